This design comes from an exercise in tuning for small area, a short achievable clock period and few clock cycles on the open sky130 flow, not from production work.
Where RTL was checked, it was by simulation tests only, not by an equivalence proof against the original.
The runs stand in the order in which they began. Some may have run side by side, so a run need not build on the results above it, and the first need not be the original design.
Some runs may be left out. An edit can pass the tests and still lose a function that they never use.
The RTL of runs 3 to 6 and 20 was laid out without a check of its function.
Power figures rest on the tool's default switching activity, not on a simulated workload.

**flow/run.sh**
```bash
#!/bin/bash
# synth_recipe.tcl (not shown) runs the flow's synth.tcl, then flattens the netlist and writes it again
# the make line also repeats each setting of config.mk as NAME=value (left out here)
make -C /OpenROAD-flow-scripts/flow DESIGN_CONFIG=/design/flow/config.mk WORK_HOME=/design/flow/orfs CLKGATE_MAP_FILE= SYNTH_SCRIPT=/design/flow/synth_recipe.tcl finish
```
**flow/config.mk**
```make
export PLATFORM = sky130hd
export DESIGN_NAME = audit_hash
export DESIGN_NICKNAME = audit_hash
export VERILOG_FILES = /design/flow/design.v
export SDC_FILE = /design/flow/constraint.sdc
export NUM_CORES = 4
export LEC_CHECK = 0
export CAP_MARGIN = 20
export CORE_MARGIN = 2
export CORE_UTILIZATION = 40
export PLACE_DENSITY = 0.6
export SLEW_MARGIN = 20
```
**flow/constraint.sdc**
```tcl
create_clock -name core_clock -period 10.0 [get_ports {clk}]
set_input_delay 2.0000 -clock core_clock [delete_from_list [all_inputs] [get_ports {clk}]]
set_output_delay 2.0000 -clock core_clock [all_outputs]
set_load 0.01 [all_outputs]
```
**flow/design.v**
```verilog
module audit_hash (
    input  wire         clk,
    input  wire         rst,
    input  wire         in_valid,
    output wire         in_ready,
    input  wire [63:0]  in_data,
    output reg          out_valid,
    output wire [255:0] out_hash
);
    localparam [2:0] S_LOAD = 3'd0,
                     S_RUN1 = 3'd1,
                     S_FIN1 = 3'd2,
                     S_RUN2 = 3'd3,
                     S_FIN2 = 3'd4;
    localparam [255:0] IV = {32'h6a09e667, 32'hbb67ae85, 32'h3c6ef372, 32'ha54ff53a,
                             32'h510e527f, 32'h9b05688c, 32'h1f83d9ab, 32'h5be0cd19};
    reg [5:0]   round;
    reg [31:0] k_t;
    always @(*) begin
        case (round)
            6'd0: k_t = 32'h428a2f98; 6'd1: k_t = 32'h71374491; 6'd2: k_t = 32'hb5c0fbcf; 6'd3: k_t = 32'he9b5dba5;
            6'd4: k_t = 32'h3956c25b; 6'd5: k_t = 32'h59f111f1; 6'd6: k_t = 32'h923f82a4; 6'd7: k_t = 32'hab1c5ed5;
            6'd8: k_t = 32'hd807aa98; 6'd9: k_t = 32'h12835b01; 6'd10: k_t = 32'h243185be; 6'd11: k_t = 32'h550c7dc3;
            6'd12: k_t = 32'h72be5d74; 6'd13: k_t = 32'h80deb1fe; 6'd14: k_t = 32'h9bdc06a7; 6'd15: k_t = 32'hc19bf174;
            6'd16: k_t = 32'he49b69c1; 6'd17: k_t = 32'hefbe4786; 6'd18: k_t = 32'h0fc19dc6; 6'd19: k_t = 32'h240ca1cc;
            6'd20: k_t = 32'h2de92c6f; 6'd21: k_t = 32'h4a7484aa; 6'd22: k_t = 32'h5cb0a9dc; 6'd23: k_t = 32'h76f988da;
            6'd24: k_t = 32'h983e5152; 6'd25: k_t = 32'ha831c66d; 6'd26: k_t = 32'hb00327c8; 6'd27: k_t = 32'hbf597fc7;
            6'd28: k_t = 32'hc6e00bf3; 6'd29: k_t = 32'hd5a79147; 6'd30: k_t = 32'h06ca6351; 6'd31: k_t = 32'h14292967;
            6'd32: k_t = 32'h27b70a85; 6'd33: k_t = 32'h2e1b2138; 6'd34: k_t = 32'h4d2c6dfc; 6'd35: k_t = 32'h53380d13;
            6'd36: k_t = 32'h650a7354; 6'd37: k_t = 32'h766a0abb; 6'd38: k_t = 32'h81c2c92e; 6'd39: k_t = 32'h92722c85;
            6'd40: k_t = 32'ha2bfe8a1; 6'd41: k_t = 32'ha81a664b; 6'd42: k_t = 32'hc24b8b70; 6'd43: k_t = 32'hc76c51a3;
            6'd44: k_t = 32'hd192e819; 6'd45: k_t = 32'hd6990624; 6'd46: k_t = 32'hf40e3585; 6'd47: k_t = 32'h106aa070;
            6'd48: k_t = 32'h19a4c116; 6'd49: k_t = 32'h1e376c08; 6'd50: k_t = 32'h2748774c; 6'd51: k_t = 32'h34b0bcb5;
            6'd52: k_t = 32'h391c0cb3; 6'd53: k_t = 32'h4ed8aa4a; 6'd54: k_t = 32'h5b9cca4f; 6'd55: k_t = 32'h682e6ff3;
            6'd56: k_t = 32'h748f82ee; 6'd57: k_t = 32'h78a5636f; 6'd58: k_t = 32'h84c87814; 6'd59: k_t = 32'h8cc70208;
            6'd60: k_t = 32'h90befffa; 6'd61: k_t = 32'ha4506ceb; 6'd62: k_t = 32'hbef9a3f7; 6'd63: k_t = 32'hc67178f2;
            default: k_t = 32'h0;
        endcase
    end
    reg [2:0]   st;
    reg [2:0]   widx;
    reg [63:0]  ebuf [0:7];
    reg [255:0] head;
    reg [255:0] hs;              
    reg [31:0]  a, b, c, d, e, f, g, h;
    reg [31:0]  w [0:15];        
    assign in_ready = (st == S_LOAD);
    assign out_hash = head;
    wire [31:0] s1  = {e[5:0], e[31:6]} ^ {e[10:0], e[31:11]} ^ {e[24:0], e[31:25]};
    wire [31:0] ch  = (e & f) ^ (~e & g);
    wire [31:0] t1  = h + s1 + ch + k_t + w[0];
    wire [31:0] s0  = {a[1:0], a[31:2]} ^ {a[12:0], a[31:13]} ^ {a[21:0], a[31:22]};
    wire [31:0] maj = (a & b) ^ (a & c) ^ (b & c);
    wire [31:0] t2  = s0 + maj;
    wire [31:0] ls0 = {w[1][6:0], w[1][31:7]} ^ {w[1][17:0], w[1][31:18]} ^ (w[1] >> 3);
    wire [31:0] ls1 = {w[14][16:0], w[14][31:17]} ^ {w[14][18:0], w[14][31:19]} ^ (w[14] >> 10);
    wire [31:0] w_new = ls1 + w[9] + ls0 + w[0];
    wire [255:0] hsum = {hs[255:224] + a, hs[223:192] + b, hs[191:160] + c, hs[159:128] + d,
                         hs[127:96]  + e, hs[95:64]   + f, hs[63:32]   + g, hs[31:0]    + h};
    integer i;
    always @(posedge clk) begin
        if (rst) begin
            st        <= S_LOAD;
            widx      <= 3'd0;
            head      <= 256'd0;
            out_valid <= 1'b0;
        end else begin
            out_valid <= 1'b0;
            case (st)
                S_LOAD: begin
                    if (in_valid) begin
                        ebuf[widx] <= in_data;
                        widx <= widx + 3'd1;
                        if (widx == 3'd7) begin
                            for (i = 0; i < 8; i = i + 1)
                                w[i] <= head[255 - 32*i -: 32];
                            for (i = 0; i < 4; i = i + 1) begin
                                w[8 + 2*i]     <= ebuf[i][63:32];
                                w[8 + 2*i + 1] <= ebuf[i][31:0];
                            end
                            {a, b, c, d, e, f, g, h} <= IV;
                            hs    <= IV;
                            round <= 6'd0;
                            st    <= S_RUN1;
                        end
                    end
                end
                S_RUN1, S_RUN2: begin
                    h <= g;
                    g <= f;
                    f <= e;
                    e <= d + t1;
                    d <= c;
                    c <= b;
                    b <= a;
                    a <= t1 + t2;
                    for (i = 0; i < 15; i = i + 1)
                        w[i] <= w[i + 1];
                    w[15] <= w_new;
                    round <= round + 6'd1;
                    if (round == 6'd63)
                        st <= (st == S_RUN1) ? S_FIN1 : S_FIN2;
                end
                S_FIN1: begin
                    hs <= hsum;
                    {a, b, c, d, e, f, g, h} <= hsum;
                    for (i = 0; i < 4; i = i + 1) begin
                        w[2*i]     <= ebuf[4 + i][63:32];
                        w[2*i + 1] <= ebuf[4 + i][31:0];
                    end
                    w[8]  <= 32'h8000_0000;
                    for (i = 9; i < 15; i = i + 1)
                        w[i] <= 32'd0;
                    w[15] <= 32'd768;
                    round <= 6'd0;
                    st    <= S_RUN2;
                end
                S_FIN2: begin
                    head      <= hsum;
                    out_valid <= 1'b1;
                    st        <= S_LOAD;
                end
                default: st <= S_LOAD;
            endcase
        end
    end
endmodule
```
==> results of run 1 <==
-- cells by family after synthesis --
kind of cell / after synthesis / synth area share [%]
flip-flops: 1837 / 54.2
adder cells (fa/ha/maj): 588 / 9.16
AND/OR/NAND/NOR: 2519 / 11.5
multiplexers: 51 / 0.581
AO/OA/AOI/OAI: 2347 / 15.6
XOR/XNOR: 595 / 5.43
buffers and inverters: 894 / 3.51
-- path summary, 6_finish.rpt --
kind / endpoint / start / cells past startpoint / slack [ns]
setup / recovery: a[30] / e[27] / 31 / 1.52
hold / removal: head[164] / head[164] / 2 / 0.48
setup reg to reg: a[30] / e[27] / 31 / 1.52
hold reg to reg: head[164] / head[164] / 2 / 0.48
-- cells in the mapped netlist (90+ instances only) --
master	n
xor2_1	235
dfxtp_1	295
ha_1	391
clkbuf_1	435
xnor2_1	358
fa_1	195
nor2_1	460
edfxtp_1	1542
a21oi_1	535
a21o_1	301
nand2_1	1233
inv_1	393
nand3_1	366
o21ai_0	602
a22oi_1	262
a211oi_1	90
o21a_1	156
nand2b_1	100
-- per-stage QoR --
step	power (mW)	utilization, %	setup TNS, ns
after CTS	16.2	45.5	0
after global routing	16.5	45.5	0
after detailed placement	8.75	42.8	0
final	16.1	45.6	0
after floorplan	8.55	-	-265.04
after global placement	8.74	42.8	0
-- flip-flops by register name (all words and copies together), names as in the netlist, 256 cells and up --
register  cells
hs          256
head        256
w           512
ebuf        512
-- layer usage --
metal / routed length (um) / part of all wire (%) / GRT usage [%]
met5: 49 / 0.012 / 0
met4: 27200 / 6.7 / 19.0
met3: 34000 / 8.4 / 5.84
met2: 184000 / 46 / 50.3
met1: 159000 / 39 / 42.0
-- worst min-delay path, cell delays in order, from the launching register on --
cell     delay [ns]
dfxtp_1        0.32
nand2_1        0.06
a21oi_1        0.05
-- cells in the final DEF (no fill, tap or decap), types with 90 or more instances in the layout --
cell and count:
a211oi_1 90, clkbuf_16 199, nor2_1 455, a21o_1 301, nand2b_1 98, clkdlybuf4s50_1 320
a22oi_1 262, xor2_1 235, nand2_1 1232, xnor2_1 357, ha_1 391, o21a_1 156
a21oi_1 535, o21ai_0 602, nand3_1 366, buf_4 95, inv_1 392, dfxtp_1 293
fa_1 195, edfxtp_1 1542
-- area by class of cell --
| type | count | area, sq um |
|---|---|---|
| Timing Repair Buffer | 430 | 4150 |
| Inverter | 396 | 1490 |
| Multi-Input combinational cell | 6100 | 40900 |
| Sequential cell | 1837 | 52200 |
| Antenna cell | 17 | 42.5 |
| Tap cell | 3185 | 3990 |
| Clock buffer | 250 | 5290 |
| Clock inverter | 111 | 1230 |
| Fill cell | 22305 | 131000 |
-- where the power goes --
part           switching [mW]  internal, mW
Clock                    3.22          4.32
Sequential             0.0103          8.26
Combinational           0.241        0.0775
==> out/qor.txt, run 1 <==
CTS Root Buffer Type: clkbuf_16
Synth-to-Final Area Change: 13.5%
Sequential area share after synthesis: 54.2%
Hold Crit Class: reg2reg
Avg Cell Area, Syn: 10.9 sq um
Placed cells: 11947
Clock tree buffer depth: 3
Max-cap viol count: 0
Worst-Margin Slew: 1.25 ns
Dpl ws: 1.76 ns
First-pass GRT wire length: 555000 um
Final Hold Fails: 0
Post-DP HPWL: 296000 um
Peak VDD IR: 0.000166 V
Reg clk slew, reported paths: 0.06 ns
Register bit count reported by yosys: 1837
CTS Hold Bufs: 0
Synth async-reset ratio: 0%
Worst Path Buf+Inv: 5
Critical Path AT: 9.03 ns
CP max FO: 6
Synth area leaders: edfxtp_1, dfxtp_1, ha_1
CTS sink cnt: 1837
Fin. max-slew vios: 0
Critical Path End Type: flop
Status: finished clean
Pin count of the biggest net entering global routing: 157
Crit-path leading delay family: compound AO/OA/AOI/OAI gates
Clk Latency, worst-skew pair: 0.88 ns
Power Density: 147 nW/um^2
Row Count: 180
Synth Flop Type: edfxtp_1
Die width: 495 um
Port Buffers: 324
Synth top area share: 48.1%
Fin crit period: 8.48 ns
Syn_nets: 9484
Setup ws final: 1.52 ns
Final ANT Viol Nets: 0
GPL Wtd Cong: 0.975
Initial Util: 40.1%
H-Tree Depth: 4
Most frequent cell on the critical path: inv_1
Post-synth EDFFs: 1542
Crit path largest cell delay: 0.56 ns
GRT overflow: 0
Mapped Cells: 8831
Share of layout cells above drive strength 1: 5.87%
CTS tree: built
Final setup fails: 0
DIE HEIGHT: 495 um
Drt via density: 6.00
Synth area leader: edfxtp_1
Antenna violations before repair: 30
Leak: 38.9 nW
Slew HR: 16.7%
Via count: 74002
# DRC: 0
Hold WS: 0.478 ns
Vias in the first global route: 70157
Post-route cell area: 109000 sq um
Post-CTS setup buffer count: 0
Post-Route Skew: 0.0399 ns
Post-DR wirelength/cell: 32.7 um
Drt pass-1 iters: 6
CP max stage cell: edfxtp_1
Max Clk Rate: 0.118 GHz
TritonCTS buffer count: 196
Tot GR Track Use: 32.3%
CP Launch Type: flop
Die area: 245000 sq um
Tcrit/Tclk final: 84.8%
CP required: 10.54 ns
Post-CTS sizing: 0
DP Area: 103000 sq um
Final std cells w/o fill: 12326
Drt first-iter violations: 9470
Netlist cell types: 99
Nets: 9614
Core area: 240000 sq um
CP Class: reg2reg
I/O pins: 325
RSZ-0062 raised after global routing: false
Final WL: 403000 um
Mapped Area: 96300 sq um
YS warnings: 2
Testbench counts, summed over its fixed seeds: cycles 105,992.
==> run 2: changes to the inputs <==
==> flow/design.v (replaced) <==
module audit_hash (
    input  wire         clk,
    input  wire         rst,
    input  wire         in_valid,
    output wire         in_ready,
    input  wire [63:0]  in_data,
    output reg          out_valid,
    output wire [255:0] out_hash
);
    localparam [31:0] IV0 = 32'h6a09e667, IV1 = 32'hbb67ae85, IV2 = 32'h3c6ef372, IV3 = 32'ha54ff53a,
                      IV4 = 32'h510e527f, IV5 = 32'h9b05688c, IV6 = 32'h1f83d9ab, IV7 = 32'h5be0cd19;
    reg         st;          
    reg  [6:0]  t;           
    reg         first;       
    reg  [2:0]  wc;          
    reg         hiok;        
    reg  [31:0] a, b, c, d, e, f, g, hk;
    reg  [31:0] w [0:15];
    reg  [31:0] ha [0:3];
    reg  [31:0] he [0:3];
    wire rounds = ~t[6];
    wire late   = t[6] | (t[5] & t[4]);                  
    wire ffw    = (t[6:2] == 5'b10000);                  
    wire [3:0] pos = t[3:0] - (st ? 4'd6 : 4'd4);        
    reg  [63:0] ibuf;
    reg         bfull;
    wire [3:0] pos_hi  = {st, wc[1:0], 1'b0};
    wire       push_hi = bfull & ~hiok & late & (wc[2] == ~st) & (pos == pos_hi);
    wire       push_lo = hiok;
    assign in_ready = ~bfull | hiok;
    wire       take = in_ready & in_valid;
    wire [5:0] kidx = t[6] ? 6'd0 : t[5:0] + 6'd1;
    reg [31:0] k_t;
    always @(*) begin
        case (kidx)
            6'd0: k_t = 32'h428a2f98; 6'd1: k_t = 32'h71374491; 6'd2: k_t = 32'hb5c0fbcf; 6'd3: k_t = 32'he9b5dba5;
            6'd4: k_t = 32'h3956c25b; 6'd5: k_t = 32'h59f111f1; 6'd6: k_t = 32'h923f82a4; 6'd7: k_t = 32'hab1c5ed5;
            6'd8: k_t = 32'hd807aa98; 6'd9: k_t = 32'h12835b01; 6'd10: k_t = 32'h243185be; 6'd11: k_t = 32'h550c7dc3;
            6'd12: k_t = 32'h72be5d74; 6'd13: k_t = 32'h80deb1fe; 6'd14: k_t = 32'h9bdc06a7; 6'd15: k_t = 32'hc19bf174;
            6'd16: k_t = 32'he49b69c1; 6'd17: k_t = 32'hefbe4786; 6'd18: k_t = 32'h0fc19dc6; 6'd19: k_t = 32'h240ca1cc;
            6'd20: k_t = 32'h2de92c6f; 6'd21: k_t = 32'h4a7484aa; 6'd22: k_t = 32'h5cb0a9dc; 6'd23: k_t = 32'h76f988da;
            6'd24: k_t = 32'h983e5152; 6'd25: k_t = 32'ha831c66d; 6'd26: k_t = 32'hb00327c8; 6'd27: k_t = 32'hbf597fc7;
            6'd28: k_t = 32'hc6e00bf3; 6'd29: k_t = 32'hd5a79147; 6'd30: k_t = 32'h06ca6351; 6'd31: k_t = 32'h14292967;
            6'd32: k_t = 32'h27b70a85; 6'd33: k_t = 32'h2e1b2138; 6'd34: k_t = 32'h4d2c6dfc; 6'd35: k_t = 32'h53380d13;
            6'd36: k_t = 32'h650a7354; 6'd37: k_t = 32'h766a0abb; 6'd38: k_t = 32'h81c2c92e; 6'd39: k_t = 32'h92722c85;
            6'd40: k_t = 32'ha2bfe8a1; 6'd41: k_t = 32'ha81a664b; 6'd42: k_t = 32'hc24b8b70; 6'd43: k_t = 32'hc76c51a3;
            6'd44: k_t = 32'hd192e819; 6'd45: k_t = 32'hd6990624; 6'd46: k_t = 32'hf40e3585; 6'd47: k_t = 32'h106aa070;
            6'd48: k_t = 32'h19a4c116; 6'd49: k_t = 32'h1e376c08; 6'd50: k_t = 32'h2748774c; 6'd51: k_t = 32'h34b0bcb5;
            6'd52: k_t = 32'h391c0cb3; 6'd53: k_t = 32'h4ed8aa4a; 6'd54: k_t = 32'h5b9cca4f; 6'd55: k_t = 32'h682e6ff3;
            6'd56: k_t = 32'h748f82ee; 6'd57: k_t = 32'h78a5636f; 6'd58: k_t = 32'h84c87814; 6'd59: k_t = 32'h8cc70208;
            6'd60: k_t = 32'h90befffa; 6'd61: k_t = 32'ha4506ceb; 6'd62: k_t = 32'hbef9a3f7; 6'd63: k_t = 32'hc67178f2;
            default: k_t = 32'h0;
        endcase
    end
    wire [31:0] s1  = {e[5:0], e[31:6]} ^ {e[10:0], e[31:11]} ^ {e[24:0], e[31:25]};
    wire [31:0] ch  = (e & f) ^ (~e & g);
    wire [31:0] s0  = {a[1:0], a[31:2]} ^ {a[12:0], a[31:13]} ^ {a[21:0], a[31:22]};
    wire [31:0] maj = (a & b) ^ (a & c) ^ (b & c);
    wire [31:0] t1  = hk + s1 + ch;
    wire [31:0] a_new = t1 + s0 + maj;
    wire [31:0] e_new = d + t1;
    wire [31:0] ls0 = {w[1][6:0], w[1][31:7]} ^ {w[1][17:0], w[1][31:18]} ^ (w[1] >> 3);
    wire [31:0] ls1 = {w[14][16:0], w[14][31:17]} ^ {w[14][18:0], w[14][31:19]} ^ (w[14] >> 10);
    wire [31:0] w_new = ls1 + w[9] + ls0 + w[0];
    wire go2 = ~st & t[6] & (t[3:0] == 4'd3) & ~wc[2];            
    wire pe  = rounds ? (t[5:0] != 6'd63)
                      : (st ? (t[3:0] == 4'd5) : go2);
    wire [31:0] hk_next = g + (pe ? k_t + w[1] : 32'd0);
    reg  [31:0] iva, ive;        
    reg  [31:0] lda, lde;        
    always @(*) begin
        case (t[1:0])
            2'd0: begin iva = IV3; ive = IV7; end
            2'd1: begin iva = IV2; ive = IV6; end
            2'd2: begin iva = IV1; ive = IV5; end
            default: begin iva = IV0; ive = IV4; end
        endcase
        case (t[1:0])
            2'd1: begin lda = IV0; lde = IV4; end
            2'd0: begin lda = IV1; lde = IV5; end
            2'd3: begin lda = IV2; lde = IV6; end
            default: begin lda = IV3; lde = IV7; end
        endcase
    end
    wire [31:0] opa  = st ? ha[0] : (ffw ? iva : 32'd0);
    wire [31:0] ope  = st ? he[0] : (ffw ? ive : 32'd0);
    wire [31:0] suma = d + opa;
    wire [31:0] sume = hk + ope;
    wire        sw1 = st ? (t[6] & (t[3:1] == 3'b010)) : (t[6:1] < 6'd3);
    wire [2:0]  m   = st ? {2'b00, t[0]} : t[2:0] + 3'd2;
    wire [31:0] hw  = first ? 32'd0 :
                      m[2] ? (m[0] ? he[1] : he[3]) : (m[0] ? ha[1] : ha[3]);
    wire [31:0] padw = (pos == 4'd8) ? 32'h80000000 : (pos == 4'd15) ? 32'd768 : 32'd0;
    wire        pad  = ~st & late & pos[3];
    wire [31:0] w15 = (rounds & ~late) ? w_new :
                      push_hi ? ibuf[63:32] :
                      push_lo ? ibuf[31:0] :
                      pad     ? padw : w[0];
    assign out_hash = {ha[3], ha[2], ha[1], ha[0], he[3], he[2], he[1], he[0]};
    wire [2:0] wc_next = push_lo ? wc + 3'd1 : wc;
    wire go1 = st & t[6] & (t[3:0] == 4'd5) & wc_next[2];
    integer i;
    always @(posedge clk) begin
        b <= a; c <= b; d <= c;
        f <= e; g <= f;
        hk <= hk_next;
        if (rounds) begin
            a <= a_new;
            e <= e_new;
        end else if (~st) begin
            a <= suma;
            e <= sume;
        end else begin
            a <= lda;
            e <= lde;
        end
        for (i = 0; i < 15; i = i + 1)
            if (i != 1) w[i] <= w[i + 1];
        w[1]  <= sw1 ? hw : w[2];
        w[15] <= w15;
        for (i = 0; i < 3; i = i + 1) begin
            ha[i] <= ha[i + 1];
            he[i] <= he[i + 1];
        end
        ha[3] <= ffw ? suma : ha[0];
        he[3] <= ffw ? sume : he[0];
        if (take)
            ibuf <= in_data;
        if (rst) begin
            bfull     <= 1'b0;
            st        <= 1'b1;
            t         <= 7'd60;
            first     <= 1'b1;
            wc        <= 3'd0;
            hiok      <= 1'b0;
            out_valid <= 1'b0;
        end else begin
            hiok      <= push_hi;
            bfull     <= take | (bfull & ~push_lo);
            wc        <= wc_next;
            out_valid <= st & (t == 7'd67) & ~first;
            if (~st & (t == 7'd5))
                first <= 1'b0;
            if (go1 | go2) begin
                st <= ~st;
                t  <= 7'd0;
            end else begin
                t[3:0] <= t[3:0] + 4'd1;
                if (t[3:0] == 4'd15 && t[6:4] != 3'd5)
                    t[6:4] <= t[6:4] + 3'd1;
            end
        end
    end
endmodule
==> out/qor.txt, run 2 <==
Antenna violations before repair: 12 (-60%)
Die width: 353 um (-29%)
Fin crit period: 8.38 ns (-0.102 ns)
Port Buffers: 324 (unchanged)
Drt via density: 5.56 (-7.5%)
Max reg flops: 512
Post-CTS setup buffer count: 0 (unchanged)
Core area: 120000 sq um (-50%)
Largest register by flop count: w
DIE HEIGHT: 353 um (-29%)
Tot GR Track Use: 29.0% (-3.3 points)
Post-layout util: 48.2% (+2.6 points)
Max-cap viol count: 0 (unchanged)
Die area: 124000 sq um (-49%)
GPL Wtd Cong: 0.986 (+1.2%)
Filler instances: 11174 (-50%)
TritonCTS buffer count: 113 (-42%)
CP required: 10.66 ns (+0.12 ns)
CP Class: reg2reg
Final Hold Fails: 0 (unchanged)
Pin count of the biggest net entering global routing: 94 (-40%)
Netlist cell types: 91 (-8.1%)
Fin. max-slew vios: 0 (unchanged)
Final setup fails: 0 (unchanged)
Row Count: 127 (-29%)
CP max FO: 15 (+9)
Register Area: 22700 sq um (-56%)
Tcrit/Tclk final: 83.8% (-1.0 points)
Register bit count reported by yosys: 1103 (-40%)
CTS Root Buffer Type: clkbuf_16
Initial Util: 40.4% (+0.25 points)
Drt pass-1 iters: 6 (unchanged)
Hold Crit Class: reg2reg
Reg clk slew, reported paths: 0.07 ns (about the same)
Post-DR wirelength/cell: 27.1 um (-17%)
Post-route cell area: 58000 sq um (-47%)
Critical Path End Type: flop
Slew HR: 23.0% (+6.4 points)
Max Clk Rate: 0.119 GHz (+1.2%)
Drt first-iter violations: 4208 (-56%)
Vias in the first global route: 36377 (-48%)
Synth area leader: dfxtp_1
Crit path largest cell delay: 0.76 ns (+0.20 ns)
Status: finished clean
Most frequent cells in the layout: dfxtp_1, nand2_1, a21oi_1, o21ai_0, xnor2_1
CP Launch Type: flop
Regs by FF count: w: 512 flops, ha: 128 flops, he: 128 flops
Synth async-reset ratio: 0% (unchanged)
Nets: 5578 (-42%)
CTS tree: built
CTS sink cnt: 1103 (-40%)
Sequential area share after synthesis: 46.8% (-7.5 points)
Clk Latency, worst-skew pair: 0.77 ns (-0.11 ns)
Setup Total Neg Slack: 0 ns (unchanged)
Most frequent cell on the critical path: a21oi_1
Critical Path AT: 9.04 ns (about the same)
First-pass GRT wire length: 262000 um (-53%)
I/O pins: 325 (unchanged)
Clock tree buffer depth: 3 (unchanged)
Syn_nets: 5258 (-45%)
Synth area leaders: dfxtp_1, ha_1, xnor2_1
CP max stage cell: dfxtp_1
Post-synth EDFFs: 64 (-96%)
Count leader, synth: dfxtp_1
Commonest non-fill, non-tap cell in the layout: dfxtp_1
Share of layout cells above drive strength 1: 7.23% (+1.4 points)
# DRC: 0 (unchanged)
RSZ-0062 raised after global routing: false
GRT overflow: 0 (unchanged)
Worst-Margin Slew: 1.15 ns (-0.0957 ns)
H-Tree Depth: 3 (-1)
Synth-to-Final Area Change: 19.3%
YS warnings: 4 (+2)
Top cells by count, synth: dfxtp_1, nand2_1, a21oi_1
Via count: 37866 (-49%)
Mapped Cells: 4782 (-46%)
Avg Cell Area, Syn: 10.2 sq um (-6.8%)
DP Area: 53800 sq um (-48%)
Post-CTS sizing: 0 (unchanged)
Synth top area share: 42.8% (-5.3 points)
Final ANT Viol Nets: 0 (unchanged)
Post-DP HPWL: 144000 um (-51%)
Area of the multi-input gates: 24500 sq um (-40%)
Dpl ws: 1.84 ns (+0.0813 ns)
Mapped Area: 48600 sq um (-50%)
Post-Route Skew: 0.0674 ns (+0.0275 ns)
Final WL: 185000 um (-54%)
Setup ws final: 1.62 ns (+0.102 ns)
Synth Flop Type: dfxtp_1
CTS Hold Bufs: 0 (unchanged)
[run 2: cell count changes after synthesis, moves of 194 or more]
cell	delta
nand3_1	-300
inv_1	-194
o21ai_0	-253
a22oi_1	-251
clkbuf_1	-273
nand2_1	-815
dfxtp_1	+744
edfxtp_1	-1478
nor2_1	-203
[run 2: critical path, delay by kind of cell (launching register included)]
| family | cells | cell delay (ns) |
|---|---|---|
| simple gates | 3 | 0.42 |
| fa+ha+maj | 4 | 1.65 |
| buf+inv | 3 | 0.87 |
| flops | 1 | 0.76 |
| compound gates | 22 | 4.27 |
| xor+xnor | 2 | 0.28 |
[run 2: final timing paths]
| kind | start | endpoint | slack (ns) | cells after the start |
|---|---|---|---|---|
| worst max-delay path | t[1] | hk[31] | 1.62 | 34 |
| worst min-delay path | w[10][24] | w[9][24] | 0.30 | 0 |
| worst max register to register | t[1] | hk[31] | 1.62 | 34 |
| worst min register to register | w[10][24] | w[9][24] | 0.30 | 0 |
[run 2: cells by family (layout without fill, tap and decap cells)]
group           after synthesis  count (layout)  synth area share (%)
buf+inv                     394             813                  3.06
compound gates             1274            1274                  16.4
simple gates               1002            1002                  9.28
fa+ha+maj                   432             432                  13.0
other cells                   0               2                     0
mux                          79              79                  2.47
xor+xnor                    498             498                  9.01
flops                      1103            1103                  46.8
[run 2: stage by stage]
| step | instances | hold WS (ns) |
|---|---|---|
| 2_1_floorplan | 4782 | 0.310 |
| 3_3_place_gp | 6599 | 0.310 |
| 3_5_place_dp | 6599 | 0.312 |
| 4_1_cts | 6813 | 0.310 |
| 5_1_grt | 6813 | 0.319 |
| 6_report | 6815 | 0.301 |
[run 2: final cells by class]
| class | instances | share of cell area (%) |
|---|---|---|
| antenna | 2 | 0.00863 |
| clock buffer | 163 | 5.78 |
| clock inverter | 51 | 1.42 |
| inverter | 200 | 1.29 |
| multi-input combinational | 3285 | 42.2 |
| sequential | 1103 | 39.2 |
| tap | 1612 | 3.48 |
| timing repair buffer | 399 | 6.56 |
[run 2: metal layers]
metal,vias up,wire length (um),GRT usage (%)
met3,352,12100,4.17
met5,-,13,0
met1,18519,80100,39.1
li1,17367,-,-
met4,2,9740,13.6
met2,1626,82700,45.8
Testbench counts for the RTL of run 2, summed over its fixed seeds: cycles 106,048.
Power of run 2 is left out: the tool's default activity adds up to more than one toggle a clock period on the data nets, which glitch-free logic cannot reach.
==> run 3: changes to the inputs <==
--- a/flow/design.v
+++ b/flow/design.v
@@ -31,22 +31,70 @@
     wire       take = in_ready & in_valid;
-    wire [5:0] kidx = t[6] ? 6'd0 : t[5:0] + 6'd1;
     reg [31:0] k_t;
     always @(*) begin
-        case (kidx)
-            6'd0: k_t = 32'h428a2f98; 6'd1: k_t = 32'h71374491; 6'd2: k_t = 32'hb5c0fbcf; 6'd3: k_t = 32'he9b5dba5;
-            6'd4: k_t = 32'h3956c25b; 6'd5: k_t = 32'h59f111f1; 6'd6: k_t = 32'h923f82a4; 6'd7: k_t = 32'hab1c5ed5;
-            6'd8: k_t = 32'hd807aa98; 6'd9: k_t = 32'h12835b01; 6'd10: k_t = 32'h243185be; 6'd11: k_t = 32'h550c7dc3;
-            6'd12: k_t = 32'h72be5d74; 6'd13: k_t = 32'h80deb1fe; 6'd14: k_t = 32'h9bdc06a7; 6'd15: k_t = 32'hc19bf174;
-            6'd16: k_t = 32'he49b69c1; 6'd17: k_t = 32'hefbe4786; 6'd18: k_t = 32'h0fc19dc6; 6'd19: k_t = 32'h240ca1cc;
-            6'd20: k_t = 32'h2de92c6f; 6'd21: k_t = 32'h4a7484aa; 6'd22: k_t = 32'h5cb0a9dc; 6'd23: k_t = 32'h76f988da;
-            6'd24: k_t = 32'h983e5152; 6'd25: k_t = 32'ha831c66d; 6'd26: k_t = 32'hb00327c8; 6'd27: k_t = 32'hbf597fc7;
-            6'd28: k_t = 32'hc6e00bf3; 6'd29: k_t = 32'hd5a79147; 6'd30: k_t = 32'h06ca6351; 6'd31: k_t = 32'h14292967;
-            6'd32: k_t = 32'h27b70a85; 6'd33: k_t = 32'h2e1b2138; 6'd34: k_t = 32'h4d2c6dfc; 6'd35: k_t = 32'h53380d13;
-            6'd36: k_t = 32'h650a7354; 6'd37: k_t = 32'h766a0abb; 6'd38: k_t = 32'h81c2c92e; 6'd39: k_t = 32'h92722c85;
-            6'd40: k_t = 32'ha2bfe8a1; 6'd41: k_t = 32'ha81a664b; 6'd42: k_t = 32'hc24b8b70; 6'd43: k_t = 32'hc76c51a3;
-            6'd44: k_t = 32'hd192e819; 6'd45: k_t = 32'hd6990624; 6'd46: k_t = 32'hf40e3585; 6'd47: k_t = 32'h106aa070;
-            6'd48: k_t = 32'h19a4c116; 6'd49: k_t = 32'h1e376c08; 6'd50: k_t = 32'h2748774c; 6'd51: k_t = 32'h34b0bcb5;
-            6'd52: k_t = 32'h391c0cb3; 6'd53: k_t = 32'h4ed8aa4a; 6'd54: k_t = 32'h5b9cca4f; 6'd55: k_t = 32'h682e6ff3;
-            6'd56: k_t = 32'h748f82ee; 6'd57: k_t = 32'h78a5636f; 6'd58: k_t = 32'h84c87814; 6'd59: k_t = 32'h8cc70208;
-            6'd60: k_t = 32'h90befffa; 6'd61: k_t = 32'ha4506ceb; 6'd62: k_t = 32'hbef9a3f7; 6'd63: k_t = 32'hc67178f2;
+        if (t[6]) k_t = 32'h428a2f98;
+        else case (t[5:0])
+            6'd0: k_t = 32'h71374491;
+            6'd1: k_t = 32'hb5c0fbcf;
+            6'd2: k_t = 32'he9b5dba5;
+            6'd3: k_t = 32'h3956c25b;
+            6'd4: k_t = 32'h59f111f1;
+            6'd5: k_t = 32'h923f82a4;
+            6'd6: k_t = 32'hab1c5ed5;
+            6'd7: k_t = 32'hd807aa98;
+            6'd8: k_t = 32'h12835b01;
+            6'd9: k_t = 32'h243185be;
+            6'd10: k_t = 32'h550c7dc3;
+            6'd11: k_t = 32'h72be5d74;
+            6'd12: k_t = 32'h80deb1fe;
+            6'd13: k_t = 32'h9bdc06a7;
+            6'd14: k_t = 32'hc19bf174;
+            6'd15: k_t = 32'he49b69c1;
+            6'd16: k_t = 32'hefbe4786;
+            6'd17: k_t = 32'h0fc19dc6;
+            6'd18: k_t = 32'h240ca1cc;
+            6'd19: k_t = 32'h2de92c6f;
+            6'd20: k_t = 32'h4a7484aa;
+            6'd21: k_t = 32'h5cb0a9dc;
+            6'd22: k_t = 32'h76f988da;
+            6'd23: k_t = 32'h983e5152;
+            6'd24: k_t = 32'ha831c66d;
+            6'd25: k_t = 32'hb00327c8;
+            6'd26: k_t = 32'hbf597fc7;
+            6'd27: k_t = 32'hc6e00bf3;
+            6'd28: k_t = 32'hd5a79147;
+            6'd29: k_t = 32'h06ca6351;
+            6'd30: k_t = 32'h14292967;
+            6'd31: k_t = 32'h27b70a85;
+            6'd32: k_t = 32'h2e1b2138;
+            6'd33: k_t = 32'h4d2c6dfc;
+            6'd34: k_t = 32'h53380d13;
+            6'd35: k_t = 32'h650a7354;
+            6'd36: k_t = 32'h766a0abb;
+            6'd37: k_t = 32'h81c2c92e;
+            6'd38: k_t = 32'h92722c85;
+            6'd39: k_t = 32'ha2bfe8a1;
+            6'd40: k_t = 32'ha81a664b;
+            6'd41: k_t = 32'hc24b8b70;
+            6'd42: k_t = 32'hc76c51a3;
+            6'd43: k_t = 32'hd192e819;
+            6'd44: k_t = 32'hd6990624;
+            6'd45: k_t = 32'hf40e3585;
+            6'd46: k_t = 32'h106aa070;
+            6'd47: k_t = 32'h19a4c116;
+            6'd48: k_t = 32'h1e376c08;
+            6'd49: k_t = 32'h2748774c;
+            6'd50: k_t = 32'h34b0bcb5;
+            6'd51: k_t = 32'h391c0cb3;
+            6'd52: k_t = 32'h4ed8aa4a;
+            6'd53: k_t = 32'h5b9cca4f;
+            6'd54: k_t = 32'h682e6ff3;
+            6'd55: k_t = 32'h748f82ee;
+            6'd56: k_t = 32'h78a5636f;
+            6'd57: k_t = 32'h84c87814;
+            6'd58: k_t = 32'h8cc70208;
+            6'd59: k_t = 32'h90befffa;
+            6'd60: k_t = 32'ha4506ceb;
+            6'd61: k_t = 32'hbef9a3f7;
+            6'd62: k_t = 32'hc67178f2;
+            6'd63: k_t = 32'h428a2f98;
             default: k_t = 32'h0;
@@ -58,5 +106,4 @@
     wire [31:0] maj = (a & b) ^ (a & c) ^ (b & c);
-    wire [31:0] t1  = hk + s1 + ch;
-    wire [31:0] a_new = t1 + s0 + maj;
-    wire [31:0] e_new = d + t1;
+    wire [31:0] a_new = hk + s1 + ch + s0 + maj;
+    wire [31:0] e_new = hk + s1 + ch + d;
     wire [31:0] ls0 = {w[1][6:0], w[1][31:7]} ^ {w[1][17:0], w[1][31:18]} ^ (w[1] >> 3);
--- a/flow/config.mk
+++ b/flow/config.mk
@@ -7,2 +7,3 @@
 export LEC_CHECK = 0
+export ABC_CLOCK_PERIOD_IN_PS = 4000
 export CAP_MARGIN = 20
@@ -11,2 +12,3 @@
 export PLACE_DENSITY = 0.6
+export SETUP_SLACK_MARGIN = 5
 export SLEW_MARGIN = 20
==> out/qor.txt, run 3 <==
First-pass GRT wire length: 265000 um (+1.3%)
Netlist cell types: 92 (+1.1%)
Core area: 119000 sq um (-0.66%)
Synth area leader: dfxtp_1
Tcrit/Tclk final: 61.2% (-23 points)
Setup Total Neg Slack: 0 ns (unchanged)
I/O pins: 325 (unchanged)
Drt first-iter violations: 3722 (-12%)
Synth top area share: 43.3% (+0.52 points)
Avg Cell Area, Syn: 10.3 sq um (+1.7%)
Nets: 5636 (+1.0%)
Port Buffers: 324 (unchanged)
Area share of fa/ha/maj cells after synthesis: 13.3% (+0.23 points)
Max Clk Rate: 0.163 GHz (+37%)
Pin count of the biggest net entering global routing: 79 (-16%)
GPL Wtd Cong: 0.963 (-2.4%)
CTS sink cnt: 1103 (unchanged)
YS warnings: 4 (unchanged)
Fin. max-slew vios: 0 (unchanged)
Worst-Margin Slew: 0.959 ns (-0.191 ns)
Syn_nets: 5123 (-2.6%)
Met3 usage in global routing: 7.70% (+3.5 points)
Proportion of synthesized area in mux cells: 2.76% (+0.30 points)
# DRC: 0 (unchanged)
Mapped Area: 48000 sq um (-1.2%)
Slew HR: 35.7% (+13 points)
Vias in the first global route: 37041 (+1.8%)
TritonCTS buffer count: 114 (+0.88%)
Met1 GRT Util: 38.6% (-0.46 points)
CP max FO: 5 (-10)
Post-Route Skew: 0.106 ns (+0.0385 ns)
Final setup fails: 0 (unchanged)
Largest family of logic cells by synthesized area: compound AO/OA/AOI/OAI gates
M2 GR Usage: 46.9% (+1.1 points)
Post-synth EDFFs: 64 (unchanged)
Largest register by flop count: w
Post-DR wirelength/cell: 27.5 um (+1.6%)
Tot GR Track Use: 30.1% (+1.2 points)
Synth area leaders: dfxtp_1, ha_1, xnor2_1
Synth-to-Final Area Change: 28.3%
Drt via density: 5.53 (-0.55%)
Register bit count reported by yosys: 1103 (unchanged)
CP Class: reg2reg
Via count: 37963 (+0.26%)
Sequential area share after synthesis: 47.3% (+0.57 points)
Count leader, synth: dfxtp_1
Row Count: 127 (unchanged)
GRT overflow: 0 (unchanged)
Hold Crit Class: reg2reg
CTS tree: built
DIE HEIGHT: 350 um (-0.60%)
Max-cap viol count: 0 (unchanged)
Max reg flops: 512 (unchanged)
Top cells by count, synth: dfxtp_1, nand2_1, xnor2_1
CTS Hold Bufs: 0 (unchanged)
Critical Path End Type: flop
Drt pass-1 iters: 8 (+2)
Compound-cell area share of the yosys netlist: 16.1% (-0.31 points)
Final ANT Viol Nets: 0 (unchanged)
Die area: 123000 sq um (-1.2%)
Post-DP HPWL: 143000 um (-0.53%)
Reg clk slew, reported paths: 0.06 ns (about the same)
Mapped Cells: 4645 (-2.9%)
CP required: 10.65 ns (about the same)
Final WL: 189000 um (+2.4%)
Regs by FF count: w: 512 flops, ha: 128 flops, he: 128 flops
H-Tree Depth: 3 (unchanged)
Antenna violations before repair: 14 (+2)
Clk Latency, worst-skew pair: 0.80 ns (+0.03 ns)
Fin crit period: 6.12 ns (-2.26 ns)
Commonest non-fill, non-tap cell in the layout: dfxtp_1
Synth async-reset ratio: 0% (unchanged)
Critical Path AT: 6.77 ns (-2.27 ns)
RSZ-0062 raised after global routing: true
Simple-Gate Fraction of Synth Area: 8.90% (-0.38 points)
Die width: 350 um (-0.60%)
Most frequent cells in the layout: dfxtp_1, nand2_1, clkdlybuf4s50_1, xnor2_1, o21ai_0
Final Hold Fails: 0 (unchanged)
Synth Flop Type: dfxtp_1
CTS Root Buffer Type: clkbuf_16
Share of layout cells above drive strength 1: 17.5% (+10 points)
Status: finished clean
Clock tree buffer depth: 3 (unchanged)
Initial Util: 40.2% (-0.22 points)
Busiest grt layer: met2
XOR/XNOR Fraction of Synth Area: 8.78% (-0.23 points)
CP Launch Type: flop
## run 3: changes by cell type in the layout (fill, tap and decap cells not counted), moves of 38 or more
cell | before | now
a21oi_1 | 351 | 261
a21oi_2 | 8 | 51
buf_4 | 75 | 190
dfxtp_1 | 1035 | 988
ha_1 | 276 | 231
ha_4 | 0 | 38
nand2_1 | 417 | 367
o21ai_0 | 349 | 269
xnor2_1 | 344 | 296
## run 3: path summary, 6_finish.rpt
check / start / to / slack (ns) / depth (start not counted)
max: e[13] / a[24] / 3.88 / 27
min: w[4][0] / w[3][0] / 0.26 / 0
max reg2reg: e[13] / a[24] / 3.88 / 27
min reg2reg: w[4][0] / w[3][0] / 0.26 / 0
## run 3: layout make-up
cell class,instances,area [sq um]
Timing Repair Buffer,570,5580
Multi-Input combinational cell,3174,26300
Antenna cell,1,2.50
Clock buffer,160,3270
Inverter,195,781
Sequential cell,1103,22800
Clock inverter,55,816
Tap cell,1612,2020
Fill cell,10763,57900
## run 3: per-layer routing
metal	wire, um	share of wire (%)
met4	10900	5.7
met2	84600	45
met1	76400	40
met3	17100	9.0
met5	80	0.042
## run 3: cell families (layout without fill, tap and decap cells)
family                   count (synthesis)  in the layout
flip-flops                            1103           1103
other                                    0              1
multiplexers                            88             88
adder cells (fa/ha/maj)                435            435
buffers and inverters                  368            980
AND/OR/NAND/NOR                        963            963
XOR/XNOR                               481            481
AO/OA/AOI/OAI                         1207           1207
## run 3: worst max-delay path, cell delays in order, from the launching register on
cell and delay [ns]:
dfxtp_4 0.39, xor2_4 0.20, xnor2_2 0.22, fa_1 0.46, inv_2 0.09, ha_4 0.19, a21o_1 0.16, a21oi_2 0.17
o21bai_1 0.10, o41a_1 0.36, nand2_1 0.09, a21oi_2 0.05, or2_4 0.23, buf_4 0.15, xor2_4 0.17, fa_1 0.50
ha_4 0.29, a21o_1 0.17, a21o_1 0.20, a21o_1 0.17, a21oi_2 0.14, o21ai_2 0.10, o22a_1 0.19, o41a_1 0.40
a221o_1 0.37, a21oi_2 0.16, xor2_1 0.19, o21ai_1 0.07
## run 3: through the flow
step	worst slack (ns)	cells	hold WS, ns	util, %	instance area (sq um)
2_1_floorplan	4.27	4645	0.310	-	48400
3_3_place_gp	2.54	6462	0.310	44.6	53300
3_5_place_dp	2.73	6462	0.312	44.6	53300
4_1_cts	3.98	6817	0.257	50.3	60100
5_1_grt	3.70	6869	0.278	51.5	61600
6_report	3.88	6870	0.264	51.5	61600
## run 3: what timing repair did
item | 4_1_cts | 5_1_grt
endpoints found under the setup margin | 149 | 79
pin swaps | 138 | 130
setup buffers | 135 | 52
resized for setup | 318 | 232
cloned | 5 | 0
Power of run 3 is left out for the same reason.
==> run 4: changes to the inputs <==
--- a/flow/config.mk
+++ b/flow/config.mk
@@ -7,3 +7,2 @@
 export LEC_CHECK = 0
-export ABC_CLOCK_PERIOD_IN_PS = 4000
 export CAP_MARGIN = 20
@@ -12,3 +11,2 @@
 export PLACE_DENSITY = 0.6
-export SETUP_SLACK_MARGIN = 5
 export SLEW_MARGIN = 20
==> out/qor.txt, run 4 <==
Status: finished clean
CTS tree: built
Synth area leader: dfxtp_1
Post-DR wirelength/cell: 26.8 um (-2.5%)
Setup Total Neg Slack: 0 ns (unchanged)
Count leader, synth: dfxtp_1
Synth-to-Final Area Change: 19.2%
Netlist cell types: 92 (unchanged)
CTS Hold Bufs: 0 (unchanged)
Via count: 36633 (-3.5%)
GPL Wtd Cong: 0.986 (+2.4%)
CTS sink cnt: 1103 (unchanged)
Die area: 123000 sq um (unchanged)
Slew HR: 21.9% (-14 points)
Mapped Area: 48000 sq um (unchanged)
Port Buffers: 324 (unchanged)
Fin crit period: 8.18 ns (+2.05 ns)
Commonest non-fill, non-tap cell in the layout: dfxtp_1
CP Class: reg2reg
Synth Flop Type: dfxtp_1
Regs by FF count: w: 512 flops, ha: 128 flops, he: 128 flops
Fin. max-slew vios: 0 (unchanged)
Core area: 119000 sq um (unchanged)
DR top layer: met5
Max reg flops: 512 (unchanged)
First-pass GRT wire length: 254000 um (-4.4%)
YS warnings: 4 (unchanged)
Tot GR Track Use: 28.7% (-1.4 points)
Final setup fails: 0 (unchanged)
GRT overflow: 0 (unchanged)
Met3 wire length: 13200 um (-23%)
Drt via density: 5.48 (-0.80%)
Area of the multi-input gates: 23900 sq um (-9.0%)
Worst-Margin Slew: 1.16 ns (+0.205 ns)
Post-Route Skew: 0.0678 ns (-0.0380 ns)
Row Count: 127 (unchanged)
Syn_nets: 5123 (unchanged)
TritonCTS buffer count: 113 (-0.88%)
CP max FO: 37 (+32)
Reg clk slew, reported paths: 0.07 ns (about the same)
Max-cap viol count: 0 (unchanged)
Clock tree buffer depth: 3 (unchanged)
RSZ-0062 raised after global routing: false
Final WL: 179000 um (-5.2%)
Pin count of the biggest net entering global routing: 76 (-3.8%)
Hold Crit Class: reg2reg
Synth area leaders: dfxtp_1, ha_1, xnor2_1
Top cells by count, synth: dfxtp_1, nand2_1, xnor2_1
Synth async-reset ratio: 0% (unchanged)
Filler instances: 11242 (+4.5%)
Post-CTS sizing: 0 (-100%)
CP required: 10.70 ns (+0.05 ns)
Drt pass-1 iters: 6 (-2)
Post-DP HPWL: 140000 um (-2.1%)
Initial Util: 40.2% (unchanged)
Drt first-iter violations: 3383 (-9.1%)
Nets: 5447 (-3.4%)
DIE HEIGHT: 350 um (unchanged)
H-Tree Depth: 3 (unchanged)
Sequential area share after synthesis: 47.3% (unchanged)
Share of layout cells above drive strength 1: 7.11% (-10 points)
Avg Cell Area, Syn: 10.3 sq um (unchanged)
Vias in the first global route: 35306 (-4.7%)
Critical Path End Type: flop
CTS Root Buffer Type: clkbuf_16
Most frequent cells in the layout: dfxtp_1, nand2_1, clkdlybuf4s50_1, xnor2_1, a21oi_1
Post-CTS setup buffer count: 0 (-100%)
Antenna violations before repair: 11 (-3)
Critical Path AT: 8.87 ns (+2.10 ns)
Tcrit/Tclk final: 81.8% (+21 points)
Mapped Cells: 4645 (unchanged)
Final ANT Viol Nets: 0 (unchanged)
Post-synth EDFFs: 64 (unchanged)
Die width: 350 um (unchanged)
Register Area: 22700 sq um (-0.34%)
Synth top area share: 43.3% (unchanged)
Largest register by flop count: w
# DRC: 0 (unchanged)
Final Hold Fails: 0 (unchanged)
I/O pins: 325 (unchanged)
DR WL met2: 82800 um (-2.2%)
Register bit count reported by yosys: 1103 (unchanged)
Max Clk Rate: 0.122 GHz (-25%)
Clk Latency, worst-skew pair: 0.77 ns (-0.03 ns)
CP Launch Type: flop
WL met1: 75100 um (-1.7%)
## run 4: routing by layer
metal	track usage [%]	up-vias
met2	46.4	1538
met4	12.7	2
met1	37.8	17890
li1	-	16847
met5	0	-
met3	4.96	356
## run 4: cells by family (layout without fill, tap and decap cells)
group           Yosys count  after routing  synth area share (%)
flops                  1103           1103                  47.3
mux                      88             88                  2.76
xor+xnor                481            481                  8.78
fa+ha+maj               435            435                  13.3
simple gates            963            963                  8.90
compound gates         1207           1207                  16.1
buf+inv                 368            788                  2.88
other cells               0              6                     0
## run 4: final cells by class
class	instances	area share, %
repair buffers	382	6.43
multi-input cells	3174	41.8
flip-flops and latches	1103	39.8
clock inverters	60	1.47
clock buffers	151	5.69
diodes	6	0.0262
inverters	195	1.28
well taps	1612	3.53
## run 4: stage by stage
step	cells	hold WS [ns]	setup WS [ns]	area, sq um	util [%]
2_1_floorplan	4645	0.310	3.50	48000	-
3_5_place_dp	6466	0.312	1.95	53100	44.4
5_1_grt	6677	0.302	1.21	57200	47.9
4_1_cts	6677	0.283	1.99	57200	47.9
6_report	6683	0.291	1.82	57200	47.9
3_3_place_gp	6465	0.310	2.10	53100	44.4
## run 4: worst max-delay path, stage by stage, from the launching register on
cell and delay [ns]:
dfxtp_4 0.79, ha_1 0.77, clkinv_1 0.64, nor2_1 0.37
a21oi_1 0.07, o21ai_0 0.66, a21oi_1 0.08, o311ai_0 0.47
ha_1 0.25, nand2_1 0.08, o211ai_1 0.27, a31oi_1 0.21
o211a_1 0.30, o31ai_1 0.49, xnor2_1 0.18, nor2_1 0.06
ha_1 0.36, a21oi_1 0.16, o21ai_0 0.10, a211o_1 0.28
a221oi_1 0.24, o31a_1 0.30, o21bai_1 0.15, o21a_1 0.21
a31o_2 0.26, nand2b_1 0.10, a31o_2 0.16, xnor2_1 0.10
## run 4: path summary, 6_finish.rpt
path / from / end / slack, ns / depth (start not counted)
worst min-delay path: w[15][7] / w[14][7] / 0.29 / 0
worst min register to register: w[15][7] / w[14][7] / 0.29 / 0
worst max-delay path: t[0] / hk[30] / 1.82 / 27
worst max register to register: t[0] / hk[30] / 1.82 / 27
Power of run 4 is left out for the same reason.
==> run 5: changes to the inputs <==
--- a/flow/design.v
+++ b/flow/design.v
@@ -106,4 +106,12 @@
     wire [31:0] maj = (a & b) ^ (a & c) ^ (b & c);
-    wire [31:0] a_new = hk + s1 + ch + s0 + maj;
-    wire [31:0] e_new = hk + s1 + ch + d;
+    wire [31:0] t1s = hk ^ s1 ^ ch;
+    wire [31:0] t1c = {(hk[30:0] & s1[30:0]) | (hk[30:0] & ch[30:0]) | (s1[30:0] & ch[30:0]), 1'b0};
+    wire [31:0] es  = t1s ^ t1c ^ d;
+    wire [31:0] ec  = {(t1s[30:0] & t1c[30:0]) | (t1s[30:0] & d[30:0]) | (t1c[30:0] & d[30:0]), 1'b0};
+    wire [31:0] as1 = t1s ^ t1c ^ s0;
+    wire [31:0] ac1 = {(t1s[30:0] & t1c[30:0]) | (t1s[30:0] & s0[30:0]) | (t1c[30:0] & s0[30:0]), 1'b0};
+    wire [31:0] as2 = as1 ^ ac1 ^ maj;
+    wire [31:0] ac2 = {(as1[30:0] & ac1[30:0]) | (as1[30:0] & maj[30:0]) | (ac1[30:0] & maj[30:0]), 1'b0};
+    wire [31:0] a_new = as2 + ac2;
+    wire [31:0] e_new = es + ec;
     wire [31:0] ls0 = {w[1][6:0], w[1][31:7]} ^ {w[1][17:0], w[1][31:18]} ^ (w[1] >> 3);
@@ -114,3 +122,3 @@
                       : (st ? (t[3:0] == 4'd5) : go2);
-    wire [31:0] hk_next = g + (pe ? k_t + w[1] : 32'd0);
+    wire [31:0] hk_next = g + (pe ? k_t : 32'd0) + (pe ? w[1] : 32'd0);
     reg  [31:0] iva, ive;        
--- a/flow/config.mk
+++ b/flow/config.mk
@@ -7,2 +7,3 @@
 export LEC_CHECK = 0
+export ABC_CLOCK_PERIOD_IN_PS = 2000
 export CAP_MARGIN = 20
@@ -11,2 +12,3 @@
 export PLACE_DENSITY = 0.6
+export SETUP_SLACK_MARGIN = 5
 export SLEW_MARGIN = 20
==> out/qor.txt, run 5 <==
Status: finished clean
Max-cap viol count: 0 (unchanged)
H-Tree Depth: 3 (unchanged)
Clock tree buffer depth: 3 (unchanged)
CP max FO: 16 (-57%)
Synth area leader: dfxtp_1
Hold Crit Class: reg2reg
Die area: 123000 sq um (-0.20%)
Drt first-iter violations: 3768 (+11%)
Drt pass-1 iters: 6 (unchanged)
Mapped Cells: 4581 (-1.4%)
Initial Util: 40.5% (+0.29 points)
Final Hold Fails: 0 (unchanged)
Post-Route Skew: 0.0784 ns (+0.0106 ns)
Share of layout cells above drive strength 1: 12.2% (+5.1 points)
Tot GR Track Use: 29.6% (+0.85 points)
CTS Root Buffer Type: clkbuf_16
Port Buffers: 324 (unchanged)
Regs by FF count: w: 512 flops, ha: 128 flops, he: 128 flops
Critical Path AT: 5.73 ns (-3.14 ns)
Critical R2R Launch: t[0]
GPL Wtd Cong: 0.996 (+0.98%)
Drt via density: 5.44 (-0.80%)
Vias in the first global route: 35227 (-0.22%)
Critical Path End Type: flop
Final setup fails: 0 (unchanged)
Synth async-reset ratio: 0% (unchanged)
Final WL: 185000 um (+3.3%)
First-pass GRT wire length: 257000 um (+1.5%)
CP Launch Type: flop
Nets: 5479 (+0.59%)
Register Area: 22900 sq um (+0.53%)
Synth top area share: 43.4% (+0.088 points)
Post-DP HPWL: 142000 um (+1.2%)
Count leader, synth: dfxtp_1
Clk Latency, worst-skew pair: 0.76 ns (about the same)
# DRC: 0 (unchanged)
DIE HEIGHT: 350 um (about the same)
Synth-to-Final Area Change: 23.1%
Top cells by count, synth: dfxtp_1, nand2_1, inv_1
Most frequent cells in the layout: dfxtp_1, nand2_1, inv_1, o21ai_0, clkdlybuf4s50_1
Largest register by flop count: w
Hold Crit Start: w[12][10]
Final ANT Viol Nets: 0 (unchanged)
Setup crit start: t[0]
Die width: 350 um (about the same)
Max Clk Rate: 0.198 GHz (+62%)
Syn_nets: 5088 (-0.68%)
Setup ws final: 4.96 ns (+3.14 ns)
YS warnings: 4 (unchanged)
Mapped Area: 47900 sq um (-0.20%)
GRT overflow: 0 (unchanged)
Pin count of the biggest net entering global routing: 89 (+17%)
Antenna violations before repair: 16 (+5)
Reg clk slew, reported paths: 0.07 ns (about the same)
Post-synth EDFFs: 64 (unchanged)
TritonCTS buffer count: 113 (unchanged)
Netlist cell types: 83 (-9.8%)
Slew HR: 24.7% (+2.8 points)
Commonest non-fill, non-tap cell in the layout: dfxtp_1
Hold WS: 0.264 ns (-0.0263 ns)
RSZ-0062 raised after global routing: true
Synth area leaders: dfxtp_1, fa_1, ha_1
Setup Total Neg Slack: 0 ns (unchanged)
Core area: 118000 sq um (-0.92%)
CTS tree: built
Register bit count reported by yosys: 1103 (unchanged)
Post-DR wirelength/cell: 27.8 um (+3.5%)
CP required: 10.69 ns (about the same)
Via count: 36275 (-0.98%)
Tcrit/Tclk final: 50.4% (-31 points)
I/O pins: 325 (unchanged)
Row Count: 126 (-0.79%)
Sequential area share after synthesis: 47.4% (+0.096 points)
Worst-Margin Slew: 1.12 ns (-0.0477 ns)
Post-layout util: 49.8% (+1.9 points)
Area of the multi-input gates: 23900 sq um (about the same)
Synth Flop Type: dfxtp_1
CP Class: reg2reg
CTS sink cnt: 1103 (unchanged)
Fin. max-slew vios: 0 (unchanged)
Max reg flops: 512 (unchanged)
Filler instances: 10728 (-4.6%)
Dpl ws: 3.20 ns (+1.24 ns)
Fin crit period: 5.04 ns (-3.14 ns)
Avg Cell Area, Syn: 10.5 sq um (+1.2%)
==> run 5: cell types whose count changed in the layout (fill, tap and decap cells not counted), sizes merged, moves of 54 or more <==
cell and delta:
a21o -67, o21ai +55, a21oi -109, nor2 -86, fa +88, ha -59, buf +54, inv +176
==> run 5: kinds of logic (layout without fill, tap and decap cells) <==
| family | count (synthesis) | after routing | synth area share, % |
|---|---|---|---|
| other | 0 | 4 | 0 |
| DFF | 1103 | 1103 | 47.4 |
| adders and majority gates | 471 | 471 | 15.6 |
| and+or+nand+nor | 898 | 899 | 8.23 |
| buffers and inverters | 544 | 1029 | 4.26 |
| AOI/OAI and AO/OA | 1054 | 1054 | 13.9 |
| xor gates and xnor gates | 422 | 422 | 7.72 |
| muxes | 89 | 89 | 2.93 |
==> run 5: critical path, stage by stage (launching register included) <==
cell and delay [ns]:
dfxtp_4 0.38, buf_16 0.17, ha_1 0.20, buf_8 0.17, nor2_4 0.14, nor3_1 0.06
or3_1 0.40, a21oi_2 0.28, a21oi_2 0.11, o21ai_1 0.17, fa_1 0.43, inv_1 0.07
ha_1 0.28, o21a_2 0.27, a2111oi_4 0.40, o32ai_2 0.18, nand2_1 0.13, a41oi_2 0.15
or4_4 0.46, nand2_1 0.12, o2111ai_1 0.13, a21oi_1 0.17, xnor2_1 0.14
==> run 5: timing repair <==
item	in CTS	in global routing
gates resized for setup	192	119
setup buffers	40	27
endpoints found under the setup margin	132	68
hold buffers	0	0
gates cloned	8	2
pin swaps	25	32
==> run 5: layout make-up <==
cell class                      instances  share of cell area (%)
Clock inverter                         61                    1.52
Inverter                              374                    2.46
Clock buffer                          149                    5.47
Sequential cell                      1103                    38.8
Tap cell                             1600                    3.40
Multi-Input combinational cell       2935                    40.6
Timing Repair Buffer                  444                    7.74
Timing Repair inverter                  1                 0.00849
Antenna cell                            4                  0.0170
==> run 5: path summary, 6_finish.rpt <==
check | cells past startpoint | to | slack, ns
min reg2reg | 0 | w[11][10] | 0.26
min | 0 | w[11][10] | 0.26
max | 22 | hk[28] | 4.96
max reg2reg | 22 | hk[28] | 4.96
==> run 5: per-layer routing <==
layer  global-route usage (%)  vias up  wire length [um]
met5                        0        -                44
met3                     6.24      410             16100
li1                         -    16383                 -
met1                     40.8    17693             79900
met2                     44.5     1781             79600
met4                     13.4        8              9460
==> run 5: metrics by stage <==
step           cell area (sq um)  cells
4_1_cts                    58200   6638
5_1_grt                    59000   6667
6_report                   59000   6671
3_5_place_dp               52900   6380
3_3_place_gp               52900   6380
2_1_floorplan              47900   4581
Power of run 5 is left out for the same reason.
==> run 6: changes to the inputs <==
--- a/flow/config.mk
+++ b/flow/config.mk
@@ -7,3 +7,3 @@
 export LEC_CHECK = 0
-export ABC_CLOCK_PERIOD_IN_PS = 2000
+export ABC_CLOCK_PERIOD_IN_PS = 3000
 export CAP_MARGIN = 20
==> out/qor.txt, run 6 <==
Critical Path AT: 5.73 ns (about the same)
Clk Latency, worst-skew pair: 0.76 ns (about the same)
CTS sink cnt: 1103 (unchanged)
Max Clk Rate: 0.198 GHz (unchanged)
Crit-path cells: buf_16, ha_1, buf_8, nor2_4, nor3_1, or3_1, a21oi_2, a21oi_2, o21ai_1, fa_1, inv_1, ha_1, o21a_2, a2111oi_4, o32ai_2, nand2_1, a41oi_2, or4_4, nand2_1, o2111ai_1, a21oi_1, xnor2_1
CTS tree: built
Share of layout cells above drive strength 1: 12.2% (unchanged)
Post-synth EDFFs: 64 (unchanged)
Synth async-reset ratio: 0% (unchanged)
Commonest non-fill, non-tap cell in the layout: dfxtp_1
First-pass GRT wire length: 257000 um (unchanged)
Status: finished clean
Filler instances: 10728 (unchanged)
Clock tree buffer depth: 3 (unchanged)
GPL Wtd Cong: 0.996 (unchanged)
YS warnings: 4 (unchanged)
CP Launch Type: flop
Antenna violations before repair: 16 (unchanged)
Top cells by count, synth: dfxtp_1, nand2_1, inv_1
Register bit count reported by yosys: 1103 (unchanged)
Fin crit period: 5.04 ns (unchanged)
Post-DP HPWL: 142000 um (unchanged)
Netlist cell types: 83 (unchanged)
Setup Total Neg Slack: 0 ns (unchanged)
Tcrit/Tclk final: 50.4% (unchanged)
Synth-to-Final Area Change: 23.1% (unchanged)
Row Count: 126 (unchanged)
Post-DR wirelength/cell: 27.8 um (unchanged)
Final setup fails: 0 (unchanged)
Synth top area share: 43.4% (unchanged)
R2r setup slk: 4.96 ns (about the same)
Vias in the first global route: 35227 (unchanged)
Mapped Cells: 4581 (unchanged)
Synth area leader: dfxtp_1
Syn_nets: 5088 (unchanged)
Fin. max-slew vios: 0 (unchanged)
I/O pins: 325 (unchanged)
Die width: 350 um (unchanged)
Drt first-iter violations: 3768 (unchanged)
Reg clk slew, reported paths: 0.07 ns (about the same)
CP required: 10.69 ns (about the same)
CP Class: reg2reg
Via count: 36275 (unchanged)
Pin count of the biggest net entering global routing: 89 (unchanged)
Nets: 5479 (unchanged)
Most frequent cells in the layout: dfxtp_1, nand2_1, inv_1, o21ai_0, clkdlybuf4s50_1
Synth area leaders: dfxtp_1, fa_1, ha_1
Die area: 123000 sq um (unchanged)
CTS Root Buffer Type: clkbuf_16
CP max FO: 16 (unchanged)
Crit path largest cell delay: 0.46 ns (about the same)
CP max stage cell: or4_4
CTS Hold Bufs: 0 (unchanged)
# DRC: 0 (unchanged)
DIE HEIGHT: 350 um (unchanged)
Final Hold Fails: 0 (unchanged)
GRT overflow: 0 (unchanged)
Tot GR Track Use: 29.6% (unchanged)
Drt pass-1 iters: 6 (unchanged)
Mapped Area: 47900 sq um (unchanged)
Largest register by flop count: w
Sequential area share after synthesis: 47.4% (unchanged)
Final ANT Viol Nets: 0 (unchanged)
Worst-Margin Slew: 1.12 ns (unchanged)
Initial Util: 40.5% (unchanged)
Hold Crit Class: reg2reg
Synth Flop Type: dfxtp_1
Max-cap viol count: 0 (unchanged)
Core area: 118000 sq um (unchanged)
Max reg flops: 512 (unchanged)
Post-Route Skew: 0.0784 ns (unchanged)
Final WL: 185000 um (unchanged)
Critical Path End Type: flop
Count leader, synth: dfxtp_1
Avg Cell Area, Syn: 10.5 sq um (unchanged)
Slew HR: 24.7% (unchanged)
RSZ-0062 raised after global routing: true
TritonCTS buffer count: 113 (unchanged)
Regs by FF count: w: 512 flops, ha: 128 flops, he: 128 flops
H-Tree Depth: 3 (unchanged)
Port Buffers: 324 (unchanged)
Drt via density: 5.44 (unchanged)
[run 6: cell type report]
| class | count | area [sq um] | share of cell area [%] |
|---|---|---|---|
| inverter | 374 | 1450 | 2.46 |
| antenna | 4 | 10.0 | 0.0170 |
| tap | 1600 | 2000 | 3.40 |
| multi-input combinational | 2935 | 23900 | 40.6 |
| clock inverter | 61 | 898 | 1.52 |
| timing repair buffer | 444 | 4560 | 7.74 |
| timing repair inverter | 1 | 5.00 | 0.00849 |
| clock buffer | 149 | 3230 | 5.47 |
| sequential | 1103 | 22900 | 38.8 |
[run 6: worst max-delay path, delay by kind of cell (launching register included)]
family	cells	cell delay (ns)
flip-flops	1	0.38
adder cells (fa/ha/maj)	3	0.91
AO/OA/AOI/OAI	9	1.86
XOR/XNOR	1	0.14
buffers and inverters	3	0.41
AND/OR/NAND/NOR	6	1.31
[run 6: routing by layer]
metal  routed length [um]  part of all wire, %  global-route usage, %
met1                79900                   43                   40.8
met2                79600                   43                   44.5
met3                16100                  8.7                   6.24
met4                 9460                  5.1                   13.4
met5                   44                0.024                      0
[run 6: kinds of logic (layout without fill, tap and decap cells)]
logic type,Yosys count,in the layout,share of synthesized area (%)
other cells,0,4,0
fa+ha+maj,471,471,15.6
xor+xnor,422,422,7.72
buf+inv,544,1029,4.26
flops,1103,1103,47.4
compound gates,1054,1054,13.9
simple gates,898,899,8.23
mux,89,89,2.93
[run 6: metrics by stage]
step                      std cells  instance area [sq um]  hold slack, ns  util [%]  setup slack [ns]
after CTS                      6638                  58200           0.259      49.2              4.98
after floorplan                4581                  47900           0.310         -              5.02
after detailed placement       6380                  52900           0.312      44.7              3.20
after global routing           6667                  59000           0.263      49.8              4.85
after global placement         6380                  52900           0.310      44.7              3.27
final                          6671                  59000           0.264      49.8              4.96
[run 6: repair_timing]
action                     4_1_cts  5_1_grt
setup buffers                   40       27
pin swaps                       25       32
setup endpoints to repair      132       68
cloned                           8        2
resized for setup              192      119
[run 6: path summary, 6_finish.rpt]
path              startpoint         to  cells past startpoint
hold reg to reg    w[12][10]  w[11][10]                      0
hold / removal     w[12][10]  w[11][10]                      0
setup reg to reg        t[0]     hk[28]                     22
setup / recovery        t[0]     hk[28]                     22
Power of run 6 is left out for the same reason.
==> run 7: changes to the inputs <==
--- a/flow/design.v
+++ b/flow/design.v
@@ -16,2 +16,11 @@
     reg         hiok;        
+    reg  [3:0]  pos;         
+    reg         rounds;      
+    reg         late;        
+    reg         ffw;         
+    reg         pe;          
+    reg         sw1;         
+    reg  [2:0]  m;           
+    reg         push_hi;     
+    reg         pad;         
     reg  [31:0] a, b, c, d, e, f, g, hk;
@@ -20,10 +29,4 @@
     reg  [31:0] he [0:3];
-    wire rounds = ~t[6];
-    wire late   = t[6] | (t[5] & t[4]);                  
-    wire ffw    = (t[6:2] == 5'b10000);                  
-    wire [3:0] pos = t[3:0] - (st ? 4'd6 : 4'd4);        
     reg  [63:0] ibuf;
     reg         bfull;
-    wire [3:0] pos_hi  = {st, wc[1:0], 1'b0};
-    wire       push_hi = bfull & ~hiok & late & (wc[2] == ~st) & (pos == pos_hi);
     wire       push_lo = hiok;
@@ -119,5 +122,2 @@
     wire [31:0] w_new = ls1 + w[9] + ls0 + w[0];
-    wire go2 = ~st & t[6] & (t[3:0] == 4'd3) & ~wc[2];            
-    wire pe  = rounds ? (t[5:0] != 6'd63)
-                      : (st ? (t[3:0] == 4'd5) : go2);
     wire [31:0] hk_next = g + (pe ? k_t : 32'd0) + (pe ? w[1] : 32'd0);
@@ -143,8 +143,6 @@
     wire [31:0] sume = hk + ope;
-    wire        sw1 = st ? (t[6] & (t[3:1] == 3'b010)) : (t[6:1] < 6'd3);
-    wire [2:0]  m   = st ? {2'b00, t[0]} : t[2:0] + 3'd2;
     wire [31:0] hw  = first ? 32'd0 :
                       m[2] ? (m[0] ? he[1] : he[3]) : (m[0] ? ha[1] : ha[3]);
-    wire [31:0] padw = (pos == 4'd8) ? 32'h80000000 : (pos == 4'd15) ? 32'd768 : 32'd0;
-    wire        pad  = ~st & late & pos[3];
+    reg  [1:0]  padk;        
+    wire [31:0] padw = {padk[0], 21'd0, padk[1], padk[1], 8'd0};
     wire [31:0] w15 = (rounds & ~late) ? w_new :
@@ -155,3 +153,13 @@
     wire [2:0] wc_next = push_lo ? wc + 3'd1 : wc;
-    wire go1 = st & t[6] & (t[3:0] == 4'd5) & wc_next[2];
+    wire go2 = ~st & t[6] & (t[3:0] == 4'd3) & ~wc[2];             
+    wire go1 = st & t[6] & (t[3:0] == 4'd5) & wc_next[2];          
+    wire go  = go1 | go2;
+    wire       st_n    = go ? ~st : st;
+    wire [6:0] t_n     = go ? 7'd0 :
+                         {(t[3:0] == 4'd15 && t[6:4] != 3'd5) ? t[6:4] + 3'd1 : t[6:4], t[3:0] + 4'd1};
+    wire [3:0] pos_n   = go ? (st ? 4'd12 : 4'd10) : pos + 4'd1;
+    wire       bfull_n = take | (bfull & ~push_lo);
+    wire       hiok_n  = push_hi;
+    wire       late_n  = t_n[6] | (t_n[5] & t_n[4]);
+    wire       go2_n   = ~st_n & t_n[6] & (t_n[3:0] == 4'd3) & ~wc_next[2];
     integer i;
@@ -187,2 +195,12 @@
             t         <= 7'd60;
+            pos       <= 4'd6;
+            rounds    <= 1'b1;
+            late      <= 1'b1;
+            ffw       <= 1'b0;
+            pe        <= 1'b1;
+            sw1       <= 1'b0;
+            m         <= 3'd0;
+            push_hi   <= 1'b0;
+            pad       <= 1'b0;
+            padk      <= 2'd0;
             first     <= 1'b1;
@@ -192,4 +210,4 @@
         end else begin
-            hiok      <= push_hi;
-            bfull     <= take | (bfull & ~push_lo);
+            hiok      <= hiok_n;
+            bfull     <= bfull_n;
             wc        <= wc_next;
@@ -198,10 +216,15 @@
                 first <= 1'b0;
-            if (go1 | go2) begin
-                st <= ~st;
-                t  <= 7'd0;
-            end else begin
-                t[3:0] <= t[3:0] + 4'd1;
-                if (t[3:0] == 4'd15 && t[6:4] != 3'd5)
-                    t[6:4] <= t[6:4] + 3'd1;
-            end
+            st        <= st_n;
+            t         <= t_n;
+            pos       <= pos_n;
+            rounds    <= ~t_n[6];
+            late      <= late_n;
+            ffw       <= (t_n[6:2] == 5'b10000);
+            pe        <= ~t_n[6] ? (t_n[5:0] != 6'd63) : (st_n ? (t_n[3:0] == 4'd5) : go2_n);
+            sw1       <= st_n ? (t_n[6] & (t_n[3:1] == 3'b010)) : (t_n[6:1] < 6'd3);
+            m         <= st_n ? {2'b00, t_n[0]} : t_n[2:0] + 3'd2;
+            push_hi   <= bfull_n & ~hiok_n & late_n & (wc_next[2] == ~st_n) &
+                         (pos_n == {st_n, wc_next[1:0], 1'b0});
+            pad       <= ~st_n & late_n & pos_n[3];
+            padk      <= {pos_n == 4'd15, pos_n == 4'd8};
         end
==> out/qor.txt, run 7 <==
Final WL: 179000 um (-3.4%)
Final ANT Viol Nets: 0 (unchanged)
Final Hold Fails: 0 (unchanged)
Die area: 126000 sq um (+3.2%)
Mapped Cells: 4694 (+2.5%)
Vias in the first global route: 35897 (+1.9%)
Synth area leader: dfxtp_1
Register Area: 23700 sq um (+3.8%)
Clk Latency, worst-skew pair: 0.78 ns (+0.02 ns)
CP required: 10.57 ns (-0.12 ns)
Largest register by flop count: w
Commonest non-fill, non-tap cell in the layout: dfxtp_1
Mapped Area: 49400 sq um (+3.2%)
H-Tree Depth: 3 (unchanged)
Share of layout cells above drive strength 1: 9.91% (-2.3 points)
CTS Root Buffer Type: clkbuf_16
DIE HEIGHT: 356 um (+1.6%)
Die width: 356 um (+1.6%)
CTS sink cnt: 1149 (+4.2%)
Post-DP HPWL: 138000 um (-2.8%)
Pin count of the biggest net entering global routing: 66 (-26%)
Area of the multi-input gates: 23800 sq um (-0.51%)
Drt via density: 5.36 (-1.5%)
Max Clk Rate: 0.198 GHz (-0.25%)
Fin. max-slew vios: 0 (unchanged)
Top cells by count, synth: dfxtp_1, inv_1, a21oi_1
Nets: 5543 (+1.2%)
Avg Cell Area, Syn: 10.5 sq um (+0.71%)
CTS Hold Bufs: 0 (unchanged)
Sequential area share after synthesis: 47.8% (+0.40 points)
Max reg flops: 512 (unchanged)
Worst-Margin Slew: 1.07 ns (-0.0446 ns)
Max-cap viol count: 0 (unchanged)
Initial Util: 40.5% (about the same)
Hold Crit Class: reg2reg
Most frequent cells in the layout: dfxtp_1, inv_1, clkdlybuf4s50_1, a21oi_1, xnor2_1
Netlist cell types: 76 (-8.4%)
Status: finished clean
Final setup fails: 0 (unchanged)
Post-DR wirelength/cell: 26.4 um (-4.8%)
Tot GR Track Use: 27.8% (-1.7 points)
Post-synth EDFFs: 64 (unchanged)
Synth area leaders: dfxtp_1, fa_1, ha_1
Count leader, synth: dfxtp_1
Post-Route Skew: 0.0563 ns (-0.0221 ns)
Synth-to-Final Area Change: 20.0%
CP Launch Type: flop
TritonCTS buffer count: 117 (+3.5%)
Reg clk slew, reported paths: 0.07 ns (about the same)
CP max FO: 20 (+4)
Port Buffers: 324 (unchanged)
Synth Flop Type: dfxtp_1
GRT overflow: 0 (unchanged)
Drt first-iter violations: 3310 (-12%)
Setup Total Neg Slack: 0 ns (unchanged)
GPL Wtd Cong: 0.999 (+0.37%)
YS warnings: 4 (unchanged)
Filler instances: 11245 (+4.8%)
CTS tree: built
Via count: 36231 (-0.12%)
Critical Path AT: 5.62 ns (-0.11 ns)
Synth top area share: 43.9% (+0.52 points)
Synth async-reset ratio: 0% (unchanged)
Fin crit period: 5.05 ns (+0.0125 ns)
Drt pass-1 iters: 5 (-1)
RSZ-0062 raised after global routing: true
I/O pins: 325 (unchanged)
Regs by FF count: w: 512 flops, ha: 128 flops, he: 128 flops
First-pass GRT wire length: 255000 um (-0.97%)
Tcrit/Tclk final: 50.5% (+0.12 points)
Antenna violations before repair: 5 (-11)
# DRC: 0 (unchanged)
Register bit count reported by yosys: 1149 (+4.2%)
Syn_nets: 5201 (+2.2%)
Clock tree buffer depth: 3 (unchanged)
CP Class: reg2reg
Slew HR: 28.5% (+3.8 points)
Critical Path End Type: flop
Row Count: 128 (+1.6%)
Core area: 122000 sq um (+3.2%)
==> run 7: final cells by class <==
type / count / area share, %
diodes: 3 / 0.0127
clock buffers: 163 / 5.74
clock inverters: 57 / 1.18
inverters: 466 / 2.97
multi-input cells: 2903 / 40.2
flip-flops and latches: 1149 / 40.0
well taps: 1625 / 3.43
repair buffers: 399 / 6.50
==> run 7: repair_timing <==
action | CTS | global route
setup endpoints to repair | 111 | 53
setup buffers | 10 | 11
resized for setup | 84 | 76
endpoints found under the hold margin | 0 | 0
pin swaps | 13 | 21
==> run 7: final timing paths <==
kind | to | depth (start not counted) | startpoint | slack [ns]
max | ha[3][30] | 15 | ffw | 4.95
min | w[5][17] | 0 | w[6][17] | 0.29
max reg2reg | ha[3][30] | 15 | ffw | 4.95
min reg2reg | w[5][17] | 0 | w[6][17] | 0.29
==> run 7: per-layer routing <==
layer / share of wire [%] / global-route usage, % / vias up
li1: - / - / 16626
met1: 43 / 37.6 / 17773
met2: 45 / 43.4 / 1503
met3: 7.2 / 5.15 / 327
met4: 5.1 / 12.6 / 2
met5: 0.0095 / 0 / -
==> run 7: logic make-up (layout without fill, tap and decap cells) <==
kind of cell,count (synthesis),in the layout,share of synthesized area (%)
fa+ha+maj,471,471,15.1
xor+xnor,430,430,7.62
simple gates,782,782,7.31
compound gates,1090,1090,13.7
other cells,0,3,0
flops,1149,1149,47.8
mux,130,130,3.60
buf+inv,642,1085,4.88
==> run 7: worst max-delay path, cell delays in order, from the launching register on <==
cell,delay [ns]
dfxtp_4,0.71
nand2_1,0.15
buf_4,0.30
nor2_1,0.53
o21ai_0,0.26
o21ai_0,0.14
ha_1,0.32
a21o_1,0.20
a21oi_1,0.43
nand3_1,0.21
nor3b_4,0.34
nor3_1,0.13
o21a_1,0.24
mux2_2,0.30
o21ai_1,0.35
o21ai_0,0.20
==> run 7: metrics by stage <==
| step | hold slack (ns) | cell area (sq um) | utilization [%] | setup slack [ns] | std cells |
|---|---|---|---|---|---|
| after floorplan | 0.310 | 49400 | - | 5.18 | 4694 |
| after global placement | 0.310 | 54500 | 44.6 | 3.94 | 6521 |
| after detailed placement | 0.312 | 54500 | 44.6 | 3.92 | 6521 |
| after CTS | 0.288 | 58900 | 48.2 | 5.00 | 6751 |
| after global routing | 0.306 | 59300 | 48.5 | 4.93 | 6762 |
| final | 0.293 | 59300 | 48.5 | 4.95 | 6765 |
Testbench counts for the RTL of run 7, summed over its fixed seeds: cycles 106,048.
Power of run 7 is left out for the same reason.
==> run 8: changes to the inputs <==
==> flow/flow/run.sh (new file) <==
#!/bin/bash
set -euo pipefail
bash standard.sh SETUP_SLACK_MARGIN=6.5 finish > standard_flow.log 2>&1
==> flow/standard.sh (new file) <==
#!/bin/bash
# synth_recipe.tcl (not shown) runs the flow's synth.tcl, then flattens the netlist and writes it again
# the make line also repeats each setting of config.mk as NAME=value (left out here)
make -C /OpenROAD-flow-scripts/flow DESIGN_CONFIG=/design/flow/config.mk WORK_HOME=/design/flow/orfs CLKGATE_MAP_FILE= SYNTH_SCRIPT=/design/flow/synth_recipe.tcl "${@:-finish}"
--- a/flow/config.mk
+++ b/flow/config.mk
@@ -12,3 +12,2 @@
 export PLACE_DENSITY = 0.6
-export SETUP_SLACK_MARGIN = 5
 export SLEW_MARGIN = 20
removed: flow/run.sh
==> out/qor.txt, run 8 <==
Nets: 5866 (+5.8%)
Synth top area share: 43.9% (unchanged)
Top cells by count, synth: dfxtp_1, inv_1, a21oi_1
Vias in the first global route: 37796 (+5.3%)
Pin count of the biggest net entering global routing: 66 (unchanged)
Final setup fails: 0 (unchanged)
Die width: 356 um (unchanged)
Via count: 38986 (+7.6%)
Largest family of logic cells by synthesized area: adder cells
Synth-to-Final Area Change: 33.9%
Status: finished clean
Final ANT Viol Nets: 0 (unchanged)
Drt pass-1 iters: 7 (+2)
Synth area leaders: dfxtp_1, fa_1, ha_1
Core area: 122000 sq um (unchanged)
CP required: 10.60 ns (+0.03 ns)
I/O pins: 325 (unchanged)
Critical Path AT: 5.54 ns (-0.08 ns)
Tcrit/Tclk final: 49.5% (-1.0 points)
DIE HEIGHT: 356 um (unchanged)
Max Clk Rate: 0.202 GHz (+2.1%)
Simple-Gate Fraction of Synth Area: 7.31% (unchanged)
TritonCTS buffer count: 115 (-1.7%)
Post-Route Skew: 0.0628 ns (+0.00650 ns)
Largest register by flop count: w
Register bit count reported by yosys: 1149 (unchanged)
Count leader, synth: dfxtp_1
Commonest non-fill, non-tap cell in the layout: dfxtp_1
Syn_nets: 5201 (unchanged)
CP Class: reg2reg
Row Count: 128 (unchanged)
Clk Latency, worst-skew pair: 0.78 ns (about the same)
Met3 usage in global routing: 5.45% (+0.30 points)
Tot GR Track Use: 29.9% (+2.1 points)
Drt via density: 5.50 (+2.7%)
Synth async-reset ratio: 0% (unchanged)
Sequential area share after synthesis: 47.8% (unchanged)
RSZ-0062 raised after global routing: true
Final WL: 196000 um (+9.8%)
Area of the multi-input gates: 27100 sq um (+14%)
Fin crit period: 4.95 ns (-0.104 ns)
Hold Crit Class: reg2reg
YS warnings: 4 (unchanged)
CP max FO: 3 (-85%)
Die area: 126000 sq um (unchanged)
M2 GR Usage: 46.4% (+3.0 points)
Worst-Margin Slew: 0.907 ns (-0.164 ns)
Area share of fa/ha/maj cells after synthesis: 15.1% (unchanged)
Clock tree buffer depth: 3 (unchanged)
Drt first-iter violations: 4003 (+21%)
Met1 GRT Util: 40.4% (+2.8 points)
Mapped Cells: 4694 (unchanged)
GRT overflow: 0 (unchanged)
Setup Total Neg Slack: 0 ns (unchanged)
Synth Flop Type: dfxtp_1
# DRC: 0 (unchanged)
First-pass GRT wire length: 273000 um (+7.1%)
GPL Wtd Cong: 0.946 (-5.4%)
Synth area leader: dfxtp_1
Post-DR wirelength/cell: 27.7 um (+4.7%)
Critical Path End Type: flop
Most frequent cells in the layout: dfxtp_1, inv_1, buf_4, nand2_1
Port Buffers: 324 (unchanged)
Max reg flops: 512 (unchanged)
CTS Hold Bufs: 0 (unchanged)
Slew HR: 39.0% (+11 points)
Mapped Area: 49400 sq um (unchanged)
Share of layout cells above drive strength 1: 25.4% (+16 points)
Busiest grt layer: met2
Proportion of synthesized area in mux cells: 3.60% (unchanged)
CP Launch Type: flop
Filler instances: 10519 (-6.5%)
Avg Cell Area, Syn: 10.5 sq um (unchanged)
Post-synth EDFFs: 64 (unchanged)
Register Area: 24000 sq um (+1.2%)
Antenna violations before repair: 12 (+7)
CTS Root Buffer Type: clkbuf_16
Reg clk slew, reported paths: 0.06 ns (about the same)
Compound-cell area share of the yosys netlist: 13.7% (unchanged)
Fin. max-slew vios: 0 (unchanged)
CTS sink cnt: 1149 (unchanged)
Final Hold Fails: 0 (unchanged)
CTS tree: built
XOR/XNOR Fraction of Synth Area: 7.62% (unchanged)
Netlist cell types: 76 (unchanged)
Max-cap viol count: 0 (unchanged)
Post-DP HPWL: 139000 um (+1.1%)
Initial Util: 40.5% (unchanged)
Regs by FF count: w: 512 flops, ha: 128 flops, he: 128 flops
H-Tree Depth: 3 (unchanged)
[run 8: changes by cell type in the layout (fill, tap and decap cells not counted), sizes merged]
cell / previous run / this run
inv: 473 / 470
clkdlybuf4s50: 324 / 65
bufinv: 10 / 12
clkinv: 32 / 45
clkinvlp: 8 / 9
nand2: 267 / 269
dlygate4sd2: 0 / 227
bufbuf: 0 / 11
buf: 75 / 381
clkdlybuf4s15: 0 / 25
[run 8: logic make-up (layout without fill, tap and decap cells)]
logic type,Yosys count,after routing
flops,1149,1149
compound gates,1090,1090
simple gates,782,784
buf+inv,642,1408
fa+ha+maj,471,471
xor+xnor,430,430
mux,130,130
other cells,0,3
[run 8: final cells by class]
class                   instances  share of cell area, %
multi-input cells            2905                   41.0
flip-flops and latches       1149                   36.3
repair buffers                722                   10.7
clock buffers                 150                   4.92
well taps                    1625                   3.07
inverters                     466                   2.74
clock inverters                70                   1.30
diodes                          3                 0.0113
[run 8: through the flow]
| stage | std cells | hold slack, ns | worst slack (ns) | utilization, % | instance area, sq um |
|---|---|---|---|---|---|
| after floorplan | 4694 | 0.310 | 5.76 | - | 50400 |
| after global routing | 7088 | 0.311 | 5.05 | 54.2 | 66200 |
| after detailed placement | 6511 | 0.312 | 4.04 | 45.2 | 55200 |
| after global placement | 6511 | 0.310 | 4.08 | 45.2 | 55200 |
| after CTS | 6964 | 0.299 | 5.18 | 52.4 | 64000 |
| final | 7090 | 0.306 | 5.05 | 54.2 | 66200 |
[run 8: critical path, cell delays in order, from the launching register on]
cell and delay, ns:
dfxtp_4 0.36, xnor2_4 0.16, xnor2_4 0.27, fa_1 0.49, inv_2 0.11, fa_1 0.44, fa_1 0.51, inv_1 0.05
ha_2 0.20, inv_2 0.06, fa_2 0.21, nor2b_2 0.06, o21ai_2 0.19, a21oi_2 0.11, o211ai_1 0.53, a21oi_2 0.18
o31ai_4 0.33, nand2b_1 0.11, a21oi_2 0.16, xor2_1 0.17, a21oi_1 0.09
[run 8: path summary, 6_finish.rpt]
check	slack (ns)	from	depth (start not counted)	end
worst min register to register	0.31	w[8][16]	0	w[7][16]
worst max register to register	5.05	e[12]	20	a[27]
worst max-delay path	5.05	e[12]	20	a[27]
worst min-delay path	0.31	w[8][16]	0	w[7][16]
[run 8: layer usage]
metal  vias to the layer above  share of wire (%)
met5                         -             0.0051
met4                         2                6.0
met3                       505                8.0
met2                      2024                 44
met1                     19168                 42
li1                      17287                  -
[run 8: what timing repair did]
| item | CTS | global route |
|---|---|---|
| setup buffers | 220 | 114 |
| gates resized for setup | 995 | 254 |
| endpoints found under the setup margin | 462 | 180 |
| cloned | 13 | 9 |
| pin swaps | 256 | 185 |
Power of run 8 is left out for the same reason.
==> run 9: changes to the inputs <==
==> flow/run.sh (new file) <==
#!/bin/bash
# synth_recipe.tcl (not shown) runs the flow's synth.tcl, then flattens the netlist and writes it again
# the make line also repeats each setting of config.mk as NAME=value (left out here)
make -C /OpenROAD-flow-scripts/flow DESIGN_CONFIG=/design/flow/config.mk WORK_HOME=/design/flow/orfs CLKGATE_MAP_FILE= SYNTH_SCRIPT=/design/flow/synth_recipe.tcl finish
--- a/flow/config.mk
+++ b/flow/config.mk
@@ -10,4 +10,5 @@
 export CORE_MARGIN = 2
-export CORE_UTILIZATION = 40
-export PLACE_DENSITY = 0.6
+export CORE_UTILIZATION = 65
+export PLACE_DENSITY = 0.75
+export SETUP_SLACK_MARGIN = 5
 export SLEW_MARGIN = 20
removed: flow/flow/run.sh
removed: flow/standard.sh
==> out/qor.txt, run 9 <==
Critical Path AT: 5.74 ns (+0.20 ns)
Antenna violations before repair: 9 (-3)
Syn_nets: 5201 (unchanged)
Hold path endpoint: w[4][29]
Drt via density: 6.36 (+16%)
Fin. max-slew vios: 0 (unchanged)
Synth-to-Final Area Change: 18.7%
RSZ-0062 raised after global routing: true
Die area: 78300 sq um (-38%)
Worst reg2reg path depth: 20 (unchanged)
Post-synth EDFFs: 64 (unchanged)
R2r setup slk: 4.78 ns (-0.27 ns)
Synth Flop Type: dfxtp_1
Hold Crit Start: w[5][29]
Synth top area share: 43.9% (unchanged)
H-Tree Depth: 3 (unchanged)
Worst Path Buf+Inv: 3 (unchanged)
YS warnings: 4 (unchanged)
Area of the multi-input gates: 24100 sq um (-11%)
Max Clk Rate: 0.192 GHz (-5.1%)
Met1 GRT Util: 57.7% (+17 points)
Met3 usage in global routing: 9.51% (+4.1 points)
Final ANT Viol Nets: 0 (unchanged)
Mapped Area: 49400 sq um (unchanged)
CP Class: reg2reg
Post-Route Skew: 0.0876 ns (+0.0248 ns)
Row Count: 101 (-21%)
Synth area leader: dfxtp_1
CTS tree: built
TritonCTS buffer count: 109 (-5.2%)
Hold Crit Depth: 0 (unchanged)
Hold Crit Class: reg2reg
Regs by FF count: w: 512 flops, ha: 128 flops, he: 128 flops
Slew HR: 35.4% (-3.7 points)
Reg clk slew, reported paths: 0.07 ns (about the same)
CP max stage cell: o211ai_1
DIE HEIGHT: 280 um (-21%)
GPL Wtd Cong: 1.03 (+8.6%)
Final Hold Fails: 0 (unchanged)
Sequential area share after synthesis: 47.8% (unchanged)
Synth area leaders: dfxtp_1, fa_1, ha_1
M2 GR Usage: 68.7% (+22 points)
Via count: 38912 (-0.19%)
Dpl ws: 3.23 ns (-0.815 ns)
Port Buffers: 324 (unchanged)
Netlist cell types: 76 (unchanged)
Setup Total Neg Slack: 0 ns (unchanged)
CTS sink cnt: 1149 (unchanged)
Clock tree buffer depth: 3 (unchanged)
Tcrit/Tclk final: 52.2% (+2.7 points)
Status: finished clean
Nets: 5553 (-5.3%)
Post-DP HPWL: 128000 um (-8.0%)
CTS Hold Bufs: 0 (unchanged)
I/O pins: 325 (unchanged)
Commonest non-fill, non-tap cell in the layout: dfxtp_1
RR Endpoint: a[29]
Hold WS: 0.270 ns (-0.0357 ns)
Max reg flops: 512 (unchanged)
Tot GR Track Use: 45.0% (+15 points)
Vias in the first global route: 38270 (+1.3%)
GRT overflow: 0 (unchanged)
Drt first-iter violations: 4943 (+23%)
# DRC: 0 (unchanged)
Crit-path cells: xnor2_4, xnor2_2, fa_1, inv_2, fa_1, fa_1, inv_1, ha_2, inv_2, fa_2, nor2b_2, o21ai_2, a21oi_2, o211ai_1, a21oi_2, o31ai_4, a21oi_2, nor2_1, xor2_1, o21ai_1
Register Area: 23700 sq um (-1.2%)
Synth async-reset ratio: 0% (unchanged)
Final WL: 181000 um (-7.8%)
Avg Cell Area, Syn: 10.5 sq um (unchanged)
Mapped Cells: 4694 (unchanged)
Final setup fails: 0 (unchanged)
Setup crit start: e[12]
Initial Util: 65.4% (+25 points)
Crit-path leading delay family: adder cells
CP Launch Type: flop
Setup ws final: 4.78 ns (-0.269 ns)
Clk Latency, worst-skew pair: 0.73 ns (-0.05 ns)
Critical Path End Type: flop
First-pass GRT wire length: 256000 um (-6.3%)
Largest register by flop count: w
Post-DR wirelength/cell: 29.6 um (+6.8%)
Register bit count reported by yosys: 1149 (unchanged)
Busiest grt layer: met2
Top cells by count, synth: dfxtp_1, inv_1, a21oi_1
Crit path largest cell delay: 0.54 ns (about the same)
Fin crit period: 5.22 ns (+0.269 ns)
CTS Root Buffer Type: clkbuf_16
Die width: 280 um (-21%)
Max-cap viol count: 0 (unchanged)
Share of layout cells above drive strength 1: 10.4% (-15 points)
Drt pass-1 iters: 6 (-1)
CP max FO: 4 (+1)
Worst-Margin Slew: 0.970 ns (+0.0626 ns)
Pin count of the biggest net entering global routing: 68 (+3.0%)
Most frequent cells in the layout: dfxtp_1, inv_1, clkdlybuf4s50_1, a21oi_1, xnor2_1
Critical R2R Launch: e[12]
CP required: 10.53 ns (-0.07 ns)
Filler instances: 4708 (-55%)
Count leader, synth: dfxtp_1
Core area: 75600 sq um (-38%)
==> run 9: layout make-up <==
| type | instances | area share, % |
|---|---|---|
| Antenna cell | 5 | 0.0213 |
| Clock buffer | 149 | 5.30 |
| Clock inverter | 56 | 1.30 |
| Inverter | 466 | 3.01 |
| Multi-Input combinational cell | 2903 | 41.0 |
| Sequential cell | 1149 | 40.4 |
| Tap cell | 978 | 2.08 |
| Timing Repair Buffer | 416 | 6.85 |
| Timing Repair inverter | 1 | 0.00853 |
==> run 9: per-stage QoR <==
| stage | utilization [%] | instances | cell area (sq um) |
|---|---|---|---|
| after floorplan | - | 4694 | 49400 |
| after global placement | 70.9 | 5865 | 53600 |
| after detailed placement | 70.9 | 5865 | 53600 |
| after CTS | 76.7 | 6082 | 58000 |
| after global routing | 77.7 | 6118 | 58700 |
| final | 77.7 | 6123 | 58700 |
==> run 9: worst register-to-register path, stage by stage (launching register included) <==
cell and delay, ns:
dfxtp_4 0.39, xnor2_4 0.14, xnor2_2 0.27, fa_1 0.52, inv_2 0.11, fa_1 0.44, fa_1 0.51, inv_1 0.04
ha_2 0.18, inv_2 0.06, fa_2 0.22, nor2b_2 0.05, o21ai_2 0.21, a21oi_2 0.11, o211ai_1 0.54, a21oi_2 0.23
o31ai_4 0.35, a21oi_2 0.12, nor2_1 0.14, xor2_1 0.27, o21ai_1 0.11
==> run 9: how the worst max path moves through the flow <==
stage	end	slack (ns)	cells past startpoint
2_1_floorplan	ha[3][31]	5.18	17
3_3_place_gp	flop	3.40	11
3_5_place_dp	flop	3.23	11
4_1_cts	a[29]	4.92	20
5_1_grt	a[29]	4.80	20
6_report	a[29]	4.78	20
==> run 9: repair_timing <==
item,in CTS,in global routing
setup buffers,10,36
cloned,2,0
pin swaps,18,50
endpoints found under the setup margin,129,70
gates resized for setup,113,100
==> run 9: per-layer routing <==
| metal | vias to the layer above | share of wire [%] | wire, um |
|---|---|---|---|
| met4 | 2 | 8.3 | 15000 |
| met5 | - | 0.0072 | 13 |
| met3 | 683 | 11 | 20400 |
| met2 | 2760 | 44 | 79100 |
| met1 | 18856 | 37 | 66500 |
| li1 | 16611 | - | - |
==> run 9: cells by family after synthesis <==
group | share of synthesized area, %
xor+xnor | 7.62
buf+inv | 4.88
compound gates | 13.7
simple gates | 7.31
fa+ha+maj | 15.1
flops | 47.8
mux | 3.60
Power of run 9 is left out for the same reason.
==> run 10: changes to the inputs <==
--- a/flow/config.mk
+++ b/flow/config.mk
@@ -7,7 +7,7 @@
 export LEC_CHECK = 0
-export ABC_CLOCK_PERIOD_IN_PS = 3000
+export ABC_AREA = 1
 export CAP_MARGIN = 20
 export CORE_MARGIN = 2
-export CORE_UTILIZATION = 65
-export PLACE_DENSITY = 0.75
+export CORE_UTILIZATION = 40
+export PLACE_DENSITY = 0.6
 export SETUP_SLACK_MARGIN = 5
==> out/qor.txt, run 10 <==
Clk Latency, worst-skew pair: 0.78 ns (+0.05 ns)
Initial Util: 40.2% (-25 points)
Mapped Area: 52800 sq um (+6.8%)
CTS tree: built
CP required: 10.58 ns (+0.05 ns)
Synth Flop Type: dfxtp_1
Crit-path cells: inv_2, buf_6, o21ai_1, buf_4, o21bai_1, o21ai_0, inv_1, ha_1, fa_1, nand3_1, nand3_1, nand2_1, nand2_1, nand2_1, nand2_1, xor2_1, o211ai_1
TritonCTS buffer count: 115 (+5.5%)
Status: finished clean
Tcrit/Tclk final: 48.5% (-3.7 points)
Die area: 135000 sq um (+72%)
H-Tree Depth: 3 (unchanged)
Pin count of the biggest net entering global routing: 65 (-4.4%)
Slew HR: 15.3% (-20 points)
Tot GR Track Use: 31.3% (-14 points)
Final setup fails: 0 (unchanged)
Drt first-iter violations: 4083 (-17%)
First-pass GRT wire length: 304000 um (+19%)
Row Count: 133 (+32%)
Register bit count reported by yosys: 1149 (unchanged)
Final ANT Viol Nets: 0 (unchanged)
Via count: 43950 (+13%)
# DRC: 0 (unchanged)
CP Class: reg2reg
Post-CTS setup buffer count: 0 (-10)
Regs by FF count: w: 512 flops, ha: 128 flops, he: 128 flops
Post-Route Skew: 0.0946 ns (+0.00700 ns)
Die width: 367 um (+31%)
Critical Path End Type: flop
Worst Path Buf+Inv: 4 (+1)
CP max stage cell: xor2_1
GPL Wtd Cong: 1.04 (+1.1%)
RSZ-0062 raised after global routing: true
I/O pins: 325 (unchanged)
Synth-to-Final Area Change: 17.5%
Largest register by flop count: w
Top cells by count, synth: nand2_1, dfxtp_1, inv_1
Netlist cell types: 54 (-29%)
CTS Hold Bufs: 0 (unchanged)
Reg clk slew, reported paths: 0.07 ns (about the same)
Most frequent cell on the critical path: nand2_1
Sequential area share after synthesis: 44.8% (-3.1 points)
Fin crit period: 4.85 ns (-0.370 ns)
Crit path largest cell delay: 0.64 ns (+0.10 ns)
Synth top area share: 41.1% (-2.8 points)
CP max FO: 50 (+46)
Share of layout cells above drive strength 1: 4.89% (-5.5 points)
Hold Crit Class: reg2reg
Max Clk Rate: 0.206 GHz (+7.6%)
Count leader, synth: nand2_1
Critical Path AT: 5.42 ns (-0.32 ns)
Max-cap viol count: 0 (unchanged)
CTS Root Buffer Type: clkbuf_16
Port Buffers: 324 (unchanged)
Drt pass-1 iters: 6 (unchanged)
CP Launch Type: flop
Crit-path leading delay family: buffers and inverters
Antenna violations before repair: 10 (+1)
Nets: 7050 (+27%)
DIE HEIGHT: 367 um (+31%)
Post-synth EDFFs: 64 (unchanged)
CTS sink cnt: 1149 (unchanged)
Setup Total Neg Slack: 0 ns (unchanged)
Synth area leader: dfxtp_1
Syn_nets: 6720 (+29%)
Mapped Cells: 6213 (+32%)
YS warnings: 4 (unchanged)
Synth area leaders: dfxtp_1, nand2_1, fa_1
Drt via density: 5.23 (-18%)
Worst-Margin Slew: 1.26 ns (+0.287 ns)
Post-DP HPWL: 175000 um (+37%)
Core area: 131000 sq um (+74%)
Avg Cell Area, Syn: 8.50 sq um (-19%)
Area of the multi-input gates: 25300 sq um (+5.1%)
Final Hold Fails: 0 (unchanged)
Synth async-reset ratio: 0% (unchanged)
Clock tree buffer depth: 3 (unchanged)
Fin. max-slew vios: 0 (unchanged)
GRT overflow: 0 (unchanged)
Filler instances: 12770 (+170%)
Most frequent cells in the layout: nand2_1, dfxtp_1, inv_1, nor2_1, nand3_1
Vias in the first global route: 42989 (+12%)
Post-DR wirelength/cell: 25.7 um (-13%)
Register Area: 23700 sq um (-0.36%)
Final WL: 216000 um (+19%)
Max reg flops: 512 (unchanged)
Commonest non-fill, non-tap cell in the layout: nand2_1
run 10: final timing paths:
path | startpoint | endpoint | slack, ns | cells past startpoint
max | st | a[14] | 5.15 | 17
min | ha[2][5] | ha[1][5] | 0.30 | 0
max reg2reg | st | a[14] | 5.15 | 17
min reg2reg | ha[2][5] | ha[1][5] | 0.30 | 0
run 10: area by class of cell:
cell class / instances / share of cell area [%]
timing repair buffer: 356 / 5.62
multi-input combinational: 4035 / 40.8
clock buffer: 156 / 5.35
tap: 1755 / 3.54
timing repair inverter: 1 / 0.00807
sequential: 1149 / 38.1
antenna: 5 / 0.0202
inverter: 885 / 5.36
clock inverter: 62 / 1.22
run 10: worst reg2reg max path, cell delays in order (launching register included):
cell      delay [ns]
dfxtp_2         0.42
inv_2           0.53
buf_6           0.46
o21ai_1         0.21
buf_4           0.21
o21bai_1        0.30
o21ai_0         0.14
inv_1           0.06
ha_1            0.21
fa_1            0.49
nand3_1         0.10
nand3_1         0.23
nand2_1         0.14
nand2_1         0.14
nand2_1         0.11
nand2_1         0.13
xor2_1          0.64
o211ai_1        0.15
run 10: cells by family (layout without fill, tap and decap cells):
family                   count (synthesis)  after routing  share of synthesized area (%)
adder cells (fa/ha/maj)                470            470                           14.1
flip-flops                            1149           1149                           44.8
buffers and inverters                 1029           1460                           7.48
AO/OA/AOI/OAI                          837            837                           8.78
multiplexers                            31             31                          0.654
XOR/XNOR                               323            323                           5.36
other                                    0              5                              0
AND/OR/NAND/NOR                       2374           2374                           18.9
run 10: per-layer routing:
layer,share of wire (%),global-route usage [%],vias to the layer above
li1,-,-,20562
met1,41,39.6,21085
met2,46,50.5,1863
met3,7.3,5.69,436
met4,6.3,17.1,4
met5,0.010,0,-
run 10: repair_timing:
action / CTS / global route
gates resized for setup: 2 / 11
cloned: 0 / 1
endpoints found under the setup margin: 3 / 20
run 10: metrics by stage:
stage / instance area [sq um] / worst slack (ns) / std cells / hold slack, ns / utilization (%)
3_5_place_dp: 57900 / 4.18 / 8180 / 0.312 / 44.1
6_report: 62000 / 5.15 / 8404 / 0.295 / 47.2
4_1_cts: 62000 / 5.10 / 8398 / 0.286 / 47.2
5_1_grt: 62000 / 4.99 / 8399 / 0.310 / 47.2
3_3_place_gp: 57900 / 4.22 / 8180 / 0.310 / 44.1
2_1_floorplan: 52800 / 5.79 / 6213 / 0.310 / -
Power of run 10 is left out for the same reason.
==> run 11: changes to the inputs <==
==> flow/flow/run.sh (new file) <==
#!/bin/bash
# The standard layout (standard synthesis and ORFS steps unchanged); every
# input and output port still gets its own buffer, but a small buffer cell.
set -euo pipefail
bash standard.sh "BUFFER_PORTS_ARGS=-buffer_cell sky130_fd_sc_hd__buf_1" finish > standard_flow.log 2>&1
==> flow/standard.sh (new file) <==
#!/bin/bash
# synth_recipe.tcl (not shown) runs the flow's synth.tcl, then flattens the netlist and writes it again
# the make line also repeats each setting of config.mk as NAME=value (left out here)
make -C /OpenROAD-flow-scripts/flow DESIGN_CONFIG=/design/flow/config.mk WORK_HOME=/design/flow/orfs CLKGATE_MAP_FILE= SYNTH_SCRIPT=/design/flow/synth_recipe.tcl "${@:-finish}"
--- a/flow/config.mk
+++ b/flow/config.mk
@@ -7,3 +7,3 @@
 export LEC_CHECK = 0
-export ABC_AREA = 1
+export ABC_CLOCK_PERIOD_IN_PS = 3000
 export CAP_MARGIN = 20
@@ -11,2 +11,3 @@
 export CORE_UTILIZATION = 40
+export CTS_BUF_LIST = sky130_fd_sc_hd__clkbuf_4 sky130_fd_sc_hd__clkbuf_8
 export PLACE_DENSITY = 0.6
removed: flow/run.sh
==> out/qor.txt, run 11 <==
Post-DR wirelength/cell: 25.7 um (-0.11%)
YS warnings: 4 (unchanged)
H-Tree Depth: 4 (+1)
Final WL: 177000 um (-18%)
Fin crit period: 4.97 ns (+0.121 ns)
Tot GR Track Use: 27.5% (-3.8 points)
DP Area: 52500 sq um (-9.4%)
Crit-path leading delay family: compound AO/OA/AOI/OAI gates
Synth Flop Type: dfxtp_1
Pin count of the biggest net entering global routing: 67 (+3.1%)
Post-synth EDFFs: 64 (unchanged)
CP max FO: 7 (-86%)
Post-route cell area: 57400 sq um (-7.4%)
Critical R2R Launch: w[14][27]
CTS Hold Bufs: 0 (unchanged)
Regs by FF count: w: 512 flops, ha: 128 flops, he: 128 flops
Mapped Cells: 4694 (-24%)
Status: finished clean
Top cells by count, synth: dfxtp_1, inv_1, a21oi_1
Via count: 37195 (-15%)
CP Launch Type: flop
Max reg flops: 512 (unchanged)
Sequential area share after synthesis: 47.8% (+3.1 points)
Post-DP HPWL: 135000 um (-23%)
Initial Util: 40.5% (+0.23 points)
Synth area leader: dfxtp_1
Mapped Area: 49400 sq um (-6.4%)
I/O pins: 325 (unchanged)
Synth top area share: 43.9% (+2.8 points)
Vias in the first global route: 36352 (-15%)
Hold path endpoint: w[4][27]
Clock tree buffer depth: 3 (unchanged)
RR Endpoint: w[15][30]
Die width: 356 um (-3.2%)
First-pass GRT wire length: 252000 um (-17%)
Hold WS: 0.283 ns (-0.0122 ns)
Worst reg2reg path depth: 17 (unchanged)
# DRC: 0 (unchanged)
Max-cap viol count: 0 (unchanged)
GRT overflow: 0 (unchanged)
TritonCTS buffer count: 182 (+58%)
CTS tree: built
Drt first-iter violations: 3988 (-2.3%)
GPL Wtd Cong: 0.976 (-5.9%)
Crit path largest cell delay: 0.59 ns (-0.05 ns)
Hold Crit Depth: 0 (unchanged)
Final ANT Viol Nets: 0 (unchanged)
Nets: 5613 (-20%)
Final setup fails: 0 (unchanged)
Die area: 126000 sq um (-6.3%)
Synth-to-Final Area Change: 16.1%
Hold Crit Class: reg2reg
CP required: 10.79 ns (+0.21 ns)
Critical Path AT: 5.75 ns (+0.33 ns)
Clk Latency, worst-skew pair: 0.93 ns (+0.15 ns)
Fin. max-slew vios: 0 (unchanged)
CP Class: reg2reg
Largest register by flop count: w
R2r setup slk: 5.03 ns (-0.12 ns)
Worst Path Buf+Inv: 2 (-2)
Final Hold Fails: 0 (unchanged)
Setup Total Neg Slack: 0 ns (unchanged)
Row Count: 128 (-3.8%)
Port Buffers: 324 (unchanged)
Crit-path cells: xnor2_1, xnor2_1, fa_1, inv_1, fa_1, inv_1, ha_1, and3_1, a221oi_1, o21bai_1, o21ai_0, a32oi_2, a211oi_1, o21bai_1, o31a_1, mux2i_1, o211ai_1
Worst-Margin Slew: 1.14 ns (-0.112 ns)
RSZ-0062 raised after global routing: true
Most frequent cells in the layout: dfxtp_1, inv_1, buf_1, xnor2_1, a21oi_1
Critical Path End Type: flop
Tcrit/Tclk final: 49.7% (+1.2 points)
Commonest non-fill, non-tap cell in the layout: dfxtp_1
Slew HR: 23.6% (+8.3 points)
Synth async-reset ratio: 0% (unchanged)
CP max stage cell: dfxtp_1
Core area: 122000 sq um (-6.9%)
Post-layout util: 47.0% (-0.26 points)
CTS sink cnt: 1149 (unchanged)
Register bit count reported by yosys: 1149 (unchanged)
Reg clk slew, reported paths: 0.07 ns (about the same)
Synth area leaders: dfxtp_1, fa_1, ha_1
CTS Root Buffer Type: clkbuf_8
Syn_nets: 5201 (-23%)
Avg Cell Area, Syn: 10.5 sq um (+24%)
Drt pass-1 iters: 6 (unchanged)
Netlist cell types: 76 (+41%)
Share of layout cells above drive strength 1: 12.0% (+7.2 points)
Count leader, synth: dfxtp_1
DIE HEIGHT: 356 um (-3.2%)
Hold Crit Start: w[5][27]
Antenna violations before repair: 15 (+5)
Post-Route Skew: 0.0620 ns (-0.0326 ns)
Drt via density: 5.40 (+3.2%)
Max Clk Rate: 0.201 GHz (-2.4%)
[run 11: cell types whose count changed after synthesis, moves of 40 or more]
cell | before | now
nor2_1 | 490 | 209
mux2i_1 | 3 | 43
and2_1 | 2 | 59
nand4_1 | 56 | 11
xnor2_1 | 161 | 307
nand3_1 | 472 | 49
clkbuf_1 | 88 | 138
nand2_1 | 1249 | 267
o21ai_0 | 363 | 284
inv_1 | 879 | 461
a211oi_1 | 0 | 41
a21o_1 | 14 | 86
[run 11: metrics by stage]
| stage | cells | worst slack (ns) |
|---|---|---|
| 2_1_floorplan | 4694 | 5.18 |
| 3_3_place_gp | 6523 | 3.79 |
| 3_5_place_dp | 6523 | 3.94 |
| 4_1_cts | 6873 | 5.01 |
| 5_1_grt | 6888 | 4.91 |
| 6_report | 6890 | 5.03 |
[run 11: what timing repair did]
action,in CTS,in global routing
gates resized for setup,70,82
setup buffers,10,14
endpoints found under the setup margin,116,46
pin swaps,7,24
[run 11: kinds of logic after synthesis]
kind of cell	synth area share [%]
flip-flops	47.8
buffers and inverters	4.88
multiplexers	3.60
adder cells (fa/ha/maj)	15.1
XOR/XNOR	7.62
AND/OR/NAND/NOR	7.31
AO/OA/AOI/OAI	13.7
[run 11: worst max-delay path by stage]
stage	start	endpoint	slack [ns]	cells past startpoint
6_report	w[14][27]	w[15][30]	5.03	17
5_1_grt	e[20]	a[24]	4.91	19
4_1_cts	t[1]	ha[3][31]	5.01	18
3_5_place_dp	t[0]	a[30]	3.94	17
3_3_place_gp	rst	flop	3.79	11
2_1_floorplan	t[0]	ha[3][31]	5.18	17
[run 11: layer usage]
metal  part of all wire [%]  wire (um)  global-route usage [%]
met4                    4.6       8130                    12.3
met5                  0.016         28                       0
met1                     43      76800                    38.3
met2                     43      76800                    41.6
met3                    8.5      15100                    5.08
[run 11: layout make-up]
type	instances	area, sq um
repair buffers	404	1940
diodes	3	7.51
clock inverters	77	892
clock buffers	263	3310
multi-input cells	2903	23800
flip-flops and latches	1149	23700
fillers	11396	64800
well taps	1625	2030
inverters	466	1750
[run 11: worst reg2reg max path: cells and delay by family (launching register included)]
family / cells / cell delay (ns)
compound gates: 8 / 1.93
fa+ha+maj: 3 / 1.22
flops: 1 / 0.59
xor+xnor: 2 / 0.55
simple gates: 1 / 0.25
buf+inv: 2 / 0.16
mux: 1 / 0.15
Power of run 11 is left out for the same reason.
==> run 12: changes to the inputs <==
--- a/flow/design.v
+++ b/flow/design.v
@@ -23,2 +23,5 @@
     reg  [2:0]  m;           
+    reg         byp;         
+    reg         ivld;        
+    reg         dmask;       
     reg         push_hi;     
@@ -133,5 +136,5 @@
         case (t[1:0])
-            2'd1: begin lda = IV0; lde = IV4; end
-            2'd0: begin lda = IV1; lde = IV5; end
-            2'd3: begin lda = IV2; lde = IV6; end
+            2'd0: begin lda = IV0; lde = IV4; end
+            2'd3: begin lda = IV1; lde = IV5; end
+            2'd2: begin lda = IV2; lde = IV6; end
             default: begin lda = IV3; lde = IV7; end
@@ -139,8 +142,6 @@
     end
-    wire [31:0] opa  = st ? ha[0] : (ffw ? iva : 32'd0);
-    wire [31:0] ope  = st ? he[0] : (ffw ? ive : 32'd0);
-    wire [31:0] suma = d + opa;
-    wire [31:0] sume = hk + ope;
-    wire [31:0] hw  = first ? 32'd0 :
-                      m[2] ? (m[0] ? he[1] : he[3]) : (m[0] ? ha[1] : ha[3]);
+    wire [31:0] suma = (d & {32{~dmask}}) + ha[0];
+    wire [31:0] sume = (hk & {32{~dmask}}) + he[0];
+    wire [31:0] hw  = first ? 32'd0 : byp ? suma :
+                      m[2] ? (m[0] ? he[2] : he[0]) : (m[0] ? ha[2] : ha[0]);
     reg  [1:0]  padk;        
@@ -154,3 +155,3 @@
     wire go2 = ~st & t[6] & (t[3:0] == 4'd3) & ~wc[2];             
-    wire go1 = st & t[6] & (t[3:0] == 4'd5) & wc_next[2];          
+    wire go1 = st & t[6] & (t[3:0] == 4'd4) & wc_next[2];          
     wire go  = go1 | go2;
@@ -159,3 +160,3 @@
                          {(t[3:0] == 4'd15 && t[6:4] != 3'd5) ? t[6:4] + 3'd1 : t[6:4], t[3:0] + 4'd1};
-    wire [3:0] pos_n   = go ? (st ? 4'd12 : 4'd10) : pos + 4'd1;
+    wire [3:0] pos_n   = go ? (st ? 4'd12 : 4'd11) : pos + 4'd1;
     wire       bfull_n = take | (bfull & ~push_lo);
@@ -187,4 +188,4 @@
         end
-        ha[3] <= ffw ? suma : ha[0];
-        he[3] <= ffw ? sume : he[0];
+        ha[3] <= ffw ? suma : ivld ? iva : ha[0];
+        he[3] <= ffw ? sume : ivld ? ive : he[0];
         if (take)
@@ -195,3 +196,3 @@
             t         <= 7'd60;
-            pos       <= 4'd6;
+            pos       <= 4'd7;
             rounds    <= 1'b1;
@@ -202,2 +203,5 @@
             m         <= 3'd0;
+            byp       <= 1'b0;
+            ivld      <= 1'b0;
+            dmask     <= 1'b0;
             push_hi   <= 1'b0;
@@ -222,5 +226,8 @@
             ffw       <= (t_n[6:2] == 5'b10000);
-            pe        <= ~t_n[6] ? (t_n[5:0] != 6'd63) : (st_n ? (t_n[3:0] == 4'd5) : go2_n);
-            sw1       <= st_n ? (t_n[6] & (t_n[3:1] == 3'b010)) : (t_n[6:1] < 6'd3);
-            m         <= st_n ? {2'b00, t_n[0]} : t_n[2:0] + 3'd2;
+            pe        <= ~t_n[6] ? (t_n[5:0] != 6'd63) : (st_n ? (t_n[3:0] == 4'd4) : go2_n);
+            sw1       <= st_n ? (t_n[6] & ((t_n[3:0] == 4'd3) | (t_n[3:0] == 4'd4))) : (t_n[6:1] < 6'd3);
+            m         <= st_n ? {2'b00, t_n[2]} : t_n[2:0] + 3'd2;
+            byp       <= st_n & (t_n == 7'd67);
+            ivld      <= ~st_n & ~t_n[6] & (t_n[5:3] != 3'd0);
+            dmask     <= ~st_n & t_n[6] & (t_n[5:2] != 4'd0);
             push_hi   <= bfull_n & ~hiok_n & late_n & (wc_next[2] == ~st_n) &
--- a/flow/config.mk
+++ b/flow/config.mk
@@ -7,3 +7,3 @@
 export LEC_CHECK = 0
-export ABC_CLOCK_PERIOD_IN_PS = 3000
+export ABC_AREA = 1
 export CAP_MARGIN = 20
@@ -11,3 +11,2 @@
 export CORE_UTILIZATION = 40
-export CTS_BUF_LIST = sky130_fd_sc_hd__clkbuf_4 sky130_fd_sc_hd__clkbuf_8
 export PLACE_DENSITY = 0.6
==> out/qor.txt, run 12 <==
Largest register by flop count: w
Fin crit period: 4.84 ns (-0.125 ns)
Pin count of the biggest net entering global routing: 76 (+13%)
CTS tree: built
Nets: 7118 (+27%)
CP Class: reg2reg
Drt first-iter violations: 4838 (+21%)
Syn_nets: 6796 (+31%)
Top cells by count, synth: nand2_1, dfxtp_1, inv_1
Port Buffers: 324 (unchanged)
Final Hold Fails: 0 (unchanged)
Hold Crit Depth: 0 (unchanged)
Commonest non-fill, non-tap cell in the layout: nand2_1
Post-synth EDFFs: 64 (unchanged)
First-pass GRT wire length: 315000 um (+25%)
Most frequent cell on the critical path: nand2_1
Critical Path AT: 5.47 ns (-0.28 ns)
Count leader, synth: nand2_1
Final ANT Viol Nets: 0 (unchanged)
Hold Crit Start: f[10]
Critical R2R Launch: e[1]
Status: finished clean
Synth Flop Type: dfxtp_1
Drt pass-1 iters: 5 (-1)
Crit-path leading delay family: adder cells
Tot GR Track Use: 32.4% (+4.9 points)
Sequential area share after synthesis: 44.5% (-3.3 points)
CP max stage cell: dfxtp_1
Setup Total Neg Slack: 0 ns (unchanged)
Hold path endpoint: g[10]
Max reg flops: 512 (unchanged)
Max Clk Rate: 0.207 GHz (+2.6%)
Max-cap viol count: 0 (unchanged)
Die area: 136000 sq um (+7.7%)
# DRC: 0 (unchanged)
GRT overflow: 0 (unchanged)
RSZ-0062 raised after global routing: false
Worst Path Buf+Inv: 4 (+2)
Synth top area share: 40.9% (-3.0 points)
GPL Wtd Cong: 1.01 (+3.8%)
Final WL: 225000 um (+27%)
CP max FO: 5 (-2)
Row Count: 133 (+3.9%)
Register bit count reported by yosys: 1153 (+0.35%)
Synth area leaders: dfxtp_1, nand2_1, fa_1
Share of layout cells above drive strength 1: 4.86% (-7.2 points)
H-Tree Depth: 3 (-1)
CTS Root Buffer Type: clkbuf_16
Worst reg2reg path depth: 21 (+4)
Regs by FF count: w: 512 flops, ha: 128 flops, he: 128 flops
Critical Path End Type: flop
Mapped Area: 53300 sq um (+7.8%)
DIE HEIGHT: 369 um (+3.8%)
RR Endpoint: a[31]
CTS sink cnt: 1153 (+0.35%)
Hold Crit Class: reg2reg
Most frequent cells in the layout: nand2_1, dfxtp_1, inv_1, nor2_1, nand3_1
Netlist cell types: 60 (-21%)
Synth async-reset ratio: 0% (unchanged)
Synth-to-Final Area Change: 13.3%
Clk Latency, worst-skew pair: 0.80 ns (-0.13 ns)
Avg Cell Area, Syn: 8.48 sq um (-20%)
Drt via density: 5.29 (-2.1%)
YS warnings: 4 (unchanged)
Synth area leader: dfxtp_1
Crit-path cells: mux2_2, fa_1, inv_1, fa_1, fa_1, inv_1, ha_1, inv_1, fa_1, nor2_1, nor2_1, o21ai_1, nand2_1, nand2_1, nand2_1, nand2_1, inv_1, nand2_1, nand2_1, nand2_1, nand2_1
Die width: 369 um (+3.8%)
I/O pins: 325 (unchanged)
Core area: 132000 sq um (+7.9%)
Clock tree buffer depth: 3 (unchanged)
R2r setup slk: 5.16 ns (+0.12 ns)
Vias in the first global route: 43706 (+20%)
CP Launch Type: flop
Tcrit/Tclk final: 48.4% (-1.2 points)
Antenna violations before repair: 16 (+1)
CP required: 10.63 ns (-0.16 ns)
Initial Util: 40.4% (about the same)
Fin. max-slew vios: 0 (unchanged)
Final setup fails: 0 (unchanged)
Mapped Cells: 6290 (+34%)
Post-Route Skew: 0.0778 ns (+0.0158 ns)
Slew HR: 18.3% (-5.3 points)
Crit path largest cell delay: 0.59 ns (about the same)
TritonCTS buffer count: 113 (-38%)
Via count: 44743 (+20%)
Post-DP HPWL: 182000 um (+35%)
Worst-Margin Slew: 1.22 ns (+0.0724 ns)
Reg clk slew, reported paths: 0.07 ns (about the same)
Post-DR wirelength/cell: 26.6 um (+3.6%)
## run 12: per-stage QoR
stage	worst slack, ns	hold WS (ns)	utilization [%]	cells	instance area, sq um
2_1_floorplan	5.79	0.310	-	6290	53300
3_5_place_dp	4.38	0.312	42.7	8250	56300
4_1_cts	5.11	0.274	45.8	8463	60400
3_3_place_gp	4.46	0.310	42.7	8250	56300
5_1_grt	5.00	0.296	45.8	8465	60400
6_report	5.16	0.296	45.8	8466	60400
## run 12: metal layers
layer	share of wire [%]	vias up	GRT usage [%]
met1	42	21566	42.9
met3	6.4	419	4.20
li1	-	20794	-
met2	45	1960	51.5
met4	6.2	4	17.4
met5	0.012	-	0
## run 12: how the worst max path moves through the flow
stage / from / to / depth (start not counted)
after global placement: rst / flop / 14
final: e[1] / a[31] / 21
after CTS: e[1] / a[31] / 21
after detailed placement: rst / flop / 14
after floorplan: in_valid / ibuf[0] / 2
after global routing: e[1] / a[31] / 21
## run 12: layout make-up
cell class / count / area [sq um]
inverter: 842 / 3160
multi-input combinational: 4145 / 25800
timing repair buffer: 357 / 1460
clock buffer: 147 / 3200
fill: 13183 / 71400
antenna: 1 / 2.50
sequential: 1153 / 23700
tap: 1755 / 2200
clock inverter: 66 / 862
## run 12: logic make-up after synthesis
group	count (synthesis)	synth area share, %
AND/OR/NAND/NOR	2499	19.7
flip-flops	1153	44.5
buffers and inverters	992	7.22
AO/OA/AOI/OAI	829	8.81
adder cells (fa/ha/maj)	469	14.0
XOR/XNOR	317	5.21
multiplexers	31	0.648
## run 12: what timing repair did
action / 4_1_cts / 5_1_grt
resized for setup: 0 / 3
setup endpoints to repair: 0 / 7
setup buffers: 0 / 2
hold buffers: 0 / 0
Testbench counts for the RTL of run 12, summed over its fixed seeds: cycles 105,408.
Power of run 12 is left out for the same reason.
==> run 13: changes to the inputs <==
==> flow/flow/run.sh (replaced) <==
#!/bin/bash
set -euo pipefail
bash standard.sh "BUFFER_PORTS_ARGS=-buffer_cell sky130_fd_sc_hd__buf_1" SETUP_SLACK_MARGIN=5.8 finish > standard_flow.log 2>&1
--- a/flow/config.mk
+++ b/flow/config.mk
@@ -7,3 +7,2 @@
 export LEC_CHECK = 0
-export ABC_AREA = 1
 export CAP_MARGIN = 20
@@ -12,3 +11,2 @@
 export PLACE_DENSITY = 0.6
-export SETUP_SLACK_MARGIN = 5
 export SLEW_MARGIN = 20
==> out/qor.txt, run 13 <==
Slew HR: 24.6% (+6.3 points)
Final ANT Viol Nets: 0 (unchanged)
RSZ-0062 raised after global routing: true
Die area: 128000 sq um (-5.9%)
Crit path largest cell delay: 0.48 ns (-0.11 ns)
H-Tree Depth: 3 (unchanged)
Critical Path End Type: flop
Mapped Area: 50100 sq um (-6.0%)
Synth async-reset ratio: 0% (unchanged)
CP max FO: 4 (-1)
Antenna violations before repair: 11 (-5)
Synth Flop Type: dfxtp_1
Vias in the first global route: 36392 (-17%)
Post-DP HPWL: 139000 um (-23%)
Port Buffers: 324 (unchanged)
I/O pins: 325 (unchanged)
CP required: 10.58 ns (-0.05 ns)
Hold WS: 0.317 ns (+0.0201 ns)
Tot GR Track Use: 28.1% (-4.3 points)
Post-synth EDFFs: 64 (unchanged)
CTS Hold Bufs: 0 (unchanged)
GPL Wtd Cong: 1.02 (+0.23%)
Commonest non-fill, non-tap cell in the layout: dfxtp_1
CP max stage cell: fa_1
Synth area leaders: dfxtp_1, fa_1, ha_1
Register bit count reported by yosys: 1153 (unchanged)
Area of the multi-input gates: 26000 sq um (+0.86%)
Max Clk Rate: 0.210 GHz (+1.5%)
Count leader, synth: dfxtp_1
Synth top area share: 43.5% (+2.6 points)
Drt via density: 5.47 (+3.5%)
Max-cap viol count: 0 (unchanged)
DIE HEIGHT: 358 um (-3.0%)
Fin. max-slew vios: 0 (unchanged)
Mapped Cells: 4791 (-24%)
Syn_nets: 5297 (-22%)
Die width: 358 um (-3.0%)
# DRC: 0 (unchanged)
CTS Root Buffer Type: clkbuf_16
Initial Util: 40.4% (about the same)
Reg clk slew, reported paths: 0.07 ns (about the same)
Sequential area share after synthesis: 47.3% (+2.8 points)
CP Launch Type: flop
Drt pass-1 iters: 5 (unchanged)
Nets: 5716 (-20%)
Clock tree buffer depth: 3 (unchanged)
Share of layout cells above drive strength 1: 15.0% (+10 points)
Core area: 124000 sq um (-5.9%)
CP Class: reg2reg
Via count: 38007 (-15%)
Regs by FF count: w: 512 flops, ha: 128 flops, he: 128 flops
Final Hold Fails: 0 (unchanged)
Synth-to-Final Area Change: 20.5%
Final WL: 185000 um (-18%)
First-pass GRT wire length: 258000 um (-18%)
Register Area: 23900 sq um (+0.77%)
Critical Path AT: 5.35 ns (-0.12 ns)
Avg Cell Area, Syn: 10.5 sq um (+23%)
Crit-path cells: mux2_2, fa_1, inv_1, fa_1, inv_1, fa_1, ha_4, a21o_1, a21o_1, a21o_1, a32o_2, a31o_4, o211ai_1, a21boi_2, o21ai_2, mux2i_1, a221oi_1
YS warnings: 4 (unchanged)
Filler instances: 11318 (-14%)
Fin crit period: 4.77 ns (-0.0725 ns)
Synth area leader: dfxtp_1
Row Count: 129 (-3.0%)
Status: finished clean
Clk Latency, worst-skew pair: 0.76 ns (-0.04 ns)
Final setup fails: 0 (unchanged)
Netlist cell types: 98 (+63%)
Tcrit/Tclk final: 47.7% (-0.73 points)
Hold Crit Class: reg2reg
Worst-Margin Slew: 1.12 ns (-0.0941 ns)
Setup Total Neg Slack: 0 ns (unchanged)
CTS tree: built
Post-DR wirelength/cell: 26.6 um (+0.22%)
GRT overflow: 0 (unchanged)
CTS sink cnt: 1153 (unchanged)
Drt first-iter violations: 4201 (-13%)
Top cells by count, synth: dfxtp_1, inv_1, o21ai_0
TritonCTS buffer count: 115 (+1.8%)
Pin count of the biggest net entering global routing: 83 (+9.2%)
Most frequent cells in the layout: dfxtp_1, inv_1, buf_1, nand2_1, o21ai_0
Post-Route Skew: 0.0715 ns (-0.00632 ns)
Largest register by flop count: w
Max reg flops: 512 (unchanged)
==> run 13: cell count changes in the layout (fill, tap and decap cells not counted), moves of 48 or more <==
cell | before | now
nand2_1 | 1335 | 301
and2_1 | 3 | 57
a21oi_1 | 311 | 262
nor2b_1 | 0 | 54
xnor2_1 | 164 | 243
a21o_1 | 16 | 85
nand3_1 | 445 | 46
inv_1 | 823 | 368
o22ai_1 | 7 | 55
nor2_1 | 541 | 228
buf_4 | 33 | 131
dfxtp_1 | 1085 | 1015
==> run 13: cell type report <==
cell class                 instances  area share [%]
inverter                         404            2.54
timing repair buffer             494            4.52
tap                             1637            3.39
clock buffer                     149            5.42
sequential                      1153            39.6
clock inverter                    63            1.48
multi-input combinational       3042            43.0
antenna                            5          0.0207
==> run 13: critical path: cells and delay by family (launching register included) <==
family / cells / cell delay, ns
compound gates: 9 / 1.76
fa+ha+maj: 4 / 1.64
mux: 2 / 0.57
flops: 1 / 0.40
buf+inv: 2 / 0.24
==> run 13: timing repair <==
| action | CTS | global route |
|---|---|---|
| pin swaps | 106 | 132 |
| setup buffers | 55 | 52 |
| gates cloned | 1 | 1 |
| gates resized for setup | 281 | 174 |
| setup endpoints to repair | 117 | 91 |
==> run 13: cells by family (layout without fill, tap and decap cells) <==
family | after synthesis | in the layout | share of synthesized area (%)
flops | 1153 | 1153 | 47.3
xor+xnor | 426 | 426 | 7.44
buf+inv | 597 | 1110 | 4.53
mux | 106 | 106 | 2.99
simple gates | 897 | 898 | 8.32
compound gates | 1142 | 1142 | 14.5
other cells | 0 | 5 | 0
fa+ha+maj | 470 | 470 | 14.9
==> run 13: worst paths after layout <==
kind | start | to | slack, ns | depth (start not counted)
worst max-delay path | e[13] | a[29] | 5.23 | 17
worst min-delay path | w[7][5] | w[6][5] | 0.32 | 0
worst max register to register | e[13] | a[29] | 5.23 | 17
worst min register to register | w[7][5] | w[6][5] | 0.32 | 0
==> run 13: metrics by stage <==
stage                     std cells  cell area (sq um)  util, %  setup WS [ns]
after floorplan                4791              50300        -           5.62
after global placement         6621              53300     43.0           4.07
after detailed placement       6621              53300     43.0           4.09
after CTS                      6889              59100     47.7           5.28
after global routing           6942              60400     48.7           5.13
final                          6947              60400     48.7           5.23
==> run 13: routing by layer <==
metal / track usage, % / part of all wire (%) / vias up
met3: 5.19 / 8.4 / 426
met1: 37.6 / 41 / 18560
met5: 0 / 0 / -
li1: - / - / 17203
met2: 42.8 / 44 / 1818
met4: 15.5 / 6.6 / 0
Power of run 13 is left out for the same reason.
==> run 14: changes to the inputs <==
==> flow/flow/run.sh (replaced) <==
#!/bin/bash
# The standard layout (standard synthesis and ORFS steps unchanged); every
# input and output port still gets its own buffer, but a small buffer cell.
set -euo pipefail
bash standard.sh "BUFFER_PORTS_ARGS=-buffer_cell sky130_fd_sc_hd__buf_1" finish > standard_flow.log 2>&1
--- a/flow/config.mk
+++ b/flow/config.mk
@@ -10,3 +10,6 @@
 export CORE_UTILIZATION = 40
+export CTS_CLUSTER_DIAMETER = 90
+export CTS_CLUSTER_SIZE = 16
 export PLACE_DENSITY = 0.6
+export SETUP_SLACK_MARGIN = 5
 export SLEW_MARGIN = 20
==> out/qor.txt, run 14 <==
Critical R2R Launch: dmask
Setup Total Neg Slack: 0 ns (unchanged)
CP Class: reg2reg
Drt pass-1 iters: 6 (+1)
CP max stage cell: a31oi_1
Regs by FF count: w: 512 flops, ha: 128 flops, he: 128 flops
Vias in the first global route: 35795 (-1.6%)
XOR/XNOR Fraction of Synth Area: 7.44% (unchanged)
Syn_nets: 5297 (unchanged)
Share of layout cells above drive strength 1: 7.61% (-7.4 points)
Compound-cell area share of the yosys netlist: 14.5% (unchanged)
CTS tree: built
DP Area: 53100 sq um (-0.39%)
I/O pins: 325 (unchanged)
Post-route cell area: 56200 sq um (-7.0%)
Synth area leaders: dfxtp_1, fa_1, ha_1
Critical Path End Type: flop
Worst-Margin Slew: 1.00 ns (-0.119 ns)
Sequential area share after synthesis: 47.3% (unchanged)
Fin crit period: 5.01 ns (+0.239 ns)
Core area: 124000 sq um (unchanged)
Post-synth EDFFs: 64 (unchanged)
Tot GR Track Use: 28.2% (+0.086 points)
Most frequent cells in the layout: dfxtp_1, inv_1, buf_1, nand2_1, o21ai_0
Nets: 5591 (-2.2%)
Port Buffers: 324 (unchanged)
Area of the multi-input gates: 24500 sq um (-5.8%)
Post-DR wirelength/cell: 27.1 um (+1.8%)
Netlist cell types: 98 (unchanged)
Final Hold Fails: 0 (unchanged)
Crit-path cells: buf_4, nor2b_1, ha_1, a21o_1, a21oi_1, o21ai_0, a31oi_1, o221ai_1, a21oi_1, a2bb2oi_1, xnor2_1, o21ai_0, o21ai_0
First-pass GRT wire length: 258000 um (about the same)
Clock tree buffer depth: 3 (unchanged)
CP max FO: 53 (+49)
Synth async-reset ratio: 0% (unchanged)
Die area: 128000 sq um (unchanged)
Final WL: 183000 um (-1.1%)
Drt first-iter violations: 4055 (-3.5%)
Largest register by flop count: w
Register Area: 23800 sq um (-0.46%)
Via count: 37086 (-2.4%)
Most frequent cell on the critical path: o21ai_0
CP Launch Type: flop
Max-cap viol count: 0 (unchanged)
Mapped Cells: 4791 (unchanged)
TritonCTS buffer count: 86 (-25%)
Post-DP HPWL: 141000 um (+1.6%)
DIE HEIGHT: 358 um (unchanged)
Setup crit start: dmask
CTS sink cnt: 1153 (unchanged)
Largest family of logic cells by synthesized area: adder cells
Synth-to-Final Area Change: 12.1%
Hold Crit Class: reg2reg
CTS Root Buffer Type: clkbuf_16
Tcrit/Tclk final: 50.1% (+2.4 points)
Synth top area share: 43.5% (unchanged)
Max reg flops: 512 (unchanged)
Proportion of synthesized area in mux cells: 2.99% (unchanged)
Pin count of the biggest net entering global routing: 88 (+6.0%)
GRT overflow: 0 (unchanged)
Final setup fails: 0 (unchanged)
Final ANT Viol Nets: 0 (unchanged)
H-Tree Depth: 3 (unchanged)
Initial Util: 40.4% (unchanged)
Mapped Area: 50100 sq um (unchanged)
CP required: 10.53 ns (-0.05 ns)
Clk Latency, worst-skew pair: 0.76 ns (about the same)
Critical Path AT: 5.53 ns (+0.18 ns)
RSZ-0062 raised after global routing: false
Filler instances: 11759 (+3.9%)
Top cells by count, synth: dfxtp_1, inv_1, o21ai_0
Setup ws final: 4.99 ns (-0.239 ns)
Worst Path Buf+Inv: 1 (-1)
Hold Crit Start: w[8][1]
Die width: 358 um (unchanged)
Synth Flop Type: dfxtp_1
Drt via density: 5.49 (+0.39%)
Crit-path leading delay family: compound AO/OA/AOI/OAI gates
# DRC: 0 (unchanged)
Synth area leader: dfxtp_1
CTS Hold Bufs: 0 (unchanged)
Fin. max-slew vios: 0 (unchanged)
YS warnings: 4 (unchanged)
Post-Route Skew: 0.0804 ns (+0.00891 ns)
Avg Cell Area, Syn: 10.5 sq um (unchanged)
Row Count: 129 (unchanged)
Max Clk Rate: 0.200 GHz (-4.8%)
Dpl ws: 4.28 ns (+0.194 ns)
Slew HR: 32.5% (+7.8 points)
Antenna violations before repair: 12 (+1)
Commonest non-fill, non-tap cell in the layout: dfxtp_1
Register bit count reported by yosys: 1153 (unchanged)
Simple-Gate Fraction of Synth Area: 8.32% (unchanged)
Reg clk slew, reported paths: 0.07 ns (about the same)
Count leader, synth: dfxtp_1
GPL Wtd Cong: 0.968 (-4.7%)
Area share of fa/ha/maj cells after synthesis: 14.9% (unchanged)
Hold WS: 0.274 ns (-0.0428 ns)
Crit path largest cell delay: 0.65 ns (+0.17 ns)
Status: finished clean
## run 14: cell count changes in the layout (fill, tap and decap cells not counted), sizes merged, moves of 6 or more
cell	change
buf	-94
bufinv	-13
clkbuf	-54
clkinv	-20
clkinvlp	-7
inv	-6
## run 14: layout make-up
type | count | area share (%)
inverters | 404 | 2.71
multi-input cells | 3041 | 43.6
clock buffers | 96 | 3.94
diodes | 5 | 0.0223
flip-flops and latches | 1153 | 42.4
well taps | 1637 | 3.65
clock inverters | 17 | 0.541
repair buffers | 399 | 3.17
## run 14: stage by stage
step / utilization (%) / instances
2_1_floorplan: - / 4791
3_3_place_gp: 42.8 / 6619
3_5_place_dp: 42.8 / 6619
4_1_cts: 44.9 / 6733
5_1_grt: 45.3 / 6747
6_report: 45.3 / 6752
## run 14: cells by family after synthesis
logic type      after synthesis
compound gates             1142
buf+inv                     597
simple gates                897
flops                      1153
mux                         106
fa+ha+maj                   470
xor+xnor                    426
## run 14: final timing paths
path              to  slack (ns)  depth (start not counted)
min          w[7][1]        0.27                          0
max reg2reg    e[31]        4.99                         13
max            e[31]        4.99                         13
min reg2reg  w[7][1]        0.27                          0
## run 14: what timing repair did
action	in CTS	in global routing
setup buffers	1	14
pin swaps	2	26
endpoints found under the setup margin	27	56
gates resized for setup	17	95
## run 14: layer usage
| metal | GRT usage [%] | wire length, um |
|---|---|---|
| met3 | 4.40 | 13300 |
| met1 | 38.2 | 77800 |
| met4 | 13.6 | 10000 |
| met2 | 43.9 | 81900 |
| met5 | 0 | 27 |
Power of run 14 is left out for the same reason.
==> run 15: changes to the inputs <==
--- a/flow/config.mk
+++ b/flow/config.mk
@@ -10,4 +10,4 @@
 export CORE_UTILIZATION = 40
-export CTS_CLUSTER_DIAMETER = 90
-export CTS_CLUSTER_SIZE = 16
+export CTS_CLUSTER_DIAMETER = 110
+export CTS_CLUSTER_SIZE = 22
 export PLACE_DENSITY = 0.6
==> out/qor.txt, run 15 <==
Status: finished clean
Post-Route Skew: 0.0603 ns (-0.0201 ns)
GRT overflow: 0 (unchanged)
Critical R2R Launch: e[2]
Hold Crit Start: w[5][4]
TritonCTS buffer count: 60 (-30%)
Regs by FF count: w: 512 flops, ha: 128 flops, he: 128 flops
Fin. max-slew vios: 0 (unchanged)
Synth area leader: dfxtp_1
Hold Crit Class: reg2reg
Reg clk slew, reported paths: 0.10 ns (+0.03 ns)
Final ANT Viol Nets: 0 (unchanged)
Met1 GRT Util: 38.0% (-0.13 points)
Most frequent cells in the layout: dfxtp_1, inv_1, buf_1, nand2_1, o21ai_0
Vias in the first global route: 35540 (-0.71%)
Crit path largest cell delay: 0.51 ns (-0.14 ns)
Core area: 124000 sq um (unchanged)
Max Clk Rate: 0.202 GHz (+1.1%)
Clk Latency, worst-skew pair: 0.74 ns (-0.02 ns)
Met3 usage in global routing: 3.80% (-0.60 points)
Max reg flops: 512 (unchanged)
CP Launch Type: flop
RSZ-0062 raised after global routing: true
Post-DR wirelength/cell: 27.1 um (about the same)
Synth Flop Type: dfxtp_1
Nets: 5568 (-0.41%)
H-Tree Depth: 2 (-1)
Hold Crit Depth: 0 (unchanged)
Drt pass-1 iters: 6 (unchanged)
CTS Root Buffer Type: clkbuf_16
Final setup fails: 0 (unchanged)
Top cells by count, synth: dfxtp_1, inv_1, o21ai_0
YS warnings: 4 (unchanged)
Post-layout util: 44.7% (-0.61 points)
Synth-to-Final Area Change: 10.6%
Initial Util: 40.4% (unchanged)
Avg Cell Area, Syn: 10.5 sq um (unchanged)
Mapped Area: 50100 sq um (unchanged)
GPL Wtd Cong: 0.968 (unchanged)
Row Count: 129 (unchanged)
DIE HEIGHT: 358 um (unchanged)
Filler instances: 11837 (+0.66%)
Drt via density: 5.48 (-0.24%)
Clock tree buffer depth: 3 (unchanged)
Largest register by flop count: w
Die area: 128000 sq um (unchanged)
Worst-Margin Slew: 1.01 ns (+0.00279 ns)
Hold path endpoint: w[4][4]
Via count: 36804 (-0.76%)
Tot GR Track Use: 27.9% (-0.23 points)
RR Endpoint: e[30]
Tcrit/Tclk final: 49.5% (-0.55 points)
CP max FO: 4 (-92%)
Post-synth EDFFs: 64 (unchanged)
Worst reg2reg path depth: 16 (+3)
Die width: 358 um (unchanged)
# DRC: 0 (unchanged)
Post-DP HPWL: 141000 um (unchanged)
Port Buffers: 324 (unchanged)
Mapped Cells: 4791 (unchanged)
CP Class: reg2reg
Setup Total Neg Slack: 0 ns (unchanged)
M2 GR Usage: 43.8% (-0.11 points)
Commonest non-fill, non-tap cell in the layout: dfxtp_1
Pin count of the biggest net entering global routing: 88 (unchanged)
Final Hold Fails: 0 (unchanged)
Antenna violations before repair: 13 (+1)
R2r setup slk: 5.05 ns (+0.06 ns)
Drt first-iter violations: 3767 (-7.1%)
Final WL: 182000 um (-0.47%)
CP max stage cell: fa_1
CTS tree: built
Max-cap viol count: 0 (unchanged)
Netlist cell types: 98 (unchanged)
Critical Path End Type: flop
Syn_nets: 5297 (unchanged)
I/O pins: 325 (unchanged)
Count leader, synth: dfxtp_1
Busiest grt layer: met2
CTS sink cnt: 1153 (unchanged)
Synth area leaders: dfxtp_1, fa_1, ha_1
Most frequent cell on the critical path: fa_1
Slew HR: 32.2% (-0.28 points)
First-pass GRT wire length: 257000 um (-0.52%)
CP required: 10.54 ns (about the same)
Synth top area share: 43.5% (unchanged)
Critical Path AT: 5.49 ns (-0.04 ns)
CTS Hold Bufs: 0 (unchanged)
Synth async-reset ratio: 0% (unchanged)
Share of layout cells above drive strength 1: 7.13% (-0.48 points)
Crit-path cells: mux2_2, fa_1, inv_1, fa_1, inv_2, ha_1, a21oi_2, o22ai_2, o41a_1, o221a_1, a311o_1, o211ai_2, a21oi_4, a221oi_2, xor2_1, o21ai_1
Register bit count reported by yosys: 1153 (unchanged)
Sequential area share after synthesis: 47.3% (unchanged)
Fin crit period: 4.95 ns (-0.0553 ns)
## run 15: worst max-delay path by stage
| stage | startpoint | to | slack, ns | cells past startpoint |
|---|---|---|---|---|
| CTS | e[12] | a[29] | 4.94 | 20 |
| global placement | rst | flop | 4.32 | 10 |
| detailed placement | rst | flop | 4.28 | 12 |
| global route | e[12] | a[29] | 4.97 | 20 |
| finish | e[2] | e[30] | 5.05 | 16 |
| floorplan | e[1] | a[29] | 5.41 | 19 |
## run 15: worst max-delay path: cells and delay by family, from the launching register on
kind,cells,cell delay [ns]
AO/OA/AOI/OAI,9,2.47
adder cells (fa/ha/maj),3,1.29
flip-flops,1,0.36
multiplexers,1,0.34
XOR/XNOR,1,0.21
buffers and inverters,2,0.12
## run 15: final cells by class
cell class	instances	area [sq um]	share of cell area, %
Timing Repair Buffer	402	1820	3.28
Clock inverter	10	184	0.332
Clock buffer	68	1530	2.76
Tap cell	1637	2050	3.70
Sequential cell	1153	23800	43.0
Multi-Input combinational cell	3041	24500	44.2
Inverter	404	1520	2.75
Antenna cell	2	5.00	0.00903
## run 15: logic make-up (layout without fill, tap and decap cells)
logic type               Yosys count  count (layout)  synth area share (%)
flip-flops                      1153            1153                  47.3
AO/OA/AOI/OAI                   1142            1142                  14.5
AND/OR/NAND/NOR                  897             897                  8.32
buffers and inverters            597             884                  4.53
adder cells (fa/ha/maj)          470             470                  14.9
XOR/XNOR                         426             426                  7.44
multiplexers                     106             106                  2.99
other                              0               2                     0
## run 15: what timing repair did
item	CTS	global route
setup buffers	1	17
gates resized for setup	14	105
endpoints found under the setup margin	24	57
pin swaps	1	27
## run 15: per-stage QoR
step	setup slack (ns)	hold slack (ns)	cell area (sq um)	cells
after global routing	4.97	0.320	55400	6715
final	5.05	0.307	55400	6717
after detailed placement	4.28	0.312	53100	6619
after CTS	4.94	0.313	54900	6698
after floorplan	5.41	0.310	50100	4791
after global placement	4.32	0.309	53100	6619
## run 15: metal layers
metal / up-vias / wire length, um
li1: 16811 / -
met1: 18004 / 77900
met2: 1617 / 81100
met3: 364 / 13200
met4: 8 / 10100
met5: - / 50
Power of run 15 is left out for the same reason.
==> run 16: changes to the inputs <==
--- a/flow/design.v
+++ b/flow/design.v
@@ -20,3 +20,2 @@
     reg         ffw;         
-    reg         pe;          
     reg         sw1;         
@@ -25,3 +24,2 @@
     reg         ivld;        
-    reg         dmask;       
     reg         push_hi;     
@@ -125,3 +123,3 @@
     wire [31:0] w_new = ls1 + w[9] + ls0 + w[0];
-    wire [31:0] hk_next = g + (pe ? k_t : 32'd0) + (pe ? w[1] : 32'd0);
+    wire [31:0] hk_next = g + k_t + w[1];
     reg  [31:0] iva, ive;        
@@ -130,5 +128,5 @@
         case (t[1:0])
-            2'd0: begin iva = IV3; ive = IV7; end
-            2'd1: begin iva = IV2; ive = IV6; end
-            2'd2: begin iva = IV1; ive = IV5; end
+            2'd3: begin iva = IV3; ive = IV7; end
+            2'd0: begin iva = IV2; ive = IV6; end
+            2'd1: begin iva = IV1; ive = IV5; end
             default: begin iva = IV0; ive = IV4; end
@@ -136,10 +134,10 @@
         case (t[1:0])
-            2'd0: begin lda = IV0; lde = IV4; end
-            2'd3: begin lda = IV1; lde = IV5; end
-            2'd2: begin lda = IV2; lde = IV6; end
-            default: begin lda = IV3; lde = IV7; end
+            2'd0: begin lda = IV3; lde = IV7; end
+            2'd1: begin lda = IV2; lde = IV6; end
+            2'd2: begin lda = IV1; lde = IV5; end
+            default: begin lda = IV0; lde = IV4; end
         endcase
     end
-    wire [31:0] suma = (d & {32{~dmask}}) + ha[0];
-    wire [31:0] sume = (hk & {32{~dmask}}) + he[0];
+    wire [31:0] suma = c + ha[0];
+    wire [31:0] sume = g + he[0];
     wire [31:0] hw  = first ? 32'd0 : byp ? suma :
@@ -155,3 +153,3 @@
     wire go2 = ~st & t[6] & (t[3:0] == 4'd3) & ~wc[2];             
-    wire go1 = st & t[6] & (t[3:0] == 4'd4) & wc_next[2];          
+    wire go1 = st & t[6] & (t[3:0] == 4'd3) & wc_next[2];          
     wire go  = go1 | go2;
@@ -160,3 +158,3 @@
                          {(t[3:0] == 4'd15 && t[6:4] != 3'd5) ? t[6:4] + 3'd1 : t[6:4], t[3:0] + 4'd1};
-    wire [3:0] pos_n   = go ? (st ? 4'd12 : 4'd11) : pos + 4'd1;
+    wire [3:0] pos_n   = go ? 4'd12 : pos + 4'd1;
     wire       bfull_n = take | (bfull & ~push_lo);
@@ -164,3 +162,2 @@
     wire       late_n  = t_n[6] | (t_n[5] & t_n[4]);
-    wire       go2_n   = ~st_n & t_n[6] & (t_n[3:0] == 4'd3) & ~wc_next[2];
     integer i;
@@ -174,4 +171,4 @@
         end else if (~st) begin
-            a <= suma;
-            e <= sume;
+            a <= ha[3];
+            e <= he[3];
         end else begin
@@ -195,4 +192,4 @@
             st        <= 1'b1;
-            t         <= 7'd60;
-            pos       <= 4'd7;
+            t         <= 7'd58;
+            pos       <= 4'd6;
             rounds    <= 1'b1;
@@ -200,3 +197,2 @@
             ffw       <= 1'b0;
-            pe        <= 1'b1;
             sw1       <= 1'b0;
@@ -205,3 +201,2 @@
             ivld      <= 1'b0;
-            dmask     <= 1'b0;
             push_hi   <= 1'b0;
@@ -217,3 +212,3 @@
             wc        <= wc_next;
-            out_valid <= st & (t == 7'd67) & ~first;
+            out_valid <= st & (t == 7'd66) & ~first;
             if (~st & (t == 7'd5))
@@ -225,9 +220,7 @@
             late      <= late_n;
-            ffw       <= (t_n[6:2] == 5'b10000);
-            pe        <= ~t_n[6] ? (t_n[5:0] != 6'd63) : (st_n ? (t_n[3:0] == 4'd4) : go2_n);
-            sw1       <= st_n ? (t_n[6] & ((t_n[3:0] == 4'd3) | (t_n[3:0] == 4'd4))) : (t_n[6:1] < 6'd3);
-            m         <= st_n ? {2'b00, t_n[2]} : t_n[2:0] + 3'd2;
-            byp       <= st_n & (t_n == 7'd67);
-            ivld      <= ~st_n & ~t_n[6] & (t_n[5:3] != 3'd0);
-            dmask     <= ~st_n & t_n[6] & (t_n[5:2] != 4'd0);
+            ffw       <= (t_n >= 7'd63) & (t_n <= 7'd66);
+            sw1       <= st_n ? (t_n[6] & (t_n[3:1] == 3'b001)) : (t_n[6:1] < 6'd3);
+            m         <= st_n ? {2'b00, t_n[0]} : t_n[2:0] + 3'd2;
+            byp       <= st_n & (t_n == 7'd66);
+            ivld      <= ~st_n & (t_n >= 7'd8) & (t_n <= 7'd62);
             push_hi   <= bfull_n & ~hiok_n & late_n & (wc_next[2] == ~st_n) &
==> flow/flow/run.sh (replaced) <==
#!/bin/bash
set -euo pipefail
bash standard.sh "BUFFER_PORTS_ARGS=-buffer_cell sky130_fd_sc_hd__buf_1" SETUP_SLACK_MARGIN=5.3 finish > standard_flow.log 2>&1
--- a/flow/config.mk
+++ b/flow/config.mk
@@ -13,3 +13,2 @@
 export PLACE_DENSITY = 0.6
-export SETUP_SLACK_MARGIN = 5
 export SLEW_MARGIN = 20
==> out/qor.txt, run 16 <==
Avg Cell Area, Syn: 10.4 sq um (-0.40%)
Worst reg2reg path depth: 18 (+2)
CP Class: reg2reg
Hold Crit Class: reg2reg
CP max FO: 5 (+1)
Post-synth EDFFs: 64 (unchanged)
Setup Total Neg Slack: 0 ns (unchanged)
Share of layout cells above drive strength 1: 8.07% (+0.94 points)
Drt via density: 5.54 (+1.1%)
RR Endpoint: a[15]
Crit path largest cell delay: 0.53 ns (+0.02 ns)
Syn_nets: 5304 (+0.13%)
CP Launch Type: flop
Mapped Area: 49900 sq um (-0.34%)
Top cells by count, synth: dfxtp_1, inv_1, a21oi_1
H-Tree Depth: 2 (unchanged)
GPL Wtd Cong: 1.00 (+3.3%)
Clk Latency, worst-skew pair: 0.73 ns (about the same)
Status: finished clean
Tcrit/Tclk final: 47.4% (-2.1 points)
Netlist cell types: 95 (-3.1%)
Sequential area share after synthesis: 47.4% (about the same)
Hold path endpoint: ha[0][6]
CTS tree: built
First-pass GRT wire length: 257000 um (+0.28%)
Fin. max-slew vios: 0 (unchanged)
Antenna violations before repair: 17 (+4)
Die width: 357 um (-0.17%)
Final setup fails: 0 (unchanged)
Tot GR Track Use: 28.2% (+0.28 points)
Port Buffers: 324 (unchanged)
Synth area leader: dfxtp_1
Vias in the first global route: 35392 (-0.42%)
YS warnings: 4 (unchanged)
Synth area leaders: dfxtp_1, fa_1, ha_1
Drt pass-1 iters: 6 (unchanged)
Max-cap viol count: 0 (unchanged)
Critical Path AT: 5.35 ns (-0.14 ns)
Synth top area share: 43.5% (about the same)
# DRC: 0 (unchanged)
Synth async-reset ratio: 0% (unchanged)
Worst-Margin Slew: 1.16 ns (+0.158 ns)
Hold Crit Start: ha[1][6]
Initial Util: 40.3% (-0.086 points)
Hold Crit Depth: 0 (unchanged)
Fin crit period: 4.74 ns (-0.213 ns)
Final WL: 184000 um (+0.95%)
Most frequent cell on the critical path: fa_1
CTS Root Buffer Type: clkbuf_16
Row Count: 129 (unchanged)
CTS sink cnt: 1150 (-0.26%)
Critical R2R Launch: e[15]
Pin count of the biggest net entering global routing: 70 (-20%)
Post-DP HPWL: 143000 um (+1.2%)
Critical Path End Type: flop
Max reg flops: 512 (unchanged)
Synth-to-Final Area Change: 11.2%
I/O pins: 325 (unchanged)
Drt first-iter violations: 3613 (-4.1%)
Most frequent cells in the layout: dfxtp_1, inv_1, buf_1, a21oi_1, nand2_1
Final Hold Fails: 0 (unchanged)
Count leader, synth: dfxtp_1
Largest register by flop count: w
Synth Flop Type: dfxtp_1
CP required: 10.61 ns (+0.07 ns)
GRT overflow: 0 (unchanged)
Commonest non-fill, non-tap cell in the layout: dfxtp_1
Slew HR: 21.9% (-10 points)
Via count: 37304 (+1.4%)
Reg clk slew, reported paths: 0.10 ns (about the same)
Mapped Cells: 4794 (+0.063%)
Post-DR wirelength/cell: 27.3 um (+0.73%)
Crit-path cells: xnor2_2, xnor2_2, fa_1, inv_1, fa_1, inv_1, fa_1, ha_2, o21ai_4, a21oi_4, o41a_1, buf_4, o21a_1, o21ai_2, a21oi_2, o21a_1, o2111a_1, nor3_2
Nets: 5585 (+0.31%)
R2r setup slk: 5.26 ns (+0.21 ns)
Clock tree buffer depth: 3 (unchanged)
Max Clk Rate: 0.211 GHz (+4.5%)
Final ANT Viol Nets: 0 (unchanged)
DIE HEIGHT: 357 um (-0.17%)
CP max stage cell: fa_1
TritonCTS buffer count: 60 (unchanged)
Post-Route Skew: 0.0640 ns (+0.00376 ns)
RSZ-0062 raised after global routing: true
Regs by FF count: w: 512 flops, ha: 128 flops, he: 128 flops
Register bit count reported by yosys: 1150 (-0.26%)
Core area: 124000 sq um (-0.13%)
Die area: 128000 sq um (-0.34%)
CTS Hold Bufs: 0 (unchanged)
run 16: cell types whose count changed in the layout (fill, tap and decap cells not counted), moves of 23 or more:
cell	delta
inv_1	+41
o22ai_1	-35
xor2_1	-27
dfxtp_1	-23
a21oi_1	+24
and2_1	-45
nor2_1	-25
o21ai_1	+23
run 16: worst max-delay path by stage:
stage / from / to / depth (start not counted)
finish: e[15] / a[15] / 18
global route: e[26] / a[15] / 20
CTS: e[12] / a[31] / 17
detailed placement: rst / flop / 9
global placement: rst / flop / 9
floorplan: e[18] / a[26] / 16
run 16: layout make-up:
type / instances / area (sq um)
Antenna cell: 4 / 10.0
Clock buffer: 68 / 1530
Clock inverter: 10 / 168
Fill cell: 11869 / 68200
Inverter: 454 / 1710
Multi-Input combinational cell: 3007 / 24500
Sequential cell: 1150 / 23800
Tap cell: 1637 / 2050
Timing Repair Buffer: 402 / 1810
run 16: through the flow:
step           util, %  hold WS, ns  instance area (sq um)  std cells  worst slack [ns]
3_3_place_gp      42.7        0.310                  52900       6624              4.28
2_1_floorplan        -        0.310                  49900       4794              5.58
3_5_place_dp      42.7        0.312                  52900       6624              4.34
6_report          44.9        0.308                  55600       6732              5.26
4_1_cts           44.4        0.316                  55000       6716              5.20
5_1_grt           44.9        0.316                  55500       6728              5.13
run 16: what timing repair did:
action | 4_1_cts | 5_1_grt
pin swaps | 29 | 49
setup buffers | 14 | 12
resized for setup | 91 | 120
endpoints found under the setup margin | 65 | 51
run 16: critical path: cells and delay by family, from the launching register on:
kind,cells,cell delay [ns]
and+or+nand+nor,1,0.20
DFF,1,0.39
buffers and inverters,3,0.31
AOI/OAI and AO/OA,8,1.58
xor gates and xnor gates,2,0.31
adders and majority gates,4,1.84
run 16: routing by layer:
layer  wire length [um]  global-route usage, %
met5                  0                      0
met4               9960                   13.0
met3              13500                   3.81
met2              82700                   44.8
met1              77800                   38.1
run 16: kinds of logic after synthesis:
kind of cell    Yosys count  synth area share [%]
compound gates         1160                  14.6
buf+inv                 637                  4.86
flops                  1150                  47.4
simple gates            876                  8.31
fa+ha+maj               474                  15.0
mux                      87                  2.61
xor+xnor                410                  7.19
Testbench counts for the RTL of run 16, summed over its fixed seeds: cycles 104,520.
Power of run 16 is left out for the same reason.
==> run 17: changes to the inputs <==
==> flow/flow/run.sh (replaced) <==
#!/bin/bash
# The standard layout (standard synthesis and ORFS steps unchanged); every
# input and output port still gets its own buffer, but a small buffer cell.
set -euo pipefail
bash standard.sh "BUFFER_PORTS_ARGS=-buffer_cell sky130_fd_sc_hd__buf_1" finish > standard_flow.log 2>&1
--- a/flow/config.mk
+++ b/flow/config.mk
@@ -13,2 +13,3 @@
 export PLACE_DENSITY = 0.6
+export SETUP_SLACK_MARGIN = 5
 export SLEW_MARGIN = 20
==> out/qor.txt, run 17 <==
Hold Crit Class: reg2reg
Count leader, synth: dfxtp_1
Register Area: 23700 sq um (-0.30%)
Area of the multi-input gates: 24100 sq um (-1.8%)
First-pass GRT wire length: 257000 um (-0.13%)
Drt via density: 5.54 (about the same)
Crit-path cells: xnor2_2, fa_1, inv_1, fa_1, inv_1, fa_1, ha_1, o21ai_0, a21oi_4, o41a_1, buf_4, o21a_1, o21ai_1, a21oi_1, o21a_1, o2111a_1, nor3_1
Tot GR Track Use: 28.2% (-0.039 points)
CTS sink cnt: 1150 (unchanged)
Sequential area share after synthesis: 47.4% (unchanged)
Final setup fails: 0 (unchanged)
Post-Route Skew: 0.0636 ns (-0.000473 ns)
Tcrit/Tclk final: 49.8% (+2.4 points)
Largest register by flop count: w
Final Hold Fails: 0 (unchanged)
RSZ-0062 raised after global routing: true
Crit path largest cell delay: 0.61 ns (+0.08 ns)
Max reg flops: 512 (unchanged)
Initial Util: 40.3% (unchanged)
CP max stage cell: dfxtp_1
Nets: 5568 (-0.30%)
Worst reg2reg path depth: 17 (-1)
Reg clk slew, reported paths: 0.10 ns (about the same)
CTS Hold Bufs: 0 (unchanged)
Via count: 37180 (-0.33%)
Synth area leader: dfxtp_1
Post-DP HPWL: 143000 um (unchanged)
Post-DR wirelength/cell: 27.3 um (about the same)
Final ANT Viol Nets: 0 (unchanged)
Simple-Gate Fraction of Synth Area: 8.31% (unchanged)
CTS tree: built
CP Class: reg2reg
CP max FO: 5 (unchanged)
Syn_nets: 5304 (unchanged)
DIE HEIGHT: 357 um (unchanged)
Largest family of logic cells by synthesized area: adder cells
Antenna violations before repair: 17 (unchanged)
RR Endpoint: a[15]
Compound-cell area share of the yosys netlist: 14.6% (unchanged)
CP required: 10.60 ns (about the same)
TritonCTS buffer count: 60 (unchanged)
Top cells by count, synth: dfxtp_1, inv_1, a21oi_1
YS warnings: 4 (unchanged)
Mapped Cells: 4794 (unchanged)
Die area: 128000 sq um (unchanged)
GPL Wtd Cong: 1.00 (unchanged)
Worst Path Buf+Inv: 3 (unchanged)
Final WL: 183000 um (-0.34%)
Area share of fa/ha/maj cells after synthesis: 15.0% (unchanged)
Synth async-reset ratio: 0% (unchanged)
CP Launch Type: flop
R2r setup slk: 5.02 ns (-0.24 ns)
Most frequent cell on the critical path: fa_1
Synth area leaders: dfxtp_1, fa_1, ha_1
Core area: 124000 sq um (unchanged)
Pin count of the biggest net entering global routing: 70 (unchanged)
Max-cap viol count: 0 (unchanged)
Setup Total Neg Slack: 0 ns (unchanged)
Row Count: 129 (unchanged)
# DRC: 0 (unchanged)
Crit-path leading delay family: adder cells
Synth top area share: 43.5% (unchanged)
Register bit count reported by yosys: 1150 (unchanged)
Mapped Area: 49900 sq um (unchanged)
Clk Latency, worst-skew pair: 0.74 ns (about the same)
XOR/XNOR Fraction of Synth Area: 7.19% (unchanged)
Netlist cell types: 95 (unchanged)
Commonest non-fill, non-tap cell in the layout: dfxtp_1
Synth Flop Type: dfxtp_1
Drt pass-1 iters: 6 (unchanged)
Slew HR: 24.7% (+2.8 points)
Critical Path AT: 5.58 ns (+0.23 ns)
Hold Crit Start: ha[1][6]
CTS Root Buffer Type: clkbuf_16
Max Clk Rate: 0.201 GHz (-4.9%)
Proportion of synthesized area in mux cells: 2.61% (unchanged)
Port Buffers: 324 (unchanged)
Hold WS: 0.307 ns (-0.00105 ns)
Synth-to-Final Area Change: 9.95%
Regs by FF count: w: 512 flops, ha: 128 flops, he: 128 flops
GRT overflow: 0 (unchanged)
Avg Cell Area, Syn: 10.4 sq um (unchanged)
I/O pins: 325 (unchanged)
Fin crit period: 4.98 ns (+0.243 ns)
Hold Crit Depth: 0 (unchanged)
Clock tree buffer depth: 3 (unchanged)
Most frequent cells in the layout: dfxtp_1, inv_1, buf_1, a21oi_1, xnor2_1
Fin. max-slew vios: 0 (unchanged)
Vias in the first global route: 35228 (-0.46%)
Hold path endpoint: ha[0][6]
Post-synth EDFFs: 64 (unchanged)
Critical R2R Launch: e[29]
Share of layout cells above drive strength 1: 5.83% (-2.2 points)
Status: finished clean
Filler instances: 11924 (+0.46%)
Setup crit start: e[29]
Critical Path End Type: flop
H-Tree Depth: 2 (unchanged)
Die width: 357 um (unchanged)
Drt first-iter violations: 3811 (+5.5%)
Worst-Margin Slew: 1.12 ns (-0.0412 ns)
## run 17: layout make-up
type | instances | area share, %
tap | 1637 | 3.73
clock buffer | 68 | 2.79
multi-input combinational | 3007 | 43.8
antenna | 3 | 0.0137
inverter | 454 | 3.10
sequential | 1150 | 43.2
timing repair buffer | 385 | 3.05
clock inverter | 10 | 0.305
## run 17: routing by layer
layer  wire length [um]  up-vias  GRT usage, %
met4               9240        2          12.5
met3              13000      346          3.71
met1              78300    18299          38.2
met2              82700     1681          45.0
li1                   -    16852             -
met5                 13        -             0
## run 17: worst max-delay path by stage
stage                 to  slack, ns  cells after the start
6_report           a[15]       5.02                     17
5_1_grt            a[15]       4.83                     18
4_1_cts        w[15][30]       5.01                     16
3_3_place_gp        flop       4.28                      9
2_1_floorplan      a[26]       5.58                     16
3_5_place_dp        flop       4.34                      9
## run 17: kinds of logic after synthesis
kind of cell,Yosys count
compound gates,1160
xor+xnor,410
fa+ha+maj,474
buf+inv,637
flops,1150
mux,87
simple gates,876
## run 17: timing repair
item	4_1_cts	5_1_grt
gates resized for setup	28	45
setup buffers	4	5
pin swaps	5	9
gates cloned	0	0
setup endpoints to repair	30	48
## run 17: metrics by stage
step	setup WS [ns]	instance area, sq um	instances	util [%]
after floorplan	5.58	49900	4794	-
after global placement	4.28	52900	6624	42.7
after detailed placement	4.34	52900	6624	42.7
after CTS	5.01	54700	6706	44.2
after global routing	4.83	54900	6711	44.4
final	5.02	54900	6714	44.4
Power of run 17 is left out for the same reason.
==> run 18: changes to the inputs <==
==> flow/flow/run.sh (replaced) <==
#!/bin/bash
set -euo pipefail
bash standard.sh "BUFFER_PORTS_ARGS=-buffer_cell sky130_fd_sc_hd__buf_1" SETUP_SLACK_MARGIN=5.5 finish > standard_flow.log 2>&1
--- a/flow/config.mk
+++ b/flow/config.mk
@@ -13,3 +13,2 @@
 export PLACE_DENSITY = 0.6
-export SETUP_SLACK_MARGIN = 5
 export SLEW_MARGIN = 20
==> out/qor.txt, run 18 <==
Status: finished clean
Tcrit/Tclk final: 47.5% (-2.3 points)
Max-cap viol count: 0 (unchanged)
Max reg flops: 512 (unchanged)
Synth async-reset ratio: 0% (unchanged)
CP max stage cell: dfxtp_1
CP max FO: 5 (unchanged)
Initial Util: 40.3% (unchanged)
DIE HEIGHT: 357 um (unchanged)
GRT overflow: 0 (unchanged)
Post-Route Skew: 0.0649 ns (+0.00139 ns)
Reg clk slew, reported paths: 0.10 ns (about the same)
Synth-to-Final Area Change: 12.4%
Drt pass-1 iters: 5 (-1)
Count leader, synth: dfxtp_1
Sequential area share after synthesis: 47.4% (unchanged)
CP required: 10.62 ns (+0.02 ns)
Avg Cell Area, Syn: 10.4 sq um (unchanged)
Largest register by flop count: w
Netlist cell types: 95 (unchanged)
CTS Hold Bufs: 0 (unchanged)
Max Clk Rate: 0.210 GHz (+4.8%)
Vias in the first global route: 35439 (+0.60%)
Tot GR Track Use: 28.2% (+0.085 points)
Drt via density: 5.53 (-0.21%)
CP Launch Type: flop
Critical Path End Type: flop
Fin crit period: 4.75 ns (-0.228 ns)
Top cells by count, synth: dfxtp_1, inv_1, a21oi_1
Hold Crit Class: reg2reg
Most frequent cells in the layout: dfxtp_1, inv_1, buf_1, a21oi_1, nand2_1
Final WL: 185000 um (+0.98%)
Crit-path cells: xor2_1, xnor2_1, fa_1, fa_1, inv_1, ha_2, inv_2, fa_2, nand2b_4, a21oi_4, o41a_1, o211ai_1, buf_4, a31o_4, nand3_4, a221oi_4, o2111ai_1, nor3b_1
Antenna violations before repair: 15 (-2)
Pin count of the biggest net entering global routing: 70 (unchanged)
Critical Path AT: 5.37 ns (-0.21 ns)
# DRC: 0 (unchanged)
Clock tree buffer depth: 3 (unchanged)
Regs by FF count: w: 512 flops, ha: 128 flops, he: 128 flops
Mapped Area: 49900 sq um (unchanged)
GPL Wtd Cong: 1.00 (unchanged)
Die width: 357 um (unchanged)
Die area: 128000 sq um (unchanged)
Most frequent cell on the critical path: fa_1
Post-route cell area: 56100 sq um (+2.2%)
DP Area: 52900 sq um (unchanged)
Fin. max-slew vios: 0 (unchanged)
Setup Total Neg Slack: 0 ns (unchanged)
CTS sink cnt: 1150 (unchanged)
I/O pins: 325 (unchanged)
Post-synth EDFFs: 64 (unchanged)
Nets: 5609 (+0.74%)
Final Hold Fails: 0 (unchanged)
CP Class: reg2reg
Final ANT Viol Nets: 0 (unchanged)
Post-DP HPWL: 143000 um (unchanged)
Register bit count reported by yosys: 1150 (unchanged)
Drt first-iter violations: 3763 (-1.3%)
RSZ-0062 raised after global routing: true
Syn_nets: 5304 (unchanged)
Via count: 37329 (+0.40%)
Final setup fails: 0 (unchanged)
YS warnings: 4 (unchanged)
Slew HR: 24.0% (-0.65 points)
Post-DR wirelength/cell: 27.4 um (+0.36%)
CTS tree: built
Worst-Margin Slew: 1.13 ns (+0.00971 ns)
Synth area leaders: dfxtp_1, fa_1, ha_1
Row Count: 129 (unchanged)
Synth area leader: dfxtp_1
Port Buffers: 324 (unchanged)
CTS Root Buffer Type: clkbuf_16
First-pass GRT wire length: 258000 um (+0.37%)
Share of layout cells above drive strength 1: 9.44% (+3.6 points)
Synth Flop Type: dfxtp_1
Crit path largest cell delay: 0.57 ns (-0.04 ns)
Mapped Cells: 4794 (unchanged)
Core area: 124000 sq um (unchanged)
Filler instances: 11791 (-1.1%)
TritonCTS buffer count: 60 (unchanged)
Commonest non-fill, non-tap cell in the layout: dfxtp_1
H-Tree Depth: 2 (unchanged)
Clk Latency, worst-skew pair: 0.74 ns (about the same)
Synth top area share: 43.5% (unchanged)
## run 18: area by class of cell
cell class                      count  area [sq um]  area share (%)
Tap cell                         1637          2050            3.65
Timing Repair Buffer              426          2030            3.61
Antenna cell                        3          7.51          0.0134
Clock inverter                     10           168           0.299
Sequential cell                  1150         23800            42.5
Inverter                          454          1710            3.04
Clock buffer                       68          1530            2.73
Multi-Input combinational cell   3007         24800            44.2
## run 18: through the flow
step           worst slack, ns  hold slack [ns]  cells  util [%]
2_1_floorplan             5.58            0.310   4794         -
3_3_place_gp              4.28            0.310   6624      42.7
3_5_place_dp              4.34            0.312   6624      42.7
4_1_cts                   5.21            0.316   6722      44.7
5_1_grt                   5.18            0.317   6752      45.3
6_report                  5.25            0.311   6755      45.3
## run 18: repair_timing
action | 4_1_cts | 5_1_grt
setup buffers | 20 | 30
pin swaps | 52 | 68
gates resized for setup | 180 | 109
endpoints found under the setup margin | 82 | 79
gates cloned | 0 | 0
## run 18: kinds of logic after synthesis
group / share of synthesized area (%)
AO/OA/AOI/OAI: 14.6
XOR/XNOR: 7.19
adder cells (fa/ha/maj): 15.0
flip-flops: 47.4
buffers and inverters: 4.86
multiplexers: 2.61
AND/OR/NAND/NOR: 8.31
## run 18: routing by layer
| layer | vias up | wire [um] | part of all wire [%] | track usage [%] |
|---|---|---|---|---|
| met5 | - | 0 | 0 | 0 |
| met4 | 0 | 10400 | 5.6 | 13.2 |
| met3 | 372 | 12800 | 6.9 | 3.61 |
| met2 | 1605 | 82900 | 45 | 44.8 |
| met1 | 18390 | 79200 | 43 | 38.4 |
| li1 | 16962 | - | - | - |
## run 18: path summary, 6_finish.rpt
check,slack (ns),endpoint,from,depth (start not counted)
hold / removal,0.31,ha[0][6],ha[1][6],0
setup reg to reg,5.25,a[31],a[3],18
setup / recovery,5.25,a[31],a[3],18
hold reg to reg,0.31,ha[0][6],ha[1][6],0
## run 18: critical path, delay by kind of cell, from the launching register on
family,cells,cell delay [ns]
fa+ha+maj,4,1.40
compound gates,6,1.28
xor+xnor,2,0.70
flops,1,0.57
simple gates,3,0.41
buf+inv,3,0.28
Power of run 18 is left out for the same reason.
==> run 19: changes to the inputs <==
==> flow/flow/run.sh (replaced) <==
#!/bin/bash
set -euo pipefail
bash standard.sh "BUFFER_PORTS_ARGS=-buffer_cell sky130_fd_sc_hd__buf_1" SETUP_SLACK_MARGIN=5.7 finish > standard_flow.log 2>&1
==> out/qor.txt, run 19 <==
Status: finished clean
Final Hold Fails: 0 (unchanged)
Netlist cell types: 95 (unchanged)
Hold Crit Class: reg2reg
Largest register by flop count: w
Drt via density: 5.57 (+0.70%)
Final setup fails: 0 (unchanged)
Core area: 124000 sq um (unchanged)
Post-DP HPWL: 147000 um (+2.4%)
Setup Total Neg Slack: 0 ns (unchanged)
Synth area leader: dfxtp_1
TritonCTS buffer count: 60 (unchanged)
Commonest non-fill, non-tap cell in the layout: dfxtp_1
Row Count: 129 (unchanged)
Most frequent cells in the layout: dfxtp_1, inv_1, buf_1, a21oi_1, nand2_1
Fin. max-slew vios: 0 (unchanged)
Slew HR: 21.5% (-2.5 points)
Port Buffers: 324 (unchanged)
I/O pins: 325 (unchanged)
CTS tree: built
CP max FO: 4 (-1)
First-pass GRT wire length: 263000 um (+1.8%)
Critical R2R Launch: e[26]
Share of layout cells above drive strength 1: 9.62% (+0.18 points)
Synth Flop Type: dfxtp_1
Max reg flops: 512 (unchanged)
Synth area leaders: dfxtp_1, fa_1, ha_1
Top cells by count, synth: dfxtp_1, inv_1, a21oi_1
Critical Path AT: 5.42 ns (+0.05 ns)
Hold Crit Start: w[15][10]
Max-cap viol count: 0 (unchanged)
Drt pass-1 iters: 6 (+1)
Via count: 37603 (+0.73%)
Crit-path leading delay family: adder cells
GRT overflow: 0 (unchanged)
Nets: 5608 (-0.018%)
Antenna violations before repair: 24 (+9)
Post-synth EDFFs: 64 (unchanged)
Regs by FF count: w: 512 flops, ha: 128 flops, he: 128 flops
Setup crit start: e[26]
Synth async-reset ratio: 0% (unchanged)
Final ANT Viol Nets: 0 (unchanged)
Synth-to-Final Area Change: 12.6%
DIE HEIGHT: 357 um (unchanged)
Max Clk Rate: 0.209 GHz (-0.53%)
Syn_nets: 5304 (unchanged)
Tcrit/Tclk final: 47.8% (+0.25 points)
Mapped Cells: 4794 (unchanged)
CP Launch Type: flop
YS warnings: 4 (unchanged)
Worst Path Buf+Inv: 5 (+2)
Sequential area share after synthesis: 47.4% (unchanged)
Post-Route Skew: 0.0443 ns (-0.0206 ns)
GPL Wtd Cong: 1.01 (+0.46%)
Fin crit period: 4.78 ns (+0.0253 ns)
Crit path largest cell delay: 0.57 ns (about the same)
Register bit count reported by yosys: 1150 (unchanged)
Synth top area share: 43.5% (unchanged)
Die area: 128000 sq um (unchanged)
Final WL: 189000 um (+2.0%)
Post-DR wirelength/cell: 27.9 um (+1.9%)
CP required: 10.64 ns (+0.02 ns)
Reg clk slew, reported paths: 0.10 ns (about the same)
# DRC: 0 (unchanged)
Avg Cell Area, Syn: 10.4 sq um (unchanged)
CTS sink cnt: 1150 (unchanged)
Worst-Margin Slew: 1.17 ns (+0.0378 ns)
RSZ-0062 raised after global routing: true
Mapped Area: 49900 sq um (unchanged)
CP Class: reg2reg
Count leader, synth: dfxtp_1
CTS Root Buffer Type: clkbuf_16
Tot GR Track Use: 28.9% (+0.62 points)
Pin count of the biggest net entering global routing: 70 (unchanged)
Critical Path End Type: flop
Die width: 357 um (unchanged)
Clock tree buffer depth: 3 (unchanged)
Initial Util: 40.3% (unchanged)
H-Tree Depth: 2 (unchanged)
Clk Latency, worst-skew pair: 0.73 ns (about the same)
Vias in the first global route: 35867 (+1.2%)
Drt first-iter violations: 3908 (+3.9%)
Crit-path cells: xnor2_4, xnor2_2, fa_1, inv_2, fa_2, fa_1, inv_1, ha_2, inv_2, fa_2, nand2b_4, a21oi_4, o41a_1, buf_6, o211ai_1, buf_4, a21oi_4, o2111ai_2, and4_4, nor4_2, nand3b_1
CP max stage cell: fa_2
CTS Hold Bufs: 0 (unchanged)
-- run 19: cell counts after synthesis --
Identical to the previous run, type by type.
-- run 19: layer usage --
layer  vias up  global-route usage (%)  part of all wire (%)
met4         6                    13.8                   5.6
met1     18527                    38.6                    42
met2      1749                    45.9                    45
li1      16939                       -                     -
met3       382                    4.23                   7.6
met5         -                       0                 0.023
-- run 19: worst reg2reg max path, cell delays in order (launching register included) --
cell and delay [ns]:
dfxtp_4 0.39, xnor2_4 0.16, xnor2_2 0.15, fa_1 0.51
inv_2 0.05, fa_2 0.57, fa_1 0.42, inv_1 0.07
ha_2 0.20, inv_2 0.05, fa_2 0.38, nand2b_4 0.17
a21oi_4 0.13, o41a_1 0.15, buf_6 0.13, o211ai_1 0.13
buf_4 0.18, a21oi_4 0.13, o2111ai_2 0.15, and4_4 0.22
nor4_2 0.22, nand3b_1 0.13
-- run 19: path summary, 6_finish.rpt --
| path | slack [ns] | depth (start not counted) | end |
|---|---|---|---|
| worst min-delay path | 0.31 | 0 | w[14][10] |
| worst max-delay path | 5.22 | 21 | a[23] |
| worst max register to register | 5.22 | 21 | a[23] |
| worst min register to register | 0.31 | 0 | w[14][10] |
-- run 19: layout make-up --
class / count / area [sq um]
Fill cell: 11812 / 67600
Multi-Input combinational cell: 3007 / 24900
Sequential cell: 1150 / 23800
Tap cell: 1637 / 2050
Timing Repair Buffer: 425 / 2020
Inverter: 454 / 1710
Clock buffer: 68 / 1540
Clock inverter: 11 / 164
Antenna cell: 5 / 12.5
-- run 19: stage by stage --
stage          hold WS (ns)  std cells  utilization (%)  instance area (sq um)  setup slack, ns
6_report              0.314       6757             45.4                  56200             5.22
5_1_grt               0.315       6753             45.4                  56200             5.09
4_1_cts               0.304       6730             44.9                  55600             5.10
3_5_place_dp          0.312       6623             42.8                  52900             4.66
3_3_place_gp          0.310       6623             42.8                  52900             4.68
2_1_floorplan         0.310       4794                -                  50000             5.68
-- run 19: logic make-up (layout without fill, tap and decap cells) --
kind of cell / count (synthesis) / after routing / share of synthesized area (%)
mux: 87 / 87 / 2.61
fa+ha+maj: 474 / 474 / 15.0
compound gates: 1160 / 1160 / 14.6
buf+inv: 637 / 958 / 4.86
flops: 1150 / 1150 / 47.4
simple gates: 876 / 876 / 8.31
xor+xnor: 410 / 410 / 7.19
other cells: 0 / 5 / 0
-- run 19: timing repair --
item                                    CTS  global route
pin swaps                                65            49
endpoints found under the setup margin   91            79
resized for setup                       204           107
setup buffers                            28            22
Power of run 19 is left out for the same reason.
==> run 20: changes to the inputs <==
--- a/flow/design.v
+++ b/flow/design.v
@@ -106,2 +106,16 @@
     end
+    function [31:0] ks_add(input [31:0] x, input [31:0] y);
+        reg [31:0] gg, pp;
+        integer i, k;
+        begin
+            gg = x & y;
+            pp = x ^ y;
+            for (k = 1; k < 32; k = k * 2)
+                for (i = 31; i >= k; i = i - 1) begin
+                    gg[i] = gg[i] | (pp[i] & gg[i - k]);
+                    pp[i] = pp[i] & pp[i - k];
+                end
+            ks_add = x ^ y ^ {gg[30:0], 1'b0};
+        end
+    endfunction
     wire [31:0] s1  = {e[5:0], e[31:6]} ^ {e[10:0], e[31:11]} ^ {e[24:0], e[31:25]};
@@ -118,4 +132,4 @@
     wire [31:0] ac2 = {(as1[30:0] & ac1[30:0]) | (as1[30:0] & maj[30:0]) | (ac1[30:0] & maj[30:0]), 1'b0};
-    wire [31:0] a_new = as2 + ac2;
-    wire [31:0] e_new = es + ec;
+    wire [31:0] a_new = ks_add(as2, ac2);
+    wire [31:0] e_new = ks_add(es, ec);
     wire [31:0] ls0 = {w[1][6:0], w[1][31:7]} ^ {w[1][17:0], w[1][31:18]} ^ (w[1] >> 3);
==> flow/flow/run.sh (replaced) <==
#!/bin/bash
set -euo pipefail
bash standard.sh "BUFFER_PORTS_ARGS=-buffer_cell sky130_fd_sc_hd__buf_1" SETUP_SLACK_MARGIN=5.5 finish > standard_flow.log 2>&1
==> out/qor.txt, run 20 <==
Antenna violations before repair: 18 (-25%)
Die area: 126000 sq um (-1.0%)
TritonCTS buffer count: 61 (+1.7%)
Critical R2R Launch: g[17]
Post-layout util: 46.0% (+0.58 points)
Via count: 36374 (-3.3%)
Fin. max-slew vios: 0 (unchanged)
Crit-path cells: inv_1, o21ai_0, fa_2, fa_1, inv_1, fa_1, inv_1, ha_2, a21o_1, a21oi_2, o221ai_2, or3b_4, o21ai_4, o21bai_4, a221oi_2, xnor2_1, a21oi_1
Synth area leaders: dfxtp_1, fa_1, xnor2_1
CP required: 10.57 ns (-0.07 ns)
Netlist cell types: 82 (-14%)
YS warnings: 4 (unchanged)
Critical Path AT: 5.27 ns (-0.15 ns)
Final ANT Viol Nets: 0 (unchanged)
Share of layout cells above drive strength 1: 10.7% (+1.1 points)
# DRC: 0 (unchanged)
Nets: 5555 (-0.95%)
Max Clk Rate: 0.213 GHz (+1.7%)
Post-DP HPWL: 133000 um (-9.2%)
CTS Root Buffer Type: clkbuf_16
Most frequent cells in the layout: dfxtp_1, inv_1, buf_1, a21oi_1, xnor2_1
Clk Latency, worst-skew pair: 0.73 ns (about the same)
CTS sink cnt: 1150 (unchanged)
Hold Crit Start: w[15][12]
Max reg flops: 512 (unchanged)
Tot GR Track Use: 26.7% (-2.1 points)
Final Hold Fails: 0 (unchanged)
Pin count of the biggest net entering global routing: 76 (+8.6%)
Post-synth EDFFs: 64 (unchanged)
Post-route cell area: 56200 sq um (about the same)
Syn_nets: 5221 (-1.6%)
Mapped Area: 49400 sq um (-1.0%)
CTS tree: built
Critical Path End Type: flop
Setup Total Neg Slack: 0 ns (unchanged)
Core area: 122000 sq um (-1.3%)
Avg Cell Area, Syn: 10.5 sq um (+0.73%)
Vias in the first global route: 34502 (-3.8%)
Final std cells w/o fill: 6698 (-0.87%)
Status: finished clean
Synth top area share: 44.0% (+0.45 points)
DIE HEIGHT: 356 um (-0.50%)
Worst Path Buf+Inv: 3 (-2)
Commonest non-fill, non-tap cell in the layout: dfxtp_1
Crit-path leading delay family: adder cells
Final WL: 173000 um (-8.3%)
Most frequent cell on the critical path: inv_1
Drt via density: 5.43 (-2.4%)
Initial Util: 40.5% (+0.11 points)
Clock tree buffer depth: 3 (unchanged)
Filler instances: 11414 (-3.4%)
Fin crit period: 4.70 ns (-0.0789 ns)
Slew HR: 24.6% (+3.1 points)
Mapped Cells: 4711 (-1.7%)
Synth area leader: dfxtp_1
Regs by FF count: w: 512 flops, ha: 128 flops, he: 128 flops
Port Buffers: 324 (unchanged)
CP max FO: 8 (+4)
Setup crit start: g[17]
Largest register by flop count: w
Max-cap viol count: 0 (unchanged)
Hold Crit Class: reg2reg
Crit path largest cell delay: 0.56 ns (about the same)
GRT overflow: 0 (unchanged)
Placed cells: 6536 (-1.3%)
Worst-Margin Slew: 1.12 ns (-0.0525 ns)
Sequential area share after synthesis: 47.9% (+0.48 points)
Register bit count reported by yosys: 1150 (unchanged)
Drt pass-1 iters: 6 (unchanged)
DP Area: 52500 sq um (-0.90%)
I/O pins: 325 (unchanged)
Post-Route Skew: 0.0366 ns (-0.00772 ns)
Tcrit/Tclk final: 47.0% (-0.79 points)
H-Tree Depth: 2 (unchanged)
Synth Flop Type: dfxtp_1
First-pass GRT wire length: 246000 um (-6.6%)
CP Class: reg2reg
CP max stage cell: fa_2
RSZ-0062 raised after global routing: true
Synth async-reset ratio: 0% (unchanged)
Drt first-iter violations: 3727 (-4.6%)
GPL Wtd Cong: 0.999 (-0.57%)
Synth-to-Final Area Change: 13.7%
Row Count: 128 (-0.78%)
Count leader, synth: dfxtp_1
Top cells by count, synth: dfxtp_1, inv_1, xnor2_1
Die width: 356 um (-0.50%)
Post-DR wirelength/cell: 25.9 um (-7.5%)
CP Launch Type: flop
Final setup fails: 0 (unchanged)
Reg clk slew, reported paths: 0.10 ns (about the same)
-- run 20: cell types whose count changed after synthesis, moves of 11 or more --
cell and change:
a21o_1 +55, a221oi_1 +11, inv_1 +30, maj3_1 -27
nand2_1 -40, nor3_1 -12, o211ai_1 -12, o21ai_1 -16
xnor2_1 +27
-- run 20: final cells by class --
type | count | area [sq um] | share of cell area (%)
Multi-Input combinational cell | 2909 | 24600 | 43.7
Sequential cell | 1150 | 23900 | 42.4
Inverter | 480 | 1810 | 3.21
Antenna cell | 7 | 17.5 | 0.0312
Timing Repair Buffer | 443 | 2190 | 3.89
Tap cell | 1625 | 2030 | 3.62
Clock inverter | 12 | 169 | 0.301
Clock buffer | 72 | 1580 | 2.81
-- run 20: layer usage --
layer | vias to the layer above | wire length [um] | GRT usage [%] | part of all wire [%]
met4 | 6 | 9230 | 12.6 | 5.3
met5 | - | 37 | 0 | 0.021
met1 | 17683 | 74600 | 37.1 | 43
met2 | 1735 | 76400 | 41.4 | 44
li1 | 16589 | - | - | -
met3 | 361 | 12900 | 3.33 | 7.5
-- run 20: kinds of logic (layout without fill, tap and decap cells) --
group	count (synthesis)	count (layout)	synth area share, %
buf+inv	652	1007	5.00
xor+xnor	429	429	7.60
mux	93	93	2.76
flops	1150	1150	47.9
other cells	0	7	0
fa+ha+maj	447	447	14.6
simple gates	789	789	7.44
compound gates	1151	1151	14.7
-- run 20: worst reg2reg max path, stage by stage, from the launching register on --
cell	delay [ns]
dfxtp_1	0.46
inv_1	0.20
o21ai_0	0.30
fa_2	0.56
fa_1	0.39
inv_1	0.11
fa_1	0.44
inv_1	0.08
ha_2	0.32
a21o_1	0.19
a21oi_2	0.14
o221ai_2	0.12
or3b_4	0.40
o21ai_4	0.20
o21bai_4	0.12
a221oi_2	0.29
xnor2_1	0.17
a21oi_1	0.09
-- run 20: what timing repair did --
item	CTS	global route
resized for setup	208	145
setup buffers	41	30
hold buffers	0	0
pin swaps	85	89
endpoints found under the setup margin	83	68
-- run 20: worst paths after layout --
path / endpoint / slack, ns / cells past startpoint
worst max-delay path: a[31] / 5.30 / 17
worst min-delay path: w[14][12] / 0.31 / 0
worst max register to register: a[31] / 5.30 / 17
worst min register to register: w[14][12] / 0.31 / 0
-- run 20: per-stage QoR --
stage / worst slack, ns / hold slack [ns]
final: 5.30 / 0.310
after global routing: 5.20 / 0.324
after CTS: 5.29 / 0.319
after detailed placement: 4.38 / 0.312
after global placement: 4.39 / 0.310
after floorplan: 5.46 / 0.310
Power of run 20 is left out for the same reason.
==> run 21: changes to the inputs <==
--- a/flow/design.v
+++ b/flow/design.v
@@ -106,16 +106,2 @@
     end
-    function [31:0] ks_add(input [31:0] x, input [31:0] y);
-        reg [31:0] gg, pp;
-        integer i, k;
-        begin
-            gg = x & y;
-            pp = x ^ y;
-            for (k = 1; k < 32; k = k * 2)
-                for (i = 31; i >= k; i = i - 1) begin
-                    gg[i] = gg[i] | (pp[i] & gg[i - k]);
-                    pp[i] = pp[i] & pp[i - k];
-                end
-            ks_add = x ^ y ^ {gg[30:0], 1'b0};
-        end
-    endfunction
     wire [31:0] s1  = {e[5:0], e[31:6]} ^ {e[10:0], e[31:11]} ^ {e[24:0], e[31:25]};
@@ -132,4 +118,4 @@
     wire [31:0] ac2 = {(as1[30:0] & ac1[30:0]) | (as1[30:0] & maj[30:0]) | (ac1[30:0] & maj[30:0]), 1'b0};
-    wire [31:0] a_new = ks_add(as2, ac2);
-    wire [31:0] e_new = ks_add(es, ec);
+    wire [31:0] a_new = as2 + ac2;
+    wire [31:0] e_new = es + ec;
     wire [31:0] ls0 = {w[1][6:0], w[1][31:7]} ^ {w[1][17:0], w[1][31:18]} ^ (w[1] >> 3);
--- a/flow/config.mk
+++ b/flow/config.mk
@@ -9,6 +9,6 @@
 export CORE_MARGIN = 2
-export CORE_UTILIZATION = 40
+export CORE_UTILIZATION = 55
 export CTS_CLUSTER_DIAMETER = 110
 export CTS_CLUSTER_SIZE = 22
-export PLACE_DENSITY = 0.6
+export PLACE_DENSITY = 0.7
 export SLEW_MARGIN = 20
==> out/qor.txt, run 21 <==
Netlist cell types: 95 (+16%)
Post-route cell area: 55200 sq um (-1.8%)
Final WL: 175000 um (+1.1%)
Post-DR wirelength/cell: 27.9 um (+7.9%)
Max reg flops: 512 (unchanged)
Vias in the first global route: 35458 (+2.8%)
Port Buffers: 324 (unchanged)
Fin. max-slew vios: 0 (unchanged)
Largest register by flop count: w
Setup Total Neg Slack: 0 ns (unchanged)
Post-DP HPWL: 135000 um (+1.3%)
Register bit count reported by yosys: 1150 (unchanged)
YS warnings: 4 (unchanged)
Final ANT Viol Nets: 0 (unchanged)
# DRC: 0 (unchanged)
Synth area leader: dfxtp_1
Antenna violations before repair: 5 (-13)
DP Area: 52300 sq um (-0.27%)
Synth area leaders: dfxtp_1, fa_1, ha_1
Post-Route Skew: 0.0528 ns (+0.0162 ns)
Top cells by count, synth: dfxtp_1, inv_1, a21oi_1
CP Launch Type: flop
Post-synth EDFFs: 64 (unchanged)
Critical R2R Launch: e[25]
Slew HR: 20.3% (-4.3 points)
Drt first-iter violations: 4509 (+21%)
Clock tree buffer depth: 3 (unchanged)
Pin count of the biggest net entering global routing: 70 (-7.9%)
RSZ-0062 raised after global routing: true
Die width: 305 um (-14%)
Worst-Margin Slew: 1.16 ns (+0.0430 ns)
CP required: 10.63 ns (+0.06 ns)
Row Count: 110 (-14%)
I/O pins: 325 (unchanged)
Commonest non-fill, non-tap cell in the layout: dfxtp_1
TritonCTS buffer count: 59 (-3.3%)
CP max FO: 6 (-2)
Initial Util: 55.5% (+15 points)
Max Clk Rate: 0.214 GHz (+0.60%)
Share of layout cells above drive strength 1: 8.54% (-2.2 points)
Clk Latency, worst-skew pair: 0.72 ns (about the same)
Mapped Area: 49900 sq um (+1.0%)
Drt via density: 5.97 (+10%)
DIE HEIGHT: 305 um (-14%)
Regs by FF count: w: 512 flops, ha: 128 flops, he: 128 flops
Final Hold Fails: 0 (unchanged)
Synth-to-Final Area Change: 10.4%
Hold Crit Class: reg2reg
Hold Crit Start: w[4][10]
Via count: 37498 (+3.1%)
Sequential area share after synthesis: 47.4% (-0.48 points)
CTS sink cnt: 1150 (unchanged)
Tot GR Track Use: 36.9% (+10 points)
Status: finished clean
Max-cap viol count: 0 (unchanged)
CTS tree: built
Reg clk slew, reported paths: 0.10 ns (about the same)
Nets: 5593 (+0.68%)
H-Tree Depth: 2 (unchanged)
Most frequent cells in the layout: dfxtp_1, inv_1, buf_1, a21oi_1, nand2_1
CP Class: reg2reg
First-pass GRT wire length: 250000 um (+1.8%)
Core area: 90000 sq um (-26%)
Avg Cell Area, Syn: 10.4 sq um (-0.73%)
GRT overflow: 0 (unchanged)
Drt pass-1 iters: 6 (unchanged)
Count leader, synth: dfxtp_1
Hold path endpoint: w[3][10]
Critical Path End Type: flop
RR Endpoint: a[30]
GPL Wtd Cong: 1.05 (+5.4%)
Synth async-reset ratio: 0% (unchanged)
Fin crit period: 4.67 ns (-0.0282 ns)
Critical Path AT: 5.30 ns (+0.03 ns)
CTS Root Buffer Type: clkbuf_16
Worst reg2reg path depth: 17 (unchanged)
Die area: 93200 sq um (-26%)
Hold Crit Depth: 0 (unchanged)
R2r setup slk: 5.33 ns (+0.03 ns)
Final setup fails: 0 (unchanged)
Synth Flop Type: dfxtp_1
Synth top area share: 43.5% (-0.45 points)
Syn_nets: 5304 (+1.6%)
Tcrit/Tclk final: 46.7% (-0.28 points)
Mapped Cells: 4794 (+1.8%)
run 21: worst max-delay path, stage by stage, from the launching register on:
cell and delay, ns:
dfxtp_4 0.39, buf_4 0.16, xnor2_4 0.15, xnor2_2 0.16, fa_1 0.57, inv_2 0.06, fa_1 0.47, inv_1 0.05
fa_1 0.55, ha_4 0.22, a21o_1 0.20, a21oi_2 0.16, nor2b_2 0.09, or4b_4 0.50, o211ai_1 0.30, a41oi_2 0.18
o21a_1 0.23, o31ai_2 0.16
run 21: cells by family (layout without fill, tap and decap cells):
logic type      Yosys count  in the layout  synth area share (%)
compound gates         1160           1160                  14.6
mux                      87             87                  2.61
other cells               0              5                     0
xor+xnor                410            410                  7.19
flops                  1150           1150                  47.4
simple gates            876            876                  8.31
fa+ha+maj               474            474                  15.0
buf+inv                 637            938                  4.86
run 21: metrics by stage:
step                instances  util (%)  hold slack, ns  setup slack [ns]
CTS                      6241      60.3           0.302              5.26
floorplan                4794         -           0.310              5.58
finish                   6276      61.3           0.307              5.33
global route             6271      61.3           0.320              5.13
global placement         6159      58.1           0.310              4.72
detailed placement       6159      58.1           0.312              4.72
run 21: metal layers:
layer  wire [um]  vias to the layer above  global-route usage, %
li1            -                    16892                      -
met1       69800                    18072                   48.5
met2       77500                     2041                   57.9
met3       15600                      491                   6.41
met4       12100                        2                   20.9
met5          13                        -                      0
run 21: layout make-up:
| type | count | area (sq um) |
|---|---|---|
| Sequential cell | 1150 | 23800 |
| Tap cell | 1176 | 1470 |
| Inverter | 454 | 1710 |
| Timing Repair Buffer | 411 | 1920 |
| Fill cell | 7578 | 34800 |
| Multi-Input combinational cell | 3007 | 24600 |
| Clock buffer | 68 | 1520 |
| Clock inverter | 5 | 104 |
| Antenna cell | 5 | 12.5 |
run 21: how the worst max path moves through the flow:
stage	from	to	slack, ns
floorplan	e[18]	a[26]	5.58
global placement	rst	flop	4.72
detailed placement	e[26]	a[31]	4.72
CTS	e[12]	a[31]	5.26
global route	e[12]	a[23]	5.13
finish	e[25]	a[30]	5.33
run 21: repair_timing:
action,4_1_cts,5_1_grt
gates resized for setup,98,149
hold buffers,0,0
endpoints found under the hold margin,0,0
gates cloned,0,0
setup buffers,9,29
pin swaps,27,79
endpoints found under the setup margin,75,73
Testbench counts for the RTL of run 21, summed over its fixed seeds: cycles 104,520.
Power of run 21 is left out for the same reason.
==> run 22: changes to the inputs <==
--- a/flow/config.mk
+++ b/flow/config.mk
@@ -9,6 +9,7 @@
 export CORE_MARGIN = 2
-export CORE_UTILIZATION = 55
-export CTS_CLUSTER_DIAMETER = 110
+export CORE_UTILIZATION = 60
+export CTS_BUF_LIST = sky130_fd_sc_hd__clkbuf_8 sky130_fd_sc_hd__clkbuf_16
+export CTS_CLUSTER_DIAMETER = 100
 export CTS_CLUSTER_SIZE = 22
-export PLACE_DENSITY = 0.7
+export PLACE_DENSITY = 0.75
 export SLEW_MARGIN = 20
==> out/qor.txt, run 22 <==
Status: finished clean
Mapped Cells: 4794 (unchanged)
CP required: 10.58 ns (-0.05 ns)
Vias in the first global route: 36068 (+1.7%)
Drt pass-1 iters: 6 (unchanged)
Clk Latency, worst-skew pair: 0.69 ns (-0.03 ns)
Synth async-reset ratio: 0% (unchanged)
Final Hold Fails: 0 (unchanged)
CP max FO: 5 (-1)
Synth Flop Type: dfxtp_1
Commonest non-fill, non-tap cell in the layout: dfxtp_1
Netlist cell types: 95 (unchanged)
# DRC: 0 (unchanged)
Post-Route Skew: 0.0210 ns (-0.0319 ns)
Synth area leaders: dfxtp_1, fa_1, ha_1
CTS tree: built
I/O pins: 325 (unchanged)
GRT overflow: 0 (unchanged)
Mapped Area: 49900 sq um (unchanged)
Final setup fails: 0 (unchanged)
Hold Crit Depth: 0 (unchanged)
Fin crit period: 4.69 ns (+0.0171 ns)
Tcrit/Tclk final: 46.9% (+0.17 points)
Slew HR: 25.8% (+5.5 points)
Synth-to-Final Area Change: 9.69%
Drt first-iter violations: 4330 (-4.0%)
Antenna violations before repair: 6 (+1)
H-Tree Depth: 2 (unchanged)
Most frequent cells in the layout: dfxtp_1, inv_1, buf_1, a21oi_1, nand2_1
Max reg flops: 512 (unchanged)
Final std cells w/o fill: 6147 (-2.1%)
Final WL: 171000 um (-2.3%)
Row Count: 105 (-4.5%)
TritonCTS buffer count: 59 (unchanged)
Dpl ws: 4.48 ns (-0.246 ns)
First-pass GRT wire length: 246000 um (-1.6%)
Core area: 82200 sq um (-8.6%)
Regs by FF count: w: 512 flops, ha: 128 flops, he: 128 flops
Reg clk slew, reported paths: 0.10 ns (about the same)
GPL Wtd Cong: 1.07 (+1.7%)
Fin. max-slew vios: 0 (unchanged)
Register bit count reported by yosys: 1150 (unchanged)
CTS Hold Bufs: 0 (unchanged)
Synth area leader: dfxtp_1
CTS Root Buffer Type: clkbuf_16
CTS sink cnt: 1150 (unchanged)
Die width: 293 um (-4.2%)
Share of layout cells above drive strength 1: 7.88% (-0.65 points)
Via count: 38037 (+1.4%)
CP Class: reg2reg
Post-DR wirelength/cell: 27.8 um (-0.24%)
CP Launch Type: flop
Hold Crit Class: reg2reg
Nets: 5572 (-0.38%)
Largest register by flop count: w
Tot GR Track Use: 39.4% (+2.5 points)
YS warnings: 4 (unchanged)
Placed cells: 6046 (-1.8%)
Final ANT Viol Nets: 0 (unchanged)
DIE HEIGHT: 293 um (-4.2%)
Clock tree buffer depth: 3 (unchanged)
Port Buffers: 324 (unchanged)
RSZ-0062 raised after global routing: true
R2r setup slk: 5.31 ns (-0.02 ns)
Post-synth EDFFs: 64 (unchanged)
Hold WS: 0.324 ns (+0.0167 ns)
Worst-Margin Slew: 1.10 ns (-0.0578 ns)
Worst reg2reg path depth: 17 (unchanged)
Max Clk Rate: 0.213 GHz (-0.36%)
Max-cap viol count: 0 (unchanged)
Drt via density: 6.19 (+3.6%)
Top cells by count, synth: dfxtp_1, inv_1, a21oi_1
Pin count of the biggest net entering global routing: 78 (+11%)
Sequential area share after synthesis: 47.4% (unchanged)
Critical Path AT: 5.27 ns (-0.03 ns)
Syn_nets: 5304 (unchanged)
Synth top area share: 43.5% (unchanged)
Die area: 85600 sq um (-8.2%)
Setup ws final: 5.31 ns (-0.0171 ns)
Setup Total Neg Slack: 0 ns (unchanged)
Critical Path End Type: flop
Count leader, synth: dfxtp_1
Avg Cell Area, Syn: 10.4 sq um (unchanged)
Post-DP HPWL: 130000 um (-3.6%)
Initial Util: 60.7% (+5.2 points)
==> run 22: cell counts after synthesis <==
Identical to the previous run, type by type.
==> run 22: per-stage QoR <==
stage	area, sq um	utilization, %
2_1_floorplan	49900	-
3_3_place_gp	52100	63.4
3_5_place_dp	52100	63.4
4_1_cts	54300	66.0
5_1_grt	54800	66.6
6_report	54800	66.6
==> run 22: worst max-delay path, stage by stage (launching register included) <==
cell and delay [ns]:
dfxtp_4 0.39, buf_6 0.13, mux2_2 0.35, fa_1 0.55, inv_2 0.07, fa_1 0.48, inv_1 0.06, fa_1 0.56
ha_4 0.23, a21o_1 0.20, o21bai_2 0.22, a221oi_2 0.27, buf_4 0.18, a31o_4 0.19, nand3_4 0.09, a221oi_2 0.27
o2111ai_1 0.14, nor3b_2 0.20
==> run 22: what timing repair did <==
item                       CTS  global route
gates resized for setup    120           112
setup buffers               13            12
setup endpoints to repair   70            74
pin swaps                   26            34
==> run 22: layout make-up <==
class,instances,area [sq um]
tap,1070,1340
multi-input combinational,3007,24600
timing repair buffer,390,1740
sequential,1150,23800
clock inverter,13,139
antenna,3,7.51
clock buffer,60,1490
fill,6419,27500
inverter,454,1710
==> run 22: layer usage <==
metal  global-route usage [%]  share of wire, %  vias to the layer above
met4                     25.4               8.1                        0
met3                     8.14                10                      590
met1                     51.3                39                    18235
met5                        0                 0                        -
li1                         -                 -                    16865
met2                     60.2                43                     2347
==> run 22: logic make-up (layout without fill, tap and decap cells) <==
kind of cell             Yosys count  count (layout)  synth area share, %
AO/OA/AOI/OAI                   1160            1160                 14.6
XOR/XNOR                         410             410                 7.19
adder cells (fa/ha/maj)          474             474                 15.0
buffers and inverters            637             917                 4.86
flip-flops                      1150            1150                 47.4
multiplexers                      87              87                 2.61
other                              0               3                    0
AND/OR/NAND/NOR                  876             876                 8.31
==> run 22: worst paths after layout <==
| path | startpoint | end |
|---|---|---|
| worst max-delay path | e[12] | a[31] |
| worst min-delay path | w[8][9] | w[7][9] |
| worst max register to register | e[12] | a[31] |
| worst min register to register | w[8][9] | w[7][9] |
Power of run 22 is left out for the same reason.

-- what the ideal ports hide --
The results above use ideal ports. As a check the final layouts listed here were re-extracted and re-timed, cells and wires unchanged. Step 1, drivers: a clkbuf_16 drives clk and a buf_2 each remaining input, both assumed. Step 2 also shifts input and output timing later by t, the mid clock arrival at the registers, as if the neighbouring blocks saw the same clock. a / b / c = ideal / step 1 / step 2; a / b = the first two.
run | shift t [ns] | setup slack, ns | clock arrival spread, ns | worst register clock-pin slew, ns | worst slew at a driven data input, ns
run 1 | 0.952 | 1.518 / 1.518 / 1.518 | 0.044 / 0.044 | 0.07 / 0.07 | 0.04
run 2 | 0.811 | 1.620 / 1.620 / 1.620 | 0.068 / 0.068 | 0.08 / 0.08 | 0.07
run 3 | 0.836 | 3.876 / 3.876 / 3.876 | 0.109 / 0.109 | 0.07 / 0.07 | 0.07
run 4 | 0.809 | 1.821 / 1.821 / 1.821 | 0.070 / 0.070 | 0.07 / 0.07 | 0.07
run 5 | 0.795 | 4.961 / 4.961 / 4.961 | 0.080 / 0.080 | 0.07 / 0.07 | 0.06
run 6 | 0.795 | 4.961 / 4.961 / 4.961 | 0.080 / 0.080 | 0.07 / 0.07 | 0.06
run 7 | 0.821 | 4.949 / 4.949 / 4.323 | 0.062 / 0.061 | 0.07 / 0.07 | 0.05
run 8 | 0.826 | 5.053 / 5.053 / 5.053 | 0.071 / 0.071 | 0.07 / 0.07 | 0.05
run 9 | 0.764 | 4.784 / 4.784 / 4.396 | 0.089 / 0.089 | 0.08 / 0.08 | 0.08
run 10 | 0.814 | 5.154 / 5.154 / 4.499 | 0.096 / 0.096 | 0.08 / 0.08 | 0.08
run 11 | 0.973 | 5.034 / 5.034 / 4.793 | 0.064 / 0.064 | 0.08 / 0.08 | 0.05
run 12 | 0.838 | 5.159 / 5.159 / 4.474 | 0.078 / 0.078 | 0.07 / 0.07 | 0.07
run 13 | 0.803 | 5.231 / 5.231 / 5.231 | 0.072 / 0.072 | 0.07 / 0.07 | 0.06
run 14 | 0.794 | 4.992 / 4.992 / 4.509 | 0.082 / 0.083 | 0.08 / 0.08 | 0.05
run 15 | 0.790 | 5.048 / 5.048 / 4.546 | 0.061 / 0.060 | 0.11 / 0.11 | 0.05
run 16 | 0.782 | 5.261 / 5.261 / 4.939 | 0.066 / 0.066 | 0.10 / 0.10 | 0.07
run 17 | 0.785 | 5.018 / 5.018 / 4.892 | 0.066 / 0.066 | 0.10 / 0.10 | 0.07
run 18 | 0.785 | 5.246 / 5.246 / 4.881 | 0.067 / 0.067 | 0.10 / 0.10 | 0.07
run 19 | 0.791 | 5.221 / 5.221 / 5.118 | 0.055 / 0.055 | 0.10 / 0.10 | 0.06
run 20 | 0.782 | 5.300 / 5.300 / 5.020 | 0.037 / 0.037 | 0.11 / 0.11 | 0.04
run 21 | 0.764 | 5.328 / 5.328 / 4.946 | 0.055 / 0.055 | 0.10 / 0.10 | 0.05
run 22 | 0.746 | 5.311 / 5.311 / 5.112 | 0.021 / 0.021 | 0.10 / 0.10 | 0.05
After both steps every run listed still meets setup and hold. For run 12, which loses most, drivers alone change the setup slack by 0.000 ns; drivers and shift together by -0.685 ns.
